From an optimization exercise on the open Yosys and OpenROAD flow, aimed at small area and a short achievable clock period; shortcuts taken in it are not production practice.
At most, simulation tests tie the RTL to the original design; equivalence was not proved.
The runs stand in the order in which they began. Some may have run side by side, so a run need not build on the results above it, and the first need not be the original design.
The series may have gaps, and a smaller design here may also do less where the tests do not look.
Function not checked in runs 3, 10 and 11: the RTL went through the layout flow alone.

--- flow/run.sh ---
#!/bin/bash
# synth_recipe.tcl (not shown) runs the flow's synth.tcl, then flattens the netlist and writes it again
# the make line also repeats each setting of config.mk as NAME=value (left out here)
make -C /OpenROAD-flow-scripts/flow DESIGN_CONFIG=/design/flow/config.mk WORK_HOME=/design/flow/orfs CLKGATE_MAP_FILE= SYNTH_SCRIPT=/design/flow/synth_recipe.tcl finish
--- flow/config.mk ---
export PLATFORM = sky130hd
export DESIGN_NAME = lk_acc_cell
export DESIGN_NICKNAME = lk_acc_cell
export VERILOG_FILES = /design/flow/design.v
export SDC_FILE = /design/flow/constraint.sdc
export NUM_CORES = 4
export LEC_CHECK = 0
export CAP_MARGIN = 20
export CORE_MARGIN = 2
export CORE_UTILIZATION = 40
export SLEW_MARGIN = 20
--- flow/constraint.sdc ---
create_clock -name core_clock -period 22.0 [get_ports {clk}]
set_input_delay 4.4000 -clock core_clock [delete_from_list [all_inputs] [get_ports {clk}]]
set_output_delay 4.4000 -clock core_clock [all_outputs]
set_load 0.01 [all_outputs]
--- flow/design.v ---
module lk_acc_cell (
    input  wire        clk,
    input  wire        rst,       
    input  wire [1:0]  op,        
    input  wire        fmt_a,     
    input  wire        fmt_b,
    input  wire [15:0] a,
    input  wire [15:0] b,
    output wire [39:0] acc,
    output reg  [31:0] f32
);
    localparam OP_NOP   = 2'd0;
    localparam OP_MAC   = 2'd1;
    localparam OP_FIRST = 2'd2;
    localparam OP_LOAD  = 2'd3;
    localparam [39:0] ACC_NAN = {1'b0, 8'hFF, 1'b1, 30'd0};
    function automatic [24:0] decode16;    
        input [15:0] v;
        input        fp16;
        reg          s, nan, inf, hid;
        reg  [10:0]  sig;
        reg  signed [10:0] x;
        begin
            s = v[15];
            if (fp16) begin
                hid = (v[14:10] != 5'd0);
                nan = (v[14:10] == 5'h1F) && (v[9:0] != 10'd0);
                inf = (v[14:10] == 5'h1F) && (v[9:0] == 10'd0);
                sig = {hid, v[9:0]};
                x   = (hid ? $signed({6'd0, v[14:10]}) : 11'sd1) - 11'sd25;
            end else begin
                hid = (v[14:7] != 8'd0);
                nan = (v[14:7] == 8'hFF) && (v[6:0] != 7'd0);
                inf = (v[14:7] == 8'hFF) && (v[6:0] == 7'd0);
                sig = {hid, v[6:0], 3'b000};
                x   = (hid ? $signed({3'd0, v[14:7]}) : 11'sd1) - 11'sd137;
            end
            decode16 = {nan, inf, s, x, sig};
        end
    endfunction
    wire [24:0] da = decode16(a, fmt_a);
    wire [24:0] db = decode16(b, fmt_b);
    wire               a_nan = da[24], a_inf = da[23], a_s = da[22];
    wire signed [10:0] a_x   = da[21:11];
    wire [10:0]        a_sig = da[10:0];
    wire               b_nan = db[24], b_inf = db[23], b_s = db[22];
    wire signed [10:0] b_x   = db[21:11];
    wire [10:0]        b_sig = db[10:0];
    wire [21:0]        m_prod = a_sig * b_sig;
    wire signed [11:0] m_x    = a_x + b_x;
    reg [4:0] m_lead;
    integer i;
    always @(*) begin
        m_lead = 5'd0;
        for (i = 0; i < 22; i = i + 1)
            if (m_prod[i]) m_lead = i[4:0];
    end
    wire               m_zero = (m_prod == 22'd0);
    wire [21:0]        m_norm = m_prod << (5'd21 - m_lead);
    wire signed [11:0] m_e    = m_x + $signed({7'd0, m_lead});    
    wire               m_sign = a_s ^ b_s;
    reg        p_nan_d, p_inf_d, p_zero_d;
    reg [21:0] p_sig_d;
    reg signed [9:0] p_exp_d;    
    always @(*) begin
        p_nan_d  = a_nan | b_nan | (a_inf & (b_sig == 11'd0) & ~b_inf & ~b_nan)
                                 | (b_inf & (a_sig == 11'd0) & ~a_inf & ~a_nan);
        p_inf_d  = 1'b0;
        p_zero_d = 1'b0;
        p_sig_d  = m_norm;
        p_exp_d  = m_e[9:0] + 10'sd127;
        if (a_inf | b_inf) begin
            p_inf_d = 1'b1;
        end else if (m_zero) begin
            p_zero_d = 1'b1;
        end else if (m_e >= 12'sd128) begin
            p_inf_d = 1'b1;                          
        end else if (m_e < -12'sd157) begin
            if (m_e == -12'sd158 && m_norm != 22'h200000) begin
                p_sig_d = 22'h200000;
                p_exp_d = -10'sd30;                  
            end else begin
                p_zero_d = 1'b1;
            end
        end
    end
    reg [1:0]  s1_op;
    reg [31:0] s1_load;
    reg        p_nan, p_inf, p_zero, p_sign;
    reg [21:0] p_sig;
    reg signed [9:0] p_exp;
    always @(posedge clk) begin
        if (rst) begin
            s1_op  <= OP_NOP;
            s1_load <= 32'd0;
            p_nan  <= 1'b0;
            p_inf  <= 1'b0;
            p_zero <= 1'b1;
            p_sign <= 1'b0;
            p_sig  <= 22'd0;
            p_exp  <= 10'sd0;
        end else begin
            s1_op   <= op;
            s1_load <= {a, b};
            p_nan   <= p_nan_d;
            p_inf   <= p_inf_d;
            p_zero  <= p_zero_d;
            p_sign  <= m_sign;
            p_sig   <= p_sig_d;
            p_exp   <= p_exp_d;
        end
    end
    reg [39:0] acc_q;
    assign acc = acc_q;
    wire [39:0] x_raw  = (s1_op == OP_FIRST) ? 40'd0 : acc_q;
    wire        x_s    = x_raw[39];
    wire [7:0]  x_e    = x_raw[38:31];
    wire        x_nan  = (x_e == 8'hFF) && (x_raw[30:0] != 31'd0);
    wire        x_inf  = (x_e == 8'hFF) && (x_raw[30:0] == 31'd0);
    wire        x_zero = (x_e == 8'd0) && (x_raw[30:0] == 31'd0);
    wire [31:0] x_sig  = {x_e != 8'd0, x_raw[30:0]};
    wire signed [9:0] x_exp = (x_e == 8'd0) ? 10'sd1 : $signed({2'b00, x_e});
    wire [31:0] y_sig = {p_sig, 10'd0};
    wire        x_big   = (x_exp >= p_exp);
    wire signed [9:0] big_exp = x_big ? x_exp : p_exp;
    wire signed [9:0] sml_exp = x_big ? p_exp : x_exp;
    wire [31:0] big_sig = x_big ? x_sig : y_sig;
    wire [31:0] sml_sig = x_big ? y_sig : x_sig;
    wire        big_s   = x_big ? x_s : p_sign;
    wire        sml_s   = x_big ? p_sign : x_s;
    wire [9:0]  e_diff    = big_exp - sml_exp;
    wire [66:0]  w_big = {1'b0, big_sig, 34'd0};
    wire [133:0] w_sml_full = {1'b0, sml_sig, 34'd0, 67'd0} >> ((e_diff > 10'd67) ? 7'd67 : e_diff[6:0]);
    wire         w_sticky = (e_diff > 10'd67) ? (sml_sig != 32'd0) : (w_sml_full[66:0] != 67'd0);
    wire [66:0]  w_sml = {w_sml_full[133:68], w_sml_full[67] | w_sticky};
    wire         eff_sub = big_s ^ sml_s;
    wire [67:0]  w_sum   = eff_sub ? ({1'b0, w_big} - {1'b0, w_sml}) : ({1'b0, w_big} + {1'b0, w_sml});
    wire         w_neg   = w_sum[67];
    wire [66:0]  w_mag   = w_neg ? (~w_sum[66:0] + 67'd1) : w_sum[66:0];
    wire         r_sign  = big_s ^ w_neg;
    reg [6:0] w_lead;
    integer j;
    always @(*) begin
        w_lead = 7'd0;
        for (j = 0; j < 67; j = j + 1)
            if (w_mag[j]) w_lead = j[6:0];
    end
    wire [6:0]  sh_norm = 7'd66 - w_lead;
    wire [6:0]  sh      = ($signed({3'b000, sh_norm}) > big_exp) ? big_exp[6:0] : sh_norm;
    wire [66:0] n_mag   = w_mag << sh;
    wire signed [10:0] n_exp = $signed({big_exp[9], big_exp}) + 11'sd1 - $signed({4'd0, sh});
    wire [31:0] n_sig   = n_mag[66:35];
    wire        n_guard = n_mag[34];
    wire        n_stick = (n_mag[33:0] != 34'd0);
    wire        n_up    = n_guard & (n_stick | n_sig[0]);
    wire [32:0] r_sig   = {1'b0, n_sig} + {32'd0, n_up};
    wire signed [10:0] r_exp = r_sig[32] ? (n_exp + 11'sd1) : n_exp;
    wire [31:0] r_sig32 = r_sig[32] ? 32'h8000_0000 : r_sig[31:0];
    reg [39:0] sum40;
    always @(*) begin
        if (w_mag == 67'd0)
            sum40 = 40'd0;                                   
        else if (r_exp >= 11'sd255)
            sum40 = {r_sign, 8'hFF, 31'd0};                  
        else
            sum40 = {r_sign, (r_sig32[31] ? r_exp[7:0] : 8'd0), r_sig32[30:0]};
    end
    reg [39:0] acc_d;
    always @(*) begin
        case (s1_op)
            OP_NOP: acc_d = acc_q;
            OP_LOAD: begin
                if (s1_load[30:23] == 8'hFF && s1_load[22:0] != 23'd0)
                    acc_d = ACC_NAN;
                else
                    acc_d = {s1_load, 8'd0};
            end
            default: begin
                if (x_nan | p_nan | (x_inf & p_inf & (x_s != p_sign)))
                    acc_d = ACC_NAN;
                else if (x_inf)
                    acc_d = x_raw;
                else if (p_inf)
                    acc_d = {p_sign, 8'hFF, 31'd0};
                else if (p_zero)
                    acc_d = x_zero ? {x_s & p_sign, 39'd0} : x_raw;
                else
                    acc_d = sum40;
            end
        endcase
    end
    always @(posedge clk) begin
        if (rst)
            acc_q <= 40'd0;
        else
            acc_q <= acc_d;
    end
    wire        c_nan = (acc_q[38:31] == 8'hFF) && (acc_q[30:0] != 31'd0);
    wire        c_inf = (acc_q[38:31] == 8'hFF) && (acc_q[30:0] == 31'd0);
    wire        c_up  = acc_q[7] & ((acc_q[6:0] != 7'd0) | acc_q[8]);
    wire [30:0] c_mag = acc_q[38:8] + {30'd0, c_up};
    always @(posedge clk) begin
        if (rst)
            f32 <= 32'd0;
        else if (c_nan)
            f32 <= 32'h7FC0_0000;
        else if (c_inf)
            f32 <= {acc_q[39], 8'hFF, 23'd0};
        else
            f32 <= {acc_q[39], c_mag};
    end
endmodule
==> results of run 1 <==
## worst reg2reg max path: cells and delay by family, from the launching register on
kind	cells	cell delay, ps
AOI/OAI and AO/OA	29	8760
xor gates and xnor gates	2	530
adders and majority gates	5	1150
buffers and inverters	13	2580
DFF	1	420
muxes	3	940
and+or+nand+nor	29	6740
## cell usage in the layout (no fill, tap or decap), drive strengths merged, types with 63 or more instances in the layout
cell	instances
dfxtp	142
a211oi	84
a21o	63
buf	302
ha	187
a31oi	86
nand2	611
o21ai	343
clkdlybuf4s50	108
and2	93
o211ai	79
mux2i	139
a21oi	422
nor3	182
nor2	629
nor4	99
xor2	84
xnor2	172
fa	88
inv	308
nand3	194
nand4	87
and3	81
## cells in the mapped netlist (all sizes together) (20+ instances only)
| cell | instances |
|---|---|
| o2111ai | 25 |
| o22ai | 59 |
| a21boi | 27 |
| o21a | 31 |
| nand4 | 87 |
| fa | 88 |
| or2 | 39 |
| a21oi | 422 |
| o211a | 25 |
| nand2 | 611 |
| a41oi | 21 |
| o211ai | 79 |
| and2 | 93 |
| nor4 | 99 |
| a211oi | 84 |
| ha | 187 |
| a22oi | 35 |
| or3 | 46 |
| o32ai | 28 |
| o221ai | 29 |
| nor3 | 182 |
| and3 | 81 |
| o21bai | 55 |
| mux2i | 139 |
| nand2b | 53 |
| xnor2 | 172 |
| a31oi | 86 |
| nor2b | 59 |
| mux2 | 59 |
| xor2 | 84 |
| clkbuf | 267 |
| a2111oi | 41 |
| o31ai | 54 |
| o41ai | 20 |
| buf | 139 |
| a311oi | 31 |
| a221o | 30 |
| o21ai | 343 |
| nor2 | 629 |
| inv | 303 |
| dfxtp | 142 |
| or4 | 27 |
| nand3 | 194 |
| a221oi | 27 |
| a21o | 63 |
## routing by layer
| metal | track usage (%) | vias to the layer above | share of wire [%] |
|---|---|---|---|
| met4 | 17.5 | 4 | 5.0 |
| li1 | - | 21243 | - |
| met1 | 58.0 | 23153 | 42 |
| met2 | 64.0 | 3238 | 42 |
| met5 | 0 | - | 0.0096 |
| met3 | 8.96 | 520 | 11 |
## cell families (layout without fill, tap and decap cells)
kind of cell,after synthesis,count (layout),share of synthesized area [%]
flops,142,142,7.36
mux,208,208,5.91
fa+ha+maj,275,275,10.6
simple gates,2295,2295,29.4
buf+inv,711,747,7.64
compound gates,1824,1827,33.2
other cells,1,5,0.00970
xor+xnor,256,256,5.88
## worst paths after layout
| path | slack, ps | from | cells past startpoint | endpoint |
|---|---|---|---|---|
| hold reg to reg | 550 | s1_load[30] | 2 | acc_q[38] |
| hold / removal | 550 | s1_load[30] | 2 | acc_q[38] |
| setup / recovery | 770 | s1_op[0] | 81 | acc_q[3] |
| setup reg to reg | 770 | s1_op[0] | 81 | acc_q[3] |
## sequential cells by signal, indices dropped and copies added (netlist names)
register  flops
s1_load      32
p_inf         1
acc_q        40
p_nan         1
f32          32
p_sig        22
s1_op         2
p_exp        10
p_sign        1
p_zero        1
## area by class of cell
cell class / instances / area [sq um]
inverter: 305 / 1150
tap: 1276 / 1600
antenna: 3 / 7.51
multi-input combinational: 4863 / 33300
timing repair buffer: 410 / 3420
clock buffer: 18 / 439
sequential: 142 / 2840
fill: 10223 / 53400
clock inverter: 14 / 128
## through the flow
step                      TNS [ps]  util [%]  cell area, sq um
after floorplan                  0         -             38600
after global placement           0      43.5             41800
after detailed placement         0      43.5             41800
after CTS                        0      44.0             42400
after global routing          -178      44.5             42900
final                            0      44.5             42900
## timing repair
| item | 4_1_cts | 5_1_grt |
|---|---|---|
| endpoints found under the setup margin | 0 | 39 |
| setup buffers | 0 | 15 |
| hold buffers | 0 | 0 |
| resized for setup | 0 | 68 |
==> metrics.log, run 1 <==
[metrics] #FFs+latches synth: roughly 140
[metrics] area share of the largest cell type after synthesis: 7.36%
[metrics] Rel. slew slack: 13.2%
[metrics] worst setup path category: reg2reg
[metrics] Seq/Total Area, Yosys: roughly 7.4%
[metrics] non-filler instance count after layout: 7031
[metrics] number of synthesized flops with an enable pin: 0
[metrics] worst slack, placed: around 230 ps
[metrics] proportion of layout cells with a drive suffix above 1: 11.2%
[metrics] post-layout worst setup margin: 766 ps
[metrics] pin count of the biggest net entering global routing: 92
[metrics] Syn. warnings: 1
[metrics] Pre-Repair DR Iteration Count: 9
[metrics] Mapped Area: between 30000 and 40000 sq um
[metrics] number of remaining DRC errors: 0
[metrics] total of endpoints with negative setup slack in the final report: 0
[metrics] sum of routed wire length over all layers: between 200000 and 250000 um
[metrics] Total Die Area: 99100 sq um
[metrics] number of buffers created by CTS: 17
[metrics] largest fanout of any net on the critical path: 62
[metrics] total of max-cap violations: 0
[metrics] DPL Wire Length: approximately 170000 um
[metrics] average cell area after synthesis: 6.76 sq um
[metrics] clock slew at the register clock pins of the worst setup and hold paths: 80 ps
[metrics] count of final hold-check violations: 0
[metrics] slowest stage cell on the critical path: sky130_fd_sc_hd__a2111oi_1
[metrics] global-route total usage across every layer: a little over two fifths
[metrics] instance count of the mapped netlist: 5712
[metrics] count of different cell masters after synthesis: 143
[metrics] Tightest Pin Transition: approximately 1300 ps
[metrics] worst hold-check slack: 551 ps
[metrics] clock sink total: between 100 and 150
[metrics] async set-reset flop share out of synthesis: 0%
[metrics] Final Max Slew Viols: 0
[metrics] initial antenna violation count: 6
[metrics] number of design-rule violations left by the first detailed-router iteration: 7170
[metrics] total number of vias: 48.2k
[metrics] CP Buf/Inv Count: 13
[metrics] first-pass GRT wire length: approximately 310000 um
[metrics] kind of end point of the critical path: register
[metrics] most frequently used flop master after synthesis: sky130_fd_sc_hd__dfxtp_1
[metrics] arrival time reported for the critical path endpoint: 21590 ps
[metrics] Initial Util: 40.1%
[metrics] synthesis-to-finish area growth: 11.0%
[metrics] Most common cell on crit path: sky130_fd_sc_hd__ha_1
[metrics] top cells by area, synth: sky130_fd_sc_hd__dfxtp_1 (7.4%), sky130_fd_sc_hd__nor2_1 (6.1%), sky130_fd_sc_hd__ha_1 (6.1%)
[metrics] critical path's top delay family: compound AO/OA/AOI/OAI gates
[metrics] clock tree from TritonCTS: built
[metrics] final worst clock skew: 32.3 ps
[metrics] period utilisation layout: 96.5%
[metrics] worst hold path type: reg2reg
[metrics] Largest stage delay, worst path: ~900 ps
[metrics] Crit path required time: 22360 ps
[metrics] clock buffer depth: 2
[metrics] horizontal extent of the die: 315 um
[metrics] routed via count divided by cell count: 6.85
[metrics] total overflow reported by the global router: 0
[metrics] vias in the first global route: around 44k
[metrics] Die Ht: between 300 and 400 um
[metrics] final weighted congestion in routability-driven placement: between 1 and 1.5
[metrics] type of element launching the critical path: register
[metrics] I/O pin cnt: 110
[metrics] number of cells in the design after placement: ~7k
[metrics] timing-limited maximum frequency: 47.1 MHz
[metrics] count of port buffers added during placement: 109
[metrics] number of levels in the clock H-tree: 4
[metrics] final worst path period need: 21230 ps
[metrics] area of the placeable core: between 90000 and 100000 sq um
[metrics] result of the run: timing/DRC/antenna clean
[metrics] clock root cell: sky130_fd_sc_hd__clkbuf_16
[metrics] row count: 114
[metrics] drt wl/cell: 31.2 um
[metrics] antenna-violating nets left: 0
[metrics] clock latency (worst-skew pair): 480 ps
[metrics] top cell type by total area after synthesis: sky130_fd_sc_hd__dfxtp_1
[metrics] Total Nets Final: between 6k and 7k
Power of run 1 is not shown: default switching activity piles up to over one toggle a cycle in this logic, so the estimate is an artifact.
==> run 2, diff against run 1 <==
==> flow/design.v (replaced) <==
module lk_acc_cell (
    input  wire        clk,
    input  wire        rst,       
    input  wire [1:0]  op,        
    input  wire        fmt_a,     
    input  wire        fmt_b,
    input  wire [15:0] a,
    input  wire [15:0] b,
    output wire [39:0] acc,
    output reg  [31:0] f32
);
    localparam OP_NOP   = 2'd0;
    localparam OP_MAC   = 2'd1;
    localparam OP_FIRST = 2'd2;
    localparam OP_LOAD  = 2'd3;
    localparam [39:0] ACC_NAN = {1'b0, 8'hFF, 1'b1, 30'd0};
    localparam C_NORM = 2'd0;
    localparam C_ZERO = 2'd1;
    localparam C_INF  = 2'd2;
    localparam C_NAN  = 2'd3;
    wire        a_ez   = fmt_a ? (a[14:10] == 5'd0)  : (a[14:7] == 8'd0);
    wire        a_emax = fmt_a ? (a[14:10] == 5'h1F) : (a[14:7] == 8'hFF);
    wire        a_fz   = fmt_a ? (a[9:0] == 10'd0)   : (a[6:0] == 7'd0);
    wire [10:0] a_sig  = fmt_a ? {~a_ez, a[9:0]} : {~a_ez, a[6:0], 3'b000};
    wire [7:0]  a_ex   = fmt_a ? ({3'd0, a[14:10]} + 8'd112 + {7'd0, a_ez})
                               : (a[14:7] | {7'd0, a_ez});
    wire        b_ez   = fmt_b ? (b[14:10] == 5'd0)  : (b[14:7] == 8'd0);
    wire        b_emax = fmt_b ? (b[14:10] == 5'h1F) : (b[14:7] == 8'hFF);
    wire        b_fz   = fmt_b ? (b[9:0] == 10'd0)   : (b[6:0] == 7'd0);
    wire [10:0] b_sig  = fmt_b ? {~b_ez, b[9:0]} : {~b_ez, b[6:0], 3'b000};
    wire [7:0]  b_ex   = fmt_b ? ({3'd0, b[14:10]} + 8'd112 + {7'd0, b_ez})
                               : (b[14:7] | {7'd0, b_ez});
    wire a_nan  = a_emax & ~a_fz;
    wire a_inf  = a_emax & a_fz;
    wire a_zero = a_ez & a_fz;
    wire b_nan  = b_emax & ~b_fz;
    wire b_inf  = b_emax & b_fz;
    wire b_zero = b_ez & b_fz;
    wire [21:0] m_prod = a_sig * b_sig;
    reg [4:0] m_lz;
    integer i;
    always @(*) begin
        m_lz = 5'd0;
        for (i = 0; i < 22; i = i + 1)
            if (m_prod[i]) m_lz = 5'd21 - i[4:0];
    end
    wire [21:0] m_norm = m_prod << m_lz;
    wire [9:0]  m_q    = {2'd0, a_ex} + {2'd0, b_ex} + 10'd21 - {5'd0, m_lz};
    reg  [1:0]  p_cls_d;
    reg  [9:0]  p_exp_d;
    reg  [20:0] p_frac_d;
    always @(*) begin
        p_exp_d  = m_q - 10'd147;
        p_frac_d = m_norm[20:0];
        if (a_nan | b_nan | (a_inf & b_zero) | (b_inf & a_zero))
            p_cls_d = C_NAN;
        else if (a_inf | b_inf)
            p_cls_d = C_INF;
        else if (a_zero | b_zero)
            p_cls_d = C_ZERO;
        else if (m_q >= 10'd402)
            p_cls_d = C_INF;                         
        else if (m_q < 10'd117) begin
            if (m_q == 10'd116 && m_norm[20:0] != 21'd0) begin
                p_cls_d  = C_NORM;
                p_exp_d  = -10'sd30;                 
                p_frac_d = 21'd0;
            end else
                p_cls_d = C_ZERO;
        end else
            p_cls_d = C_NORM;
    end
    reg [1:0]  s1_op;
    reg [1:0]  p_cls;
    reg [31:0] p_w;      
    always @(posedge clk) begin
        if (rst)
            s1_op <= OP_NOP;
        else
            s1_op <= op;
    end
    always @(posedge clk) begin
        if (op == OP_LOAD) begin
            p_w   <= {a, b};
            p_cls <= (a[14:7] == 8'hFF && {a[6:0], b} != 23'd0) ? C_NAN : C_NORM;
        end else begin
            p_w   <= {p_exp_d, p_frac_d, a[15] ^ b[15]};
            p_cls <= p_cls_d;
        end
    end
    reg [39:0] acc_q;
    assign acc = acc_q;
    wire        p_s    = p_w[0];
    wire [9:0]  p_exp  = p_w[31:22];         
    wire [31:0] p_sig  = {1'b1, p_w[21:1], 10'd0};
    wire        p_nan  = (p_cls == C_NAN);
    wire        p_inf  = (p_cls == C_INF);
    wire        p_zero = (p_cls == C_ZERO);
    wire [39:0] x_raw  = (s1_op == OP_FIRST) ? 40'd0 : acc_q;
    wire        x_s    = x_raw[39];
    wire        x_ez   = (x_raw[38:31] == 8'd0);
    wire        x_emax = (x_raw[38:31] == 8'hFF);
    wire        x_fz   = (x_raw[30:0] == 31'd0);
    wire        x_nan  = x_emax & ~x_fz;
    wire        x_inf  = x_emax & x_fz;
    wire        x_zero = x_ez & x_fz;
    wire [7:0]  x_exp  = {x_raw[38:32], x_raw[31] | x_ez};
    wire [31:0] x_sig  = {~x_ez, x_raw[30:0]};
    wire [10:0] d_xp = {3'd0, x_exp} - {p_exp[9], p_exp};
    wire [10:0] d_px = {p_exp[9], p_exp} - {3'd0, x_exp};
    wire        x_big = ~d_xp[10];
    wire [10:0] ad   = x_big ? d_xp : d_px;
    wire [5:0]  sh   = (ad > 11'd35) ? 6'd36 : ad[5:0];
    wire [7:0]  big_exp = x_big ? x_exp : p_exp[7:0];
    wire [31:0] big_sig = x_big ? x_sig : p_sig;
    wire [31:0] sml_sig = x_big ? p_sig : x_sig;
    wire        big_s   = x_big ? x_s : p_s;
    wire        eff_sub = x_s ^ p_s;
    wire [34:0] sml_al = {sml_sig, 3'b000} >> sh;
    reg         sml_st;
    integer k;
    always @(*) begin
        sml_st = 1'b0;
        for (k = 0; k < 32; k = k + 1)
            if (sh >= k + 4) sml_st = sml_st | sml_sig[k];
    end
    wire [35:0] op_a = {1'b0, big_sig, 3'b000};
    wire [35:0] op_b = {1'b0, sml_al[34:1], sml_al[0] | sml_st};
    wire [35:0] s_sum = eff_sub ? (op_a - op_b) : (op_a + op_b);
    wire        s_neg = eff_sub & s_sum[35];
    wire [35:0] s_mag = s_neg ? (36'd0 - s_sum) : s_sum;
    wire        r_s   = big_s ^ s_neg;
    wire        s_z   = (s_mag == 36'd0);
    wire [35:0] lim = (big_exp <= 8'd35) ? (36'h8_0000_0000 >> big_exp) : 36'd0;
    wire [35:0] s_lz_in = s_mag | lim;
    reg  [5:0]  nlz;
    integer j;
    always @(*) begin
        nlz = 6'd0;
        for (j = 0; j < 36; j = j + 1)
            if (s_lz_in[j]) nlz = 6'd35 - j[5:0];
    end
    wire [35:0] n_mag = s_mag << nlz;
    wire [8:0]  n_exp = {1'b0, big_exp} + 9'd1 - {3'd0, nlz};
    wire [31:0] n_sig = n_mag[35:4];
    wire        n_up  = n_mag[3] & ((n_mag[2:0] != 3'd0) | n_mag[4]);
    wire [32:0] r_sig = {1'b0, n_sig} + {32'd0, n_up};
    wire [8:0]  r_exp = n_exp + {8'd0, r_sig[32]};
    wire        r_top = r_sig[32] | r_sig[31];
    reg [39:0] sum40;
    always @(*) begin
        if (s_z)
            sum40 = 40'd0;                                   
        else if (r_exp >= 9'd255)
            sum40 = {r_s, 8'hFF, 31'd0};                     
        else
            sum40 = {r_s, (r_top ? r_exp[7:0] : 8'd0), r_sig[30:0]};
    end
    reg [39:0] acc_d;
    always @(*) begin
        case (s1_op)
            OP_NOP:  acc_d = acc_q;
            OP_LOAD: acc_d = p_nan ? ACC_NAN : {p_w, 8'd0};
            default: begin
                if (x_nan | p_nan | (x_inf & p_inf & (x_s != p_s)))
                    acc_d = ACC_NAN;
                else if (x_inf)
                    acc_d = x_raw;
                else if (p_inf)
                    acc_d = {p_s, 8'hFF, 31'd0};
                else if (p_zero)
                    acc_d = x_zero ? {x_s & p_s, 39'd0} : x_raw;
                else
                    acc_d = sum40;
            end
        endcase
    end
    always @(posedge clk) begin
        if (rst)
            acc_q <= 40'd0;
        else
            acc_q <= acc_d;
    end
    wire        c_nan = (acc_q[38:31] == 8'hFF) && (acc_q[30:0] != 31'd0);
    wire        c_inf = (acc_q[38:31] == 8'hFF) && (acc_q[30:0] == 31'd0);
    wire        c_up  = acc_q[7] & ((acc_q[6:0] != 7'd0) | acc_q[8]);
    wire [30:0] c_mag = acc_q[38:8] + {30'd0, c_up};
    always @(posedge clk) begin
        if (rst)
            f32 <= 32'd0;
        else if (c_nan)
            f32 <= 32'h7FC0_0000;
        else if (c_inf)
            f32 <= {acc_q[39], 8'hFF, 23'd0};
        else
            f32 <= {acc_q[39], c_mag};
    end
endmodule
--- a/flow/config.mk
+++ b/flow/config.mk
@@ -6,4 +6,5 @@
 export NUM_CORES = 4
 export LEC_CHECK = 0
+export ABC_AREA = 1
 export CAP_MARGIN = 20
 export CORE_MARGIN = 2
==> metrics.log, run 2 <==
[metrics] DPL Wire Length: 81400 um (-53%)
[metrics] kind of end point of the critical path: register
[metrics] Total Die Area: 65100 sq um (-34%)
[metrics] count of different cell masters after synthesis: 81 (-43%)
[metrics] number of buffers inserted by hold repair at cts: 0 (unchanged)
[metrics] pin count of the biggest net entering global routing: 78 (-15%)
[metrics] antenna-violating nets left: 0 (unchanged)
[metrics] Seq/Total Area, Yosys: 8.57% (+1.2 points)
[metrics] largest registers: acc_q (40), f32 (32), p_w (32)
[metrics] Tightest Pin Transition: 1070 ps (-216 ps)
[metrics] clock latency (worst-skew pair): 370 ps (-110 ps)
[metrics] drt wl/cell: 18.9 um (-40%)
[metrics] most instantiated cells after synthesis: sky130_fd_sc_hd__nand2_1 (1040), sky130_fd_sc_hd__inv_1 (640), sky130_fd_sc_hd__nand3_1 (486)
[metrics] first-pass GRT wire length: 151000 um (-52%)
[metrics] Final Max Slew Viols: 0 (unchanged)
[metrics] type of element launching the critical path: register
[metrics] average cell area after synthesis: 5.71 sq um (-16%)
[metrics] Worst Hold Path Cells: 2 (unchanged)
[metrics] area share of the largest cell type after synthesis: 15.5% (+8.1 points)
[metrics] top cells by area, synth: sky130_fd_sc_hd__nand2_1 (15%), sky130_fd_sc_hd__nand3_1 (9.6%), sky130_fd_sc_hd__inv_1 (9.5%)
[metrics] largest fanout of any net on the critical path: 77 (+24%)
[metrics] Worst setup endpoint: acc_q[16]
[metrics] total of endpoints with negative setup slack in the final report: 0 (unchanged)
[metrics] period utilisation layout: 82.0% (-15 points)
[metrics] capture instance of the worst register-to-register path: acc_q[16]
[metrics] slowest stage cell on the critical path: sky130_fd_sc_hd__clkinv_1
[metrics] Antenna diodes: 0 (-3)
[metrics] number of levels in the clock H-tree: 3 (-1)
[metrics] start of the worst register-to-register path: s1_op[0]
[metrics] global-route total usage across every layer: 29.6% (-13 points)
[metrics] initial antenna violation count: 0 (-6)
[metrics] Largest stage delay, worst path: 920 ps (about the same)
[metrics] clock slew at the register clock pins of the worst setup and hold paths: 90 ps (about the same)
[metrics] result of the run: timing/DRC/antenna clean
[metrics] total of max-cap violations: 0 (unchanged)
[metrics] commonest cells after routing, fill and taps aside: sky130_fd_sc_hd__nand2_1 (1040), sky130_fd_sc_hd__inv_1 (640), sky130_fd_sc_hd__nand3_1 (486), sky130_fd_sc_hd__nor2_1 (464), sky130_fd_sc_hd__o21ai_0 (299)
[metrics] total number of cells along the worst setup path: 117 (+44%)
[metrics] Most common cell on crit path: sky130_fd_sc_hd__nand2_1
[metrics] most frequently used flop master after synthesis: sky130_fd_sc_hd__dfxtp_1
[metrics] number of remaining DRC errors: 0 (unchanged)
[metrics] reg2reg path depth: 117 (+44%)
[metrics] worst setup path category: reg2reg
[metrics] async set-reset flop share out of synthesis: 0% (unchanged)
[metrics] worst hold path type: reg2reg
[metrics] number of buffers created by CTS: 9 (-8)
[metrics] Pre-Repair DR Iteration Count: 6 (-3)
[metrics] Crit path required time: 22300 ps (-60 ps)
[metrics] clock tree from TritonCTS: built
[metrics] Mapped Area: 25200 sq um (-35%)
[metrics] most common cell after layout, fill and taps aside: sky130_fd_sc_hd__nand2_1
[metrics] routed via count divided by cell count: 5.59 (-18%)
[metrics] number of synthesized flops with an enable pin: 0 (unchanged)
[metrics] final worst path period need: 18030 ps (-3200 ps)
[metrics] count of final hold-check violations: 0 (unchanged)
[metrics] beginning of the critical path: s1_op[0]
[metrics] top sig layer: met4
[metrics] row count: 92 (-19%)
[metrics] sum of routed wire length over all layers: 99100 um (-55%)
[metrics] most frequent cell after synthesis: sky130_fd_sc_hd__nand2_1
[metrics] worst hold-check slack: 491 ps (-60.4 ps)
[metrics] count of port buffers added during placement: 109 (unchanged)
[metrics] final worst clock skew: 23.9 ps (-8.41 ps)
[metrics] area of the placeable core: 62700 sq um (-35%)
[metrics] I/O pin cnt: 110 (unchanged)
[metrics] met2 routed WL: 45300 um (-51%)
[metrics] #FFs+latches synth: 108 (-24%)
[metrics] RSZ-0062 raised after global routing: false
[metrics] critical path's top delay family: simple AND/OR/NAND/NOR gates
[metrics] Total Neg Setup Slack: 0 ps (unchanged)
[metrics] instance count of the mapped netlist: 4421 (-23%)
[metrics] final weighted congestion in routability-driven placement: 1.04 (-0.83%)
[metrics] Rel. slew slack: 27.9% (+15 points)
[metrics] buffers inserted by post-CTS timing repair: 0 (unchanged)
[metrics] Die Ht: 255 um (-19%)
[metrics] synthesis-to-finish area growth: 7.53%
[metrics] number of design-rule violations left by the first detailed-router iteration: 3285 (-54%)
[metrics] register-to-register setup slack: 3970 ps (+3200 ps)
[metrics] post-CTS sizing: 0 (unchanged)
[metrics] horizontal extent of the die: 255 um (-19%)
[metrics] top cell type by total area after synthesis: sky130_fd_sc_hd__nand2_1
[metrics] total number of vias: 29.4k (-39%)
[metrics] Total Nets Final: 4715 (-22%)
[metrics] arrival time reported for the critical path endpoint: 18330 ps (-3260 ps)
[metrics] Top reg by flops: acc_q
[metrics] timing-limited maximum frequency: 55.5 MHz (+18%)
[metrics] total length of routed met3 wires: 6270 um (-74%)
[metrics] number of flip-flops under the largest register name: 40 (unchanged)
[metrics] metal1 wirelength: 44000 um (-52%)
[metrics] clock buffer depth: 2 (unchanged)
[metrics] clock sink total: 108 (-24%)
[metrics] Syn. warnings: 1 (unchanged)
[metrics] vias in the first global route: 26.5k (-40%)
[metrics] total overflow reported by the global router: 0 (unchanged)
[metrics] CP Buf/Inv Count: 11 (-2)
[metrics] proportion of layout cells with a drive suffix above 1: 4.70% (-6.5 points)
[metrics] clock root cell: sky130_fd_sc_hd__clkbuf_16
[metrics] Initial Util: 40.2% (+0.088 points)
run 2: through the flow:
step | cell area [sq um] | std cells | utilization, % | setup slack (ps)
3_5_place_dp | 26800 | 5238 | 42.7 | 4490
3_3_place_gp | 26800 | 5238 | 42.7 | 4740
4_1_cts | 27100 | 5253 | 43.2 | 4400
6_report | 27100 | 5254 | 43.2 | 3970
5_1_grt | 27100 | 5254 | 43.2 | 2120
2_1_floorplan | 25200 | 4421 | - | 7600
run 2: routing by layer:
metal,global-route usage (%),vias up
li1,-,14397
met1,40.9,13528
met2,49.0,1261
met3,1.94,176
met4,9.82,0
met5,0,-
run 2: area by class of cell:
cell class	count	area, sq um
clock buffers	9	225
clock inverters	6	83.8
fillers	7012	35600
inverters	674	2540
multi-input cells	3464	19700
flip-flops and latches	108	2160
well taps	846	1060
repair buffers	147	1390
run 2: worst register-to-register path, delay by kind of cell, from the launching register on:
kind / cells / cell delay [ps]
xor+xnor: 1 / 130
fa+ha+maj: 6 / 1710
compound gates: 17 / 3280
simple gates: 82 / 10200
buf+inv: 11 / 2230
flops: 1 / 390
run 2: logic make-up after synthesis:
family,Yosys count,share of synthesized area (%)
adder cells (fa/ha/maj),273,16.2
AO/OA/AOI/OAI,784,17.4
XOR/XNOR,104,3.67
multiplexers,1,0.0397
flip-flops,108,8.57
buffers and inverters,849,13.6
AND/OR/NAND/NOR,2302,40.6
run 2: worst min-delay path by stage:
stage	slack, ps	startpoint	endpoint
2_1_floorplan	500	acc_q[4]	acc_q[4]
3_3_place_gp	480	acc_q[4]	acc_q[4]
3_5_place_dp	480	acc_q[6]	acc_q[6]
4_1_cts	500	acc_q[6]	acc_q[6]
5_1_grt	520	acc_q[5]	acc_q[5]
6_report	490	acc_q[6]	acc_q[6]
Power of run 2 is left out for the same reason.
==> run 3, diff against run 2 <==
==> flow/design.v (replaced) <==
module lk_acc_cell (
    input  wire        clk,
    input  wire        rst,       
    input  wire [1:0]  op,        
    input  wire        fmt_a,     
    input  wire        fmt_b,
    input  wire [15:0] a,
    input  wire [15:0] b,
    output wire [39:0] acc,
    output reg  [31:0] f32
);
    localparam OP_NOP   = 2'd0;
    localparam OP_MAC   = 2'd1;
    localparam OP_FIRST = 2'd2;
    localparam OP_LOAD  = 2'd3;
    localparam [39:0] ACC_NAN = {1'b0, 8'hFF, 1'b1, 30'd0};
    localparam C_NORM = 2'd0;
    localparam C_ZERO = 2'd1;
    localparam C_INF  = 2'd2;
    localparam C_NAN  = 2'd3;
    wire        a_ez   = fmt_a ? (a[14:10] == 5'd0)  : (a[14:7] == 8'd0);
    wire        a_emax = fmt_a ? (a[14:10] == 5'h1F) : (a[14:7] == 8'hFF);
    wire        a_fz   = fmt_a ? (a[9:0] == 10'd0)   : (a[6:0] == 7'd0);
    wire [9:0]  a_fr   = fmt_a ? a[9:0] : {a[6:0], 3'b000};
    wire [10:0] a_sig  = {~a_ez, a_fr};
    wire [7:0]  a_ex   = fmt_a ? ({3'd0, a[14:10]} + 8'd112 + {7'd0, a_ez})
                               : (a[14:7] | {7'd0, a_ez});
    wire        b_ez   = fmt_b ? (b[14:10] == 5'd0)  : (b[14:7] == 8'd0);
    wire        b_emax = fmt_b ? (b[14:10] == 5'h1F) : (b[14:7] == 8'hFF);
    wire        b_fz   = fmt_b ? (b[9:0] == 10'd0)   : (b[6:0] == 7'd0);
    wire [9:0]  b_fr   = fmt_b ? b[9:0] : {b[6:0], 3'b000};
    wire [10:0] b_sig  = {~b_ez, b_fr};
    wire [7:0]  b_ex   = fmt_b ? ({3'd0, b[14:10]} + 8'd112 + {7'd0, b_ez})
                               : (b[14:7] | {7'd0, b_ez});
    wire a_nan  = a_emax & ~a_fz;
    wire a_inf  = a_emax & a_fz;
    wire a_zero = a_ez & a_fz;
    wire b_nan  = b_emax & ~b_fz;
    wire b_inf  = b_emax & b_fz;
    wire b_zero = b_ez & b_fz;
    reg [3:0] a_lz, b_lz;
    integer i;
    always @(*) begin
        a_lz = 4'd0;
        b_lz = 4'd0;
        for (i = 0; i < 10; i = i + 1) begin
            if (a_fr[i]) a_lz = 4'd10 - i[3:0];
            if (b_fr[i]) b_lz = 4'd10 - i[3:0];
        end
        if (!a_ez) a_lz = 4'd0;
        if (!b_ez) b_lz = 4'd0;
    end
    wire a_p2 = a_ez ? ($countones(a_fr) == 1) : a_fz;
    wire b_p2 = b_ez ? ($countones(b_fr) == 1) : b_fz;
    wire [21:0] m_r0, m_r1;
    mul11_tree u_mul (.a(a_sig), .b(b_sig), .r0(m_r0), .r1(m_r1));
    wire [21:0] m_prod;
    wire        m_co;
    add_pfx #(.N(22)) u_madd (.a(m_r0), .b(m_r1), .ci(1'b0), .s(m_prod), .co(m_co));
    wire [4:0]  m_l   = {1'b0, a_lz} + {1'b0, b_lz};
    wire [21:0] m_sh  = m_prod << m_l;
    wire        m_top = m_sh[21];
    wire [20:0] m_fr  = m_top ? m_sh[20:0] : {m_sh[19:0], 1'b0};
    wire signed [10:0] m_e0 = $signed({3'd0, a_ex}) + $signed({3'd0, b_ex})
                            - 11'sd127 - $signed({6'd0, m_l});
    wire signed [10:0] m_e  = m_e0 + $signed({10'd0, m_top});
    reg  [1:0]  p_cls_d;
    reg  [9:0]  p_exp_d;
    reg  [20:0] p_frac_d;
    always @(*) begin
        p_exp_d  = m_e[9:0];
        p_frac_d = m_fr;
        if (a_nan | b_nan | (a_inf & b_zero) | (b_inf & a_zero))
            p_cls_d = C_NAN;
        else if (a_inf | b_inf)
            p_cls_d = C_INF;
        else if (a_zero | b_zero)
            p_cls_d = C_ZERO;
        else if (m_e >= 11'sd255)
            p_cls_d = C_INF;                         
        else if (m_e < -11'sd30) begin
            if (m_e == -11'sd31 && !(a_p2 && b_p2)) begin
                p_cls_d  = C_NORM;
                p_exp_d  = -10'sd30;                 
                p_frac_d = 21'd0;
            end else
                p_cls_d = C_ZERO;
        end else
            p_cls_d = C_NORM;
    end
    reg        s1_first, s1_load;
    reg [1:0]  p_cls;
    reg [31:0] p_w;      
    always @(posedge clk) begin
        if (rst) begin
            s1_first <= 1'b0;
            s1_load  <= 1'b0;
            p_cls    <= C_ZERO;
            p_w[0]   <= 1'b1;
        end else begin
            s1_first <= (op == OP_FIRST);
            s1_load  <= (op == OP_LOAD);
            case (op)
                OP_NOP:  begin p_cls <= C_ZERO; p_w[0] <= 1'b1; end
                OP_LOAD: begin
                    p_cls  <= (a[14:7] == 8'hFF && {a[6:0], b} != 23'd0) ? C_NAN : C_NORM;
                    p_w[0] <= b[0];
                end
                default: begin p_cls <= p_cls_d; p_w[0] <= a[15] ^ b[15]; end
            endcase
        end
    end
    always @(posedge clk) begin
        if (op == OP_LOAD)
            p_w[31:1] <= {a, b[15:1]};
        else
            p_w[31:1] <= {p_exp_d, p_frac_d};
    end
    reg [39:0] acc_q;
    assign acc = acc_q;
    wire        p_s    = p_w[0];
    wire [9:0]  p_exp  = p_w[31:22];         
    wire [31:0] p_sig  = {1'b1, p_w[21:1], 10'd0};
    wire        p_nan  = (p_cls == C_NAN);
    wire        p_inf  = (p_cls == C_INF);
    wire        p_zero = (p_cls == C_ZERO);
    wire [39:0] x_raw  = s1_first ? 40'd0 : acc_q;
    wire        x_s    = x_raw[39];
    wire        x_ez   = (x_raw[38:31] == 8'd0);
    wire        x_emax = (x_raw[38:31] == 8'hFF);
    wire        x_fz   = (x_raw[30:0] == 31'd0);
    wire        x_nan  = x_emax & ~x_fz;
    wire        x_inf  = x_emax & x_fz;
    wire        x_zero = x_ez & x_fz;
    wire [7:0]  x_exp  = {x_raw[38:32], x_raw[31] | x_ez};
    wire [31:0] x_sig  = {~x_ez, x_raw[30:0]};
    wire [10:0] d_xp = {3'd0, x_exp} - {p_exp[9], p_exp};
    wire [10:0] d_px = {p_exp[9], p_exp} - {3'd0, x_exp};
    wire        e_eq = ({2'd0, x_exp} == p_exp);
    wire [21:0] cmp_s;
    wire        x_ge;
    add_pfx #(.N(22)) u_cmp (.a(x_sig[31:10]), .b(~p_sig[31:10]), .ci(1'b1), .s(cmp_s), .co(x_ge));
    wire        p_gt_e = d_xp[10];
    wire        x_big  = ~p_gt_e & (~e_eq | x_ge);
    wire [10:0] ad     = p_gt_e ? d_px : d_xp;
    wire        sat    = (ad[10:6] != 5'd0) || (ad[5:0] > 6'd35);
    wire [5:0]  sh     = ad[5:0];
    wire [7:0]  big_exp = p_gt_e ? p_exp[7:0] : x_exp;
    wire [31:0] big_sig = x_big ? x_sig : p_sig;
    wire [31:0] sml_sig = x_big ? p_sig : x_sig;
    wire        big_s   = x_big ? x_s : p_s;
    wire        eff_sub = x_s ^ p_s;
    wire [34:0] sml_sh = {sml_sig, 3'b000} >> sh;
    wire [34:0] sml_al = sat ? 35'd0 : sml_sh;
    reg         sml_st;
    integer k;
    always @(*) begin
        sml_st = 1'b0;
        for (k = 0; k < 32; k = k + 1)
            if (sat || sh >= k + 4) sml_st = sml_st | sml_sig[k];
    end
    wire [35:0] op_a = {1'b0, big_sig, 3'b000};
    wire [35:0] op_b = {1'b0, sml_al[34:1], sml_al[0] | sml_st} ^ {36{eff_sub}};
    wire [35:0] s_sum;
    wire        s_co;
    add_pfx #(.N(36)) u_add (.a(op_a), .b(op_b), .ci(eff_sub), .s(s_sum), .co(s_co));
    wire        s_neg = eff_sub & s_sum[35];
    wire        r_s   = big_s ^ s_neg;
    wire        s_z   = (s_sum == 36'd0);
    wire [35:0] lim = (big_exp <= 8'd35) ? (36'h8_0000_0000 >> big_exp) : 36'd0;
    wire [5:0]  nlz;
    lzc36 u_lzc (.x(s_sum | lim), .n(nlz));
    wire [5:0]  nsh   = {nlz[5:1], nlz[0] | s_neg};
    wire [35:0] n_mag = s_sum << nsh;
    wire [8:0]  n_exp = {1'b0, big_exp} + 9'd1 - {3'd0, nsh};
    wire [4:0]  n_lo  = n_mag[4:0] ^ {5{s_neg}};
    wire        up_p  = n_lo[3] & ((n_lo[2:0] != 3'd0) | n_lo[4]);
    wire        c4_n  = (n_lo[3:0] == 4'hF);
    wire        t3_n  = n_lo[3] ^ (n_lo[2:0] == 3'h7);
    wire        up_n  = c4_n | (t3_n & ((n_lo[2:0] != 3'h7) | n_lo[4]));
    wire        n_up  = s_neg ? up_n : up_p;
    wire [31:0] r_in  = n_mag[35:4] ^ {32{s_neg}};
    wire [31:0] r_sig;
    wire        r_co;
    inc_pfx #(.N(32)) u_rnd (.a(r_in), .ci(n_up), .s(r_sig), .co(r_co));
    wire [8:0]  r_exp = n_exp + {8'd0, r_co};
    wire        r_top = r_co | r_sig[31];
    reg [39:0] sum40;
    always @(*) begin
        if (s_z)
            sum40 = 40'd0;                                   
        else if (r_exp >= 9'd255)
            sum40 = {r_s, 8'hFF, 31'd0};                     
        else
            sum40 = {r_s, (r_top ? r_exp[7:0] : 8'd0), r_sig[30:0]};
    end
    reg [39:0] acc_d;
    always @(*) begin
        if (s1_load)
            acc_d = p_nan ? ACC_NAN : {p_w, 8'd0};
        else if (x_nan | p_nan | (x_inf & p_inf & (x_s != p_s)))
            acc_d = ACC_NAN;
        else if (x_inf)
            acc_d = x_raw;
        else if (p_inf)
            acc_d = {p_s, 8'hFF, 31'd0};
        else if (p_zero)
            acc_d = x_zero ? {x_s & p_s, 39'd0} : x_raw;
        else
            acc_d = sum40;
    end
    always @(posedge clk) begin
        if (rst)
            acc_q <= 40'd0;
        else
            acc_q <= acc_d;
    end
    wire        c_nan = (acc_q[38:31] == 8'hFF) && (acc_q[30:0] != 31'd0);
    wire        c_inf = (acc_q[38:31] == 8'hFF) && (acc_q[30:0] == 31'd0);
    wire        c_up  = acc_q[7] & ((acc_q[6:0] != 7'd0) | acc_q[8]);
    wire [31:0] c_cy;
    wire [30:0] c_mag;
    assign c_cy[0] = c_up;
    genvar gc;
    generate for (gc = 0; gc < 31; gc = gc + 1) begin : drn
        assign c_mag[gc]  = acc_q[8 + gc] ^ c_cy[gc];
        assign c_cy[gc+1] = acc_q[8 + gc] & c_cy[gc];
    end endgenerate
    always @(posedge clk) begin
        if (rst)
            f32 <= 32'd0;
        else if (c_nan)
            f32 <= 32'h7FC0_0000;
        else if (c_inf)
            f32 <= {acc_q[39], 8'hFF, 23'd0};
        else
            f32 <= {acc_q[39], c_mag};
    end
endmodule
module add_pfx #(parameter N = 36) (
    input  wire [N-1:0] a,
    input  wire [N-1:0] b,
    input  wire         ci,
    output wire [N-1:0] s,
    output wire         co
);
    localparam L = $clog2(N + 1);
    wire [N:0] g [0:2*L];
    wire [N:0] p [0:2*L];
    assign g[0] = {a & b, ci};
    assign p[0] = {a ^ b, 1'b0};
    genvar l, i;
    generate
        for (l = 0; l < L; l = l + 1) begin : up
            for (i = 0; i <= N; i = i + 1) begin : b
                if (((i + 1) % (2 << l)) == 0) begin : op
                    assign g[l+1][i] = g[l][i] | (p[l][i] & g[l][i-(1<<l)]);
                    assign p[l+1][i] = p[l][i] & p[l][i-(1<<l)];
                end else begin : pass
                    assign g[l+1][i] = g[l][i];
                    assign p[l+1][i] = p[l][i];
                end
            end
        end
        for (l = 0; l < L; l = l + 1) begin : dn
            localparam integer m = L - 1 - l;
            for (i = 0; i <= N; i = i + 1) begin : b
                if (m > 0 && ((i + 1) % (2 << (m-1))) == (1 << (m-1)) && i >= (2 << (m-1))) begin : op
                    assign g[L+l+1][i] = g[L+l][i] | (p[L+l][i] & g[L+l][i-(1<<(m-1))]);
                    assign p[L+l+1][i] = p[L+l][i] & p[L+l][i-(1<<(m-1))];
                end else begin : pass
                    assign g[L+l+1][i] = g[L+l][i];
                    assign p[L+l+1][i] = p[L+l][i];
                end
            end
        end
    endgenerate
    assign s  = p[0][N:1] ^ g[2*L][N-1:0];
    assign co = g[2*L][N];
endmodule
module inc_pfx #(parameter N = 32) (
    input  wire [N-1:0] a,
    input  wire         ci,
    output wire [N-1:0] s,
    output wire         co
);
    localparam L = $clog2(N + 1);
    wire [N:0] t [0:L];
    assign t[0] = {a, ci};
    genvar l, i;
    generate
        for (l = 0; l < L; l = l + 1) begin : lv
            for (i = 0; i <= N; i = i + 1) begin : b
                if ((i >> l) & 1) begin : op
                    assign t[l+1][i] = t[l][i] & t[l][((i >> l) << l) - 1];
                end else begin : pass
                    assign t[l+1][i] = t[l][i];
                end
            end
        end
    endgenerate
    assign s  = a ^ t[L][N-1:0];
    assign co = t[L][N];
endmodule
module lzc36 (
    input  wire [35:0] x,
    output wire [5:0]  n
);
    wire [63:0] w = {x, 1'b1, 27'd0};
    wire [31:0] v1; wire [31:0] z1;
    genvar i;
    generate for (i = 0; i < 32; i = i + 1) begin : l1
        assign v1[i] = w[2*i+1] | w[2*i];
        assign z1[i] = ~w[2*i+1];
    end endgenerate
    wire [15:0] v2; wire [31:0] z2;
    generate for (i = 0; i < 16; i = i + 1) begin : l2
        assign v2[i] = v1[2*i+1] | v1[2*i];
        assign z2[2*i+1] = ~v1[2*i+1];
        assign z2[2*i]   = v1[2*i+1] ? z1[2*i+1] : z1[2*i];
    end endgenerate
    wire [7:0] v3; wire [23:0] z3;
    generate for (i = 0; i < 8; i = i + 1) begin : l3
        assign v3[i] = v2[2*i+1] | v2[2*i];
        assign z3[3*i+2] = ~v2[2*i+1];
        assign z3[3*i+1:3*i] = v2[2*i+1] ? z2[4*i+3:4*i+2] : z2[4*i+1:4*i];
    end endgenerate
    wire [3:0] v4; wire [15:0] z4;
    generate for (i = 0; i < 4; i = i + 1) begin : l4
        assign v4[i] = v3[2*i+1] | v3[2*i];
        assign z4[4*i+3] = ~v3[2*i+1];
        assign z4[4*i+2:4*i] = v3[2*i+1] ? z3[6*i+5:6*i+3] : z3[6*i+2:6*i];
    end endgenerate
    wire [1:0] v5; wire [9:0] z5;
    generate for (i = 0; i < 2; i = i + 1) begin : l5
        assign v5[i] = v4[2*i+1] | v4[2*i];
        assign z5[5*i+4] = ~v4[2*i+1];
        assign z5[5*i+3:5*i] = v4[2*i+1] ? z4[8*i+7:8*i+4] : z4[8*i+3:8*i];
    end endgenerate
    assign n = {~v5[1], v5[1] ? z5[9:5] : z5[4:0]};
endmodule
module mul11_tree (input wire [10:0] a, input wire [10:0] b, output wire [21:0] r0, output wire [21:0] r1);
    wire [120:0] pp;
    genvar gi, gj;
    generate for (gi = 0; gi < 11; gi = gi + 1) begin : ppr
        for (gj = 0; gj < 11; gj = gj + 1) begin : ppc
            assign pp[gi*11+gj] = a[gi] & b[gj];
        end end endgenerate
    wire s1;
    wire c2;
    assign s1 = pp[9] ^ pp[19];
    assign c2 = pp[9] & pp[19];
    wire s3;
    wire c4;
    assign s3 = pp[10] ^ pp[20] ^ pp[30];
    assign c4 = (pp[10] & pp[20]) | (pp[10] & pp[30]) | (pp[20] & pp[30]);
    wire s5;
    wire c6;
    assign s5 = pp[40] ^ pp[50];
    assign c6 = pp[40] & pp[50];
    wire s7;
    wire c8;
    assign s7 = pp[21] ^ pp[31] ^ pp[41];
    assign c8 = (pp[21] & pp[31]) | (pp[21] & pp[41]) | (pp[31] & pp[41]);
    wire s9;
    wire c10;
    assign s9 = pp[51] ^ pp[61];
    assign c10 = pp[51] & pp[61];
    wire s11;
    wire c12;
    assign s11 = pp[32] ^ pp[42] ^ pp[52];
    assign c12 = (pp[32] & pp[42]) | (pp[32] & pp[52]) | (pp[42] & pp[52]);
    wire s13;
    wire c14;
    assign s13 = pp[6] ^ pp[16];
    assign c14 = pp[6] & pp[16];
    wire s15;
    wire c16;
    assign s15 = pp[7] ^ pp[17] ^ pp[27];
    assign c16 = (pp[7] & pp[17]) | (pp[7] & pp[27]) | (pp[17] & pp[27]);
    wire s17;
    wire c18;
    assign s17 = pp[37] ^ pp[47];
    assign c18 = pp[37] & pp[47];
    wire s19;
    wire c20;
    assign s19 = pp[8] ^ pp[18] ^ pp[28];
    assign c20 = (pp[8] & pp[18]) | (pp[8] & pp[28]) | (pp[18] & pp[28]);
    wire s21;
    wire c22;
    assign s21 = pp[38] ^ pp[48] ^ pp[58];
    assign c22 = (pp[38] & pp[48]) | (pp[38] & pp[58]) | (pp[48] & pp[58]);
    wire s23;
    wire c24;
    assign s23 = pp[68] ^ pp[78];
    assign c24 = pp[68] & pp[78];
    wire s25;
    wire c26;
    assign s25 = s1 ^ pp[29] ^ pp[39];
    assign c26 = (s1 & pp[29]) | (s1 & pp[39]) | (pp[29] & pp[39]);
    wire s27;
    wire c28;
    assign s27 = pp[49] ^ pp[59] ^ pp[69];
    assign c28 = (pp[49] & pp[59]) | (pp[49] & pp[69]) | (pp[59] & pp[69]);
    wire s29;
    wire c30;
    assign s29 = pp[79] ^ pp[89] ^ pp[99];
    assign c30 = (pp[79] & pp[89]) | (pp[79] & pp[99]) | (pp[89] & pp[99]);
    wire s31;
    wire c32;
    assign s31 = c2 ^ s3 ^ s5;
    assign c32 = (c2 & s3) | (c2 & s5) | (s3 & s5);
    wire s33;
    wire c34;
    assign s33 = pp[60] ^ pp[70] ^ pp[80];
    assign c34 = (pp[60] & pp[70]) | (pp[60] & pp[80]) | (pp[70] & pp[80]);
    wire s35;
    wire c36;
    assign s35 = pp[90] ^ pp[100] ^ pp[110];
    assign c36 = (pp[90] & pp[100]) | (pp[90] & pp[110]) | (pp[100] & pp[110]);
    wire s37;
    wire c38;
    assign s37 = c4 ^ c6 ^ s7;
    assign c38 = (c4 & c6) | (c4 & s7) | (c6 & s7);
    wire s39;
    wire c40;
    assign s39 = s9 ^ pp[71] ^ pp[81];
    assign c40 = (s9 & pp[71]) | (s9 & pp[81]) | (pp[71] & pp[81]);
    wire s41;
    wire c42;
    assign s41 = pp[91] ^ pp[101] ^ pp[111];
    assign c42 = (pp[91] & pp[101]) | (pp[91] & pp[111]) | (pp[101] & pp[111]);
    wire s43;
    wire c44;
    assign s43 = c8 ^ c10 ^ s11;
    assign c44 = (c8 & c10) | (c8 & s11) | (c10 & s11);
    wire s45;
    wire c46;
    assign s45 = pp[62] ^ pp[72] ^ pp[82];
    assign c46 = (pp[62] & pp[72]) | (pp[62] & pp[82]) | (pp[72] & pp[82]);
    wire s47;
    wire c48;
    assign s47 = pp[92] ^ pp[102] ^ pp[112];
    assign c48 = (pp[92] & pp[102]) | (pp[92] & pp[112]) | (pp[102] & pp[112]);
    wire s49;
    wire c50;
    assign s49 = c12 ^ pp[43] ^ pp[53];
    assign c50 = (c12 & pp[43]) | (c12 & pp[53]) | (pp[43] & pp[53]);
    wire s51;
    wire c52;
    assign s51 = pp[63] ^ pp[73] ^ pp[83];
    assign c52 = (pp[63] & pp[73]) | (pp[63] & pp[83]) | (pp[73] & pp[83]);
    wire s53;
    wire c54;
    assign s53 = pp[93] ^ pp[103] ^ pp[113];
    assign c54 = (pp[93] & pp[103]) | (pp[93] & pp[113]) | (pp[103] & pp[113]);
    wire s55;
    wire c56;
    assign s55 = pp[54] ^ pp[64] ^ pp[74];
    assign c56 = (pp[54] & pp[64]) | (pp[54] & pp[74]) | (pp[64] & pp[74]);
    wire s57;
    wire c58;
    assign s57 = pp[84] ^ pp[94] ^ pp[104];
    assign c58 = (pp[84] & pp[94]) | (pp[84] & pp[104]) | (pp[94] & pp[104]);
    wire s59;
    wire c60;
    assign s59 = pp[65] ^ pp[75] ^ pp[85];
    assign c60 = (pp[65] & pp[75]) | (pp[65] & pp[85]) | (pp[75] & pp[85]);
    wire s61;
    wire c62;
    assign s61 = pp[4] ^ pp[14];
    assign c62 = pp[4] & pp[14];
    wire s63;
    wire c64;
    assign s63 = pp[5] ^ pp[15] ^ pp[25];
    assign c64 = (pp[5] & pp[15]) | (pp[5] & pp[25]) | (pp[15] & pp[25]);
    wire s65;
    wire c66;
    assign s65 = pp[35] ^ pp[45];
    assign c66 = pp[35] & pp[45];
    wire s67;
    wire c68;
    assign s67 = s13 ^ pp[26] ^ pp[36];
    assign c68 = (s13 & pp[26]) | (s13 & pp[36]) | (pp[26] & pp[36]);
    wire s69;
    wire c70;
    assign s69 = pp[46] ^ pp[56] ^ pp[66];
    assign c70 = (pp[46] & pp[56]) | (pp[46] & pp[66]) | (pp[56] & pp[66]);
    wire s71;
    wire c72;
    assign s71 = c14 ^ s15 ^ s17;
    assign c72 = (c14 & s15) | (c14 & s17) | (s15 & s17);
    wire s73;
    wire c74;
    assign s73 = pp[57] ^ pp[67] ^ pp[77];
    assign c74 = (pp[57] & pp[67]) | (pp[57] & pp[77]) | (pp[67] & pp[77]);
    wire s75;
    wire c76;
    assign s75 = c16 ^ c18 ^ s19;
    assign c76 = (c16 & c18) | (c16 & s19) | (c18 & s19);
    wire s77;
    wire c78;
    assign s77 = s21 ^ s23 ^ pp[88];
    assign c78 = (s21 & s23) | (s21 & pp[88]) | (s23 & pp[88]);
    wire s79;
    wire c80;
    assign s79 = c20 ^ c22 ^ c24;
    assign c80 = (c20 & c22) | (c20 & c24) | (c22 & c24);
    wire s81;
    wire c82;
    assign s81 = s25 ^ s27 ^ s29;
    assign c82 = (s25 & s27) | (s25 & s29) | (s27 & s29);
    wire s83;
    wire c84;
    assign s83 = c26 ^ c28 ^ c30;
    assign c84 = (c26 & c28) | (c26 & c30) | (c28 & c30);
    wire s85;
    wire c86;
    assign s85 = s31 ^ s33 ^ s35;
    assign c86 = (s31 & s33) | (s31 & s35) | (s33 & s35);
    wire s87;
    wire c88;
    assign s87 = c32 ^ c34 ^ c36;
    assign c88 = (c32 & c34) | (c32 & c36) | (c34 & c36);
    wire s89;
    wire c90;
    assign s89 = s37 ^ s39 ^ s41;
    assign c90 = (s37 & s39) | (s37 & s41) | (s39 & s41);
    wire s91;
    wire c92;
    assign s91 = c38 ^ c40 ^ c42;
    assign c92 = (c38 & c40) | (c38 & c42) | (c40 & c42);
    wire s93;
    wire c94;
    assign s93 = s43 ^ s45 ^ s47;
    assign c94 = (s43 & s45) | (s43 & s47) | (s45 & s47);
    wire s95;
    wire c96;
    assign s95 = c44 ^ c46 ^ c48;
    assign c96 = (c44 & c46) | (c44 & c48) | (c46 & c48);
    wire s97;
    wire c98;
    assign s97 = s49 ^ s51 ^ s53;
    assign c98 = (s49 & s51) | (s49 & s53) | (s51 & s53);
    wire s99;
    wire c100;
    assign s99 = c50 ^ c52 ^ c54;
    assign c100 = (c50 & c52) | (c50 & c54) | (c52 & c54);
    wire s101;
    wire c102;
    assign s101 = s55 ^ s57 ^ pp[114];
    assign c102 = (s55 & s57) | (s55 & pp[114]) | (s57 & pp[114]);
    wire s103;
    wire c104;
    assign s103 = c56 ^ c58 ^ s59;
    assign c104 = (c56 & c58) | (c56 & s59) | (c58 & s59);
    wire s105;
    wire c106;
    assign s105 = pp[95] ^ pp[105] ^ pp[115];
    assign c106 = (pp[95] & pp[105]) | (pp[95] & pp[115]) | (pp[105] & pp[115]);
    wire s107;
    wire c108;
    assign s107 = c60 ^ pp[76] ^ pp[86];
    assign c108 = (c60 & pp[76]) | (c60 & pp[86]) | (pp[76] & pp[86]);
    wire s109;
    wire c110;
    assign s109 = pp[96] ^ pp[106] ^ pp[116];
    assign c110 = (pp[96] & pp[106]) | (pp[96] & pp[116]) | (pp[106] & pp[116]);
    wire s111;
    wire c112;
    assign s111 = pp[87] ^ pp[97] ^ pp[107];
    assign c112 = (pp[87] & pp[97]) | (pp[87] & pp[107]) | (pp[97] & pp[107]);
    wire s113;
    wire c114;
    assign s113 = pp[3] ^ pp[13];
    assign c114 = pp[3] & pp[13];
    wire s115;
    wire c116;
    assign s115 = s61 ^ pp[24] ^ pp[34];
    assign c116 = (s61 & pp[24]) | (s61 & pp[34]) | (pp[24] & pp[34]);
    wire s117;
    wire c118;
    assign s117 = c62 ^ s63 ^ s65;
    assign c118 = (c62 & s63) | (c62 & s65) | (s63 & s65);
    wire s119;
    wire c120;
    assign s119 = c64 ^ c66 ^ s67;
    assign c120 = (c64 & c66) | (c64 & s67) | (c66 & s67);
    wire s121;
    wire c122;
    assign s121 = c68 ^ c70 ^ s71;
    assign c122 = (c68 & c70) | (c68 & s71) | (c70 & s71);
    wire s123;
    wire c124;
    assign s123 = c72 ^ c74 ^ s75;
    assign c124 = (c72 & c74) | (c72 & s75) | (c74 & s75);
    wire s125;
    wire c126;
    assign s125 = c76 ^ c78 ^ s79;
    assign c126 = (c76 & c78) | (c76 & s79) | (c78 & s79);
    wire s127;
    wire c128;
    assign s127 = c80 ^ c82 ^ s83;
    assign c128 = (c80 & c82) | (c80 & s83) | (c82 & s83);
    wire s129;
    wire c130;
    assign s129 = c84 ^ c86 ^ s87;
    assign c130 = (c84 & c86) | (c84 & s87) | (c86 & s87);
    wire s131;
    wire c132;
    assign s131 = c88 ^ c90 ^ s91;
    assign c132 = (c88 & c90) | (c88 & s91) | (c90 & s91);
    wire s133;
    wire c134;
    assign s133 = c92 ^ c94 ^ s95;
    assign c134 = (c92 & c94) | (c92 & s95) | (c94 & s95);
    wire s135;
    wire c136;
    assign s135 = c96 ^ c98 ^ s99;
    assign c136 = (c96 & c98) | (c96 & s99) | (c98 & s99);
    wire s137;
    wire c138;
    assign s137 = c100 ^ c102 ^ s103;
    assign c138 = (c100 & c102) | (c100 & s103) | (c102 & s103);
    wire s139;
    wire c140;
    assign s139 = c104 ^ c106 ^ s107;
    assign c140 = (c104 & c106) | (c104 & s107) | (c106 & s107);
    wire s141;
    wire c142;
    assign s141 = c108 ^ c110 ^ s111;
    assign c142 = (c108 & c110) | (c108 & s111) | (c110 & s111);
    wire s143;
    wire c144;
    assign s143 = c112 ^ pp[98] ^ pp[108];
    assign c144 = (c112 & pp[98]) | (c112 & pp[108]) | (pp[98] & pp[108]);
    wire s145;
    wire c146;
    assign s145 = pp[2] ^ pp[12];
    assign c146 = pp[2] & pp[12];
    wire s147;
    wire c148;
    assign s147 = s113 ^ pp[23] ^ pp[33];
    assign c148 = (s113 & pp[23]) | (s113 & pp[33]) | (pp[23] & pp[33]);
    wire s149;
    wire c150;
    assign s149 = c114 ^ s115 ^ pp[44];
    assign c150 = (c114 & s115) | (c114 & pp[44]) | (s115 & pp[44]);
    wire s151;
    wire c152;
    assign s151 = c116 ^ s117 ^ pp[55];
    assign c152 = (c116 & s117) | (c116 & pp[55]) | (s117 & pp[55]);
    wire s153;
    wire c154;
    assign s153 = c118 ^ s119 ^ s69;
    assign c154 = (c118 & s119) | (c118 & s69) | (s119 & s69);
    wire s155;
    wire c156;
    assign s155 = c120 ^ s121 ^ s73;
    assign c156 = (c120 & s121) | (c120 & s73) | (s121 & s73);
    wire s157;
    wire c158;
    assign s157 = c122 ^ s123 ^ s77;
    assign c158 = (c122 & s123) | (c122 & s77) | (s123 & s77);
    wire s159;
    wire c160;
    assign s159 = c124 ^ s125 ^ s81;
    assign c160 = (c124 & s125) | (c124 & s81) | (s125 & s81);
    wire s161;
    wire c162;
    assign s161 = c126 ^ s127 ^ s85;
    assign c162 = (c126 & s127) | (c126 & s85) | (s127 & s85);
    wire s163;
    wire c164;
    assign s163 = c128 ^ s129 ^ s89;
    assign c164 = (c128 & s129) | (c128 & s89) | (s129 & s89);
    wire s165;
    wire c166;
    assign s165 = c130 ^ s131 ^ s93;
    assign c166 = (c130 & s131) | (c130 & s93) | (s131 & s93);
    wire s167;
    wire c168;
    assign s167 = c132 ^ s133 ^ s97;
    assign c168 = (c132 & s133) | (c132 & s97) | (s133 & s97);
    wire s169;
    wire c170;
    assign s169 = c134 ^ s135 ^ s101;
    assign c170 = (c134 & s135) | (c134 & s101) | (s135 & s101);
    wire s171;
    wire c172;
    assign s171 = c136 ^ s137 ^ s105;
    assign c172 = (c136 & s137) | (c136 & s105) | (s137 & s105);
    wire s173;
    wire c174;
    assign s173 = c138 ^ s139 ^ s109;
    assign c174 = (c138 & s139) | (c138 & s109) | (s139 & s109);
    wire s175;
    wire c176;
    assign s175 = c140 ^ s141 ^ pp[117];
    assign c176 = (c140 & s141) | (c140 & pp[117]) | (s141 & pp[117]);
    wire s177;
    wire c178;
    assign s177 = c142 ^ s143 ^ pp[118];
    assign c178 = (c142 & s143) | (c142 & pp[118]) | (s143 & pp[118]);
    wire s179;
    wire c180;
    assign s179 = c144 ^ pp[109] ^ pp[119];
    assign c180 = (c144 & pp[109]) | (c144 & pp[119]) | (pp[109] & pp[119]);
    assign r0 = {1'b0, c180, c178, c176, c174, c172, c170, c168, c166, c164, c162, c160, c158, c156, c154, c152, c150, c148, c146, s145, pp[1], pp[0]};
    assign r1 = {1'b0, pp[120], s179, s177, s175, s173, s171, s169, s167, s165, s163, s161, s159, s157, s155, s153, s151, s149, s147, pp[22], pp[11], 1'b0};
endmodule
--- a/flow/config.mk
+++ b/flow/config.mk
@@ -10,3 +10,4 @@
 export CORE_MARGIN = 2
 export CORE_UTILIZATION = 40
+export SETUP_SLACK_MARGIN = 4
 export SLEW_MARGIN = 20
==> metrics.log, run 3 <==
[metrics] result of the run: timing/DRC/antenna clean
[metrics] async set-reset flop share out of synthesis: 0% (unchanged)
[metrics] proportion of layout cells with a drive suffix above 1: 5.65% (+0.96 points)
[metrics] drt wl/cell: 20.4 um (+8.4%)
[metrics] top cells by area, synth: sky130_fd_sc_hd__nand2_1 (13%), sky130_fd_sc_hd__fa_1 (11%), sky130_fd_sc_hd__ha_1 (11%)
[metrics] post-route design area: 24500 sq um (-9.8%)
[metrics] Total Nets Final: 3998 (-15%)
[metrics] total of endpoints with negative setup slack in the final report: 0 (unchanged)
[metrics] clock root cell: sky130_fd_sc_hd__clkbuf_16
[metrics] clock tree from TritonCTS: built
[metrics] number of design-rule violations left by the first detailed-router iteration: 2295 (-30%)
[metrics] final worst clock skew: 21.5 ps (-2.43 ps)
[metrics] kind of end point of the critical path: register
[metrics] count of different cell masters after synthesis: 73 (-9.9%)
[metrics] Initial Util: 40.5% (+0.29 points)
[metrics] area of the placeable core: 55100 sq um (-12%)
[metrics] period utilisation layout: 74.9% (-7.1 points)
[metrics] RSZ-0062 raised after global routing: false
[metrics] largest registers: acc_q (40), f32 (32), p_w (32)
[metrics] Die Ht: 240 um (-5.9%)
[metrics] largest fanout of any net on the critical path: 40 (-48%)
[metrics] number of buffers inserted by hold repair at cts: 0 (unchanged)
[metrics] most frequently used flop master after synthesis: sky130_fd_sc_hd__dfxtp_1
[metrics] most instantiated cells after synthesis: sky130_fd_sc_hd__nand2_1 (796), sky130_fd_sc_hd__inv_1 (555), sky130_fd_sc_hd__nor2_1 (360)
[metrics] DPL Wire Length: 73100 um (-10%)
[metrics] total of max-cap violations: 0 (unchanged)
[metrics] Rel. slew slack: 32.5% (+4.7 points)
[metrics] Placed Area: 23900 sq um (-11%)
[metrics] Top reg by flops: acc_q
[metrics] clock latency (worst-skew pair): 400 ps (+30 ps)
[metrics] synthesis-to-finish area growth: 9.63%
[metrics] number of flip-flops under the largest register name: 40 (unchanged)
[metrics] most common cell after layout, fill and taps aside: sky130_fd_sc_hd__nand2_1
[metrics] I/O pin cnt: 110 (unchanged)
[metrics] #FFs+latches synth: 108 (unchanged)
[metrics] Largest stage delay, worst path: 390 ps (-530 ps)
[metrics] number of levels in the clock H-tree: 3 (unchanged)
[metrics] sum of routed wire length over all layers: 89800 um (-9.3%)
[metrics] initial antenna violation count: 0 (unchanged)
[metrics] instance count of the mapped netlist: 3625 (-18%)
[metrics] total overflow reported by the global router: 0 (unchanged)
[metrics] timing-limited maximum frequency: 60.7 MHz (+9.5%)
[metrics] average cell area after synthesis: 6.16 sq um (+7.9%)
[metrics] clock slew at the register clock pins of the worst setup and hold paths: 90 ps (about the same)
[metrics] type of element launching the critical path: register
[metrics] final weighted congestion in routability-driven placement: 1.00 (-3.4%)
[metrics] area share of the largest cell type after synthesis: 13.4% (-2.1 points)
[metrics] number of fillers in the final layout: 6021 (-14%)
[metrics] Total Die Area: 57700 sq um (-11%)
[metrics] count of port buffers added during placement: 109 (unchanged)
[metrics] Crit path required time: 22310 ps (about the same)
[metrics] clock sink total: 108 (unchanged)
[metrics] worst hold path type: reg2reg
[metrics] Most common cell on crit path: sky130_fd_sc_hd__nand2_1
[metrics] final worst path period need: 16470 ps (-1560 ps)
[metrics] slowest stage cell on the critical path: sky130_fd_sc_hd__fa_1
[metrics] row count: 86 (-6.5%)
[metrics] arrival time reported for the critical path endpoint: 16780 ps (-1550 ps)
[metrics] first-pass GRT wire length: 135000 um (-11%)
[metrics] total number of vias: 24.6k (-16%)
[metrics] Mapped Area: 22300 sq um (-12%)
[metrics] Final Max Slew Viols: 0 (unchanged)
[metrics] Pre-Repair DR Iteration Count: 6 (unchanged)
[metrics] horizontal extent of the die: 240 um (-5.9%)
[metrics] clock buffer depth: 2 (unchanged)
[metrics] most frequent cell after synthesis: sky130_fd_sc_hd__nand2_1
[metrics] global-route total usage across every layer: 30.7% (+1.1 points)
[metrics] antenna-violating nets left: 0 (unchanged)
[metrics] Total Neg Setup Slack: 0 ps (unchanged)
[metrics] worst hold-check slack: 537 ps (+46.0 ps)
[metrics] top cell type by total area after synthesis: sky130_fd_sc_hd__nand2_1
[metrics] Tightest Pin Transition: 1000 ps (-68.5 ps)
[metrics] final design utilization: 44.4% (+1.2 points)
[metrics] Seq/Total Area, Yosys: 9.69% (+1.1 points)
[metrics] number of synthesized flops with an enable pin: 0 (unchanged)
[metrics] number of remaining DRC errors: 0 (unchanged)
[metrics] number of buffers created by CTS: 9 (unchanged)
[metrics] Syn. warnings: 4 (+3)
[metrics] routed via count divided by cell count: 5.61 (+0.35%)
[metrics] pin count of the biggest net entering global routing: 89 (+14%)
[metrics] count of final hold-check violations: 0 (unchanged)
[metrics] vias in the first global route: 23.1k (-13%)
[metrics] Antenna diodes: 0 (unchanged)
[metrics] worst setup path category: reg2reg
[metrics] commonest cells after routing, fill and taps aside: sky130_fd_sc_hd__nand2_1 (793), sky130_fd_sc_hd__inv_1 (553), sky130_fd_sc_hd__nor2_1 (355), sky130_fd_sc_hd__o21ai_0 (276), sky130_fd_sc_hd__nand3_1 (223)
[run 3: layer usage]
layer	vias to the layer above	share of wire, %	track usage (%)
met2	1095	46	51.2
met5	-	0	0
met3	221	7.4	3.47
li1	11879	-	-
met1	11436	42	39.9
met4	0	5.0	14.1
[run 3: final cells by class]
type                    count  area (sq um)  area share [%]
repair buffers            156          1460            5.96
clock buffers               9           225           0.920
inverters                 592          2240            9.16
well taps                 748           936            3.82
flip-flops and latches    108          2160            8.84
clock inverters             7          93.8           0.384
multi-input cells        2772         17400            70.9
[run 3: per-stage QoR]
| stage | std cells | setup slack, ps |
|---|---|---|
| 2_1_floorplan | 3625 | 8360 |
| 5_1_grt | 4392 | 4000 |
| 6_report | 4392 | 5530 |
| 4_1_cts | 4375 | 4040 |
| 3_5_place_dp | 4359 | 3370 |
| 3_3_place_gp | 4359 | 3730 |
[run 3: final timing paths]
path / from / end / slack, ps / cells past startpoint
worst max-delay path: s1_first / acc_q[16] / 5530 / 101
worst max register to register: s1_first / acc_q[16] / 5530 / 101
worst min register to register: p_w[5] / acc_q[13] / 540 / 2
worst min-delay path: p_w[5] / acc_q[13] / 540 / 2
[run 3: cell families after synthesis]
logic type               count (synthesis)  synth area share, %
XOR/XNOR                               112                 4.43
buffers and inverters                  749                 13.2
AO/OA/AOI/OAI                          733                 19.3
multiplexers                             5                0.224
adder cells (fa/ha/maj)                321                 22.2
flip-flops                             108                 9.69
AND/OR/NAND/NOR                       1597                 31.0
[run 3: critical path: cells and delay by family (launching register included)]
family	cells	cell delay, ps
xor+xnor	4	660
buf+inv	16	2560
fa+ha+maj	8	1960
compound gates	22	3180
flops	1	350
simple gates	51	7610
[run 3: timing repair]
| item | in CTS | in global routing |
|---|---|---|
| hold endpoints to repair | 0 | 0 |
| pin swaps | 0 | 7 |
| setup endpoints to repair | 28 | 39 |
| gates cloned | 0 | 4 |
| setup buffers | 0 | 13 |
| gates resized for setup | 3 | 27 |
Power of run 3 is left out for the same reason.
==> run 4, diff against run 3 <==
--- a/flow/design.v
+++ b/flow/design.v
@@ -51,11 +51,11 @@
         if (!b_ez) b_lz = 4'd0;
     end
-    wire a_p2 = a_ez ? ($countones(a_fr) == 1) : a_fz;
-    wire b_p2 = b_ez ? ($countones(b_fr) == 1) : b_fz;
+    wire a_p2 = a_ez ? ((a_fr & (a_fr - 10'd1)) == 10'd0) : a_fz;
+    wire b_p2 = b_ez ? ((b_fr & (b_fr - 10'd1)) == 10'd0) : b_fz;
     wire [21:0] m_r0, m_r1;
     mul11_tree u_mul (.a(a_sig), .b(b_sig), .r0(m_r0), .r1(m_r1));
     wire [21:0] m_prod;
     wire        m_co;
-    add_pfx #(.N(22)) u_madd (.a(m_r0), .b(m_r1), .ci(1'b0), .s(m_prod), .co(m_co));
+    add_pfx #(.N(22), .L(5)) u_madd (.a(m_r0), .b(m_r1), .ci(1'b0), .s(m_prod), .co(m_co));
     wire [4:0]  m_l   = {1'b0, a_lz} + {1'b0, b_lz};
     wire [21:0] m_sh  = m_prod << m_l;
@@ -140,5 +140,5 @@
     wire [21:0] cmp_s;
     wire        x_ge;
-    add_pfx #(.N(22)) u_cmp (.a(x_sig[31:10]), .b(~p_sig[31:10]), .ci(1'b1), .s(cmp_s), .co(x_ge));
+    add_pfx #(.N(22), .L(5)) u_cmp (.a(x_sig[31:10]), .b(~p_sig[31:10]), .ci(1'b1), .s(cmp_s), .co(x_ge));
     wire        p_gt_e = d_xp[10];
     wire        x_big  = ~p_gt_e & (~e_eq | x_ge);
@@ -164,5 +164,5 @@
     wire [35:0] s_sum;
     wire        s_co;
-    add_pfx #(.N(36)) u_add (.a(op_a), .b(op_b), .ci(eff_sub), .s(s_sum), .co(s_co));
+    add_pfx #(.N(36), .L(6)) u_add (.a(op_a), .b(op_b), .ci(eff_sub), .s(s_sum), .co(s_co));
     wire        s_neg = eff_sub & s_sum[35];
     wire        r_s   = big_s ^ s_neg;
@@ -183,5 +183,5 @@
     wire [31:0] r_sig;
     wire        r_co;
-    inc_pfx #(.N(32)) u_rnd (.a(r_in), .ci(n_up), .s(r_sig), .co(r_co));
+    inc_pfx #(.N(32), .L(6)) u_rnd (.a(r_in), .ci(n_up), .s(r_sig), .co(r_co));
     wire [8:0]  r_exp = n_exp + {8'd0, r_co};
     wire        r_top = r_co | r_sig[31];
@@ -238,5 +238,5 @@
     end
 endmodule
-module add_pfx #(parameter N = 36) (
+module add_pfx #(parameter N = 36, parameter L = 6) (    
     input  wire [N-1:0] a,
     input  wire [N-1:0] b,
@@ -245,5 +245,4 @@
     output wire         co
 );
-    localparam L = $clog2(N + 1);
     wire [N:0] g [0:2*L];
     wire [N:0] p [0:2*L];
@@ -279,5 +278,5 @@
     assign co = g[2*L][N];
 endmodule
-module inc_pfx #(parameter N = 32) (
+module inc_pfx #(parameter N = 32, parameter L = 6) (    
     input  wire [N-1:0] a,
     input  wire         ci,
@@ -285,5 +284,4 @@
     output wire         co
 );
-    localparam L = $clog2(N + 1);
     wire [N:0] t [0:L];
     assign t[0] = {a, ci};
--- a/flow/config.mk
+++ b/flow/config.mk
@@ -10,4 +10,3 @@
 export CORE_MARGIN = 2
 export CORE_UTILIZATION = 40
-export SETUP_SLACK_MARGIN = 4
 export SLEW_MARGIN = 20
==> metrics.log, run 4 <==
[metrics] result of the run: timing/DRC/antenna clean
[metrics] routed via count divided by cell count: 5.67 (+1.0%)
[metrics] arrival time reported for the critical path endpoint: 19770 ps (+2990 ps)
[metrics] RSZ-0062 raised after global routing: false
[metrics] Tightest Pin Transition: 1110 ps (+110 ps)
[metrics] timing-limited maximum frequency: 51.4 MHz (-15%)
[metrics] sum of routed wire length over all layers: 86300 um (-3.9%)
[metrics] number of buffers inserted by hold repair at cts: 0 (unchanged)
[metrics] vias in the first global route: 22.5k (-2.8%)
[metrics] final worst clock skew: 18.1 ps (-3.41 ps)
[metrics] worst slack, placed: 2950 ps (-416 ps)
[metrics] number of fillers in the final layout: 5882 (-2.3%)
[metrics] average cell area after synthesis: 6.12 sq um (-0.54%)
[metrics] reg2reg path depth: 104 (+3.0%)
[metrics] async set-reset flop share out of synthesis: 0% (unchanged)
[metrics] metal1 wirelength: 37200 um (-0.96%)
[metrics] Seq/Total Area, Yosys: 9.89% (+0.20 points)
[metrics] worst hold-check slack: 545 ps (+8.20 ps)
[metrics] Initial Util: 40.6% (+0.046 points)
[metrics] top cells by area, synth: sky130_fd_sc_hd__nand2_1 (14%), sky130_fd_sc_hd__ha_1 (11%), sky130_fd_sc_hd__fa_1 (10%)
[metrics] top cell type by total area after synthesis: sky130_fd_sc_hd__nand2_1
[metrics] beginning of the critical path: s1_first
[metrics] met2 routed WL: 38800 um (-5.5%)
[metrics] row count: 85 (-1.2%)
[metrics] Syn. warnings: 4 (unchanged)
[metrics] global-route total usage across every layer: 30.0% (-0.73 points)
[metrics] CP Buf/Inv Count: 12 (-4)
[metrics] Worst setup endpoint: acc_q[10]
[metrics] number of cells in the design after placement: 4252 (-2.5%)
[metrics] first-pass GRT wire length: 132000 um (-2.2%)
[metrics] initial antenna violation count: 0 (unchanged)
[metrics] #FFs+latches synth: 108 (unchanged)
[metrics] synthesis-to-finish area growth: 8.11%
[metrics] total overflow reported by the global router: 0 (unchanged)
[metrics] number of remaining DRC errors: 0 (unchanged)
[metrics] pin count of the biggest net entering global routing: 85 (-4.5%)
[metrics] Top reg by flops: acc_q
[metrics] final weighted congestion in routability-driven placement: 1.00 (-0.31%)
[metrics] most frequent cell after synthesis: sky130_fd_sc_hd__nand2_1
[metrics] start of the worst register-to-register path: s1_first
[metrics] post-CTS sizing: 0 (-3)
[metrics] number of flip-flops under the largest register name: 40 (unchanged)
[metrics] DPL Wire Length: 70700 um (-3.2%)
[metrics] count of final hold-check violations: 0 (unchanged)
[metrics] clock tree from TritonCTS: built
[metrics] worst setup path category: reg2reg
[metrics] top sig layer: met4
[metrics] clock buffer depth: 2 (unchanged)
[metrics] critical path's top delay family: simple AND/OR/NAND/NOR gates
[metrics] commonest cells after routing, fill and taps aside: sky130_fd_sc_hd__nand2_1 (806), sky130_fd_sc_hd__inv_1 (516), sky130_fd_sc_hd__nor2_1 (335), sky130_fd_sc_hd__o21ai_0 (282), sky130_fd_sc_hd__nand3_1 (254)
[metrics] type of element launching the critical path: register
[metrics] Crit path required time: 22310 ps (about the same)
[metrics] Total Nets Final: 3910 (-2.2%)
[metrics] Largest stage delay, worst path: 910 ps (+520 ps)
[metrics] buffers inserted by post-CTS timing repair: 0 (unchanged)
[metrics] slowest stage cell on the critical path: sky130_fd_sc_hd__dfxtp_1
[metrics] I/O pin cnt: 110 (unchanged)
[metrics] area share of the largest cell type after synthesis: 13.8% (+0.45 points)
[metrics] most common cell after layout, fill and taps aside: sky130_fd_sc_hd__nand2_1
[metrics] most frequently used flop master after synthesis: sky130_fd_sc_hd__dfxtp_1
[metrics] largest fanout of any net on the critical path: 54 (+35%)
[metrics] post-layout worst setup margin: 2540 ps (-2990 ps)
[metrics] number of design-rule violations left by the first detailed-router iteration: 2630 (+15%)
[metrics] count of different cell masters after synthesis: 74 (+1.4%)
[metrics] number of levels in the clock H-tree: 3 (unchanged)
[metrics] non-filler instance count after layout: 4268 (-2.8%)
[metrics] clock latency (worst-skew pair): 380 ps (-20 ps)
[metrics] Die Ht: 238 um (-1.0%)
[metrics] register-to-register setup slack: 2540 ps (-2990 ps)
[metrics] Antenna diodes: 0 (unchanged)
[metrics] count of port buffers added during placement: 109 (unchanged)
[metrics] total of endpoints with negative setup slack in the final report: 0 (unchanged)
[metrics] Total Neg Setup Slack: 0 ps (unchanged)
[metrics] period utilisation layout: 88.5% (+14 points)
[metrics] Final Max Slew Viols: 0 (unchanged)
[metrics] Mapped Area: 21900 sq um (-2.0%)
[metrics] Total Die Area: 56600 sq um (-2.0%)
[metrics] antenna-violating nets left: 0 (unchanged)
[metrics] most instantiated cells after synthesis: sky130_fd_sc_hd__nand2_1 (806), sky130_fd_sc_hd__inv_1 (516), sky130_fd_sc_hd__nor2_1 (336)
[metrics] Pre-Repair DR Iteration Count: 6 (unchanged)
[metrics] Rel. slew slack: 25.5% (-7.0 points)
[metrics] clock root cell: sky130_fd_sc_hd__clkbuf_16
[metrics] clock sink total: 108 (unchanged)
[metrics] worst hold path type: reg2reg
[metrics] Most common cell on crit path: sky130_fd_sc_hd__nand2_1
[metrics] capture instance of the worst register-to-register path: acc_q[10]
[metrics] total length of routed met3 wires: 6710 um (+0.49%)
[metrics] final worst path period need: 19460 ps (+2990 ps)
[metrics] area of the placeable core: 53900 sq um (-2.1%)
[metrics] total number of vias: 24.2k (-1.8%)
[metrics] instance count of the mapped netlist: 3571 (-1.5%)
[metrics] total of max-cap violations: 0 (unchanged)
[metrics] number of buffers created by CTS: 9 (unchanged)
[metrics] total number of cells along the worst setup path: 104 (+3.0%)
[metrics] kind of end point of the critical path: register
[metrics] drt wl/cell: 20.2 um (-1.1%)
[metrics] proportion of layout cells with a drive suffix above 1: 4.42% (-1.2 points)
[metrics] clock slew at the register clock pins of the worst setup and hold paths: 90 ps (about the same)
[metrics] footprint of the flip-flops and latches: 2160 sq um (unchanged)
[metrics] horizontal extent of the die: 238 um (-1.0%)
[metrics] number of synthesized flops with an enable pin: 0 (unchanged)
[metrics] largest registers: acc_q (40), f32 (32), p_w (32)
[metrics] combined area of the multi-input logic cells: 16900 sq um (-2.8%)
==> run 4: how the worst min path moves through the flow <==
stage,start,end,slack (ps),cells past startpoint
floorplan,p_w[2],acc_q[10],460,2
global placement,p_w[16],acc_q[24],520,2
detailed placement,p_w[16],acc_q[24],530,2
CTS,p_w[16],acc_q[24],540,2
global route,p_w[5],acc_q[13],550,2
finish,p_w[5],acc_q[13],550,2
==> run 4: metrics by stage <==
step	utilization, %	area, sq um
after floorplan	-	21900
after global placement	43.3	23400
after detailed placement	43.3	23400
after CTS	43.8	23600
after global routing	43.8	23600
final	43.8	23600
==> run 4: routing by layer <==
metal,track usage (%),vias up
li1,-,11714
met1,40.1,11212
met2,48.9,1096
met3,4.50,162
met4,11.3,0
met5,0,-
==> run 4: kinds of logic after synthesis <==
logic type	synth area share (%)
AND/OR/NAND/NOR	31.9
AO/OA/AOI/OAI	19.0
buffers and inverters	13.0
adder cells (fa/ha/maj)	21.3
XOR/XNOR	4.45
flip-flops	9.89
multiplexers	0.458
==> run 4: area by class of cell <==
type,count,area share (%)
sequential,108,9.14
tap,696,3.68
multi-input combinational,2750,71.3
clock buffer,9,0.953
clock inverter,7,0.280
inverter,550,8.74
timing repair buffer,148,5.85
==> run 4: tightest hold or removal path, cell delays in order, from the launching register on <==
cell and delay (ps):
sky130_fd_sc_hd__dfxtp_1 370, sky130_fd_sc_hd__nand2_1 90, sky130_fd_sc_hd__a21oi_1 60
Power of run 4 is left out for the same reason.
==> run 5, diff against run 4 <==
--- a/flow/design.v
+++ b/flow/design.v
@@ -10,13 +10,71 @@
     output reg  [31:0] f32
 );
-    localparam OP_NOP   = 2'd0;
-    localparam OP_MAC   = 2'd1;
-    localparam OP_FIRST = 2'd2;
-    localparam OP_LOAD  = 2'd3;
-    localparam [39:0] ACC_NAN = {1'b0, 8'hFF, 1'b1, 30'd0};
-    localparam C_NORM = 2'd0;
-    localparam C_ZERO = 2'd1;
-    localparam C_INF  = 2'd2;
-    localparam C_NAN  = 2'd3;
+    wire        s1_first_d, s1_load_d;
+    wire [1:0]  p_cls_d;
+    wire [31:0] p_w_d;
+    lk_mul u_s1 (.op(op), .fmt_a(fmt_a), .fmt_b(fmt_b), .a(a), .b(b),
+                 .first(s1_first_d), .load(s1_load_d), .cls(p_cls_d), .w(p_w_d));
+    reg        s1_first, s1_load;
+    reg [1:0]  p_cls;
+    reg [31:0] p_w;      
+    always @(posedge clk) begin
+        if (rst) begin
+            s1_first <= 1'b0;
+            s1_load  <= 1'b0;
+            p_cls    <= 2'd1;
+            p_w[0]   <= 1'b1;
+        end else begin
+            s1_first <= s1_first_d;
+            s1_load  <= s1_load_d;
+            p_cls    <= p_cls_d;
+            p_w[0]   <= p_w_d[0];
+        end
+    end
+    always @(posedge clk)
+        p_w[31:1] <= p_w_d[31:1];
+    reg  [39:0] acc_q;
+    wire [39:0] acc_d;
+    assign acc = acc_q;
+    lk_add u_s2 (.first(s1_first), .load(s1_load), .cls(p_cls), .w(p_w),
+                 .x(acc_q), .y(acc_d));
+    always @(posedge clk) begin
+        if (rst)
+            acc_q <= 40'd0;
+        else
+            acc_q <= acc_d;
+    end
+    wire        c_nan = (acc_q[38:31] == 8'hFF) && (acc_q[30:0] != 31'd0);
+    wire        c_inf = (acc_q[38:31] == 8'hFF) && (acc_q[30:0] == 31'd0);
+    wire        c_up  = acc_q[7] & ((acc_q[6:0] != 7'd0) | acc_q[8]);
+    wire [31:0] c_cy;
+    wire [30:0] c_mag;
+    assign c_cy[0] = c_up;
+    genvar gc;
+    generate for (gc = 0; gc < 31; gc = gc + 1) begin : drn
+        assign c_mag[gc]  = acc_q[8 + gc] ^ c_cy[gc];
+        assign c_cy[gc+1] = acc_q[8 + gc] & c_cy[gc];
+    end endgenerate
+    always @(posedge clk) begin
+        if (rst)
+            f32 <= 32'd0;
+        else if (c_nan)
+            f32 <= 32'h7FC0_0000;
+        else if (c_inf)
+            f32 <= {acc_q[39], 8'hFF, 23'd0};
+        else
+            f32 <= {acc_q[39], c_mag};
+    end
+endmodule
+module lk_mul (
+    input  wire [1:0]  op,
+    input  wire        fmt_a,
+    input  wire        fmt_b,
+    input  wire [15:0] a,
+    input  wire [15:0] b,
+    output wire        first,
+    output wire        load,
+    output reg  [1:0]  cls,
+    output reg  [31:0] w
+);
     wire        a_ez   = fmt_a ? (a[14:10] == 5'd0)  : (a[14:7] == 8'd0);
     wire        a_emax = fmt_a ? (a[14:10] == 5'h1F) : (a[14:7] == 8'hFF);
@@ -57,5 +115,5 @@
     wire [21:0] m_prod;
     wire        m_co;
-    add_pfx #(.N(22), .L(5)) u_madd (.a(m_r0), .b(m_r1), .ci(1'b0), .s(m_prod), .co(m_co));
+    add_pfx #(.N(22), .L(5), .KIND(1)) u_madd (.a(m_r0), .b(m_r1), .ci(1'b0), .s(m_prod), .co(m_co));
     wire [4:0]  m_l   = {1'b0, a_lz} + {1'b0, b_lz};
     wire [21:0] m_sh  = m_prod << m_l;
@@ -64,66 +122,69 @@
     wire signed [10:0] m_e0 = $signed({3'd0, a_ex}) + $signed({3'd0, b_ex})
                             - 11'sd127 - $signed({6'd0, m_l});
-    wire signed [10:0] m_e  = m_e0 + $signed({10'd0, m_top});
-    reg  [1:0]  p_cls_d;
-    reg  [9:0]  p_exp_d;
-    reg  [20:0] p_frac_d;
+    wire signed [10:0] m_e1 = $signed({3'd0, a_ex}) + $signed({3'd0, b_ex})
+                            - 11'sd126 - $signed({6'd0, m_l});
+    wire m_ovf  = m_top ? (m_e1 >= 11'sd255) : (m_e0 >= 11'sd255);
+    wire m_unf  = m_top ? (m_e1 < -11'sd30)  : (m_e0 < -11'sd30);
+    wire m_half = m_top ? (m_e1 == -11'sd31) : (m_e0 == -11'sd31);
+    wire [9:0] m_e = m_top ? m_e1[9:0] : m_e0[9:0];
+    reg  [1:0]  c_d;
+    reg  [9:0]  e_d;
+    reg  [20:0] f_d;
     always @(*) begin
-        p_exp_d  = m_e[9:0];
-        p_frac_d = m_fr;
+        e_d = m_e;
+        f_d = m_fr;
         if (a_nan | b_nan | (a_inf & b_zero) | (b_inf & a_zero))
-            p_cls_d = C_NAN;
+            c_d = 2'd3;
         else if (a_inf | b_inf)
-            p_cls_d = C_INF;
+            c_d = 2'd2;
         else if (a_zero | b_zero)
-            p_cls_d = C_ZERO;
-        else if (m_e >= 11'sd255)
-            p_cls_d = C_INF;                         
-        else if (m_e < -11'sd30) begin
-            if (m_e == -11'sd31 && !(a_p2 && b_p2)) begin
-                p_cls_d  = C_NORM;
-                p_exp_d  = -10'sd30;                 
-                p_frac_d = 21'd0;
+            c_d = 2'd1;
+        else if (m_ovf)
+            c_d = 2'd2;                              
+        else if (m_unf) begin
+            if (m_half && !(a_p2 && b_p2)) begin
+                c_d = 2'd0;
+                e_d = -10'sd30;                      
+                f_d = 21'd0;
             end else
-                p_cls_d = C_ZERO;
+                c_d = 2'd1;
         end else
-            p_cls_d = C_NORM;
+            c_d = 2'd0;
     end
-    reg        s1_first, s1_load;
-    reg [1:0]  p_cls;
-    reg [31:0] p_w;      
-    always @(posedge clk) begin
-        if (rst) begin
-            s1_first <= 1'b0;
-            s1_load  <= 1'b0;
-            p_cls    <= C_ZERO;
-            p_w[0]   <= 1'b1;
-        end else begin
-            s1_first <= (op == OP_FIRST);
-            s1_load  <= (op == OP_LOAD);
-            case (op)
-                OP_NOP:  begin p_cls <= C_ZERO; p_w[0] <= 1'b1; end
-                OP_LOAD: begin
-                    p_cls  <= (a[14:7] == 8'hFF && {a[6:0], b} != 23'd0) ? C_NAN : C_NORM;
-                    p_w[0] <= b[0];
-                end
-                default: begin p_cls <= p_cls_d; p_w[0] <= a[15] ^ b[15]; end
-            endcase
-        end
-    end
-    always @(posedge clk) begin
-        if (op == OP_LOAD)
-            p_w[31:1] <= {a, b[15:1]};
-        else
-            p_w[31:1] <= {p_exp_d, p_frac_d};
+    assign first = (op == 2'd2);
+    assign load  = (op == 2'd3);
+    always @(*) begin
+        case (op)
+            2'd0: begin
+                cls = 2'd1;
+                w   = {e_d, f_d, 1'b1};
+            end
+            2'd3: begin
+                cls = (a[14:7] == 8'hFF && {a[6:0], b} != 23'd0) ? 2'd3 : 2'd0;
+                w   = {a, b};
+            end
+            default: begin
+                cls = c_d;
+                w   = {e_d, f_d, a[15] ^ b[15]};
+            end
+        endcase
     end
-    reg [39:0] acc_q;
-    assign acc = acc_q;
-    wire        p_s    = p_w[0];
-    wire [9:0]  p_exp  = p_w[31:22];         
-    wire [31:0] p_sig  = {1'b1, p_w[21:1], 10'd0};
-    wire        p_nan  = (p_cls == C_NAN);
-    wire        p_inf  = (p_cls == C_INF);
-    wire        p_zero = (p_cls == C_ZERO);
-    wire [39:0] x_raw  = s1_first ? 40'd0 : acc_q;
+endmodule
+module lk_add (
+    input  wire        first,
+    input  wire        load,
+    input  wire [1:0]  cls,
+    input  wire [31:0] w,
+    input  wire [39:0] x,
+    output reg  [39:0] y
+);
+    localparam [39:0] ACC_NAN = {1'b0, 8'hFF, 1'b1, 30'd0};
+    wire        p_s    = w[0];
+    wire [9:0]  p_exp  = w[31:22];
+    wire [31:0] p_sig  = {1'b1, w[21:1], 10'd0};
+    wire        p_nan  = (cls == 2'd3);
+    wire        p_inf  = (cls == 2'd2);
+    wire        p_zero = (cls == 2'd1);
+    wire [39:0] x_raw  = first ? 40'd0 : x;
     wire        x_s    = x_raw[39];
     wire        x_ez   = (x_raw[38:31] == 8'd0);
@@ -140,5 +201,5 @@
     wire [21:0] cmp_s;
     wire        x_ge;
-    add_pfx #(.N(22), .L(5)) u_cmp (.a(x_sig[31:10]), .b(~p_sig[31:10]), .ci(1'b1), .s(cmp_s), .co(x_ge));
+    add_pfx #(.N(22), .L(5), .KIND(1)) u_cmp (.a(x_sig[31:10]), .b(~p_sig[31:10]), .ci(1'b1), .s(cmp_s), .co(x_ge));
     wire        p_gt_e = d_xp[10];
     wire        x_big  = ~p_gt_e & (~e_eq | x_ge);
@@ -164,5 +225,5 @@
     wire [35:0] s_sum;
     wire        s_co;
-    add_pfx #(.N(36), .L(6)) u_add (.a(op_a), .b(op_b), .ci(eff_sub), .s(s_sum), .co(s_co));
+    add_pfx #(.N(36), .L(6), .KIND(1)) u_add (.a(op_a), .b(op_b), .ci(eff_sub), .s(s_sum), .co(s_co));
     wire        s_neg = eff_sub & s_sum[35];
     wire        r_s   = big_s ^ s_neg;
@@ -172,6 +233,12 @@
     lzc36 u_lzc (.x(s_sum | lim), .n(nlz));
     wire [5:0]  nsh   = {nlz[5:1], nlz[0] | s_neg};
-    wire [35:0] n_mag = s_sum << nsh;
+    wire [35:0] n_5   = nsh[5] ? {s_sum[3:0], 32'd0} : s_sum;
+    wire [35:0] n_4   = nsh[4] ? {n_5[19:0], 16'd0}  : n_5;
+    wire [35:0] n_3   = nsh[3] ? {n_4[27:0], 8'd0}   : n_4;
+    wire [35:0] n_2   = nsh[2] ? {n_3[31:0], 4'd0}   : n_3;
+    wire [35:0] n_1   = nsh[1] ? {n_2[33:0], 2'd0}   : n_2;
+    wire [35:0] n_mag = nsh[0] ? {n_1[34:0], 1'd0}   : n_1;
     wire [8:0]  n_exp = {1'b0, big_exp} + 9'd1 - {3'd0, nsh};
+    wire [8:0]  n_exp1 = {1'b0, big_exp} + 9'd2 - {3'd0, nsh};
     wire [4:0]  n_lo  = n_mag[4:0] ^ {5{s_neg}};
     wire        up_p  = n_lo[3] & ((n_lo[2:0] != 3'd0) | n_lo[4]);
@@ -184,59 +251,32 @@
     wire        r_co;
     inc_pfx #(.N(32), .L(6)) u_rnd (.a(r_in), .ci(n_up), .s(r_sig), .co(r_co));
-    wire [8:0]  r_exp = n_exp + {8'd0, r_co};
+    wire [8:0]  r_exp = r_co ? n_exp1 : n_exp;
     wire        r_top = r_co | r_sig[31];
+    wire        r_ovf = (n_exp >= 9'd255) | (r_co & (n_exp == 9'd254));
     reg [39:0] sum40;
     always @(*) begin
         if (s_z)
             sum40 = 40'd0;                                   
-        else if (r_exp >= 9'd255)
+        else if (r_ovf)
             sum40 = {r_s, 8'hFF, 31'd0};                     
         else
             sum40 = {r_s, (r_top ? r_exp[7:0] : 8'd0), r_sig[30:0]};
     end
-    reg [39:0] acc_d;
     always @(*) begin
-        if (s1_load)
-            acc_d = p_nan ? ACC_NAN : {p_w, 8'd0};
+        if (load)
+            y = p_nan ? ACC_NAN : {w, 8'd0};
         else if (x_nan | p_nan | (x_inf & p_inf & (x_s != p_s)))
-            acc_d = ACC_NAN;
+            y = ACC_NAN;
         else if (x_inf)
-            acc_d = x_raw;
+            y = x_raw;
         else if (p_inf)
-            acc_d = {p_s, 8'hFF, 31'd0};
+            y = {p_s, 8'hFF, 31'd0};
         else if (p_zero)
-            acc_d = x_zero ? {x_s & p_s, 39'd0} : x_raw;
-        else
-            acc_d = sum40;
-    end
-    always @(posedge clk) begin
-        if (rst)
-            acc_q <= 40'd0;
+            y = x_zero ? {x_s & p_s, 39'd0} : x_raw;
         else
-            acc_q <= acc_d;
-    end
-    wire        c_nan = (acc_q[38:31] == 8'hFF) && (acc_q[30:0] != 31'd0);
-    wire        c_inf = (acc_q[38:31] == 8'hFF) && (acc_q[30:0] == 31'd0);
-    wire        c_up  = acc_q[7] & ((acc_q[6:0] != 7'd0) | acc_q[8]);
-    wire [31:0] c_cy;
-    wire [30:0] c_mag;
-    assign c_cy[0] = c_up;
-    genvar gc;
-    generate for (gc = 0; gc < 31; gc = gc + 1) begin : drn
-        assign c_mag[gc]  = acc_q[8 + gc] ^ c_cy[gc];
-        assign c_cy[gc+1] = acc_q[8 + gc] & c_cy[gc];
-    end endgenerate
-    always @(posedge clk) begin
-        if (rst)
-            f32 <= 32'd0;
-        else if (c_nan)
-            f32 <= 32'h7FC0_0000;
-        else if (c_inf)
-            f32 <= {acc_q[39], 8'hFF, 23'd0};
-        else
-            f32 <= {acc_q[39], c_mag};
+            y = sum40;
     end
 endmodule
-module add_pfx #(parameter N = 36, parameter L = 6) (    
+module add_pfx #(parameter N = 36, parameter L = 6, parameter KIND = 0) (    
     input  wire [N-1:0] a,
     input  wire [N-1:0] b,
@@ -251,24 +291,42 @@
     genvar l, i;
     generate
-        for (l = 0; l < L; l = l + 1) begin : up
-            for (i = 0; i <= N; i = i + 1) begin : b
-                if (((i + 1) % (2 << l)) == 0) begin : op
-                    assign g[l+1][i] = g[l][i] | (p[l][i] & g[l][i-(1<<l)]);
-                    assign p[l+1][i] = p[l][i] & p[l][i-(1<<l)];
-                end else begin : pass
-                    assign g[l+1][i] = g[l][i];
-                    assign p[l+1][i] = p[l][i];
+        if (KIND == 1) begin : sk
+            for (l = 0; l < L; l = l + 1) begin : lv
+                for (i = 0; i <= N; i = i + 1) begin : b
+                    if ((i >> l) & 1) begin : op
+                        assign g[l+1][i] = g[l][i] | (p[l][i] & g[l][((i >> l) << l) - 1]);
+                        assign p[l+1][i] = p[l][i] & p[l][((i >> l) << l) - 1];
+                    end else begin : pass
+                        assign g[l+1][i] = g[l][i];
+                        assign p[l+1][i] = p[l][i];
+                    end
                 end
             end
-        end
-        for (l = 0; l < L; l = l + 1) begin : dn
-            localparam integer m = L - 1 - l;
-            for (i = 0; i <= N; i = i + 1) begin : b
-                if (m > 0 && ((i + 1) % (2 << (m-1))) == (1 << (m-1)) && i >= (2 << (m-1))) begin : op
-                    assign g[L+l+1][i] = g[L+l][i] | (p[L+l][i] & g[L+l][i-(1<<(m-1))]);
-                    assign p[L+l+1][i] = p[L+l][i] & p[L+l][i-(1<<(m-1))];
-                end else begin : pass
-                    assign g[L+l+1][i] = g[L+l][i];
-                    assign p[L+l+1][i] = p[L+l][i];
+            for (l = L; l < 2*L; l = l + 1) begin : cp
+                assign g[l+1] = g[l];
+                assign p[l+1] = p[l];
+            end
+        end else begin : bk
+            for (l = 0; l < L; l = l + 1) begin : up
+                for (i = 0; i <= N; i = i + 1) begin : b
+                    if (((i + 1) % (2 << l)) == 0) begin : op
+                        assign g[l+1][i] = g[l][i] | (p[l][i] & g[l][i-(1<<l)]);
+                        assign p[l+1][i] = p[l][i] & p[l][i-(1<<l)];
+                    end else begin : pass
+                        assign g[l+1][i] = g[l][i];
+                        assign p[l+1][i] = p[l][i];
+                    end
+                end
+            end
+            for (l = 0; l < L; l = l + 1) begin : dn
+                localparam integer m = L - 1 - l;
+                for (i = 0; i <= N; i = i + 1) begin : b
+                    if (m > 0 && ((i + 1) % (2 << (m-1))) == (1 << (m-1)) && i >= (2 << (m-1))) begin : op
+                        assign g[L+l+1][i] = g[L+l][i] | (p[L+l][i] & g[L+l][i-(1<<(m-1))]);
+                        assign p[L+l+1][i] = p[L+l][i] & p[L+l][i-(1<<(m-1))];
+                    end else begin : pass
+                        assign g[L+l+1][i] = g[L+l][i];
+                        assign p[L+l+1][i] = p[L+l][i];
+                    end
                 end
             end
==> metrics.log, run 5 <==
[metrics] most instantiated cells after synthesis: sky130_fd_sc_hd__nand2_1 (1017), sky130_fd_sc_hd__inv_1 (596), sky130_fd_sc_hd__nand3_1 (505)
[metrics] Initial Util: 40.6% (+0.061 points)
[metrics] top cell type by total area after synthesis: sky130_fd_sc_hd__nand2_1
[metrics] Largest stage delay, worst path: 960 ps (+50 ps)
[metrics] Total Nets Final: 4484 (+15%)
[metrics] synthesis-to-finish area growth: 7.70%
[metrics] number of remaining DRC errors: 0 (unchanged)
[metrics] period utilisation layout: 63.9% (-25 points)
[metrics] slowest stage cell on the critical path: sky130_fd_sc_hd__dfxtp_2
[metrics] type of element launching the critical path: register
[metrics] clock root cell: sky130_fd_sc_hd__clkbuf_16
[metrics] I/O pin cnt: 110 (unchanged)
[metrics] Final Max Slew Viols: 0 (unchanged)
[metrics] largest fanout of any net on the critical path: 49 (-9.3%)
[metrics] critical path's top delay family: simple AND/OR/NAND/NOR gates
[metrics] row count: 89 (+4.7%)
[metrics] pin count of the biggest net entering global routing: 91 (+7.1%)
[metrics] vias in the first global route: 25.8k (+15%)
[metrics] sum of routed wire length over all layers: 101000 um (+17%)
[metrics] count of port buffers added during placement: 109 (unchanged)
[metrics] Placed Area: 25600 sq um (+9.8%)
[metrics] RSZ-0062 raised after global routing: false
[metrics] instance count of the mapped netlist: 4181 (+17%)
[metrics] number of cells in the design after placement: 4923 (+16%)
[metrics] most common cell after layout, fill and taps aside: sky130_fd_sc_hd__nand2_1
[metrics] area share of the largest cell type after synthesis: 15.8% (+2.0 points)
[metrics] final worst clock skew: 17.0 ps (-1.09 ps)
[metrics] global-route total usage across every layer: 31.5% (+1.5 points)
[metrics] #FFs+latches synth: 108 (unchanged)
[metrics] area of the placeable core: 59400 sq um (+10%)
[metrics] non-filler instance count after layout: 4940 (+16%)
[metrics] clock tree from TritonCTS: built
[metrics] Total Neg Setup Slack: 0 ps (unchanged)
[metrics] Total Die Area: 62300 sq um (+10%)
[metrics] Seq/Total Area, Yosys: 8.97% (-0.92 points)
[metrics] top cells by area, synth: sky130_fd_sc_hd__nand2_1 (16%), sky130_fd_sc_hd__nand3_1 (10%), sky130_fd_sc_hd__ha_1 (9.8%)
[metrics] worst hold path type: reg2reg
[metrics] Antenna diodes: 0 (unchanged)
[metrics] async set-reset flop share out of synthesis: 0% (unchanged)
[metrics] arrival time reported for the critical path endpoint: 14310 ps (-5460 ps)
[metrics] number of levels in the clock H-tree: 3 (unchanged)
[metrics] largest registers: acc_q (40), f32 (32), p_w (32)
[metrics] worst setup path category: reg2reg
[metrics] Most common cell on crit path: sky130_fd_sc_hd__nand2_1
[metrics] DPL Wire Length: 82500 um (+17%)
[metrics] result of the run: timing/DRC/antenna clean
[metrics] number of buffers created by CTS: 9 (unchanged)
[metrics] number of design-rule violations left by the first detailed-router iteration: 2862 (+8.8%)
[metrics] number of flip-flops under the largest register name: 40 (unchanged)
[metrics] first-pass GRT wire length: 154000 um (+16%)
[metrics] clock latency (worst-skew pair): 400 ps (+20 ps)
[metrics] initial antenna violation count: 0 (unchanged)
[metrics] CP Buf/Inv Count: 12 (unchanged)
[metrics] timing-limited maximum frequency: 71.2 MHz (+38%)
[metrics] Crit path required time: 22260 ps (-50 ps)
[metrics] buffers inserted by post-CTS timing repair: 0 (unchanged)
[metrics] post-CTS sizing: 0 (unchanged)
[metrics] final weighted congestion in routability-driven placement: 1.03 (+2.8%)
[metrics] number of synthesized flops with an enable pin: 0 (unchanged)
[metrics] number of fillers in the final layout: 6633 (+13%)
[metrics] Top reg by flops: acc_q
[metrics] final worst path period need: 14050 ps (-5410 ps)
[metrics] horizontal extent of the die: 250 um (+4.9%)
[metrics] proportion of layout cells with a drive suffix above 1: 4.30% (-0.13 points)
[metrics] total of endpoints with negative setup slack in the final report: 0 (unchanged)
[metrics] average cell area after synthesis: 5.77 sq um (-5.8%)
[metrics] total overflow reported by the global router: 0 (unchanged)
[metrics] most frequent cell after synthesis: sky130_fd_sc_hd__nand2_1
[metrics] kind of end point of the critical path: register
[metrics] Mapped Area: 24100 sq um (+10%)
[metrics] Die Ht: 250 um (+4.9%)
[metrics] post-route design area: 26000 sq um (+9.8%)
[metrics] Tightest Pin Transition: 1020 ps (-99.2 ps)
[metrics] Pre-Repair DR Iteration Count: 6 (unchanged)
[metrics] count of different cell masters after synthesis: 71 (-4.1%)
[metrics] most frequently used flop master after synthesis: sky130_fd_sc_hd__dfxtp_1
[metrics] clock slew at the register clock pins of the worst setup and hold paths: 90 ps (about the same)
[metrics] drt wl/cell: 20.4 um (+0.68%)
[metrics] number of buffers inserted by hold repair at cts: 0 (unchanged)
[metrics] count of final hold-check violations: 0 (unchanged)
[metrics] clock sink total: 108 (unchanged)
[metrics] total number of vias: 27.8k (+15%)
[metrics] total of max-cap violations: 0 (unchanged)
[metrics] clock buffer depth: 2 (unchanged)
[metrics] commonest cells after routing, fill and taps aside: sky130_fd_sc_hd__nand2_1 (1017), sky130_fd_sc_hd__inv_1 (596), sky130_fd_sc_hd__nand3_1 (504), sky130_fd_sc_hd__nor2_1 (444), sky130_fd_sc_hd__o21ai_0 (230)
[metrics] routed via count divided by cell count: 5.62 (-0.75%)
[metrics] Rel. slew slack: 32.1% (+6.6 points)
[metrics] Syn. warnings: 6 (+2)
[metrics] worst hold-check slack: 537 ps (-8.51 ps)
[metrics] antenna-violating nets left: 0 (unchanged)
[run 5: cell types whose count changed after synthesis, sizes merged, moves of 11 or more]
| cell | previous run | this run |
|---|---|---|
| buf | 63 | 87 |
| nor2 | 351 | 470 |
| fa | 113 | 96 |
| nand2 | 818 | 1047 |
| o22ai | 28 | 39 |
| a31oi | 25 | 40 |
| nand3 | 260 | 517 |
| nor4 | 35 | 24 |
| nor3 | 33 | 46 |
| inv | 545 | 614 |
| o21ai | 347 | 264 |
[run 5: routing by layer]
layer	routed length (um)	track usage (%)	vias up
li1	-	-	13618
met1	42900	40.7	12816
met4	5210	15.1	0
met3	5810	2.84	211
met2	46600	52.9	1137
met5	0	0	-
[run 5: logic make-up (layout without fill, tap and decap cells)]
group	after synthesis	count (layout)	share of synthesized area (%)
muxes	4	4	0.166
xor gates and xnor gates	102	102	3.80
AOI/OAI and AO/OA	655	655	15.6
buffers and inverters	807	793	13.4
and+or+nand+nor	2221	2221	40.4
DFF	108	108	8.97
adders and majority gates	284	284	17.7
[run 5: through the flow]
step	setup slack, ps	utilization [%]
2_1_floorplan	9960	-
3_3_place_gp	8150	43.2
3_5_place_dp	8170	43.2
4_1_cts	8270	43.7
5_1_grt	6710	43.7
6_report	7950	43.7
[run 5: worst register-to-register path, delay by kind of cell, from the launching register on]
kind	cells	cell delay, ps
adder cells (fa/ha/maj)	5	970
AND/OR/NAND/NOR	39	6850
AO/OA/AOI/OAI	14	2420
XOR/XNOR	1	180
buffers and inverters	12	2510
flip-flops	1	960
[run 5: cell type report]
cell class / count / area (sq um) / share of cell area (%)
clock buffers: 9 / 225 / 0.867
clock inverters: 7 / 80.1 / 0.308
inverters: 623 / 2340 / 9.02
multi-input cells: 3266 / 18800 / 72.2
flip-flops and latches: 108 / 2160 / 8.33
well taps: 773 / 967 / 3.72
repair buffers: 154 / 1440 / 5.53
[run 5: worst paths after layout]
check	startpoint	end	slack [ps]	depth (start not counted)
hold / removal	p_w[16]	acc_q[24]	540	2
hold reg to reg	p_w[16]	acc_q[24]	540	2
setup / recovery	s1_first	acc_q[30]	7950	71
setup reg to reg	s1_first	acc_q[30]	7950	71
Power of run 5 is left out for the same reason.
==> run 6, diff against run 5 <==
--- a/flow/config.mk
+++ b/flow/config.mk
@@ -9,4 +9,5 @@
 export CAP_MARGIN = 20
 export CORE_MARGIN = 2
-export CORE_UTILIZATION = 40
+export CORE_UTILIZATION = 65
+export SETUP_SLACK_MARGIN = 5
 export SLEW_MARGIN = 20
==> metrics.log, run 6 <==
[metrics] final worst clock skew: 18.9 ps (+1.89 ps)
[metrics] clock root cell: sky130_fd_sc_hd__clkbuf_16
[metrics] Initial Util: 65.9% (+25 points)
[metrics] global-route total usage across every layer: 48.2% (+17 points)
[metrics] clock latency (worst-skew pair): 380 ps (-20 ps)
[metrics] average cell area after synthesis: 5.77 sq um (unchanged)
[metrics] horizontal extent of the die: 197 um (-21%)
[metrics] final worst path period need: 14390 ps (+340 ps)
[metrics] most instantiated cells after synthesis: sky130_fd_sc_hd__nand2_1 (1017), sky130_fd_sc_hd__inv_1 (596), sky130_fd_sc_hd__nand3_1 (505)
[metrics] count of final hold-check violations: 0 (unchanged)
[metrics] total of max-cap violations: 0 (unchanged)
[metrics] total of endpoints with negative setup slack in the final report: 0 (unchanged)
[metrics] Antenna diodes: 0 (unchanged)
[metrics] Pre-Repair DR Iteration Count: 9 (+3)
[metrics] worst hold path type: reg2reg
[metrics] timing-limited maximum frequency: 69.5 MHz (-2.4%)
[metrics] arrival time reported for the critical path endpoint: 14650 ps (+340 ps)
[metrics] Mapped Area: 24100 sq um (unchanged)
[metrics] Total Nets Final: 4476 (-0.18%)
[metrics] vias in the first global route: 27.6k (+6.8%)
[metrics] non-filler instance count after layout: 4627 (-6.3%)
[metrics] #FFs+latches synth: 108 (unchanged)
[metrics] number of levels in the clock H-tree: 3 (unchanged)
[metrics] Final Max Slew Viols: 0 (unchanged)
[metrics] buffers inserted by post-CTS timing repair: 0 (unchanged)
[metrics] worst hold-check slack: 539 ps (+2.18 ps)
[metrics] proportion of layout cells with a drive suffix above 1: 4.14% (-0.16 points)
[metrics] top cells by area, synth: sky130_fd_sc_hd__nand2_1 (16%), sky130_fd_sc_hd__nand3_1 (10%), sky130_fd_sc_hd__ha_1 (9.8%)
[metrics] Largest stage delay, worst path: 610 ps (-350 ps)
[metrics] Tightest Pin Transition: 1210 ps (+194 ps)
[metrics] top cell type by total area after synthesis: sky130_fd_sc_hd__nand2_1
[metrics] first-pass GRT wire length: 147000 um (-4.6%)
[metrics] number of cells in the design after placement: 4611 (-6.3%)
[metrics] Rel. slew slack: 18.5% (-14 points)
[metrics] Crit path required time: 22250 ps (about the same)
[metrics] clock slew at the register clock pins of the worst setup and hold paths: 100 ps (about the same)
[metrics] area of the placeable core: 36600 sq um (-38%)
[metrics] Most common cell on crit path: sky130_fd_sc_hd__nand2_1
[metrics] async set-reset flop share out of synthesis: 0% (unchanged)
[metrics] final weighted congestion in routability-driven placement: 1.13 (+9.6%)
[metrics] number of design-rule violations left by the first detailed-router iteration: 4118 (+44%)
[metrics] clock sink total: 108 (unchanged)
[metrics] Top reg by flops: acc_q
[metrics] type of element launching the critical path: register
[metrics] period utilisation layout: 65.4% (+1.5 points)
[metrics] drt wl/cell: 20.6 um (+1.1%)
[metrics] count of port buffers added during placement: 109 (unchanged)
[metrics] worst setup path category: reg2reg
[metrics] synthesis-to-finish area growth: 5.84%
[metrics] RSZ-0062 raised after global routing: false
[metrics] most common cell after layout, fill and taps aside: sky130_fd_sc_hd__nand2_1
[metrics] clock buffer depth: 2 (unchanged)
[metrics] largest fanout of any net on the critical path: 49 (unchanged)
[metrics] commonest cells after routing, fill and taps aside: sky130_fd_sc_hd__nand2_1 (1017), sky130_fd_sc_hd__inv_1 (595), sky130_fd_sc_hd__nand3_1 (504), sky130_fd_sc_hd__nor2_1 (444), sky130_fd_sc_hd__o21ai_0 (228)
[metrics] number of buffers created by CTS: 9 (unchanged)
[metrics] result of the run: timing/DRC/antenna clean
[metrics] Syn. warnings: 6 (unchanged)
[metrics] most frequent cell after synthesis: sky130_fd_sc_hd__nand2_1
[metrics] number of synthesized flops with an enable pin: 0 (unchanged)
[metrics] routed via count divided by cell count: 6.39 (+14%)
[metrics] number of remaining DRC errors: 0 (unchanged)
[metrics] initial antenna violation count: 0 (unchanged)
[metrics] clock tree from TritonCTS: built
[metrics] row count: 70 (-21%)
[metrics] number of fillers in the final layout: 3365 (-49%)
[metrics] sum of routed wire length over all layers: 95200 um (-5.3%)
[metrics] total number of vias: 29.6k (+6.5%)
[metrics] Die Ht: 197 um (-21%)
[metrics] total overflow reported by the global router: 0 (unchanged)
[metrics] I/O pin cnt: 110 (unchanged)
[metrics] largest registers: acc_q (40), f32 (32), p_w (32)
[metrics] Total Neg Setup Slack: 0 ps (unchanged)
[metrics] slowest stage cell on the critical path: sky130_fd_sc_hd__nand2_2
[metrics] pin count of the biggest net entering global routing: 91 (unchanged)
[metrics] DPL Wire Length: 74800 um (-9.4%)
[metrics] post-CTS sizing: 0 (unchanged)
[metrics] final design utilization: 69.7% (+26 points)
[metrics] instance count of the mapped netlist: 4181 (unchanged)
[metrics] antenna-violating nets left: 0 (unchanged)
[metrics] count of different cell masters after synthesis: 71 (unchanged)
[metrics] number of buffers inserted by hold repair at cts: 0 (unchanged)
[metrics] kind of end point of the critical path: register
[metrics] Seq/Total Area, Yosys: 8.97% (unchanged)
[metrics] number of flip-flops under the largest register name: 40 (unchanged)
[metrics] Total Die Area: 38600 sq um (-38%)
[metrics] most frequently used flop master after synthesis: sky130_fd_sc_hd__dfxtp_1
[metrics] area share of the largest cell type after synthesis: 15.8% (unchanged)
==> run 6: cell counts after synthesis <==
No cell type changed its count.
==> run 6: stage by stage <==
step	worst slack [ps]	instance area [sq um]
after floorplan	9960	24100
after global placement	8010	25200
after detailed placement	7990	25200
after CTS	8190	25500
after global routing	6340	25500
final	7610	25500
==> run 6: layout make-up <==
cell class                 count  area (sq um)  share of cell area [%]
inverter                     623          2340                    9.17
sequential                   108          2160                    8.47
clock inverter                 7          73.8                   0.289
tap                          468           586                    2.29
multi-input combinational   3266         18800                    73.5
timing repair buffer         146          1370                    5.36
clock buffer                   9           225                   0.883
==> run 6: final timing paths <==
check / start / to / slack, ps / cells after the start
worst max register to register: s1_first / acc_q[19] / 7610 / 71
worst min register to register: p_w[17] / acc_q[25] / 540 / 2
worst min-delay path: p_w[17] / acc_q[25] / 540 / 2
worst max-delay path: s1_first / acc_q[19] / 7610 / 71
==> run 6: routing by layer <==
layer  global-route usage (%)  part of all wire, %
met5                        0                    0
met3                     12.0                   12
met2                     76.9                   43
met4                     36.6                  9.4
met1                     56.0                   35
==> run 6: worst max-delay path: cells and delay by family, from the launching register on <==
| kind | cells | cell delay [ps] |
|---|---|---|
| xor+xnor | 1 | 210 |
| fa+ha+maj | 5 | 1170 |
| simple gates | 39 | 7420 |
| flops | 1 | 310 |
| buf+inv | 12 | 2710 |
| compound gates | 14 | 2330 |
==> run 6: logic make-up after synthesis <==
kind of cell             synth area share, %
adder cells (fa/ha/maj)                 17.7
AO/OA/AOI/OAI                           15.6
flip-flops                              8.97
buffers and inverters                   13.4
multiplexers                           0.166
XOR/XNOR                                3.80
AND/OR/NAND/NOR                         40.4
Power of run 6 is left out for the same reason.
==> run 7, diff against run 6 <==
==> flow/flow/run.sh (new file) <==
#!/bin/bash
set -euo pipefail
MARGIN=$(cat flow/margin.txt)
bash standard.sh SETUP_SLACK_MARGIN=$MARGIN finish > standard.log 2>&1
==> flow/flow/margin.txt (new file) <==
10
==> flow/standard.sh (new file) <==
#!/bin/bash
# synth_recipe.tcl (not shown) runs the flow's synth.tcl, then flattens the netlist and writes it again
# the make line also repeats each setting of config.mk as NAME=value (left out here)
make -C /OpenROAD-flow-scripts/flow DESIGN_CONFIG=/design/flow/config.mk WORK_HOME=/design/flow/orfs CLKGATE_MAP_FILE= SYNTH_SCRIPT=/design/flow/synth_recipe.tcl "${@:-finish}"
--- a/flow/config.mk
+++ b/flow/config.mk
@@ -9,5 +9,4 @@
 export CAP_MARGIN = 20
 export CORE_MARGIN = 2
-export CORE_UTILIZATION = 65
-export SETUP_SLACK_MARGIN = 5
+export CORE_UTILIZATION = 40
 export SLEW_MARGIN = 20
removed: flow/run.sh
==> metrics.log, run 7 <==
[metrics] clock latency (worst-skew pair): 390 ps (about the same)
[metrics] final worst path period need: 11850 ps (-2540 ps)
[metrics] number of buffers inserted by hold repair at cts: 0 (unchanged)
[metrics] synthesis-to-finish area growth: 13.2%
[metrics] top cell type by total area after synthesis: sky130_fd_sc_hd__nand2_1
[metrics] count of final hold-check violations: 0 (unchanged)
[metrics] total of max-cap violations: 0 (unchanged)
[metrics] Total Neg Setup Slack: 0 ps (unchanged)
[metrics] slowest stage cell on the critical path: sky130_fd_sc_hd__fa_1
[metrics] routed via count divided by cell count: 5.75 (-10%)
[metrics] final worst clock skew: 11.1 ps (-7.77 ps)
[metrics] clock slew at the register clock pins of the worst setup and hold paths: 90 ps (about the same)
[metrics] drt wl/cell: 21.0 um (+1.8%)
[metrics] number of design-rule violations left by the first detailed-router iteration: 3135 (-24%)
[metrics] count of different cell masters after synthesis: 71 (unchanged)
[metrics] Top reg by flops: acc_q
[metrics] vias in the first global route: 26.3k (-4.8%)
[metrics] clock root cell: sky130_fd_sc_hd__clkbuf_16
[metrics] global route hottest layer: met2
[metrics] row count: 89 (+27%)
[metrics] RSZ-0062 raised after global routing: false
[metrics] timing-limited maximum frequency: 84.4 MHz (+21%)
[metrics] Largest stage delay, worst path: 560 ps (-50 ps)
[metrics] critical path's top delay family: adder cells
[metrics] Syn. warnings: 6 (unchanged)
[metrics] total number of vias: 28.9k (-2.4%)
[metrics] Final Max Slew Viols: 0 (unchanged)
[metrics] number of buffers created by CTS: 9 (unchanged)
[metrics] average cell area after synthesis: 5.77 sq um (unchanged)
[metrics] first-pass GRT wire length: 156000 um (+6.4%)
[metrics] most frequent cell after synthesis: sky130_fd_sc_hd__nand2_1
[metrics] pin count of the biggest net entering global routing: 50 (-45%)
[metrics] global routing met3 resource utilization: 2.77% (-9.3 points)
[metrics] Pre-Repair DR Iteration Count: 7 (-2)
[metrics] number of synthesized flops with an enable pin: 0 (unchanged)
[metrics] horizontal extent of the die: 250 um (+27%)
[metrics] kind of end point of the critical path: register
[metrics] #FFs+latches synth: 108 (unchanged)
[metrics] I/O pin cnt: 110 (unchanged)
[metrics] instance count of the mapped netlist: 4181 (unchanged)
[metrics] top cells by area, synth: sky130_fd_sc_hd__nand2_1 (16%), sky130_fd_sc_hd__nand3_1 (10%), sky130_fd_sc_hd__ha_1 (9.8%)
[metrics] global routing met2 resource utilization: 54.1% (-23 points)
[metrics] worst hold path type: reg2reg
[metrics] area share of the largest cell type after synthesis: 15.8% (unchanged)
[metrics] clock buffer depth: 2 (unchanged)
[metrics] initial antenna violation count: 3 (+3)
[metrics] async set-reset flop share out of synthesis: 0% (unchanged)
[metrics] worst setup path category: in2reg
[metrics] most common cell after layout, fill and taps aside: sky130_fd_sc_hd__nand2_1
[metrics] Total Die Area: 62300 sq um (+61%)
[metrics] Mapped Area: 24100 sq um (unchanged)
[metrics] DPL Wire Length: 82100 um (+9.8%)
[metrics] Die Ht: 250 um (+27%)
[metrics] total of endpoints with negative setup slack in the final report: 0 (unchanged)
[metrics] area of the placeable core: 59400 sq um (+62%)
[metrics] most frequently used flop master after synthesis: sky130_fd_sc_hd__dfxtp_1
[metrics] Tightest Pin Transition: 1090 ps (-120 ps)
[metrics] arrival time reported for the critical path endpoint: 12080 ps (-2570 ps)
[metrics] global-route total usage across every layer: 32.0% (-16 points)
[metrics] result of the run: timing/DRC/antenna clean
[metrics] count of port buffers added during placement: 109 (unchanged)
[metrics] largest registers: acc_q (40), f32 (32), p_w (32)
[metrics] clock tree from TritonCTS: built
[metrics] Rel. slew slack: 26.9% (+8.4 points)
[metrics] Global Route met1 Usage: 41.4% (-15 points)
[metrics] Most common cell on crit path: sky130_fd_sc_hd__nand2_1
[metrics] CP Buf/Inv Count: 10 (-2)
[metrics] Seq/Total Area, Yosys: 8.97% (unchanged)
[metrics] antenna-violating nets left: 0 (unchanged)
[metrics] clock sink total: 108 (unchanged)
[metrics] final weighted congestion in routability-driven placement: 1.04 (-7.7%)
[metrics] commonest cells after routing, fill and taps aside: sky130_fd_sc_hd__nand2_1 (1006), sky130_fd_sc_hd__inv_1 (580), sky130_fd_sc_hd__nand3_1 (501), sky130_fd_sc_hd__nor2_1 (433), sky130_fd_sc_hd__o21ai_0 (210)
[metrics] Initial Util: 40.6% (-25 points)
[metrics] largest fanout of any net on the critical path: 6 (-88%)
[metrics] number of flip-flops under the largest register name: 40 (unchanged)
[metrics] type of element launching the critical path: primary input
[metrics] number of remaining DRC errors: 0 (unchanged)
[metrics] Total Nets Final: 4565 (+2.0%)
[metrics] most instantiated cells after synthesis: sky130_fd_sc_hd__nand2_1 (1017), sky130_fd_sc_hd__inv_1 (596), sky130_fd_sc_hd__nand3_1 (505)
[metrics] total overflow reported by the global router: 0 (unchanged)
[metrics] period utilisation layout: 53.9% (-12 points)
[metrics] sum of routed wire length over all layers: 105000 um (+11%)
[metrics] proportion of layout cells with a drive suffix above 1: 8.12% (+4.0 points)
[metrics] number of levels in the clock H-tree: 3 (unchanged)
[metrics] Crit path required time: 22230 ps (-20 ps)
-- run 7: cells by family (layout without fill, tap and decap cells) --
| logic type | after synthesis | after routing | synth area share (%) |
|---|---|---|---|
| buf+inv | 807 | 869 | 13.4 |
| other cells | 0 | 1 | 0 |
| mux | 4 | 4 | 0.166 |
| fa+ha+maj | 284 | 284 | 17.7 |
| flops | 108 | 108 | 8.97 |
| simple gates | 2221 | 2226 | 40.4 |
| compound gates | 655 | 655 | 15.6 |
| xor+xnor | 102 | 102 | 3.80 |
-- run 7: layout make-up --
| class | instances | area, sq um |
|---|---|---|
| Clock inverter | 6 | 62.6 |
| Sequential cell | 108 | 2170 |
| Inverter | 623 | 2380 |
| Antenna cell | 1 | 2.50 |
| Fill cell | 6588 | 32100 |
| Multi-Input combinational cell | 3271 | 19200 |
| Timing Repair Buffer | 228 | 2210 |
| Clock buffer | 10 | 239 |
| Timing Repair inverter | 2 | 10.0 |
| Tap cell | 773 | 967 |
-- run 7: final timing paths --
check | depth (start not counted) | from | end | slack (ps)
worst max register to register | 67 | acc_q[34] | acc_q[16] | 10710
worst min register to register | 2 | p_w[17] | acc_q[25] | 530
worst min-delay path | 2 | p_w[17] | acc_q[25] | 530
worst max-delay path | 42 | b[9] | p_w[6] | 10150
-- run 7: worst min-delay path, delay by kind of cell (launching register included) --
kind | cells | cell delay [ps]
DFF | 1 | 350
and+or+nand+nor | 1 | 80
AOI/OAI and AO/OA | 1 | 60
-- run 7: per-layer routing --
metal	wire length [um]	vias to the layer above
li1	-	13761
met1	43200	13435
met2	49000	1398
met3	7460	268
met4	5600	4
met5	28	-
-- run 7: what timing repair did --
action / CTS / global route
hold endpoints to repair: 0 / 0
resized for setup: 57 / 147
setup buffers: 19 / 51
setup endpoints to repair: 68 / 64
pin swaps: 7 / 34
gates cloned: 7 / 6
-- run 7: per-stage QoR --
step / setup slack [ps] / instances / utilization, % / cell area [sq um] / hold WS, ps
CTS: 10020 / 4962 / 44.4 / 26300 / 526
floorplan: 10070 / 4181 / - / 24100 / 458
global placement: 8110 / 4920 / 43.2 / 25600 / 506
global route: 9890 / 5021 / 46.0 / 27300 / 545
detailed placement: 8080 / 4920 / 43.2 / 25600 / 511
finish: 10150 / 5022 / 46.0 / 27300 / 529
Power of run 7 is left out for the same reason.
==> run 8, diff against run 7 <==
--- a/flow/design.v
+++ b/flow/design.v
@@ -10,31 +10,50 @@
     output reg  [31:0] f32
 );
-    wire        s1_first_d, s1_load_d;
-    wire [1:0]  p_cls_d;
-    wire [31:0] p_w_d;
+    wire        s1_first_d, s1_load_d, p_top_d, p_s_d;
+    wire [1:0]  p_cls0_d, p_cls1_d, p_ovr_d;
+    wire [9:0]  p_e0_d, p_e1_d;
+    wire [21:0] p_m_d;
     lk_mul u_s1 (.op(op), .fmt_a(fmt_a), .fmt_b(fmt_b), .a(a), .b(b),
-                 .first(s1_first_d), .load(s1_load_d), .cls(p_cls_d), .w(p_w_d));
-    reg        s1_first, s1_load;
-    reg [1:0]  p_cls;
-    reg [31:0] p_w;      
+                 .first(s1_first_d), .load(s1_load_d), .cls0(p_cls0_d), .cls1(p_cls1_d),
+                 .ovr(p_ovr_d), .top(p_top_d), .sign(p_s_d), .e0(p_e0_d), .e1(p_e1_d), .m(p_m_d));
+    reg        s1_first, s1_keep, s1_load;    
+    reg [1:0]  p_cls0, p_cls1;
+    reg        p_s;
+    reg [1:0]  p_ovr;
+    reg        p_top;
+    reg [9:0]  p_e0, p_e1;
+    reg [21:0] p_m;
     always @(posedge clk) begin
         if (rst) begin
             s1_first <= 1'b0;
+            s1_keep  <= 1'b1;
             s1_load  <= 1'b0;
-            p_cls    <= 2'd1;
-            p_w[0]   <= 1'b1;
+            p_cls0   <= 2'd1;
+            p_cls1   <= 2'd1;
+            p_s      <= 1'b1;
         end else begin
             s1_first <= s1_first_d;
+            s1_keep  <= ~s1_first_d;
             s1_load  <= s1_load_d;
-            p_cls    <= p_cls_d;
-            p_w[0]   <= p_w_d[0];
+            p_cls0   <= p_cls0_d;
+            p_cls1   <= p_cls1_d;
+            p_s      <= p_s_d;
         end
     end
-    always @(posedge clk)
-        p_w[31:1] <= p_w_d[31:1];
+    always @(posedge clk) begin
+        p_ovr <= p_ovr_d;
+        p_top <= p_top_d;
+        p_e0  <= p_e0_d;
+        p_e1  <= p_e1_d;
+        p_m   <= p_m_d;
+    end
+    wire [1:0]  p_cls;
+    wire [31:0] p_w;
+    lk_sel u_sel (.cls0(p_cls0), .cls1(p_cls1), .ovr(p_ovr), .top(p_top), .sign(p_s),
+                  .e0(p_e0), .e1(p_e1), .m(p_m), .cls(p_cls), .w(p_w));
     reg  [39:0] acc_q;
     wire [39:0] acc_d;
     assign acc = acc_q;
-    lk_add u_s2 (.first(s1_first), .load(s1_load), .cls(p_cls), .w(p_w),
+    lk_add u_s2 (.first(s1_first), .keep(s1_keep), .load(s1_load), .cls(p_cls), .w(p_w),
                  .x(acc_q), .y(acc_d));
     always @(posedge clk) begin
@@ -44,6 +63,4 @@
             acc_q <= acc_d;
     end
-    wire        c_nan = (acc_q[38:31] == 8'hFF) && (acc_q[30:0] != 31'd0);
-    wire        c_inf = (acc_q[38:31] == 8'hFF) && (acc_q[30:0] == 31'd0);
     wire        c_up  = acc_q[7] & ((acc_q[6:0] != 7'd0) | acc_q[8]);
     wire [31:0] c_cy;
@@ -58,8 +75,4 @@
         if (rst)
             f32 <= 32'd0;
-        else if (c_nan)
-            f32 <= 32'h7FC0_0000;
-        else if (c_inf)
-            f32 <= {acc_q[39], 8'hFF, 23'd0};
         else
             f32 <= {acc_q[39], c_mag};
@@ -74,6 +87,12 @@
     output wire        first,
     output wire        load,
-    output reg  [1:0]  cls,
-    output reg  [31:0] w
+    output reg  [1:0]  cls0,     
+    output reg  [1:0]  cls1,     
+    output wire [1:0]  ovr,      
+    output wire        top,
+    output wire        sign,
+    output wire [9:0]  e0,       
+    output wire [9:0]  e1,
+    output wire [21:0] m         
 );
     wire        a_ez   = fmt_a ? (a[14:10] == 5'd0)  : (a[14:7] == 8'd0);
@@ -118,59 +137,65 @@
     wire [4:0]  m_l   = {1'b0, a_lz} + {1'b0, b_lz};
     wire [21:0] m_sh  = m_prod << m_l;
-    wire        m_top = m_sh[21];
-    wire [20:0] m_fr  = m_top ? m_sh[20:0] : {m_sh[19:0], 1'b0};
-    wire signed [10:0] m_e0 = $signed({3'd0, a_ex}) + $signed({3'd0, b_ex})
-                            - 11'sd127 - $signed({6'd0, m_l});
-    wire signed [10:0] m_e1 = $signed({3'd0, a_ex}) + $signed({3'd0, b_ex})
-                            - 11'sd126 - $signed({6'd0, m_l});
-    wire m_ovf  = m_top ? (m_e1 >= 11'sd255) : (m_e0 >= 11'sd255);
-    wire m_unf  = m_top ? (m_e1 < -11'sd30)  : (m_e0 < -11'sd30);
-    wire m_half = m_top ? (m_e1 == -11'sd31) : (m_e0 == -11'sd31);
-    wire [9:0] m_e = m_top ? m_e1[9:0] : m_e0[9:0];
-    reg  [1:0]  c_d;
-    reg  [9:0]  e_d;
-    reg  [20:0] f_d;
+    wire [21:0] m_thr = 22'h3F_FFFF << (5'd21 - m_l);
+    wire        m_top = |(m_prod & m_thr);
+    wire [9:0]  m_s   = {2'd0, a_ex} + {2'd0, b_ex} + 10'd32 - {5'd0, m_l};   
+    wire [9:0]  m_e0  = m_s - 10'd159;
+    wire [9:0]  m_e1  = m_s - 10'd158;
+    wire        p2    = a_p2 & b_p2;
+    wire        spec_nan  = a_nan | b_nan | (a_inf & b_zero) | (b_inf & a_zero);
+    wire        spec_inf  = a_inf | b_inf;
+    wire        spec_zero = a_zero | b_zero;
+    wire        ovf0 = (m_s >= 10'd414), ovf1 = (m_s >= 10'd413);
+    wire        unf0 = (m_s < 10'd129),  unf1 = (m_s < 10'd128);
+    wire        up0  = (m_s == 10'd128) & ~p2, up1 = (m_s == 10'd127) & ~p2;
     always @(*) begin
-        e_d = m_e;
-        f_d = m_fr;
-        if (a_nan | b_nan | (a_inf & b_zero) | (b_inf & a_zero))
-            c_d = 2'd3;
-        else if (a_inf | b_inf)
-            c_d = 2'd2;
-        else if (a_zero | b_zero)
-            c_d = 2'd1;
-        else if (m_ovf)
-            c_d = 2'd2;                              
-        else if (m_unf) begin
-            if (m_half && !(a_p2 && b_p2)) begin
-                c_d = 2'd0;
-                e_d = -10'sd30;                      
-                f_d = 21'd0;
-            end else
-                c_d = 2'd1;
-        end else
-            c_d = 2'd0;
+        if (op == 2'd0) begin
+            cls0 = 2'd1;
+            cls1 = 2'd1;
+        end else if (op == 2'd3) begin
+            cls0 = (a[14:7] == 8'hFF && {a[6:0], b} != 23'd0) ? 2'd3 : 2'd0;
+            cls1 = cls0;
+        end else if (spec_nan) begin
+            cls0 = 2'd3;
+            cls1 = 2'd3;
+        end else if (spec_inf) begin
+            cls0 = 2'd2;
+            cls1 = 2'd2;
+        end else if (spec_zero) begin
+            cls0 = 2'd1;
+            cls1 = 2'd1;
+        end else begin
+            cls0 = ovf0 ? 2'd2 : (unf0 & ~up0) ? 2'd1 : 2'd0;
+            cls1 = ovf1 ? 2'd2 : (unf1 & ~up1) ? 2'd1 : 2'd0;
+        end
     end
     assign first = (op == 2'd2);
     assign load  = (op == 2'd3);
-    always @(*) begin
-        case (op)
-            2'd0: begin
-                cls = 2'd1;
-                w   = {e_d, f_d, 1'b1};
-            end
-            2'd3: begin
-                cls = (a[14:7] == 8'hFF && {a[6:0], b} != 23'd0) ? 2'd3 : 2'd0;
-                w   = {a, b};
-            end
-            default: begin
-                cls = c_d;
-                w   = {e_d, f_d, a[15] ^ b[15]};
-            end
-        endcase
-    end
+    assign top   = load | m_top;
+    assign sign  = load ? b[0] : (op == 2'd0) ? 1'b1 : (a[15] ^ b[15]);
+    assign ovr   = load ? 2'b00 : {up1, up0};
+    assign e0    = up0 ? -10'sd30 : m_e0;
+    assign e1    = load ? a[15:6] : up1 ? -10'sd30 : m_e1;
+    assign m     = load ? {1'b0, a[5:0], b[15:1]} : m_sh;
+endmodule
+module lk_sel (
+    input  wire [1:0]  cls0,
+    input  wire [1:0]  cls1,
+    input  wire [1:0]  ovr,
+    input  wire        top,
+    input  wire        sign,
+    input  wire [9:0]  e0,
+    input  wire [9:0]  e1,
+    input  wire [21:0] m,
+    output wire [1:0]  cls,
+    output wire [31:0] w
+);
+    assign cls = top ? cls1 : cls0;
+    assign w   = top ? {e1, m[20:0] & {21{~ovr[1]}}, sign}
+                     : {e0, m[19:0] & {20{~ovr[0]}}, 1'b0, sign};
 endmodule
 module lk_add (
     input  wire        first,
+    input  wire        keep,         
     input  wire        load,
     input  wire [1:0]  cls,
@@ -186,5 +211,5 @@
     wire        p_inf  = (cls == 2'd2);
     wire        p_zero = (cls == 2'd1);
-    wire [39:0] x_raw  = first ? 40'd0 : x;
+    wire [39:0] x_raw  = {x[39:31] & {9{~first}}, x[30:0] & {31{keep}}};
     wire        x_s    = x_raw[39];
     wire        x_ez   = (x_raw[38:31] == 8'd0);
==> flow/flow/margin.txt (replaced) <==
12
==> metrics.log, run 8 <==
[metrics] final weighted congestion in routability-driven placement: 1.04 (about the same)
[metrics] Initial Util: 40.6% (about the same)
[metrics] register-to-register setup slack: 11790 ps (+1080 ps)
[metrics] result of the run: timing/DRC/antenna clean
[metrics] synthesis-to-finish area growth: 36.0%
[metrics] first-pass GRT wire length: 174000 um (+11%)
[metrics] clock latency (worst-skew pair): 440 ps (+50 ps)
[metrics] number of remaining DRC errors: 0 (unchanged)
[metrics] Total Die Area: 63500 sq um (+2.0%)
[metrics] total number of vias: 31.7k (+10%)
[metrics] drt wl/cell: 22.3 um (+6.4%)
[metrics] number of design-rule violations left by the first detailed-router iteration: 3858 (+23%)
[metrics] Worst setup endpoint: p_top
[metrics] clock buffer depth: 2 (unchanged)
[metrics] largest fanout of any net on the critical path: 7 (+1)
[metrics] beginning of the critical path: fmt_b
[metrics] type of element launching the critical path: primary input
[metrics] commonest cells after routing, fill and taps aside: sky130_fd_sc_hd__nand2_1 (890), sky130_fd_sc_hd__inv_1 (536), sky130_fd_sc_hd__nand3_1 (529), sky130_fd_sc_hd__nor2_1 (365), sky130_fd_sc_hd__buf_4 (308)
[metrics] count of port buffers added during placement: 109 (unchanged)
[metrics] instance count of the mapped netlist: 4202 (+0.50%)
[metrics] most frequent cell after synthesis: sky130_fd_sc_hd__nand2_1
[metrics] capture instance of the worst register-to-register path: acc_q[25]
[metrics] horizontal extent of the die: 252 um (+0.97%)
[metrics] clock root cell: sky130_fd_sc_hd__clkbuf_16
[metrics] proportion of layout cells with a drive suffix above 1: 22.7% (+15 points)
[metrics] final worst clock skew: 16.6 ps (+5.54 ps)
[metrics] initial antenna violation count: 0 (-3)
[metrics] timing-limited maximum frequency: 96.0 MHz (+14%)
[metrics] number of levels in the clock H-tree: 4 (+1)
[metrics] total overflow reported by the global router: 0 (unchanged)
[metrics] global-route total usage across every layer: 35.4% (+3.4 points)
[metrics] async set-reset flop share out of synthesis: 0% (unchanged)
[metrics] final worst path period need: 10410 ps (-1440 ps)
[metrics] count of different cell masters after synthesis: 72 (+1.4%)
[metrics] number of buffers created by CTS: 17 (+8)
[metrics] Total Neg Setup Slack: 0 ps (unchanged)
[metrics] reg2reg path depth: 67 (unchanged)
[metrics] Top reg by flops: acc_q
[metrics] total of max-cap violations: 0 (unchanged)
[metrics] Antenna diodes: 0 (-1)
[metrics] Pre-Repair DR Iteration Count: 6 (-1)
[metrics] number of buffers inserted by hold repair at cts: 0 (unchanged)
[metrics] kind of end point of the critical path: register
[metrics] Syn. warnings: 6 (unchanged)
[metrics] row count: 90 (+1.1%)
[metrics] startpoint of the most critical hold path: acc_q[38]
[metrics] total of endpoints with negative setup slack in the final report: 0 (unchanged)
[metrics] clock tree from TritonCTS: built
[metrics] period utilisation layout: 47.3% (-6.6 points)
[metrics] Rel. slew slack: 16.0% (-11 points)
[metrics] clock slew at the register clock pins of the worst setup and hold paths: 60 ps (-30 ps)
[metrics] Die Ht: 252 um (+0.97%)
[metrics] arrival time reported for the critical path endpoint: 10660 ps (-1420 ps)
[metrics] top cell type by total area after synthesis: sky130_fd_sc_hd__nand2_1
[metrics] clock sink total: 124 (+15%)
[metrics] Mapped Area: 24600 sq um (+2.0%)
[metrics] count of final hold-check violations: 0 (unchanged)
[metrics] Crit path required time: 22250 ps (+20 ps)
[metrics] antenna-violating nets left: 0 (unchanged)
[metrics] largest registers: acc_q (40), f32 (32), p_m (21)
[metrics] I/O pin cnt: 110 (unchanged)
[metrics] average cell area after synthesis: 5.85 sq um (+1.5%)
[metrics] top cells by area, synth: sky130_fd_sc_hd__nand2_1 (15%), sky130_fd_sc_hd__nand3_1 (11%), sky130_fd_sc_hd__dfxtp_1 (10%)
[metrics] worst setup path category: in2reg
[metrics] Seq/Total Area, Yosys: 10.1% (+1.1 points)
[metrics] Tightest Pin Transition: 1250 ps (+166 ps)
[metrics] routed via count divided by cell count: 5.92 (+3.0%)
[metrics] pin count of the biggest net entering global routing: 49 (-2.0%)
[metrics] worst hold path type: reg2reg
[metrics] most common cell after layout, fill and taps aside: sky130_fd_sc_hd__nand2_1
[metrics] Total Nets Final: 4887 (+7.1%)
[metrics] most frequently used flop master after synthesis: sky130_fd_sc_hd__dfxtp_1
[metrics] area share of the largest cell type after synthesis: 14.5% (-1.3 points)
[metrics] RSZ-0062 raised after global routing: true
[metrics] start of the worst register-to-register path: p_top
[metrics] Final Max Slew Viols: 0 (unchanged)
[metrics] vias in the first global route: 29.3k (+12%)
[metrics] number of synthesized flops with an enable pin: 0 (unchanged)
[metrics] number of fillers in the final layout: 5955 (-9.6%)
[metrics] sum of routed wire length over all layers: 120000 um (+14%)
[metrics] number of flip-flops under the largest register name: 40 (unchanged)
[metrics] area of the placeable core: 60600 sq um (+2.1%)
[metrics] DPL Wire Length: 85100 um (+3.6%)
[metrics] #FFs+latches synth: 124 (+15%)
[metrics] most instantiated cells after synthesis: sky130_fd_sc_hd__nand2_1 (953), sky130_fd_sc_hd__inv_1 (605), sky130_fd_sc_hd__nand3_1 (563)
==> run 8: cell count changes in the layout (fill, tap and decap cells not counted), moves of 28 or more <==
cell                      delta
sky130_fd_sc_hd__buf_4     +214
sky130_fd_sc_hd__ha_1       -30
sky130_fd_sc_hd__inv_1      -44
sky130_fd_sc_hd__inv_2      +40
sky130_fd_sc_hd__nand2_1   -116
sky130_fd_sc_hd__nand3_1    +28
sky130_fd_sc_hd__nor2_1     -68
sky130_fd_sc_hd__o21ai_0    -36
==> run 8: how the worst min path moves through the flow <==
stage	endpoint	slack, ps	cells past startpoint
after floorplan	acc_q[8]	470	2
after global routing	acc_q[8]	620	2
final	f32[30]	600	2
after CTS	f32[30]	600	2
after global placement	f32[30]	580	2
after detailed placement	f32[30]	580	2
==> run 8: cell families (layout without fill, tap and decap cells) <==
kind of cell | Yosys count | after routing | synth area share, %
and+or+nand+nor | 2211 | 2227 | 39.9
AOI/OAI and AO/OA | 678 | 678 | 15.7
muxes | 7 | 7 | 0.285
DFF | 124 | 124 | 10.1
buffers and inverters | 801 | 1161 | 13.1
xor gates and xnor gates | 97 | 97 | 3.49
adders and majority gates | 284 | 284 | 17.4
==> run 8: layout make-up <==
class | count | area, sq um | area share (%)
flip-flops and latches | 124 | 2500 | 7.46
clock inverters | 14 | 171 | 0.512
multi-input cells | 3293 | 22000 | 65.9
well taps | 782 | 978 | 2.93
repair buffers | 498 | 4830 | 14.4
clock buffers | 18 | 439 | 1.31
inverters | 627 | 2470 | 7.39
repair inverters | 4 | 31.3 | 0.0935
==> run 8: what timing repair did <==
| action | 4_1_cts | 5_1_grt |
|---|---|---|
| resized for setup | 450 | 427 |
| gates cloned | 31 | 9 |
| setup buffers | 173 | 150 |
| pin swaps | 120 | 228 |
| setup endpoints to repair | 69 | 63 |
==> run 8: metrics by stage <==
stage,area [sq um],util [%],hold WS [ps],setup slack [ps],cells
detailed placement,26300,43.4,576,8260,4965
CTS,30500,50.3,604,11510,5201
global route,33500,55.2,622,11360,5360
floorplan,24800,-,468,11790,4202
global placement,26300,43.4,579,8380,4965
finish,33500,55.2,596,11590,5360
==> run 8: per-layer routing <==
metal / vias to the layer above / wire [um] / track usage [%]
li1: 14619 / - / -
met1: 14560 / 45800 / 44.4
met2: 2012 / 52700 / 56.4
met3: 550 / 11900 / 6.02
met4: 0 / 9210 / 22.1
met5: - / 0 / 0
==> run 8: worst max-delay path: stages <==
cell and delay, ps:
sky130_fd_sc_hd__buf_12 120, sky130_fd_sc_hd__buf_16 140, sky130_fd_sc_hd__buf_4 140, sky130_fd_sc_hd__o21ai_4 260
sky130_fd_sc_hd__nor2_1 80, sky130_fd_sc_hd__ha_1 340, sky130_fd_sc_hd__fa_1 550, sky130_fd_sc_hd__inv_1 60
sky130_fd_sc_hd__fa_2 390, sky130_fd_sc_hd__fa_1 510, sky130_fd_sc_hd__inv_1 50, sky130_fd_sc_hd__fa_1 480
sky130_fd_sc_hd__ha_4 290, sky130_fd_sc_hd__a21o_1 130, sky130_fd_sc_hd__a21o_1 150, sky130_fd_sc_hd__a21o_1 140
sky130_fd_sc_hd__a21o_1 160, sky130_fd_sc_hd__a21oi_2 80, sky130_fd_sc_hd__fa_2 580, sky130_fd_sc_hd__o21ai_1 80
sky130_fd_sc_hd__a211oi_1 170, sky130_fd_sc_hd__o211ai_1 120, sky130_fd_sc_hd__a31oi_1 150, sky130_fd_sc_hd__o2111ai_1 150
sky130_fd_sc_hd__o41ai_1 320, sky130_fd_sc_hd__nand2_1 110, sky130_fd_sc_hd__a221oi_2 270, sky130_fd_sc_hd__o2111ai_2 240
Power of run 8 is left out for the same reason.
==> run 9, diff against run 8 <==
==> flow/flow/margin.txt (replaced) <==
11
--- a/flow/config.mk
+++ b/flow/config.mk
@@ -10,3 +10,4 @@
 export CORE_MARGIN = 2
 export CORE_UTILIZATION = 40
+export PLACE_DENSITY = 0.8
 export SLEW_MARGIN = 20
==> metrics.log, run 9 <==
[metrics] result of the run: timing/DRC/antenna clean
[metrics] number of buffers created by CTS: 17 (unchanged)
[metrics] RSZ-0062 raised after global routing: false
[metrics] horizontal extent of the die: 252 um (unchanged)
[metrics] Largest stage delay, worst path: 600 ps (+20 ps)
[metrics] first-pass GRT wire length: 162000 um (-6.6%)
[metrics] largest registers: acc_q (40), f32 (32), p_m (21)
[metrics] antenna-violating nets left: 0 (unchanged)
[metrics] count of port buffers added during placement: 109 (unchanged)
[metrics] Total Nets Final: 4694 (-3.9%)
[metrics] total number of vias: 30.7k (-3.1%)
[metrics] proportion of layout cells with a drive suffix above 1: 13.1% (-9.6 points)
[metrics] count of final hold-check violations: 0 (unchanged)
[metrics] row count: 90 (unchanged)
[metrics] total overflow reported by the global router: 0 (unchanged)
[metrics] most common cell after layout, fill and taps aside: sky130_fd_sc_hd__nand2_1
[metrics] most frequent cell after synthesis: sky130_fd_sc_hd__nand2_1
[metrics] area share of the largest cell type after synthesis: 14.5% (unchanged)
[metrics] number of design-rule violations left by the first detailed-router iteration: 4026 (+4.4%)
[metrics] commonest cells after routing, fill and taps aside: sky130_fd_sc_hd__nand2_1 (922), sky130_fd_sc_hd__inv_1 (580), sky130_fd_sc_hd__nand3_1 (555), sky130_fd_sc_hd__nor2_1 (400), sky130_fd_sc_hd__o21ai_0 (217)
[metrics] most frequently used flop master after synthesis: sky130_fd_sc_hd__dfxtp_1
[metrics] Antenna diodes: 0 (unchanged)
[metrics] critical path's top delay family: simple AND/OR/NAND/NOR gates
[metrics] arrival time reported for the critical path endpoint: 11010 ps (+350 ps)
[metrics] initial antenna violation count: 3 (+3)
[metrics] I/O pin cnt: 110 (unchanged)
[metrics] Total Die Area: 63500 sq um (unchanged)
[metrics] worst hold path type: reg2reg
[metrics] number of buffers inserted by hold repair at cts: 0 (unchanged)
[metrics] final worst clock skew: 20.0 ps (+3.34 ps)
[metrics] pin count of the biggest net entering global routing: 59 (+20%)
[metrics] clock tree from TritonCTS: built
[metrics] largest fanout of any net on the critical path: 14 (+7)
[metrics] number of flip-flops under the largest register name: 40 (unchanged)
[metrics] period utilisation layout: 48.6% (+1.3 points)
[metrics] clock latency (worst-skew pair): 460 ps (+20 ps)
[metrics] timing-limited maximum frequency: 93.5 MHz (-2.7%)
[metrics] CP Buf/Inv Count: 14 (+9)
[metrics] Pre-Repair DR Iteration Count: 10 (+4)
[metrics] instance count of the mapped netlist: 4202 (unchanged)
[metrics] clock slew at the register clock pins of the worst setup and hold paths: 70 ps (about the same)
[metrics] final worst path period need: 10700 ps (+289 ps)
[metrics] number of levels in the clock H-tree: 4 (unchanged)
[metrics] total of endpoints with negative setup slack in the final report: 0 (unchanged)
[metrics] Die Ht: 252 um (unchanged)
[metrics] Initial Util: 40.6% (unchanged)
[metrics] Most common cell on crit path: sky130_fd_sc_hd__nand2_4
[metrics] Top reg by flops: acc_q
[metrics] number of remaining DRC errors: 0 (unchanged)
[metrics] clock root cell: sky130_fd_sc_hd__clkbuf_16
[metrics] count of different cell masters after synthesis: 72 (unchanged)
[metrics] Seq/Total Area, Yosys: 10.1% (unchanged)
[metrics] Mapped Area: 24600 sq um (unchanged)
[metrics] number of synthesized flops with an enable pin: 0 (unchanged)
[metrics] routed via count divided by cell count: 5.95 (+0.49%)
[metrics] slowest stage cell on the critical path: sky130_fd_sc_hd__fa_2
[metrics] global-route total usage across every layer: 32.8% (-2.6 points)
[metrics] DPL Wire Length: 82900 um (-2.5%)
[metrics] total of max-cap violations: 0 (unchanged)
[metrics] Tightest Pin Transition: 1140 ps (-117 ps)
[metrics] area of the placeable core: 60600 sq um (unchanged)
[metrics] final weighted congestion in routability-driven placement: 1.05 (+1.3%)
[metrics] vias in the first global route: 27.9k (-4.9%)
[metrics] Total Neg Setup Slack: 0 ps (unchanged)
[metrics] Syn. warnings: 6 (unchanged)
[metrics] top cells by area, synth: sky130_fd_sc_hd__nand2_1 (15%), sky130_fd_sc_hd__nand3_1 (11%), sky130_fd_sc_hd__dfxtp_1 (10%)
[metrics] synthesis-to-finish area growth: 21.6%
[metrics] #FFs+latches synth: 124 (unchanged)
[metrics] clock sink total: 124 (unchanged)
[metrics] most instantiated cells after synthesis: sky130_fd_sc_hd__nand2_1 (953), sky130_fd_sc_hd__inv_1 (605), sky130_fd_sc_hd__nand3_1 (563)
[metrics] top cell type by total area after synthesis: sky130_fd_sc_hd__nand2_1
[metrics] sum of routed wire length over all layers: 110000 um (-7.6%)
[metrics] clock buffer depth: 2 (unchanged)
[metrics] worst setup path category: reg2reg
[metrics] drt wl/cell: 21.4 um (-4.1%)
[metrics] kind of end point of the critical path: register
[metrics] average cell area after synthesis: 5.85 sq um (unchanged)
[metrics] Crit path required time: 22310 ps (+60 ps)
[metrics] async set-reset flop share out of synthesis: 0% (unchanged)
[metrics] Rel. slew slack: 23.7% (+7.6 points)
[metrics] Final Max Slew Viols: 0 (unchanged)
[metrics] type of element launching the critical path: register
-- run 9: path summary, 6_finish.rpt --
check                  from   endpoint  slack, ps  cells after the start
setup / recovery   s1_first  acc_q[16]      11300                     68
hold / removal    acc_q[39]    f32[31]        550                      2
setup reg to reg   s1_first  acc_q[16]      11300                     68
hold reg to reg   acc_q[39]    f32[31]        550                      2
-- run 9: kinds of logic after synthesis --
kind of cell	count (synthesis)	share of synthesized area, %
and+or+nand+nor	2211	39.9
buffers and inverters	801	13.1
AOI/OAI and AO/OA	678	15.7
adders and majority gates	284	17.4
DFF	124	10.1
xor gates and xnor gates	97	3.49
muxes	7	0.285
-- run 9: layer usage --
metal | vias up | global-route usage [%] | share of wire (%)
li1 | 14212 | - | -
met1 | 14047 | 40.3 | 38
met2 | 1999 | 52.2 | 44
met3 | 485 | 7.10 | 11
met4 | 4 | 20.3 | 7.4
met5 | - | 0 | 0.022
-- run 9: area by class of cell --
type	instances	area [sq um]
fillers	6248	30700
flip-flops and latches	124	2490
repair inverters	3	23.8
inverters	627	2430
well taps	782	978
clock buffers	18	429
clock inverters	14	174
multi-input cells	3286	20300
repair buffers	313	3080
-- run 9: per-stage QoR --
step	instances	utilization, %	instance area [sq um]	setup slack, ps	hold WS, ps
finish	5167	49.3	29900	11300	547
global route	5167	49.3	29900	10890	594
CTS	5063	46.2	28000	11000	543
detailed placement	4965	43.1	26100	7720	528
global placement	4965	43.1	26100	7800	513
floorplan	4202	-	24600	11030	468
-- run 9: worst min-delay path, stage by stage, from the launching register on --
cell                      delay (ps)
sky130_fd_sc_hd__dfxtp_1         320
sky130_fd_sc_hd__inv_1            90
sky130_fd_sc_hd__nor2_1           90
-- run 9: what timing repair did --
action,CTS,global route
cloned,12,11
resized for setup,161,256
setup endpoints to repair,42,42
endpoints found under the hold margin,0,0
pin swaps,29,90
setup buffers,54,93
Power of run 9 is left out for the same reason.
==> run 10, diff against run 9 <==
--- a/flow/design.v
+++ b/flow/design.v
@@ -422,371 +422,371 @@
 endmodule
 module mul11_tree (input wire [10:0] a, input wire [10:0] b, output wire [21:0] r0, output wire [21:0] r1);
-    wire [120:0] pp;
+    wire [120:0] ppn;
     genvar gi, gj;
     generate for (gi = 0; gi < 11; gi = gi + 1) begin : ppr
         for (gj = 0; gj < 11; gj = gj + 1) begin : ppc
-            assign pp[gi*11+gj] = a[gi] & b[gj];
+            assign ppn[gi*11+gj] = ~(a[gi] & b[gj]);
         end end endgenerate
-    wire s1;
-    wire c2;
-    assign s1 = pp[9] ^ pp[19];
-    assign c2 = pp[9] & pp[19];
-    wire s3;
-    wire c4;
-    assign s3 = pp[10] ^ pp[20] ^ pp[30];
-    assign c4 = (pp[10] & pp[20]) | (pp[10] & pp[30]) | (pp[20] & pp[30]);
-    wire s5;
-    wire c6;
-    assign s5 = pp[40] ^ pp[50];
-    assign c6 = pp[40] & pp[50];
-    wire s7;
-    wire c8;
-    assign s7 = pp[21] ^ pp[31] ^ pp[41];
-    assign c8 = (pp[21] & pp[31]) | (pp[21] & pp[41]) | (pp[31] & pp[41]);
-    wire s9;
-    wire c10;
-    assign s9 = pp[51] ^ pp[61];
-    assign c10 = pp[51] & pp[61];
-    wire s11;
-    wire c12;
-    assign s11 = pp[32] ^ pp[42] ^ pp[52];
-    assign c12 = (pp[32] & pp[42]) | (pp[32] & pp[52]) | (pp[42] & pp[52]);
-    wire s13;
-    wire c14;
-    assign s13 = pp[6] ^ pp[16];
-    assign c14 = pp[6] & pp[16];
-    wire s15;
-    wire c16;
-    assign s15 = pp[7] ^ pp[17] ^ pp[27];
-    assign c16 = (pp[7] & pp[17]) | (pp[7] & pp[27]) | (pp[17] & pp[27]);
-    wire s17;
-    wire c18;
-    assign s17 = pp[37] ^ pp[47];
-    assign c18 = pp[37] & pp[47];
-    wire s19;
-    wire c20;
-    assign s19 = pp[8] ^ pp[18] ^ pp[28];
-    assign c20 = (pp[8] & pp[18]) | (pp[8] & pp[28]) | (pp[18] & pp[28]);
-    wire s21;
-    wire c22;
-    assign s21 = pp[38] ^ pp[48] ^ pp[58];
-    assign c22 = (pp[38] & pp[48]) | (pp[38] & pp[58]) | (pp[48] & pp[58]);
-    wire s23;
-    wire c24;
-    assign s23 = pp[68] ^ pp[78];
-    assign c24 = pp[68] & pp[78];
-    wire s25;
-    wire c26;
-    assign s25 = s1 ^ pp[29] ^ pp[39];
-    assign c26 = (s1 & pp[29]) | (s1 & pp[39]) | (pp[29] & pp[39]);
-    wire s27;
-    wire c28;
-    assign s27 = pp[49] ^ pp[59] ^ pp[69];
-    assign c28 = (pp[49] & pp[59]) | (pp[49] & pp[69]) | (pp[59] & pp[69]);
-    wire s29;
-    wire c30;
-    assign s29 = pp[79] ^ pp[89] ^ pp[99];
-    assign c30 = (pp[79] & pp[89]) | (pp[79] & pp[99]) | (pp[89] & pp[99]);
-    wire s31;
-    wire c32;
-    assign s31 = c2 ^ s3 ^ s5;
-    assign c32 = (c2 & s3) | (c2 & s5) | (s3 & s5);
-    wire s33;
-    wire c34;
-    assign s33 = pp[60] ^ pp[70] ^ pp[80];
-    assign c34 = (pp[60] & pp[70]) | (pp[60] & pp[80]) | (pp[70] & pp[80]);
-    wire s35;
-    wire c36;
-    assign s35 = pp[90] ^ pp[100] ^ pp[110];
-    assign c36 = (pp[90] & pp[100]) | (pp[90] & pp[110]) | (pp[100] & pp[110]);
-    wire s37;
-    wire c38;
-    assign s37 = c4 ^ c6 ^ s7;
-    assign c38 = (c4 & c6) | (c4 & s7) | (c6 & s7);
-    wire s39;
-    wire c40;
-    assign s39 = s9 ^ pp[71] ^ pp[81];
-    assign c40 = (s9 & pp[71]) | (s9 & pp[81]) | (pp[71] & pp[81]);
-    wire s41;
-    wire c42;
-    assign s41 = pp[91] ^ pp[101] ^ pp[111];
-    assign c42 = (pp[91] & pp[101]) | (pp[91] & pp[111]) | (pp[101] & pp[111]);
-    wire s43;
-    wire c44;
-    assign s43 = c8 ^ c10 ^ s11;
-    assign c44 = (c8 & c10) | (c8 & s11) | (c10 & s11);
-    wire s45;
-    wire c46;
-    assign s45 = pp[62] ^ pp[72] ^ pp[82];
-    assign c46 = (pp[62] & pp[72]) | (pp[62] & pp[82]) | (pp[72] & pp[82]);
-    wire s47;
-    wire c48;
-    assign s47 = pp[92] ^ pp[102] ^ pp[112];
-    assign c48 = (pp[92] & pp[102]) | (pp[92] & pp[112]) | (pp[102] & pp[112]);
-    wire s49;
-    wire c50;
-    assign s49 = c12 ^ pp[43] ^ pp[53];
-    assign c50 = (c12 & pp[43]) | (c12 & pp[53]) | (pp[43] & pp[53]);
-    wire s51;
-    wire c52;
-    assign s51 = pp[63] ^ pp[73] ^ pp[83];
-    assign c52 = (pp[63] & pp[73]) | (pp[63] & pp[83]) | (pp[73] & pp[83]);
-    wire s53;
-    wire c54;
-    assign s53 = pp[93] ^ pp[103] ^ pp[113];
-    assign c54 = (pp[93] & pp[103]) | (pp[93] & pp[113]) | (pp[103] & pp[113]);
-    wire s55;
-    wire c56;
-    assign s55 = pp[54] ^ pp[64] ^ pp[74];
-    assign c56 = (pp[54] & pp[64]) | (pp[54] & pp[74]) | (pp[64] & pp[74]);
-    wire s57;
-    wire c58;
-    assign s57 = pp[84] ^ pp[94] ^ pp[104];
-    assign c58 = (pp[84] & pp[94]) | (pp[84] & pp[104]) | (pp[94] & pp[104]);
-    wire s59;
-    wire c60;
-    assign s59 = pp[65] ^ pp[75] ^ pp[85];
-    assign c60 = (pp[65] & pp[75]) | (pp[65] & pp[85]) | (pp[75] & pp[85]);
-    wire s61;
-    wire c62;
-    assign s61 = pp[4] ^ pp[14];
-    assign c62 = pp[4] & pp[14];
-    wire s63;
-    wire c64;
-    assign s63 = pp[5] ^ pp[15] ^ pp[25];
-    assign c64 = (pp[5] & pp[15]) | (pp[5] & pp[25]) | (pp[15] & pp[25]);
-    wire s65;
-    wire c66;
-    assign s65 = pp[35] ^ pp[45];
-    assign c66 = pp[35] & pp[45];
-    wire s67;
-    wire c68;
-    assign s67 = s13 ^ pp[26] ^ pp[36];
-    assign c68 = (s13 & pp[26]) | (s13 & pp[36]) | (pp[26] & pp[36]);
-    wire s69;
-    wire c70;
-    assign s69 = pp[46] ^ pp[56] ^ pp[66];
-    assign c70 = (pp[46] & pp[56]) | (pp[46] & pp[66]) | (pp[56] & pp[66]);
-    wire s71;
-    wire c72;
-    assign s71 = c14 ^ s15 ^ s17;
-    assign c72 = (c14 & s15) | (c14 & s17) | (s15 & s17);
-    wire s73;
-    wire c74;
-    assign s73 = pp[57] ^ pp[67] ^ pp[77];
-    assign c74 = (pp[57] & pp[67]) | (pp[57] & pp[77]) | (pp[67] & pp[77]);
-    wire s75;
-    wire c76;
-    assign s75 = c16 ^ c18 ^ s19;
-    assign c76 = (c16 & c18) | (c16 & s19) | (c18 & s19);
-    wire s77;
-    wire c78;
-    assign s77 = s21 ^ s23 ^ pp[88];
-    assign c78 = (s21 & s23) | (s21 & pp[88]) | (s23 & pp[88]);
-    wire s79;
-    wire c80;
-    assign s79 = c20 ^ c22 ^ c24;
-    assign c80 = (c20 & c22) | (c20 & c24) | (c22 & c24);
-    wire s81;
-    wire c82;
-    assign s81 = s25 ^ s27 ^ s29;
-    assign c82 = (s25 & s27) | (s25 & s29) | (s27 & s29);
-    wire s83;
-    wire c84;
-    assign s83 = c26 ^ c28 ^ c30;
-    assign c84 = (c26 & c28) | (c26 & c30) | (c28 & c30);
-    wire s85;
-    wire c86;
-    assign s85 = s31 ^ s33 ^ s35;
-    assign c86 = (s31 & s33) | (s31 & s35) | (s33 & s35);
-    wire s87;
-    wire c88;
-    assign s87 = c32 ^ c34 ^ c36;
-    assign c88 = (c32 & c34) | (c32 & c36) | (c34 & c36);
-    wire s89;
-    wire c90;
-    assign s89 = s37 ^ s39 ^ s41;
-    assign c90 = (s37 & s39) | (s37 & s41) | (s39 & s41);
-    wire s91;
-    wire c92;
-    assign s91 = c38 ^ c40 ^ c42;
-    assign c92 = (c38 & c40) | (c38 & c42) | (c40 & c42);
-    wire s93;
-    wire c94;
-    assign s93 = s43 ^ s45 ^ s47;
-    assign c94 = (s43 & s45) | (s43 & s47) | (s45 & s47);
-    wire s95;
-    wire c96;
-    assign s95 = c44 ^ c46 ^ c48;
-    assign c96 = (c44 & c46) | (c44 & c48) | (c46 & c48);
-    wire s97;
-    wire c98;
-    assign s97 = s49 ^ s51 ^ s53;
-    assign c98 = (s49 & s51) | (s49 & s53) | (s51 & s53);
-    wire s99;
-    wire c100;
-    assign s99 = c50 ^ c52 ^ c54;
-    assign c100 = (c50 & c52) | (c50 & c54) | (c52 & c54);
-    wire s101;
-    wire c102;
-    assign s101 = s55 ^ s57 ^ pp[114];
-    assign c102 = (s55 & s57) | (s55 & pp[114]) | (s57 & pp[114]);
-    wire s103;
-    wire c104;
-    assign s103 = c56 ^ c58 ^ s59;
-    assign c104 = (c56 & c58) | (c56 & s59) | (c58 & s59);
-    wire s105;
-    wire c106;
-    assign s105 = pp[95] ^ pp[105] ^ pp[115];
-    assign c106 = (pp[95] & pp[105]) | (pp[95] & pp[115]) | (pp[105] & pp[115]);
-    wire s107;
-    wire c108;
-    assign s107 = c60 ^ pp[76] ^ pp[86];
-    assign c108 = (c60 & pp[76]) | (c60 & pp[86]) | (pp[76] & pp[86]);
-    wire s109;
-    wire c110;
-    assign s109 = pp[96] ^ pp[106] ^ pp[116];
-    assign c110 = (pp[96] & pp[106]) | (pp[96] & pp[116]) | (pp[106] & pp[116]);
-    wire s111;
-    wire c112;
-    assign s111 = pp[87] ^ pp[97] ^ pp[107];
-    assign c112 = (pp[87] & pp[97]) | (pp[87] & pp[107]) | (pp[97] & pp[107]);
-    wire s113;
-    wire c114;
-    assign s113 = pp[3] ^ pp[13];
-    assign c114 = pp[3] & pp[13];
-    wire s115;
-    wire c116;
-    assign s115 = s61 ^ pp[24] ^ pp[34];
-    assign c116 = (s61 & pp[24]) | (s61 & pp[34]) | (pp[24] & pp[34]);
-    wire s117;
-    wire c118;
-    assign s117 = c62 ^ s63 ^ s65;
-    assign c118 = (c62 & s63) | (c62 & s65) | (s63 & s65);
-    wire s119;
-    wire c120;
-    assign s119 = c64 ^ c66 ^ s67;
-    assign c120 = (c64 & c66) | (c64 & s67) | (c66 & s67);
-    wire s121;
-    wire c122;
-    assign s121 = c68 ^ c70 ^ s71;
-    assign c122 = (c68 & c70) | (c68 & s71) | (c70 & s71);
-    wire s123;
-    wire c124;
-    assign s123 = c72 ^ c74 ^ s75;
-    assign c124 = (c72 & c74) | (c72 & s75) | (c74 & s75);
-    wire s125;
-    wire c126;
-    assign s125 = c76 ^ c78 ^ s79;
-    assign c126 = (c76 & c78) | (c76 & s79) | (c78 & s79);
-    wire s127;
-    wire c128;
-    assign s127 = c80 ^ c82 ^ s83;
-    assign c128 = (c80 & c82) | (c80 & s83) | (c82 & s83);
-    wire s129;
-    wire c130;
-    assign s129 = c84 ^ c86 ^ s87;
-    assign c130 = (c84 & c86) | (c84 & s87) | (c86 & s87);
-    wire s131;
-    wire c132;
-    assign s131 = c88 ^ c90 ^ s91;
-    assign c132 = (c88 & c90) | (c88 & s91) | (c90 & s91);
-    wire s133;
-    wire c134;
-    assign s133 = c92 ^ c94 ^ s95;
-    assign c134 = (c92 & c94) | (c92 & s95) | (c94 & s95);
-    wire s135;
-    wire c136;
-    assign s135 = c96 ^ c98 ^ s99;
-    assign c136 = (c96 & c98) | (c96 & s99) | (c98 & s99);
-    wire s137;
-    wire c138;
-    assign s137 = c100 ^ c102 ^ s103;
-    assign c138 = (c100 & c102) | (c100 & s103) | (c102 & s103);
-    wire s139;
-    wire c140;
-    assign s139 = c104 ^ c106 ^ s107;
-    assign c140 = (c104 & c106) | (c104 & s107) | (c106 & s107);
-    wire s141;
-    wire c142;
-    assign s141 = c108 ^ c110 ^ s111;
-    assign c142 = (c108 & c110) | (c108 & s111) | (c110 & s111);
-    wire s143;
-    wire c144;
-    assign s143 = c112 ^ pp[98] ^ pp[108];
-    assign c144 = (c112 & pp[98]) | (c112 & pp[108]) | (pp[98] & pp[108]);
-    wire s145;
-    wire c146;
-    assign s145 = pp[2] ^ pp[12];
-    assign c146 = pp[2] & pp[12];
-    wire s147;
-    wire c148;
-    assign s147 = s113 ^ pp[23] ^ pp[33];
-    assign c148 = (s113 & pp[23]) | (s113 & pp[33]) | (pp[23] & pp[33]);
-    wire s149;
-    wire c150;
-    assign s149 = c114 ^ s115 ^ pp[44];
-    assign c150 = (c114 & s115) | (c114 & pp[44]) | (s115 & pp[44]);
-    wire s151;
-    wire c152;
-    assign s151 = c116 ^ s117 ^ pp[55];
-    assign c152 = (c116 & s117) | (c116 & pp[55]) | (s117 & pp[55]);
-    wire s153;
-    wire c154;
-    assign s153 = c118 ^ s119 ^ s69;
-    assign c154 = (c118 & s119) | (c118 & s69) | (s119 & s69);
-    wire s155;
-    wire c156;
-    assign s155 = c120 ^ s121 ^ s73;
-    assign c156 = (c120 & s121) | (c120 & s73) | (s121 & s73);
-    wire s157;
-    wire c158;
-    assign s157 = c122 ^ s123 ^ s77;
-    assign c158 = (c122 & s123) | (c122 & s77) | (s123 & s77);
-    wire s159;
-    wire c160;
-    assign s159 = c124 ^ s125 ^ s81;
-    assign c160 = (c124 & s125) | (c124 & s81) | (s125 & s81);
-    wire s161;
-    wire c162;
-    assign s161 = c126 ^ s127 ^ s85;
-    assign c162 = (c126 & s127) | (c126 & s85) | (s127 & s85);
-    wire s163;
-    wire c164;
-    assign s163 = c128 ^ s129 ^ s89;
-    assign c164 = (c128 & s129) | (c128 & s89) | (s129 & s89);
-    wire s165;
-    wire c166;
-    assign s165 = c130 ^ s131 ^ s93;
-    assign c166 = (c130 & s131) | (c130 & s93) | (s131 & s93);
-    wire s167;
-    wire c168;
-    assign s167 = c132 ^ s133 ^ s97;
-    assign c168 = (c132 & s133) | (c132 & s97) | (s133 & s97);
-    wire s169;
-    wire c170;
-    assign s169 = c134 ^ s135 ^ s101;
-    assign c170 = (c134 & s135) | (c134 & s101) | (s135 & s101);
-    wire s171;
-    wire c172;
-    assign s171 = c136 ^ s137 ^ s105;
-    assign c172 = (c136 & s137) | (c136 & s105) | (s137 & s105);
-    wire s173;
-    wire c174;
-    assign s173 = c138 ^ s139 ^ s109;
-    assign c174 = (c138 & s139) | (c138 & s109) | (s139 & s109);
-    wire s175;
-    wire c176;
-    assign s175 = c140 ^ s141 ^ pp[117];
-    assign c176 = (c140 & s141) | (c140 & pp[117]) | (s141 & pp[117]);
-    wire s177;
-    wire c178;
-    assign s177 = c142 ^ s143 ^ pp[118];
-    assign c178 = (c142 & s143) | (c142 & pp[118]) | (s143 & pp[118]);
-    wire s179;
-    wire c180;
-    assign s179 = c144 ^ pp[109] ^ pp[119];
-    assign c180 = (c144 & pp[109]) | (c144 & pp[119]) | (pp[109] & pp[119]);
-    assign r0 = {1'b0, c180, c178, c176, c174, c172, c170, c168, c166, c164, c162, c160, c158, c156, c154, c152, c150, c148, c146, s145, pp[1], pp[0]};
-    assign r1 = {1'b0, pp[120], s179, s177, s175, s173, s171, s169, s167, s165, s163, s161, s159, s157, s155, s153, s151, s149, s147, pp[22], pp[11], 1'b0};
+    wire sn1;
+    wire cn2;
+    assign sn1 = ~(ppn[9] ^ ppn[19]);
+    assign cn2 = ppn[9] | ppn[19];
+    wire sn3;
+    wire cn4;
+    assign sn3 = ppn[10] ^ ppn[20] ^ ppn[30];
+    assign cn4 = (ppn[10] & ppn[20]) | (ppn[10] & ppn[30]) | (ppn[20] & ppn[30]);
+    wire sn5;
+    wire cn6;
+    assign sn5 = ~(ppn[40] ^ ppn[50]);
+    assign cn6 = ppn[40] | ppn[50];
+    wire sn7;
+    wire cn8;
+    assign sn7 = ppn[21] ^ ppn[31] ^ ppn[41];
+    assign cn8 = (ppn[21] & ppn[31]) | (ppn[21] & ppn[41]) | (ppn[31] & ppn[41]);
+    wire sn9;
+    wire cn10;
+    assign sn9 = ~(ppn[51] ^ ppn[61]);
+    assign cn10 = ppn[51] | ppn[61];
+    wire sn11;
+    wire cn12;
+    assign sn11 = ppn[32] ^ ppn[42] ^ ppn[52];
+    assign cn12 = (ppn[32] & ppn[42]) | (ppn[32] & ppn[52]) | (ppn[42] & ppn[52]);
+    wire sn13;
+    wire cn14;
+    assign sn13 = ~(ppn[6] ^ ppn[16]);
+    assign cn14 = ppn[6] | ppn[16];
+    wire sn15;
+    wire cn16;
+    assign sn15 = ppn[7] ^ ppn[17] ^ ppn[27];
+    assign cn16 = (ppn[7] & ppn[17]) | (ppn[7] & ppn[27]) | (ppn[17] & ppn[27]);
+    wire sn17;
+    wire cn18;
+    assign sn17 = ~(ppn[37] ^ ppn[47]);
+    assign cn18 = ppn[37] | ppn[47];
+    wire sn19;
+    wire cn20;
+    assign sn19 = ppn[8] ^ ppn[18] ^ ppn[28];
+    assign cn20 = (ppn[8] & ppn[18]) | (ppn[8] & ppn[28]) | (ppn[18] & ppn[28]);
+    wire sn21;
+    wire cn22;
+    assign sn21 = ppn[38] ^ ppn[48] ^ ppn[58];
+    assign cn22 = (ppn[38] & ppn[48]) | (ppn[38] & ppn[58]) | (ppn[48] & ppn[58]);
+    wire sn23;
+    wire cn24;
+    assign sn23 = ~(ppn[68] ^ ppn[78]);
+    assign cn24 = ppn[68] | ppn[78];
+    wire sn25;
+    wire cn26;
+    assign sn25 = sn1 ^ ppn[29] ^ ppn[39];
+    assign cn26 = (sn1 & ppn[29]) | (sn1 & ppn[39]) | (ppn[29] & ppn[39]);
+    wire sn27;
+    wire cn28;
+    assign sn27 = ppn[49] ^ ppn[59] ^ ppn[69];
+    assign cn28 = (ppn[49] & ppn[59]) | (ppn[49] & ppn[69]) | (ppn[59] & ppn[69]);
+    wire sn29;
+    wire cn30;
+    assign sn29 = ppn[79] ^ ppn[89] ^ ppn[99];
+    assign cn30 = (ppn[79] & ppn[89]) | (ppn[79] & ppn[99]) | (ppn[89] & ppn[99]);
+    wire sn31;
+    wire cn32;
+    assign sn31 = cn2 ^ sn3 ^ sn5;
+    assign cn32 = (cn2 & sn3) | (cn2 & sn5) | (sn3 & sn5);
+    wire sn33;
+    wire cn34;
+    assign sn33 = ppn[60] ^ ppn[70] ^ ppn[80];
+    assign cn34 = (ppn[60] & ppn[70]) | (ppn[60] & ppn[80]) | (ppn[70] & ppn[80]);
+    wire sn35;
+    wire cn36;
+    assign sn35 = ppn[90] ^ ppn[100] ^ ppn[110];
+    assign cn36 = (ppn[90] & ppn[100]) | (ppn[90] & ppn[110]) | (ppn[100] & ppn[110]);
+    wire sn37;
+    wire cn38;
+    assign sn37 = cn4 ^ cn6 ^ sn7;
+    assign cn38 = (cn4 & cn6) | (cn4 & sn7) | (cn6 & sn7);
+    wire sn39;
+    wire cn40;
+    assign sn39 = sn9 ^ ppn[71] ^ ppn[81];
+    assign cn40 = (sn9 & ppn[71]) | (sn9 & ppn[81]) | (ppn[71] & ppn[81]);
+    wire sn41;
+    wire cn42;
+    assign sn41 = ppn[91] ^ ppn[101] ^ ppn[111];
+    assign cn42 = (ppn[91] & ppn[101]) | (ppn[91] & ppn[111]) | (ppn[101] & ppn[111]);
+    wire sn43;
+    wire cn44;
+    assign sn43 = cn8 ^ cn10 ^ sn11;
+    assign cn44 = (cn8 & cn10) | (cn8 & sn11) | (cn10 & sn11);
+    wire sn45;
+    wire cn46;
+    assign sn45 = ppn[62] ^ ppn[72] ^ ppn[82];
+    assign cn46 = (ppn[62] & ppn[72]) | (ppn[62] & ppn[82]) | (ppn[72] & ppn[82]);
+    wire sn47;
+    wire cn48;
+    assign sn47 = ppn[92] ^ ppn[102] ^ ppn[112];
+    assign cn48 = (ppn[92] & ppn[102]) | (ppn[92] & ppn[112]) | (ppn[102] & ppn[112]);
+    wire sn49;
+    wire cn50;
+    assign sn49 = cn12 ^ ppn[43] ^ ppn[53];
+    assign cn50 = (cn12 & ppn[43]) | (cn12 & ppn[53]) | (ppn[43] & ppn[53]);
+    wire sn51;
+    wire cn52;
+    assign sn51 = ppn[63] ^ ppn[73] ^ ppn[83];
+    assign cn52 = (ppn[63] & ppn[73]) | (ppn[63] & ppn[83]) | (ppn[73] & ppn[83]);
+    wire sn53;
+    wire cn54;
+    assign sn53 = ppn[93] ^ ppn[103] ^ ppn[113];
+    assign cn54 = (ppn[93] & ppn[103]) | (ppn[93] & ppn[113]) | (ppn[103] & ppn[113]);
+    wire sn55;
+    wire cn56;
+    assign sn55 = ppn[54] ^ ppn[64] ^ ppn[74];
+    assign cn56 = (ppn[54] & ppn[64]) | (ppn[54] & ppn[74]) | (ppn[64] & ppn[74]);
+    wire sn57;
+    wire cn58;
+    assign sn57 = ppn[84] ^ ppn[94] ^ ppn[104];
+    assign cn58 = (ppn[84] & ppn[94]) | (ppn[84] & ppn[104]) | (ppn[94] & ppn[104]);
+    wire sn59;
+    wire cn60;
+    assign sn59 = ppn[65] ^ ppn[75] ^ ppn[85];
+    assign cn60 = (ppn[65] & ppn[75]) | (ppn[65] & ppn[85]) | (ppn[75] & ppn[85]);
+    wire sn61;
+    wire cn62;
+    assign sn61 = ~(ppn[4] ^ ppn[14]);
+    assign cn62 = ppn[4] | ppn[14];
+    wire sn63;
+    wire cn64;
+    assign sn63 = ppn[5] ^ ppn[15] ^ ppn[25];
+    assign cn64 = (ppn[5] & ppn[15]) | (ppn[5] & ppn[25]) | (ppn[15] & ppn[25]);
+    wire sn65;
+    wire cn66;
+    assign sn65 = ~(ppn[35] ^ ppn[45]);
+    assign cn66 = ppn[35] | ppn[45];
+    wire sn67;
+    wire cn68;
+    assign sn67 = sn13 ^ ppn[26] ^ ppn[36];
+    assign cn68 = (sn13 & ppn[26]) | (sn13 & ppn[36]) | (ppn[26] & ppn[36]);
+    wire sn69;
+    wire cn70;
+    assign sn69 = ppn[46] ^ ppn[56] ^ ppn[66];
+    assign cn70 = (ppn[46] & ppn[56]) | (ppn[46] & ppn[66]) | (ppn[56] & ppn[66]);
+    wire sn71;
+    wire cn72;
+    assign sn71 = cn14 ^ sn15 ^ sn17;
+    assign cn72 = (cn14 & sn15) | (cn14 & sn17) | (sn15 & sn17);
+    wire sn73;
+    wire cn74;
+    assign sn73 = ppn[57] ^ ppn[67] ^ ppn[77];
+    assign cn74 = (ppn[57] & ppn[67]) | (ppn[57] & ppn[77]) | (ppn[67] & ppn[77]);
+    wire sn75;
+    wire cn76;
+    assign sn75 = cn16 ^ cn18 ^ sn19;
+    assign cn76 = (cn16 & cn18) | (cn16 & sn19) | (cn18 & sn19);
+    wire sn77;
+    wire cn78;
+    assign sn77 = sn21 ^ sn23 ^ ppn[88];
+    assign cn78 = (sn21 & sn23) | (sn21 & ppn[88]) | (sn23 & ppn[88]);
+    wire sn79;
+    wire cn80;
+    assign sn79 = cn20 ^ cn22 ^ cn24;
+    assign cn80 = (cn20 & cn22) | (cn20 & cn24) | (cn22 & cn24);
+    wire sn81;
+    wire cn82;
+    assign sn81 = sn25 ^ sn27 ^ sn29;
+    assign cn82 = (sn25 & sn27) | (sn25 & sn29) | (sn27 & sn29);
+    wire sn83;
+    wire cn84;
+    assign sn83 = cn26 ^ cn28 ^ cn30;
+    assign cn84 = (cn26 & cn28) | (cn26 & cn30) | (cn28 & cn30);
+    wire sn85;
+    wire cn86;
+    assign sn85 = sn31 ^ sn33 ^ sn35;
+    assign cn86 = (sn31 & sn33) | (sn31 & sn35) | (sn33 & sn35);
+    wire sn87;
+    wire cn88;
+    assign sn87 = cn32 ^ cn34 ^ cn36;
+    assign cn88 = (cn32 & cn34) | (cn32 & cn36) | (cn34 & cn36);
+    wire sn89;
+    wire cn90;
+    assign sn89 = sn37 ^ sn39 ^ sn41;
+    assign cn90 = (sn37 & sn39) | (sn37 & sn41) | (sn39 & sn41);
+    wire sn91;
+    wire cn92;
+    assign sn91 = cn38 ^ cn40 ^ cn42;
+    assign cn92 = (cn38 & cn40) | (cn38 & cn42) | (cn40 & cn42);
+    wire sn93;
+    wire cn94;
+    assign sn93 = sn43 ^ sn45 ^ sn47;
+    assign cn94 = (sn43 & sn45) | (sn43 & sn47) | (sn45 & sn47);
+    wire sn95;
+    wire cn96;
+    assign sn95 = cn44 ^ cn46 ^ cn48;
+    assign cn96 = (cn44 & cn46) | (cn44 & cn48) | (cn46 & cn48);
+    wire sn97;
+    wire cn98;
+    assign sn97 = sn49 ^ sn51 ^ sn53;
+    assign cn98 = (sn49 & sn51) | (sn49 & sn53) | (sn51 & sn53);
+    wire sn99;
+    wire cn100;
+    assign sn99 = cn50 ^ cn52 ^ cn54;
+    assign cn100 = (cn50 & cn52) | (cn50 & cn54) | (cn52 & cn54);
+    wire sn101;
+    wire cn102;
+    assign sn101 = sn55 ^ sn57 ^ ppn[114];
+    assign cn102 = (sn55 & sn57) | (sn55 & ppn[114]) | (sn57 & ppn[114]);
+    wire sn103;
+    wire cn104;
+    assign sn103 = cn56 ^ cn58 ^ sn59;
+    assign cn104 = (cn56 & cn58) | (cn56 & sn59) | (cn58 & sn59);
+    wire sn105;
+    wire cn106;
+    assign sn105 = ppn[95] ^ ppn[105] ^ ppn[115];
+    assign cn106 = (ppn[95] & ppn[105]) | (ppn[95] & ppn[115]) | (ppn[105] & ppn[115]);
+    wire sn107;
+    wire cn108;
+    assign sn107 = cn60 ^ ppn[76] ^ ppn[86];
+    assign cn108 = (cn60 & ppn[76]) | (cn60 & ppn[86]) | (ppn[76] & ppn[86]);
+    wire sn109;
+    wire cn110;
+    assign sn109 = ppn[96] ^ ppn[106] ^ ppn[116];
+    assign cn110 = (ppn[96] & ppn[106]) | (ppn[96] & ppn[116]) | (ppn[106] & ppn[116]);
+    wire sn111;
+    wire cn112;
+    assign sn111 = ppn[87] ^ ppn[97] ^ ppn[107];
+    assign cn112 = (ppn[87] & ppn[97]) | (ppn[87] & ppn[107]) | (ppn[97] & ppn[107]);
+    wire sn113;
+    wire cn114;
+    assign sn113 = ~(ppn[3] ^ ppn[13]);
+    assign cn114 = ppn[3] | ppn[13];
+    wire sn115;
+    wire cn116;
+    assign sn115 = sn61 ^ ppn[24] ^ ppn[34];
+    assign cn116 = (sn61 & ppn[24]) | (sn61 & ppn[34]) | (ppn[24] & ppn[34]);
+    wire sn117;
+    wire cn118;
+    assign sn117 = cn62 ^ sn63 ^ sn65;
+    assign cn118 = (cn62 & sn63) | (cn62 & sn65) | (sn63 & sn65);
+    wire sn119;
+    wire cn120;
+    assign sn119 = cn64 ^ cn66 ^ sn67;
+    assign cn120 = (cn64 & cn66) | (cn64 & sn67) | (cn66 & sn67);
+    wire sn121;
+    wire cn122;
+    assign sn121 = cn68 ^ cn70 ^ sn71;
+    assign cn122 = (cn68 & cn70) | (cn68 & sn71) | (cn70 & sn71);
+    wire sn123;
+    wire cn124;
+    assign sn123 = cn72 ^ cn74 ^ sn75;
+    assign cn124 = (cn72 & cn74) | (cn72 & sn75) | (cn74 & sn75);
+    wire sn125;
+    wire cn126;
+    assign sn125 = cn76 ^ cn78 ^ sn79;
+    assign cn126 = (cn76 & cn78) | (cn76 & sn79) | (cn78 & sn79);
+    wire sn127;
+    wire cn128;
+    assign sn127 = cn80 ^ cn82 ^ sn83;
+    assign cn128 = (cn80 & cn82) | (cn80 & sn83) | (cn82 & sn83);
+    wire sn129;
+    wire cn130;
+    assign sn129 = cn84 ^ cn86 ^ sn87;
+    assign cn130 = (cn84 & cn86) | (cn84 & sn87) | (cn86 & sn87);
+    wire sn131;
+    wire cn132;
+    assign sn131 = cn88 ^ cn90 ^ sn91;
+    assign cn132 = (cn88 & cn90) | (cn88 & sn91) | (cn90 & sn91);
+    wire sn133;
+    wire cn134;
+    assign sn133 = cn92 ^ cn94 ^ sn95;
+    assign cn134 = (cn92 & cn94) | (cn92 & sn95) | (cn94 & sn95);
+    wire sn135;
+    wire cn136;
+    assign sn135 = cn96 ^ cn98 ^ sn99;
+    assign cn136 = (cn96 & cn98) | (cn96 & sn99) | (cn98 & sn99);
+    wire sn137;
+    wire cn138;
+    assign sn137 = cn100 ^ cn102 ^ sn103;
+    assign cn138 = (cn100 & cn102) | (cn100 & sn103) | (cn102 & sn103);
+    wire sn139;
+    wire cn140;
+    assign sn139 = cn104 ^ cn106 ^ sn107;
+    assign cn140 = (cn104 & cn106) | (cn104 & sn107) | (cn106 & sn107);
+    wire sn141;
+    wire cn142;
+    assign sn141 = cn108 ^ cn110 ^ sn111;
+    assign cn142 = (cn108 & cn110) | (cn108 & sn111) | (cn110 & sn111);
+    wire sn143;
+    wire cn144;
+    assign sn143 = cn112 ^ ppn[98] ^ ppn[108];
+    assign cn144 = (cn112 & ppn[98]) | (cn112 & ppn[108]) | (ppn[98] & ppn[108]);
+    wire sn145;
+    wire cn146;
+    assign sn145 = ~(ppn[2] ^ ppn[12]);
+    assign cn146 = ppn[2] | ppn[12];
+    wire sn147;
+    wire cn148;
+    assign sn147 = sn113 ^ ppn[23] ^ ppn[33];
+    assign cn148 = (sn113 & ppn[23]) | (sn113 & ppn[33]) | (ppn[23] & ppn[33]);
+    wire sn149;
+    wire cn150;
+    assign sn149 = cn114 ^ sn115 ^ ppn[44];
+    assign cn150 = (cn114 & sn115) | (cn114 & ppn[44]) | (sn115 & ppn[44]);
+    wire sn151;
+    wire cn152;
+    assign sn151 = cn116 ^ sn117 ^ ppn[55];
+    assign cn152 = (cn116 & sn117) | (cn116 & ppn[55]) | (sn117 & ppn[55]);
+    wire sn153;
+    wire cn154;
+    assign sn153 = cn118 ^ sn119 ^ sn69;
+    assign cn154 = (cn118 & sn119) | (cn118 & sn69) | (sn119 & sn69);
+    wire sn155;
+    wire cn156;
+    assign sn155 = cn120 ^ sn121 ^ sn73;
+    assign cn156 = (cn120 & sn121) | (cn120 & sn73) | (sn121 & sn73);
+    wire sn157;
+    wire cn158;
+    assign sn157 = cn122 ^ sn123 ^ sn77;
+    assign cn158 = (cn122 & sn123) | (cn122 & sn77) | (sn123 & sn77);
+    wire sn159;
+    wire cn160;
+    assign sn159 = cn124 ^ sn125 ^ sn81;
+    assign cn160 = (cn124 & sn125) | (cn124 & sn81) | (sn125 & sn81);
+    wire sn161;
+    wire cn162;
+    assign sn161 = cn126 ^ sn127 ^ sn85;
+    assign cn162 = (cn126 & sn127) | (cn126 & sn85) | (sn127 & sn85);
+    wire sn163;
+    wire cn164;
+    assign sn163 = cn128 ^ sn129 ^ sn89;
+    assign cn164 = (cn128 & sn129) | (cn128 & sn89) | (sn129 & sn89);
+    wire sn165;
+    wire cn166;
+    assign sn165 = cn130 ^ sn131 ^ sn93;
+    assign cn166 = (cn130 & sn131) | (cn130 & sn93) | (sn131 & sn93);
+    wire sn167;
+    wire cn168;
+    assign sn167 = cn132 ^ sn133 ^ sn97;
+    assign cn168 = (cn132 & sn133) | (cn132 & sn97) | (sn133 & sn97);
+    wire sn169;
+    wire cn170;
+    assign sn169 = cn134 ^ sn135 ^ sn101;
+    assign cn170 = (cn134 & sn135) | (cn134 & sn101) | (sn135 & sn101);
+    wire sn171;
+    wire cn172;
+    assign sn171 = cn136 ^ sn137 ^ sn105;
+    assign cn172 = (cn136 & sn137) | (cn136 & sn105) | (sn137 & sn105);
+    wire sn173;
+    wire cn174;
+    assign sn173 = cn138 ^ sn139 ^ sn109;
+    assign cn174 = (cn138 & sn139) | (cn138 & sn109) | (sn139 & sn109);
+    wire sn175;
+    wire cn176;
+    assign sn175 = cn140 ^ sn141 ^ ppn[117];
+    assign cn176 = (cn140 & sn141) | (cn140 & ppn[117]) | (sn141 & ppn[117]);
+    wire sn177;
+    wire cn178;
+    assign sn177 = cn142 ^ sn143 ^ ppn[118];
+    assign cn178 = (cn142 & sn143) | (cn142 & ppn[118]) | (sn143 & ppn[118]);
+    wire sn179;
+    wire cn180;
+    assign sn179 = cn144 ^ ppn[109] ^ ppn[119];
+    assign cn180 = (cn144 & ppn[109]) | (cn144 & ppn[119]) | (ppn[109] & ppn[119]);
+    assign r0 = {1'b0, ~cn180, ~cn178, ~cn176, ~cn174, ~cn172, ~cn170, ~cn168, ~cn166, ~cn164, ~cn162, ~cn160, ~cn158, ~cn156, ~cn154, ~cn152, ~cn150, ~cn148, ~cn146, ~sn145, ~ppn[1], ~ppn[0]};
+    assign r1 = {1'b0, ~ppn[120], ~sn179, ~sn177, ~sn175, ~sn173, ~sn171, ~sn169, ~sn167, ~sn165, ~sn163, ~sn161, ~sn159, ~sn157, ~sn155, ~sn153, ~sn151, ~sn149, ~sn147, ~ppn[22], ~ppn[11], 1'b0};
 endmodule
==> flow/flow/margin.txt (replaced) <==
10
--- a/flow/config.mk
+++ b/flow/config.mk
@@ -10,4 +10,3 @@
 export CORE_MARGIN = 2
 export CORE_UTILIZATION = 40
-export PLACE_DENSITY = 0.8
 export SLEW_MARGIN = 20
==> metrics.log, run 10 <==
[metrics] result of the run: timing/DRC/antenna clean
[metrics] horizontal extent of the die: 251 um (-0.46%)
[metrics] initial antenna violation count: 0 (-3)
[metrics] number of buffers inserted by hold repair at cts: 0 (unchanged)
[metrics] clock latency (worst-skew pair): 450 ps (about the same)
[metrics] total of endpoints with negative setup slack in the final report: 0 (unchanged)
[metrics] vias in the first global route: 26.4k (-5.3%)
[metrics] count of different cell masters after synthesis: 72 (unchanged)
[metrics] top cell type by total area after synthesis: sky130_fd_sc_hd__nand2_1
[metrics] antenna-violating nets left: 0 (unchanged)
[metrics] Seq/Total Area, Yosys: 10.2% (+0.094 points)
[metrics] most instantiated cells after synthesis: sky130_fd_sc_hd__nand2_1 (1012), sky130_fd_sc_hd__inv_1 (568), sky130_fd_sc_hd__nand3_1 (525)
[metrics] number of synthesized flops with an enable pin: 0 (unchanged)
[metrics] largest registers: acc_q (40), f32 (32), p_m (21)
[metrics] global-route total usage across every layer: 32.5% (-0.23 points)
[metrics] Top reg by flops: acc_q
[metrics] total of max-cap violations: 0 (unchanged)
[metrics] RSZ-0062 raised after global routing: false
[metrics] most frequent cell after synthesis: sky130_fd_sc_hd__nand2_1
[metrics] sum of routed wire length over all layers: 107000 um (-3.6%)
[metrics] DPL Wire Length: 82500 um (-0.43%)
[metrics] arrival time reported for the critical path endpoint: 11910 ps (+900 ps)
[metrics] Syn. warnings: 6 (unchanged)
[metrics] Largest stage delay, worst path: 590 ps (about the same)
[metrics] clock sink total: 124 (unchanged)
[metrics] final worst path period need: 11630 ps (+928 ps)
[metrics] total number of vias: 29.1k (-5.5%)
[metrics] number of levels in the clock H-tree: 4 (unchanged)
[metrics] I/O pin cnt: 110 (unchanged)
[metrics] timing-limited maximum frequency: 86.0 MHz (-8.0%)
[metrics] async set-reset flop share out of synthesis: 0% (unchanged)
[metrics] Pre-Repair DR Iteration Count: 6 (-4)
[metrics] Total Neg Setup Slack: 0 ps (unchanged)
[metrics] Rel. slew slack: 32.7% (+9.1 points)
[metrics] number of design-rule violations left by the first detailed-router iteration: 3262 (-19%)
[metrics] Total Nets Final: 4556 (-2.9%)
[metrics] clock buffer depth: 2 (unchanged)
[metrics] clock slew at the register clock pins of the worst setup and hold paths: 60 ps (about the same)
[metrics] final weighted congestion in routability-driven placement: 1.07 (+1.6%)
[metrics] kind of end point of the critical path: register
[metrics] CP Buf/Inv Count: 7 (-7)
[metrics] slowest stage cell on the critical path: sky130_fd_sc_hd__fa_1
[metrics] clock tree from TritonCTS: built
[metrics] number of buffers created by CTS: 17 (unchanged)
[metrics] commonest cells after routing, fill and taps aside: sky130_fd_sc_hd__nand2_1 (1005), sky130_fd_sc_hd__inv_1 (560), sky130_fd_sc_hd__nand3_1 (524), sky130_fd_sc_hd__nor2_1 (415), sky130_fd_sc_hd__o21ai_0 (240)
[metrics] #FFs+latches synth: 124 (unchanged)
[metrics] area of the placeable core: 60200 sq um (-0.56%)
[metrics] Tightest Pin Transition: 1010 ps (-129 ps)
[metrics] Initial Util: 40.4% (-0.15 points)
[metrics] clock root cell: sky130_fd_sc_hd__clkbuf_16
[metrics] Final Max Slew Viols: 0 (unchanged)
[metrics] count of final hold-check violations: 0 (unchanged)
[metrics] worst hold path type: reg2reg
[metrics] most frequently used flop master after synthesis: sky130_fd_sc_hd__dfxtp_1
[metrics] area share of the largest cell type after synthesis: 15.6% (+1.0 points)
[metrics] drt wl/cell: 21.2 um (-0.90%)
[metrics] average cell area after synthesis: 5.83 sq um (-0.36%)
[metrics] worst setup path category: in2reg
[metrics] first-pass GRT wire length: 159000 um (-2.0%)
[metrics] final worst clock skew: 16.4 ps (-3.56 ps)
[metrics] routed via count divided by cell count: 5.78 (-2.9%)
[metrics] Crit path required time: 22280 ps (-30 ps)
[metrics] number of remaining DRC errors: 0 (unchanged)
[metrics] Total Die Area: 62900 sq um (-0.91%)
[metrics] top cells by area, synth: sky130_fd_sc_hd__nand2_1 (16%), sky130_fd_sc_hd__nand3_1 (11%), sky130_fd_sc_hd__dfxtp_1 (10%)
[metrics] total overflow reported by the global router: 0 (unchanged)
[metrics] number of flip-flops under the largest register name: 40 (unchanged)
[metrics] Most common cell on crit path: sky130_fd_sc_hd__nand2_1
[metrics] Die Ht: 251 um (-0.46%)
[metrics] proportion of layout cells with a drive suffix above 1: 8.22% (-4.9 points)
[metrics] count of port buffers added during placement: 109 (unchanged)
[metrics] most common cell after layout, fill and taps aside: sky130_fd_sc_hd__nand2_1
[metrics] Mapped Area: 24400 sq um (-0.93%)
[metrics] row count: 90 (unchanged)
[metrics] period utilisation layout: 52.9% (+4.2 points)
[metrics] instance count of the mapped netlist: 4178 (-0.57%)
[metrics] type of element launching the critical path: primary input
[metrics] largest fanout of any net on the critical path: 27 (+13)
[metrics] Antenna diodes: 0 (unchanged)
[metrics] critical path's top delay family: adder cells
[metrics] pin count of the biggest net entering global routing: 59 (unchanged)
[metrics] synthesis-to-finish area growth: 14.0%
[run 10: worst paths after layout]
kind / cells past startpoint / end / from / slack, ps
setup / recovery: 35 / p_top / fmt_b / 10370
hold / removal: 3 / f32[4] / acc_q[12] / 620
setup reg to reg: 63 / acc_q[25] / acc_q[38] / 10580
hold reg to reg: 3 / f32[4] / acc_q[12] / 620
[run 10: area by class of cell]
type / instances / area (sq um)
Fill cell: 6464 / 32500
Multi-Input combinational cell: 3288 / 19500
Sequential cell: 124 / 2490
Inverter: 598 / 2310
Timing Repair Buffer: 201 / 1910
Tap cell: 782 / 978
Clock buffer: 17 / 425
Clock inverter: 15 / 164
Timing Repair inverter: 4 / 28.8
[run 10: what timing repair did]
action                     CTS  global route
setup endpoints to repair   40            41
pin swaps                   10            18
cloned                       9             8
setup buffers               17            32
hold endpoints to repair     0             0
gates resized for setup     74           108
[run 10: through the flow]
stage          setup slack (ps)  instances  hold slack (ps)  utilization, %  cell area [sq um]
6_report                  10370       5029              620            46.1              27800
2_1_floorplan             10960       4178              473               -              24400
3_3_place_gp               7810       4931              603            42.9              25900
3_5_place_dp               7600       4931              613            42.9              25900
4_1_cts                    9980       4989              628            44.8              27000
5_1_grt                    9930       5029              676            46.1              27800
[run 10: layer usage]
layer	vias up	wire length [um]	global-route usage [%]
met3	204	10600	4.94
met4	0	3760	10.7
met5	-	0	0
li1	13843	-	-
met2	1602	45400	49.4
met1	13403	46800	46.9
[run 10: logic make-up after synthesis]
kind of cell	share of synthesized area [%]
AOI/OAI and AO/OA	15.8
buffers and inverters	12.8
and+or+nand+nor	39.8
adders and majority gates	17.6
xor gates and xnor gates	3.52
muxes	0.329
DFF	10.2
[run 10: worst min-delay path, stage by stage (launching register included)]
cell and delay, ps:
sky130_fd_sc_hd__dfxtp_1 350, sky130_fd_sc_hd__ha_1 140, sky130_fd_sc_hd__inv_1 30, sky130_fd_sc_hd__nor2_1 60
Power of run 10 is left out for the same reason.
==> run 11, diff against run 10 <==
==> flow/flow/margin.txt (replaced) <==
9
==> metrics.log, run 11 <==
[metrics] clock latency (worst-skew pair): 450 ps (about the same)
[metrics] worst setup path category: reg2reg
[metrics] clock root cell: sky130_fd_sc_hd__clkbuf_16
[metrics] Mapped Area: 24400 sq um (unchanged)
[metrics] critical path's top delay family: simple AND/OR/NAND/NOR gates
[metrics] top cells by area, synth: sky130_fd_sc_hd__nand2_1 (16%), sky130_fd_sc_hd__nand3_1 (11%), sky130_fd_sc_hd__dfxtp_1 (10%)
[metrics] Total Neg Setup Slack: 0 ps (unchanged)
[metrics] area of the placeable core: 60200 sq um (unchanged)
[metrics] most instantiated cells after synthesis: sky130_fd_sc_hd__nand2_1 (1012), sky130_fd_sc_hd__inv_1 (568), sky130_fd_sc_hd__nand3_1 (525)
[metrics] Initial Util: 40.4% (unchanged)
[metrics] count of different cell masters after synthesis: 72 (unchanged)
[metrics] type of element launching the critical path: register
[metrics] number of cells in the design after placement: 4931 (unchanged)
[metrics] combined area of the multi-input logic cells: 19200 sq um (-1.4%)
[metrics] pin count of the biggest net entering global routing: 59 (unchanged)
[metrics] number of buffers inserted by hold repair at cts: 0 (unchanged)
[metrics] area share of the largest cell type after synthesis: 15.6% (unchanged)
[metrics] drt wl/cell: 21.1 um (-0.32%)
[metrics] number of flip-flops under the largest register name: 40 (unchanged)
[metrics] top cell type by total area after synthesis: sky130_fd_sc_hd__nand2_1
[metrics] footprint of the flip-flops and latches: 2490 sq um (-0.10%)
[metrics] number of levels in the clock H-tree: 4 (unchanged)
[metrics] average cell area after synthesis: 5.83 sq um (unchanged)
[metrics] clock slew at the register clock pins of the worst setup and hold paths: 70 ps (about the same)
[metrics] total of max-cap violations: 0 (unchanged)
[metrics] number of remaining DRC errors: 0 (unchanged)
[metrics] Tightest Pin Transition: 948 ps (-60.5 ps)
[metrics] most frequent cell after synthesis: sky130_fd_sc_hd__nand2_1
[metrics] total number of vias: 28.9k (-0.67%)
[metrics] global-route total usage across every layer: 32.3% (-0.28 points)
[metrics] Most common cell on crit path: sky130_fd_sc_hd__nand2_1
[metrics] beginning of the critical path: s1_first
[metrics] I/O pin cnt: 110 (unchanged)
[metrics] most frequently used flop master after synthesis: sky130_fd_sc_hd__dfxtp_1
[metrics] number of buffers created by CTS: 17 (unchanged)
[metrics] final worst path period need: 12310 ps (+681 ps)
[metrics] commonest cells after routing, fill and taps aside: sky130_fd_sc_hd__nand2_1 (1010), sky130_fd_sc_hd__inv_1 (564), sky130_fd_sc_hd__nand3_1 (524), sky130_fd_sc_hd__nor2_1 (423), sky130_fd_sc_hd__o21ai_0 (249)
[metrics] async set-reset flop share out of synthesis: 0% (unchanged)
[metrics] most common cell after layout, fill and taps aside: sky130_fd_sc_hd__nand2_1
[metrics] Antenna diodes: 0 (unchanged)
[metrics] Placed Area: 25900 sq um (unchanged)
[metrics] Syn. warnings: 6 (unchanged)
[metrics] count of port buffers added during placement: 109 (unchanged)
[metrics] clock tree from TritonCTS: built
[metrics] total overflow reported by the global router: 0 (unchanged)
[metrics] Crit path required time: 22300 ps (+20 ps)
[metrics] synthesis-to-finish area growth: 11.7%
[metrics] row count: 90 (unchanged)
[metrics] Rel. slew slack: 36.2% (+3.5 points)
[metrics] antenna-violating nets left: 0 (unchanged)
[metrics] instance count of the mapped netlist: 4178 (unchanged)
[metrics] Top reg by flops: acc_q
[metrics] initial antenna violation count: 1 (+1)
[metrics] total of endpoints with negative setup slack in the final report: 0 (unchanged)
[metrics] final worst clock skew: 20.6 ps (+4.15 ps)
[metrics] clock sink total: 124 (unchanged)
[metrics] timing-limited maximum frequency: 81.2 MHz (-5.5%)
[metrics] period utilisation layout: 55.9% (+3.1 points)
[metrics] CP Buf/Inv Count: 13 (+6)
[metrics] arrival time reported for the critical path endpoint: 12610 ps (+700 ps)
[metrics] Largest stage delay, worst path: 550 ps (-40 ps)
[metrics] largest fanout of any net on the critical path: 46 (+70%)
[metrics] DPL Wire Length: 82500 um (unchanged)
[metrics] Seq/Total Area, Yosys: 10.2% (unchanged)
[metrics] largest registers: acc_q (40), f32 (32), p_m (21)
[metrics] worst hold-check slack: 620 ps (+0.326 ps)
[metrics] Final Max Slew Viols: 0 (unchanged)
[metrics] vias in the first global route: 26.2k (-0.92%)
[metrics] #FFs+latches synth: 124 (unchanged)
[metrics] final weighted congestion in routability-driven placement: 1.07 (unchanged)
[metrics] kind of end point of the critical path: register
[metrics] slowest stage cell on the critical path: sky130_fd_sc_hd__fa_1
[metrics] startpoint of the most critical hold path: acc_q[12]
[metrics] count of final hold-check violations: 0 (unchanged)
[metrics] Pre-Repair DR Iteration Count: 6 (unchanged)
[metrics] number of design-rule violations left by the first detailed-router iteration: 3455 (+5.9%)
[metrics] non-filler instance count after layout: 5004 (-0.50%)
[metrics] clock buffer depth: 2 (unchanged)
[metrics] Die Ht: 251 um (unchanged)
[metrics] first-pass GRT wire length: 158000 um (-0.78%)
[metrics] proportion of layout cells with a drive suffix above 1: 6.73% (-1.5 points)
[metrics] number of fillers in the final layout: 6514 (+0.77%)
[metrics] post-route design area: 27200 sq um (-2.0%)
[metrics] sum of routed wire length over all layers: 106000 um (-0.82%)
[metrics] horizontal extent of the die: 251 um (unchanged)
[metrics] RSZ-0062 raised after global routing: false
[metrics] start of the worst register-to-register path: s1_first
[metrics] number of synthesized flops with an enable pin: 0 (unchanged)
[metrics] routed via count divided by cell count: 5.77 (-0.18%)
[metrics] Total Nets Final: 4531 (-0.55%)
[metrics] worst hold path type: reg2reg
[metrics] result of the run: timing/DRC/antenna clean
[metrics] Total Die Area: 62900 sq um (unchanged)
run 11: cell counts after synthesis:
Identical to the previous run, type by type.
run 11: stage by stage:
step	setup slack (ps)	util [%]
6_report	9690	45.2
4_1_cts	9040	44.4
3_3_place_gp	7810	42.9
3_5_place_dp	7600	42.9
2_1_floorplan	10960	-
5_1_grt	8970	45.2
run 11: worst paths after layout:
path / cells after the start / end / slack, ps
worst min register to register: 3 / f32[4] / 620
worst max register to register: 64 / acc_q[23] / 9690
worst max-delay path: 64 / acc_q[23] / 9690
worst min-delay path: 3 / f32[4] / 620
run 11: worst reg2reg max path: cells and delay by family, from the launching register on:
family	cells	cell delay [ps]
XOR/XNOR	2	400
adder cells (fa/ha/maj)	7	2490
AND/OR/NAND/NOR	35	5300
buffers and inverters	13	2020
AO/OA/AOI/OAI	7	1540
flip-flops	1	390
run 11: cell families after synthesis:
group / count (synthesis) / synth area share [%]
AOI/OAI and AO/OA: 672 / 15.8
xor gates and xnor gates: 98 / 3.52
adders and majority gates: 285 / 17.6
buffers and inverters: 777 / 12.8
DFF: 124 / 10.2
muxes: 8 / 0.329
and+or+nand+nor: 2214 / 39.8
run 11: area by class of cell:
class / instances / share of cell area, %
clock inverter: 15 / 0.602
clock buffer: 17 / 1.56
inverter: 598 / 8.45
multi-input combinational: 3287 / 70.5
timing repair buffer: 179 / 6.08
sequential: 124 / 9.14
tap: 782 / 3.60
timing repair inverter: 2 / 0.0552
run 11: repair_timing:
item | in CTS | in global routing
gates resized for setup | 43 | 59
cloned | 6 | 6
pin swaps | 5 | 8
setup endpoints to repair | 39 | 40
setup buffers | 5 | 24
run 11: metal layers:
metal	track usage, %	up-vias	wire length [um]
li1	-	13773	-
met1	46.6	13275	46700
met2	48.8	1600	44500
met3	5.17	206	10900
met4	10.1	2	3560
met5	0	-	12
Power of run 11 is left out for the same reason.
==> run 12, diff against run 11 <==
--- a/flow/design.v
+++ b/flow/design.v
@@ -264,6 +264,10 @@
     wire [35:0] n_1   = nsh[1] ? {n_2[33:0], 2'd0}   : n_2;
     wire [35:0] n_mag = nsh[0] ? {n_1[34:0], 1'd0}   : n_1;
-    wire [8:0]  n_exp = {1'b0, big_exp} + 9'd1 - {3'd0, nsh};
-    wire [8:0]  n_exp1 = {1'b0, big_exp} + 9'd2 - {3'd0, nsh};
+    wire [8:0]  be_p1 = {1'b0, big_exp} + 9'd1;
+    wire [8:0]  be_p2 = {1'b0, big_exp} + 9'd2;
+    wire [8:0]  n_exp, n_exp1;
+    wire        n_exp_co, n_exp1_co;
+    add_pfx #(.N(9), .L(4), .KIND(1)) u_nexp  (.a(be_p1), .b(~{3'd0, nsh}), .ci(1'b1), .s(n_exp),  .co(n_exp_co));
+    add_pfx #(.N(9), .L(4), .KIND(1)) u_nexp1 (.a(be_p2), .b(~{3'd0, nsh}), .ci(1'b1), .s(n_exp1), .co(n_exp1_co));
     wire [4:0]  n_lo  = n_mag[4:0] ^ {5{s_neg}};
     wire        up_p  = n_lo[3] & ((n_lo[2:0] != 3'd0) | n_lo[4]);
@@ -278,5 +282,9 @@
     wire [8:0]  r_exp = r_co ? n_exp1 : n_exp;
     wire        r_top = r_co | r_sig[31];
-    wire        r_ovf = (n_exp >= 9'd255) | (r_co & (n_exp == 9'd254));
+    wire        nsh0  = (nsh == 6'd0);
+    wire        nsh1  = (nsh == 6'd1);
+    wire        be254 = (big_exp == 8'd254);
+    wire        be253 = (big_exp == 8'd253);
+    wire        r_ovf = (be254 & nsh0) | (r_co & ((be254 & nsh1) | (be253 & nsh0)));
     reg [39:0] sum40;
     always @(*) begin
==> flow/flow/run.sh (replaced) <==
#!/bin/bash
set -euo pipefail
bash standard.sh $(cat flow/args.txt) finish > standard.log 2>&1
==> flow/flow/args.txt (new file) <==
SETUP_SLACK_MARGIN=10
removed: flow/flow/margin.txt
==> metrics.log, run 12 <==
[metrics] total of endpoints with negative setup slack in the final report: 0 (unchanged)
[metrics] clock slew at the register clock pins of the worst setup and hold paths: 70 ps (about the same)
[metrics] worst setup path category: in2reg
[metrics] worst hold path type: reg2reg
[metrics] global-route total usage across every layer: 32.0% (-0.30 points)
[metrics] Tightest Pin Transition: 1030 ps (+85.8 ps)
[metrics] final worst path period need: 11590 ps (-722 ps)
[metrics] synthesis-to-finish area growth: 13.4%
[metrics] proportion of layout cells with a drive suffix above 1: 7.59% (+0.86 points)
[metrics] Placed Area: 26100 sq um (+0.76%)
[metrics] mux contribution to synthesized area: 0.429% (+0.10 points)
[metrics] Mapped Area: 24500 sq um (+0.68%)
[metrics] met2 routed WL: 47100 um (+5.7%)
[metrics] Top reg by flops: acc_q
[metrics] Antenna diodes: 0 (unchanged)
[metrics] top cell type by total area after synthesis: sky130_fd_sc_hd__nand2_1
[metrics] synthesized-area fraction occupied by xor and xnor cells: 3.79% (+0.26 points)
[metrics] Most common cell on crit path: sky130_fd_sc_hd__fa_1
[metrics] initial antenna violation count: 1 (unchanged)
[metrics] RSZ-0062 raised after global routing: true
[metrics] clock buffer depth: 2 (unchanged)
[metrics] horizontal extent of the die: 252 um (+0.33%)
[metrics] number of buffers created by CTS: 17 (unchanged)
[metrics] Die Ht: 252 um (+0.33%)
[metrics] DPL Wire Length: 82300 um (-0.30%)
[metrics] worst hold-check slack: 546 ps (-74.0 ps)
[metrics] total number of vias: 28.9k (+0.14%)
[metrics] critical path's top delay family: adder cells
[metrics] instance count of the mapped netlist: 4182 (+0.096%)
[metrics] complex-gate fraction of the synthesized area: 15.1% (-0.68 points)
[metrics] Final Max Slew Viols: 0 (unchanged)
[metrics] commonest cells after routing, fill and taps aside: sky130_fd_sc_hd__nand2_1 (1010), sky130_fd_sc_hd__nand3_1 (561), sky130_fd_sc_hd__inv_1 (551), sky130_fd_sc_hd__nor2_1 (392), sky130_fd_sc_hd__o21ai_0 (234)
[metrics] CP Buf/Inv Count: 7 (-6)
[metrics] total of max-cap violations: 0 (unchanged)
[metrics] row count: 90 (unchanged)
[metrics] clock sink total: 124 (unchanged)
[metrics] first-pass GRT wire length: 157000 um (-0.38%)
[metrics] kind of end point of the critical path: register
[metrics] routed via count divided by cell count: 5.75 (-0.32%)
[metrics] largest registers: acc_q (40), f32 (32), p_m (21)
[metrics] clock latency (worst-skew pair): 470 ps (+20 ps)
[metrics] count of port buffers added during placement: 109 (unchanged)
[metrics] vias in the first global route: 26.8k (+2.5%)
[metrics] area share of the largest cell type after synthesis: 15.6% (-0.028 points)
[metrics] number of design-rule violations left by the first detailed-router iteration: 2967 (-14%)
[metrics] metal1 wirelength: 44200 um (-5.3%)
[metrics] number of levels in the clock H-tree: 4 (unchanged)
[metrics] Total Die Area: 63300 sq um (+0.67%)
[metrics] Pre-Repair DR Iteration Count: 8 (+2)
[metrics] most frequent cell after synthesis: sky130_fd_sc_hd__nand2_1
[metrics] average cell area after synthesis: 5.86 sq um (+0.58%)
[metrics] period utilisation layout: 52.7% (-3.3 points)
[metrics] Total Nets Final: 4557 (+0.57%)
[metrics] number of flip-flops under the largest register name: 40 (unchanged)
[metrics] final worst clock skew: 16.6 ps (-3.93 ps)
[metrics] Initial Util: 40.6% (+0.12 points)
[metrics] Total Neg Setup Slack: 0 ps (unchanged)
[metrics] top sig layer: met4
[metrics] sum of routed wire length over all layers: 105000 um (-1.1%)
[metrics] type of element launching the critical path: primary input
[metrics] final weighted congestion in routability-driven placement: 1.01 (-5.5%)
[metrics] Syn. warnings: 7 (+1)
[metrics] result of the run: timing/DRC/antenna clean
[metrics] number of synthesized flops with an enable pin: 0 (unchanged)
[metrics] slowest stage cell on the critical path: sky130_fd_sc_hd__fa_1
[metrics] top cells by area, synth: sky130_fd_sc_hd__nand2_1 (16%), sky130_fd_sc_hd__nand3_1 (11%), sky130_fd_sc_hd__dfxtp_1 (10%)
[metrics] most instantiated cells after synthesis: sky130_fd_sc_hd__nand2_1 (1017), sky130_fd_sc_hd__nand3_1 (562), sky130_fd_sc_hd__inv_1 (556)
[metrics] total overflow reported by the global router: 0 (unchanged)
[metrics] basic-gate share of the synthesized area counting and, or, nand and nor cells: 40.5% (+0.68 points)
[metrics] drt wl/cell: 20.8 um (-1.5%)
[metrics] number of remaining DRC errors: 0 (unchanged)
[metrics] post-route design area: 27800 sq um (+2.2%)
[metrics] I/O pin cnt: 110 (unchanged)
[metrics] #FFs+latches synth: 124 (unchanged)
[metrics] most common cell after layout, fill and taps aside: sky130_fd_sc_hd__nand2_1
[metrics] total length of routed met3 wires: 8960 um (-18%)
[metrics] async set-reset flop share out of synthesis: 0% (unchanged)
[metrics] Rel. slew slack: 30.6% (-5.6 points)
[metrics] antenna-violating nets left: 0 (unchanged)
[metrics] Largest stage delay, worst path: 540 ps (about the same)
[metrics] Crit path required time: 22240 ps (-60 ps)
[metrics] area of the placeable core: 60500 sq um (+0.37%)
[metrics] count of final hold-check violations: 0 (unchanged)
[metrics] arrival time reported for the critical path endpoint: 11830 ps (-780 ps)
[metrics] pin count of the biggest net entering global routing: 58 (-1.7%)
[metrics] Seq/Total Area, Yosys: 10.1% (-0.069 points)
[metrics] most frequently used flop master after synthesis: sky130_fd_sc_hd__dfxtp_1
[metrics] timing-limited maximum frequency: 86.3 MHz (+6.2%)
[metrics] count of different cell masters after synthesis: 69 (-4.2%)
[metrics] synthesized-area fraction occupied by adder cells: 17.6% (+0.055 points)
[metrics] clock tree from TritonCTS: built
[metrics] largest fanout of any net on the critical path: 13 (-72%)
[metrics] clock root cell: sky130_fd_sc_hd__clkbuf_16
[metrics] main combinational cell family by area after synthesis: simple AND/OR/NAND/NOR gates
## run 12: logic make-up (layout without fill, tap and decap cells)
group,Yosys count,count (layout)
AOI/OAI and AO/OA,648,648
xor gates and xnor gates,106,106
adders and majority gates,287,287
buffers and inverters,764,819
DFF,124,124
muxes,10,10
and+or+nand+nor,2243,2251
## run 12: worst paths after layout
check	start	to	slack, ps	depth (start not counted)
setup / recovery	b[14]	p_top	10410	28
hold / removal	acc_q[39]	f32[31]	550	2
setup reg to reg	p_top	acc_q[16]	10660	70
hold reg to reg	acc_q[39]	f32[31]	550	2
## run 12: worst register-to-register path: cells and delay by family, from the launching register on
kind | cells | cell delay [ps]
flip-flops | 1 | 450
AO/OA/AOI/OAI | 19 | 3440
adder cells (fa/ha/maj) | 5 | 1570
XOR/XNOR | 2 | 260
AND/OR/NAND/NOR | 32 | 3880
buffers and inverters | 12 | 1680
## run 12: timing repair
item,4_1_cts,5_1_grt
pin swaps,9,17
hold buffers,0,0
gates resized for setup,62,84
cloned,8,4
setup endpoints to repair,40,40
setup buffers,14,33
## run 12: stage by stage
stage / setup WS [ps] / cells / utilization [%]
after global placement: 7700 / 4935 / 43.1
after CTS: 10000 / 4989 / 44.9
final: 10410 / 5027 / 46.0
after detailed placement: 7350 / 4935 / 43.1
after floorplan: 11160 / 4182 / -
after global routing: 9780 / 5027 / 46.0
## run 12: layout make-up
| class | count | area, sq um |
|---|---|---|
| Clock inverter | 14 | 146 |
| Sequential cell | 124 | 2490 |
| Fill cell | 6624 | 32700 |
| Multi-Input combinational cell | 3302 | 19600 |
| Timing Repair Buffer | 203 | 1910 |
| Tap cell | 782 | 978 |
| Clock buffer | 18 | 439 |
| Inverter | 582 | 2230 |
| Timing Repair inverter | 2 | 15.0 |
## run 12: layer usage
layer / GRT usage, % / up-vias
met4: 12.3 / 0
met5: 0 / -
li1: - / 13912
met2: 52.0 / 1359
met1: 42.4 / 13415
met3: 5.12 / 210
Power of run 12 is left out for the same reason.
==> run 13, diff against run 12 <==
==> flow/design.v: back to that of run 8 <==
==> flow/flow/run.sh (replaced) <==
#!/bin/bash
set -euo pipefail
MARGIN=$(cat flow/margin.txt)
bash standard.sh SETUP_SLACK_MARGIN=$MARGIN finish > standard.log 2>&1
==> flow/flow/margin.txt (new file) <==
10
removed: flow/flow/args.txt
==> metrics.log, run 13 <==
[metrics] result of the run: timing/DRC/antenna clean
[metrics] antenna-violating nets left: 0 (unchanged)
[metrics] clock tree from TritonCTS: built
[metrics] sum of routed wire length over all layers: 111000 um (+6.3%)
[metrics] Global Route met1 Usage: 42.4% (about the same)
[metrics] area share of the largest cell type after synthesis: 14.5% (-1.0 points)
[metrics] most common cell after layout, fill and taps aside: sky130_fd_sc_hd__nand2_1
[metrics] worst slack, placed: 7590 ps (+238 ps)
[metrics] largest registers: acc_q (40), f32 (32), p_m (21)
[metrics] average cell area after synthesis: 5.85 sq um (-0.22%)
[metrics] number of flip-flops under the largest register name: 40 (unchanged)
[metrics] count of final hold-check violations: 0 (unchanged)
[metrics] period utilisation layout: 52.3% (-0.32 points)
[metrics] post-layout worst setup margin: 10480 ps (+70.8 ps)
[metrics] number of buffers inserted by hold repair at cts: 0 (unchanged)
[metrics] commonest cells after routing, fill and taps aside: sky130_fd_sc_hd__nand2_1 (943), sky130_fd_sc_hd__inv_1 (595), sky130_fd_sc_hd__nand3_1 (560), sky130_fd_sc_hd__nor2_1 (410), sky130_fd_sc_hd__o21ai_0 (242)
[metrics] most frequent cell after synthesis: sky130_fd_sc_hd__nand2_1
[metrics] worst hold path type: reg2reg
[metrics] complex-gate fraction of the synthesized area: 15.7% (+0.63 points)
[metrics] clock slew at the register clock pins of the worst setup and hold paths: 60 ps (about the same)
[metrics] timing-limited maximum frequency: 86.8 MHz (+0.61%)
[metrics] most frequently used flop master after synthesis: sky130_fd_sc_hd__dfxtp_1
[metrics] Seq/Total Area, Yosys: 10.1% (-0.026 points)
[metrics] number of buffers created by CTS: 17 (unchanged)
[metrics] synthesis-to-finish area growth: 13.4% (about the same)
[metrics] total overflow reported by the global router: 0 (unchanged)
[metrics] global routing met2 resource utilization: 56.5% (+4.5 points)
[metrics] arrival time reported for the critical path endpoint: 11780 ps (-50 ps)
[metrics] routed via count divided by cell count: 5.85 (+1.8%)
[metrics] Syn. warnings: 6 (-1)
[metrics] kind of end point of the critical path: register
[metrics] Pre-Repair DR Iteration Count: 10 (+2)
[metrics] synthesized-area fraction occupied by adder cells: 17.4% (-0.26 points)
[metrics] type of element launching the critical path: primary input
[metrics] Total Nets Final: 4582 (+0.55%)
[metrics] count of different cell masters after synthesis: 72 (+4.3%)
[metrics] clock root cell: sky130_fd_sc_hd__clkbuf_16
[metrics] instance count of the mapped netlist: 4202 (+0.48%)
[metrics] basic-gate share of the synthesized area counting and, or, nand and nor cells: 39.9% (-0.54 points)
[metrics] Total Neg Setup Slack: 0 ps (unchanged)
[metrics] number of cells in the design after placement: 4967 (+0.65%)
[metrics] I/O pin cnt: 110 (unchanged)
[metrics] Total Die Area: 63500 sq um (+0.25%)
[metrics] Crit path required time: 22270 ps (+30 ps)
[metrics] final worst clock skew: 18.1 ps (+1.43 ps)
[metrics] count of port buffers added during placement: 109 (unchanged)
[metrics] most instantiated cells after synthesis: sky130_fd_sc_hd__nand2_1 (953), sky130_fd_sc_hd__inv_1 (605), sky130_fd_sc_hd__nand3_1 (563)
[metrics] number of remaining DRC errors: 0 (unchanged)
[metrics] RSZ-0062 raised after global routing: false
[metrics] Tightest Pin Transition: 1210 ps (+179 ps)
[metrics] non-filler instance count after layout: 5057 (+0.60%)
[metrics] Largest stage delay, worst path: 620 ps (+80 ps)
[metrics] global-route total usage across every layer: 33.7% (+1.7 points)
[metrics] top cells by area, synth: sky130_fd_sc_hd__nand2_1 (15%), sky130_fd_sc_hd__nand3_1 (11%), sky130_fd_sc_hd__dfxtp_1 (10%)
[metrics] global routing met3 resource utilization: 5.61% (+0.50 points)
[metrics] initial antenna violation count: 2 (+1)
[metrics] drt wl/cell: 22.0 um (+5.7%)
[metrics] final weighted congestion in routability-driven placement: 1.02 (+0.22%)
[metrics] Mapped Area: 24600 sq um (+0.26%)
[metrics] worst setup path category: in2reg
[metrics] number of levels in the clock H-tree: 4 (unchanged)
[metrics] area of the placeable core: 60600 sq um (+0.19%)
[metrics] top cell type by total area after synthesis: sky130_fd_sc_hd__nand2_1
[metrics] clock buffer depth: 2 (unchanged)
[metrics] total number of vias: 29.6k (+2.4%)
[metrics] final worst path period need: 11520 ps (-70.8 ps)
[metrics] main combinational cell family by area after synthesis: simple AND/OR/NAND/NOR gates
[metrics] Die Ht: 252 um (+0.13%)
[metrics] mux contribution to synthesized area: 0.285% (-0.14 points)
[metrics] horizontal extent of the die: 252 um (+0.13%)
[metrics] number of synthesized flops with an enable pin: 0 (unchanged)
[metrics] Top reg by flops: acc_q
[metrics] largest fanout of any net on the critical path: 30 (+17)
[metrics] synthesized-area fraction occupied by xor and xnor cells: 3.49% (-0.30 points)
[metrics] vias in the first global route: 27.5k (+2.4%)
[metrics] total of endpoints with negative setup slack in the final report: 0 (unchanged)
[metrics] first-pass GRT wire length: 165000 um (+4.9%)
[metrics] Rel. slew slack: 18.5% (-12 points)
[metrics] Initial Util: 40.6% (about the same)
[metrics] slowest stage cell on the critical path: sky130_fd_sc_hd__fa_1
[metrics] number of design-rule violations left by the first detailed-router iteration: 3686 (+24%)
[metrics] async set-reset flop share out of synthesis: 0% (unchanged)
[metrics] global route hottest layer: met2
[metrics] row count: 90 (unchanged)
[metrics] pin count of the biggest net entering global routing: 58 (unchanged)
[metrics] Final Max Slew Viols: 0 (unchanged)
[metrics] clock sink total: 124 (unchanged)
[metrics] #FFs+latches synth: 124 (unchanged)
[metrics] total of max-cap violations: 0 (unchanged)
[metrics] proportion of layout cells with a drive suffix above 1: 7.98% (+0.39 points)
[metrics] clock latency (worst-skew pair): 450 ps (-20 ps)
[metrics] worst hold-check slack: 543 ps (-3.35 ps)
[metrics] DPL Wire Length: 87500 um (+6.3%)
[run 13: cell count changes in the layout (fill, tap and decap cells not counted), sizes merged, moves of 3 or more]
cell	change
a31oi	-5
o22ai	-8
o21a	-3
inv	+45
o21ai	+11
and2	-6
nand2	-65
a21o	+4
xor2	-10
a21oi	+28
nor2	+20
nor3	+13
nand3b	+8
a22oi	-3
[run 13: layout make-up]
type	instances	area [sq um]
repair buffers	202	1920
multi-input cells	3285	19500
diodes	2	5.00
fillers	6652	32700
inverters	627	2400
flip-flops and latches	124	2490
repair inverters	3	20.0
clock inverters	14	160
well taps	782	978
clock buffers	18	439
[run 13: cells by family (layout without fill, tap and decap cells)]
kind of cell | Yosys count | count (layout)
XOR/XNOR | 97 | 97
flip-flops | 124 | 124
AO/OA/AOI/OAI | 678 | 678
other | 0 | 2
buffers and inverters | 801 | 864
multiplexers | 7 | 7
AND/OR/NAND/NOR | 2211 | 2219
adder cells (fa/ha/maj) | 284 | 284
[run 13: worst paths after layout]
kind	startpoint	end	slack [ps]	cells past startpoint
hold reg to reg	acc_q[39]	f32[31]	540	2
hold / removal	acc_q[39]	f32[31]	540	2
setup / recovery	fmt_a	p_top	10480	29
setup reg to reg	s1_first	acc_q[11]	10630	62
[run 13: per-stage QoR]
stage,utilization (%),instance area [sq um]
after global placement,43.2,26100
final,46.0,27900
after CTS,44.7,27100
after detailed placement,43.2,26100
after floorplan,-,24600
after global routing,46.0,27900
[run 13: critical path, delay by kind of cell]
family,cells,cell delay [ps]
buf+inv,4,1080
simple gates,4,570
compound gates,15,2830
fa+ha+maj,6,2870
[run 13: what timing repair did]
action	4_1_cts	5_1_grt
setup buffers	13	30
pin swaps	9	13
gates cloned	5	8
resized for setup	52	117
setup endpoints to repair	40	40
[run 13: layer usage]
layer  vias up  part of all wire (%)
met5         -                     0
met4         0                   5.3
met3       337                   8.8
met2      1589                    46
met1     13693                    40
li1      13980                     -
Power of run 13 is left out for the same reason.
==> run 14, diff against run 13 <==
==> flow/design.v: back to that of run 12 <==
==> flow/flow/run.sh (replaced) <==
#!/bin/bash
set -euo pipefail
bash standard.sh $(cat flow/args.txt) finish > standard.log 2>&1
==> flow/flow/args.txt (new file) <==
SETUP_SLACK_MARGIN=10
--- a/flow/config.mk
+++ b/flow/config.mk
@@ -9,4 +9,4 @@
 export CAP_MARGIN = 20
 export CORE_MARGIN = 2
-export CORE_UTILIZATION = 40
+export CORE_UTILIZATION = 55
 export SLEW_MARGIN = 20
removed: flow/flow/margin.txt
==> metrics.log, run 14 <==
[metrics] Pre-Repair DR Iteration Count: 10 (unchanged)
[metrics] Tightest Pin Transition: 1160 ps (-50.6 ps)
[metrics] largest registers: acc_q (40), f32 (32), p_m (21)
[metrics] total of max-cap violations: 0 (unchanged)
[metrics] number of buffers created by CTS: 17 (unchanged)
[metrics] count of port buffers added during placement: 109 (unchanged)
[metrics] worst hold path type: reg2reg
[metrics] pin count of the biggest net entering global routing: 58 (unchanged)
[metrics] kind of end point of the critical path: register
[metrics] number of synthesized flops with an enable pin: 0 (unchanged)
[metrics] number of design-rule violations left by the first detailed-router iteration: 3913 (+6.2%)
[metrics] final weighted congestion in routability-driven placement: 1.11 (+9.0%)
[metrics] area share of the largest cell type after synthesis: 15.6% (+1.0 points)
[metrics] DPL Wire Length: 80900 um (-7.5%)
[metrics] total overflow reported by the global router: 0 (unchanged)
[metrics] Initial Util: 55.6% (+15 points)
[metrics] total number of vias: 29.9k (+0.95%)
[metrics] horizontal extent of the die: 215 um (-15%)
[metrics] Die Ht: 215 um (-15%)
[metrics] worst setup path category: in2reg
[metrics] routed via count divided by cell count: 6.18 (+5.5%)
[metrics] initial antenna violation count: 0 (-2)
[metrics] Rel. slew slack: 22.4% (+3.9 points)
[metrics] clock buffer depth: 2 (unchanged)
[metrics] total of endpoints with negative setup slack in the final report: 0 (unchanged)
[metrics] first-pass GRT wire length: 157000 um (-4.7%)
[metrics] Total Nets Final: 4559 (-0.50%)
[metrics] number of fillers in the final layout: 4372 (-34%)
[metrics] clock latency (worst-skew pair): 480 ps (+30 ps)
[metrics] largest fanout of any net on the critical path: 30 (unchanged)
[metrics] clock root cell: sky130_fd_sc_hd__clkbuf_16
[metrics] period utilisation layout: 51.9% (-0.42 points)
[metrics] most instantiated cells after synthesis: sky130_fd_sc_hd__nand2_1 (1017), sky130_fd_sc_hd__nand3_1 (562), sky130_fd_sc_hd__inv_1 (556)
[metrics] RSZ-0062 raised after global routing: false
[metrics] count of final hold-check violations: 0 (unchanged)
[metrics] global-route total usage across every layer: 43.7% (+9.9 points)
[metrics] most frequent cell after synthesis: sky130_fd_sc_hd__nand2_1
[metrics] top cell type by total area after synthesis: sky130_fd_sc_hd__nand2_1
[metrics] number of remaining DRC errors: 0 (unchanged)
[metrics] Final Max Slew Viols: 0 (unchanged)
[metrics] combined area of the multi-input logic cells: 19600 sq um (+0.83%)
[metrics] vias in the first global route: 27.2k (-0.94%)
[metrics] slowest stage cell on the critical path: sky130_fd_sc_hd__fa_1
[metrics] Mapped Area: 24500 sq um (-0.25%)
[metrics] Seq/Total Area, Yosys: 10.1% (+0.026 points)
[metrics] number of levels in the clock H-tree: 4 (unchanged)
[metrics] async set-reset flop share out of synthesis: 0% (unchanged)
[metrics] result of the run: timing/DRC/antenna clean
[metrics] count of different cell masters after synthesis: 69 (-4.2%)
[metrics] clock slew at the register clock pins of the worst setup and hold paths: 80 ps (+20 ps)
[metrics] Crit path required time: 22290 ps (+20 ps)
[metrics] row count: 77 (-14%)
[metrics] Antenna diodes: 0 (-2)
[metrics] instance count of the mapped netlist: 4182 (-0.48%)
[metrics] most common cell after layout, fill and taps aside: sky130_fd_sc_hd__nand2_1
[metrics] commonest cells after routing, fill and taps aside: sky130_fd_sc_hd__nand2_1 (1012), sky130_fd_sc_hd__nand3_1 (558), sky130_fd_sc_hd__inv_1 (552), sky130_fd_sc_hd__nor2_1 (386), sky130_fd_sc_hd__o21ai_0 (232)
[metrics] arrival time reported for the critical path endpoint: 11710 ps (-70 ps)
[metrics] final worst path period need: 11420 ps (-92.9 ps)
[metrics] area of the placeable core: 44100 sq um (-27%)
[metrics] Top reg by flops: acc_q
[metrics] average cell area after synthesis: 5.86 sq um (+0.22%)
[metrics] Largest stage delay, worst path: 560 ps (-60 ps)
[metrics] number of buffers inserted by hold repair at cts: 0 (unchanged)
[metrics] drt wl/cell: 21.6 um (-1.6%)
[metrics] synthesis-to-finish area growth: 12.5%
[metrics] Total Die Area: 46300 sq um (-27%)
[metrics] I/O pin cnt: 110 (unchanged)
[metrics] #FFs+latches synth: 124 (unchanged)
[metrics] timing-limited maximum frequency: 87.5 MHz (+0.81%)
[metrics] clock sink total: 124 (unchanged)
[metrics] number of flip-flops under the largest register name: 40 (unchanged)
[metrics] top cells by area, synth: sky130_fd_sc_hd__nand2_1 (16%), sky130_fd_sc_hd__nand3_1 (11%), sky130_fd_sc_hd__dfxtp_1 (10%)
[metrics] type of element launching the critical path: primary input
[metrics] proportion of layout cells with a drive suffix above 1: 7.86% (-0.12 points)
[metrics] final worst clock skew: 19.4 ps (+1.33 ps)
[metrics] Syn. warnings: 7 (+1)
[metrics] antenna-violating nets left: 0 (unchanged)
[metrics] most frequently used flop master after synthesis: sky130_fd_sc_hd__dfxtp_1
[metrics] footprint of the flip-flops and latches: 2490 sq um (-0.10%)
[metrics] clock tree from TritonCTS: built
[metrics] Total Neg Setup Slack: 0 ps (unchanged)
[metrics] sum of routed wire length over all layers: 105000 um (-5.8%)
-- run 14: changes by cell type after synthesis, sizes merged, moves of 11 or more --
cell    delta
nand2     +65
inv       -47
a21oi     -28
buf       +19
nor2      -19
nor3      -13
clkbuf    -11
o21ai     -11
-- run 14: timing repair --
action | in CTS | in global routing
gates cloned | 8 | 3
setup buffers | 26 | 25
endpoints found under the setup margin | 39 | 40
resized for setup | 54 | 100
pin swaps | 10 | 16
-- run 14: per-stage QoR --
stage          cells  worst slack [ps]  area, sq um  hold WS [ps]  util [%]
2_1_floorplan   4182             11160        24500           469         -
3_3_place_gp    4745              8320        25800           493      58.5
3_5_place_dp    4745              7890        25800           506      58.5
4_1_cts         4811             10010        27000           506      61.1
5_1_grt         4839              9940        27600           534      62.5
6_report        4839             10580        27600           515      62.5
-- run 14: final timing paths --
path,start,end,slack (ps),cells after the start
worst min-delay path,acc_q[39],f32[31],510,2
worst max register to register,s1_first,acc_q[16],10670,64
worst min register to register,acc_q[39],f32[31],510,2
worst max-delay path,fmt_a,p_top,10580,32
-- run 14: layout make-up --
class	count	area share (%)
repair inverters	2	0.0544
multi-input cells	3301	71.2
well taps	592	2.68
clock inverters	15	0.612
clock buffers	17	1.54
repair buffers	206	6.89
flip-flops and latches	124	9.01
inverters	582	8.05
-- run 14: worst max-delay path: cells and delay by family --
family	cells	cell delay [ps]
compound gates	12	2520
fa+ha+maj	5	2140
simple gates	10	1650
buf+inv	5	980
-- run 14: per-layer routing --
| layer | global-route usage, % | wire length [um] | vias up |
|---|---|---|---|
| met3 | 8.82 | 11500 | 418 |
| met5 | 0 | 0 | - |
| met2 | 69.7 | 46100 | 1933 |
| met4 | 25.7 | 7430 | 0 |
| li1 | - | - | 13895 |
| met1 | 54.5 | 39700 | 13635 |
-- run 14: logic make-up (layout without fill, tap and decap cells) --
family	after synthesis	count (layout)	share of synthesized area, %
mux	10	10	0.429
simple gates	2243	2250	40.5
xor+xnor	106	106	3.79
compound gates	648	648	15.1
flops	124	124	10.1
fa+ha+maj	287	287	17.6
buf+inv	764	822	12.5
Power of run 14 is left out for the same reason.
==> run 15, diff against run 14 <==
==> flow/flow/args.txt (replaced) <==
SETUP_SLACK_MARGIN=10 TNS_END_PERCENT=0
--- a/flow/config.mk
+++ b/flow/config.mk
@@ -9,4 +9,4 @@
 export CAP_MARGIN = 20
 export CORE_MARGIN = 2
-export CORE_UTILIZATION = 55
+export CORE_UTILIZATION = 40
 export SLEW_MARGIN = 20
==> metrics.log, run 15 <==
[metrics] number of buffers inserted by hold repair at cts: 0 (unchanged)
[metrics] type of element launching the critical path: primary input
[metrics] Die Ht: 252 um (+17%)
[metrics] Most common cell on crit path: sky130_fd_sc_hd__fa_1
[metrics] pin count of the biggest net entering global routing: 58 (unchanged)
[metrics] average cell area after synthesis: 5.86 sq um (unchanged)
[metrics] row count: 90 (+17%)
[metrics] most frequently used flop master after synthesis: sky130_fd_sc_hd__dfxtp_1
[metrics] footprint of the flip-flops and latches: 2490 sq um (unchanged)
[metrics] clock tree from TritonCTS: built
[metrics] startpoint of the most critical hold path: acc_q[39]
[metrics] first-pass GRT wire length: 157000 um (unchanged)
[metrics] Final Max Slew Viols: 0 (unchanged)
[metrics] horizontal extent of the die: 252 um (+17%)
[metrics] top cells by area, synth: sky130_fd_sc_hd__nand2_1 (16%), sky130_fd_sc_hd__nand3_1 (11%), sky130_fd_sc_hd__dfxtp_1 (10%)
[metrics] Top reg by flops: acc_q
[metrics] timing-limited maximum frequency: 86.6 MHz (-1.0%)
[metrics] DPL Wire Length: 82300 um (+1.7%)
[metrics] Initial Util: 40.6% (-15 points)
[metrics] Seq/Total Area, Yosys: 10.1% (unchanged)
[metrics] commonest cells after routing, fill and taps aside: sky130_fd_sc_hd__nand2_1 (1010), sky130_fd_sc_hd__nand3_1 (561), sky130_fd_sc_hd__inv_1 (551), sky130_fd_sc_hd__nor2_1 (392), sky130_fd_sc_hd__o21ai_0 (234)
[metrics] Pre-Repair DR Iteration Count: 5 (-5)
[metrics] area of the placeable core: 60500 sq um (+37%)
[metrics] largest fanout of any net on the critical path: 13 (-57%)
[metrics] total of max-cap violations: 0 (unchanged)
[metrics] CP Buf/Inv Count: 7 (+2)
[metrics] antenna-violating nets left: 0 (unchanged)
[metrics] clock latency (worst-skew pair): 470 ps (about the same)
[metrics] Total Nets Final: 4555 (-0.088%)
[metrics] area share of the largest cell type after synthesis: 15.6% (unchanged)
[metrics] number of fillers in the final layout: 6628 (+52%)
[metrics] final worst clock skew: 18.5 ps (-0.875 ps)
[metrics] slowest stage cell on the critical path: sky130_fd_sc_hd__fa_1
[metrics] worst hold path type: reg2reg
[metrics] total number of vias: 28.9k (-3.4%)
[metrics] Total Neg Setup Slack: 0 ps (unchanged)
[metrics] period utilisation layout: 52.5% (+0.54 points)
[metrics] total of endpoints with negative setup slack in the final report: 0 (unchanged)
[metrics] async set-reset flop share out of synthesis: 0% (unchanged)
[metrics] total overflow reported by the global router: 0 (unchanged)
[metrics] most instantiated cells after synthesis: sky130_fd_sc_hd__nand2_1 (1017), sky130_fd_sc_hd__nand3_1 (562), sky130_fd_sc_hd__inv_1 (556)
[metrics] most common cell after layout, fill and taps aside: sky130_fd_sc_hd__nand2_1
[metrics] clock buffer depth: 2 (unchanged)
[metrics] worst hold-check slack: 543 ps (+28.7 ps)
[metrics] Antenna diodes: 0 (unchanged)
[metrics] I/O pin cnt: 110 (unchanged)
[metrics] number of flip-flops under the largest register name: 40 (unchanged)
[metrics] sum of routed wire length over all layers: 105000 um (-0.16%)
[metrics] combined area of the multi-input logic cells: 19600 sq um (-0.25%)
[metrics] Crit path required time: 22250 ps (-40 ps)
[metrics] result of the run: timing/DRC/antenna clean
[metrics] Syn. warnings: 7 (unchanged)
[metrics] number of levels in the clock H-tree: 4 (unchanged)
[metrics] number of synthesized flops with an enable pin: 0 (unchanged)
[metrics] final worst path period need: 11540 ps (+119 ps)
[metrics] clock sink total: 124 (unchanged)
[metrics] final weighted congestion in routability-driven placement: 1.01 (-8.5%)
[metrics] Largest stage delay, worst path: 540 ps (-20 ps)
[metrics] count of final hold-check violations: 0 (unchanged)
[metrics] proportion of layout cells with a drive suffix above 1: 7.54% (-0.32 points)
[metrics] kind of end point of the critical path: register
[metrics] global-route total usage across every layer: 32.0% (-12 points)
[metrics] count of different cell masters after synthesis: 69 (unchanged)
[metrics] number of buffers created by CTS: 17 (unchanged)
[metrics] clock root cell: sky130_fd_sc_hd__clkbuf_16
[metrics] synthesis-to-finish area growth: 13.3%
[metrics] number of design-rule violations left by the first detailed-router iteration: 2940 (-25%)
[metrics] Total Die Area: 63300 sq um (+37%)
[metrics] Tightest Pin Transition: 1040 ps (-125 ps)
[metrics] clock slew at the register clock pins of the worst setup and hold paths: 70 ps (about the same)
[metrics] beginning of the critical path: b[14]
[metrics] start of the worst register-to-register path: acc_q[33]
[metrics] vias in the first global route: 26.8k (-1.4%)
[metrics] number of remaining DRC errors: 0 (unchanged)
[metrics] largest registers: acc_q (40), f32 (32), p_m (21)
[metrics] routed via count divided by cell count: 5.75 (-6.9%)
[metrics] critical path's top delay family: adder cells
[metrics] drt wl/cell: 20.8 um (-3.9%)
[metrics] worst setup path category: in2reg
[metrics] instance count of the mapped netlist: 4182 (unchanged)
[metrics] top cell type by total area after synthesis: sky130_fd_sc_hd__nand2_1
[metrics] #FFs+latches synth: 124 (unchanged)
[metrics] RSZ-0062 raised after global routing: true
[metrics] Mapped Area: 24500 sq um (unchanged)
[metrics] initial antenna violation count: 1 (+1)
[metrics] most frequent cell after synthesis: sky130_fd_sc_hd__nand2_1
[metrics] Rel. slew slack: 30.4% (+8.0 points)
[metrics] count of port buffers added during placement: 109 (unchanged)
[metrics] arrival time reported for the critical path endpoint: 11790 ps (+80 ps)
run 15: worst register-to-register path: cells and delay by family, from the launching register on:
kind	cells	cell delay [ps]
xor gates and xnor gates	1	260
and+or+nand+nor	39	5520
buffers and inverters	11	1480
adders and majority gates	5	1600
AOI/OAI and AO/OA	10	2040
DFF	1	360
run 15: area by class of cell:
cell class              instances  share of cell area [%]
multi-input cells            3302                    70.5
flip-flops and latches        124                    8.95
inverters                     582                    8.01
repair inverters                2                  0.0541
clock inverters                14                   0.527
well taps                     782                    3.52
clock buffers                  18                    1.58
repair buffers                201                    6.82
run 15: kinds of logic after synthesis:
group                      count (synthesis)  share of synthesized area, %
xor gates and xnor gates                 106                          3.79
DFF                                      124                          10.1
AOI/OAI and AO/OA                        648                          15.1
buffers and inverters                    764                          12.5
adders and majority gates                287                          17.6
and+or+nand+nor                         2243                          40.5
muxes                                     10                         0.429
run 15: path summary, 6_finish.rpt:
path | to | slack (ps) | cells after the start
min reg2reg | f32[31] | 540 | 2
max | p_top | 10460 | 28
max reg2reg | acc_q[31] | 10640 | 66
min | f32[31] | 540 | 2
run 15: layer usage:
layer | wire length [um] | share of wire, % | GRT usage, %
met1 | 43800 | 42 | 42.4
met4 | 4470 | 4.3 | 12.3
met5 | 0 | 0 | 0
met3 | 9380 | 9.0 | 5.12
met2 | 46900 | 45 | 52.0
run 15: repair_timing:
| item | 4_1_cts | 5_1_grt |
|---|---|---|
| pin swaps | 9 | 17 |
| resized for setup | 62 | 82 |
| setup buffers | 14 | 31 |
| endpoints found under the setup margin | 40 | 40 |
| cloned | 8 | 4 |
run 15: metrics by stage:
| stage | setup slack [ps] | utilization [%] | cell area [sq um] | instances |
|---|---|---|---|---|
| 2_1_floorplan | 11160 | - | 24500 | 4182 |
| 3_3_place_gp | 7700 | 43.1 | 26100 | 4935 |
| 3_5_place_dp | 7350 | 43.1 | 26100 | 4935 |
| 4_1_cts | 10000 | 44.9 | 27100 | 4989 |
| 5_1_grt | 9760 | 45.9 | 27800 | 5025 |
| 6_report | 10460 | 45.9 | 27800 | 5025 |
Power of run 15 is left out for the same reason.
==> run 16, diff against run 15 <==
==> flow/flow/args.txt (replaced) <==
SETUP_SLACK_MARGIN=11 TNS_END_PERCENT=0
==> metrics.log, run 16 <==
[metrics] top cell type by total area after synthesis: sky130_fd_sc_hd__nand2_1
[metrics] DPL Wire Length: 82300 um (unchanged)
[metrics] number of fillers in the final layout: 6368 (-3.9%)
[metrics] clock slew at the register clock pins of the worst setup and hold paths: 70 ps (about the same)
[metrics] drt wl/cell: 21.2 um (+2.0%)
[metrics] clock sink total: 124 (unchanged)
[metrics] vias in the first global route: 27.2k (+1.3%)
[metrics] timing-limited maximum frequency: 93.0 MHz (+7.4%)
[metrics] Total Nets Final: 4715 (+3.5%)
[metrics] CP Buf/Inv Count: 7 (unchanged)
[metrics] result of the run: timing/DRC/antenna clean
[metrics] kind of end point of the critical path: register
[metrics] start of the worst register-to-register path: p_top
[metrics] clock buffer depth: 2 (unchanged)
[metrics] pin count of the biggest net entering global routing: 58 (unchanged)
[metrics] Initial Util: 40.6% (unchanged)
[metrics] synthesis-to-finish area growth: 23.5%
[metrics] Pre-Repair DR Iteration Count: 6 (+1)
[metrics] capture instance of the worst register-to-register path: acc_q[16]
[metrics] clock tree from TritonCTS: built
[metrics] #FFs+latches synth: 124 (unchanged)
[metrics] largest registers: acc_q (40), f32 (32), p_m (21)
[metrics] top cells by area, synth: sky130_fd_sc_hd__nand2_1 (16%), sky130_fd_sc_hd__nand3_1 (11%), sky130_fd_sc_hd__dfxtp_1 (10%)
[metrics] Total Die Area: 63300 sq um (unchanged)
[metrics] total overflow reported by the global router: 0 (unchanged)
[metrics] Mapped Area: 24500 sq um (unchanged)
[metrics] arrival time reported for the critical path endpoint: 11040 ps (-750 ps)
[metrics] clock root cell: sky130_fd_sc_hd__clkbuf_16
[metrics] number of flip-flops under the largest register name: 40 (unchanged)
[metrics] total number of vias: 29.9k (+3.6%)
[metrics] row count: 90 (unchanged)
[metrics] final weighted congestion in routability-driven placement: 1.01 (unchanged)
[metrics] initial antenna violation count: 1 (unchanged)
[metrics] Syn. warnings: 7 (unchanged)
[metrics] Worst setup endpoint: p_top
[metrics] Final Max Slew Viols: 0 (unchanged)
[metrics] most frequent cell after synthesis: sky130_fd_sc_hd__nand2_1
[metrics] number of synthesized flops with an enable pin: 0 (unchanged)
[metrics] number of levels in the clock H-tree: 4 (unchanged)
[metrics] first-pass GRT wire length: 160000 um (+1.8%)
[metrics] Largest stage delay, worst path: 580 ps (+40 ps)
[metrics] startpoint of the most critical hold path: acc_q[39]
[metrics] number of buffers created by CTS: 17 (unchanged)
[metrics] register-to-register setup slack: 11360 ps (+720 ps)
[metrics] routed via count divided by cell count: 5.77 (+0.38%)
[metrics] reg2reg path depth: 68 (+3.0%)
[metrics] final worst clock skew: 17.7 ps (-0.807 ps)
[metrics] most frequently used flop master after synthesis: sky130_fd_sc_hd__dfxtp_1
[metrics] final worst path period need: 10750 ps (-791 ps)
[metrics] number of design-rule violations left by the first detailed-router iteration: 3107 (+5.7%)
[metrics] I/O pin cnt: 110 (unchanged)
[metrics] Antenna diodes: 0 (unchanged)
[metrics] slowest stage cell on the critical path: sky130_fd_sc_hd__fa_2
[metrics] worst setup path category: in2reg
[metrics] beginning of the critical path: b[8]
[metrics] Total Neg Setup Slack: 0 ps (unchanged)
[metrics] sum of routed wire length over all layers: 110000 um (+5.2%)
[metrics] largest fanout of any net on the critical path: 4 (-9)
[metrics] count of different cell masters after synthesis: 69 (unchanged)
[metrics] average cell area after synthesis: 5.86 sq um (unchanged)
[metrics] Die Ht: 252 um (unchanged)
[metrics] horizontal extent of the die: 252 um (unchanged)
[metrics] global-route total usage across every layer: 32.6% (+0.64 points)
[metrics] combined area of the multi-input logic cells: 20600 sq um (+5.1%)
[metrics] count of final hold-check violations: 0 (unchanged)
[metrics] worst hold path type: reg2reg
[metrics] area of the placeable core: 60500 sq um (unchanged)
[metrics] total of endpoints with negative setup slack in the final report: 0 (unchanged)
[metrics] clock latency (worst-skew pair): 470 ps (about the same)
[metrics] antenna-violating nets left: 0 (unchanged)
[metrics] total of max-cap violations: 0 (unchanged)
[metrics] critical path's top delay family: adder cells
[metrics] type of element launching the critical path: primary input
[metrics] area share of the largest cell type after synthesis: 15.6% (unchanged)
[metrics] commonest cells after routing, fill and taps aside: sky130_fd_sc_hd__nand2_1 (985), sky130_fd_sc_hd__nand3_1 (543), sky130_fd_sc_hd__inv_1 (527), sky130_fd_sc_hd__nor2_1 (372), sky130_fd_sc_hd__o21ai_0 (214)
[metrics] number of remaining DRC errors: 0 (unchanged)
[metrics] Crit path required time: 22290 ps (+40 ps)
[metrics] Tightest Pin Transition: 1050 ps (+10.9 ps)
[metrics] proportion of layout cells with a drive suffix above 1: 14.3% (+6.8 points)
[metrics] instance count of the mapped netlist: 4182 (unchanged)
[metrics] most instantiated cells after synthesis: sky130_fd_sc_hd__nand2_1 (1017), sky130_fd_sc_hd__nand3_1 (562), sky130_fd_sc_hd__inv_1 (556)
[metrics] RSZ-0062 raised after global routing: true
[metrics] period utilisation layout: 48.9% (-3.6 points)
[metrics] Rel. slew slack: 29.6% (-0.73 points)
[metrics] most common cell after layout, fill and taps aside: sky130_fd_sc_hd__nand2_1
[metrics] total number of cells along the worst setup path: 28 (unchanged)
[metrics] footprint of the flip-flops and latches: 2490 sq um (+0.15%)
[metrics] async set-reset flop share out of synthesis: 0% (unchanged)
[metrics] count of port buffers added during placement: 109 (unchanged)
[metrics] Top reg by flops: acc_q
[metrics] Seq/Total Area, Yosys: 10.1% (unchanged)
[run 16: area by class of cell]
| cell class | instances | share of cell area, % |
|---|---|---|
| multi-input combinational | 3307 | 68.0 |
| timing repair buffer | 352 | 11.0 |
| sequential | 124 | 8.22 |
| inverter | 582 | 7.52 |
| tap | 782 | 3.23 |
| clock buffer | 18 | 1.45 |
| clock inverter | 14 | 0.483 |
| timing repair inverter | 6 | 0.169 |
[run 16: repair_timing]
item / in CTS / in global routing
hold buffers: 0 / 0
pin swaps: 23 / 119
setup buffers: 42 / 146
gates cloned: 12 / 17
resized for setup: 161 / 264
endpoints found under the setup margin: 50 / 40
[run 16: tightest hold or removal path: cells and delay by family (launching register included)]
family | cells | cell delay, ps
buf+inv | 1 | 130
flops | 1 | 310
simple gates | 1 | 60
[run 16: worst min path at each step]
stage | slack (ps) | depth (start not counted) | to
2_1_floorplan | 470 | 2 | f32[31]
3_3_place_gp | 540 | 2 | f32[31]
3_5_place_dp | 520 | 2 | f32[31]
4_1_cts | 540 | 2 | f32[31]
5_1_grt | 570 | 2 | f32[31]
6_report | 540 | 2 | f32[31]
[run 16: routing by layer]
metal	GRT usage (%)	share of wire, %	vias to the layer above
li1	-	-	14251
met5	0	0	-
met2	53.4	45	1513
met3	5.66	9.2	280
met1	42.8	41	13865
met4	12.1	4.8	0
[run 16: kinds of logic (layout without fill, tap and decap cells)]
family	count (synthesis)	count (layout)	synth area share, %
AND/OR/NAND/NOR	2243	2256	40.5
buffers and inverters	764	972	12.5
AO/OA/AOI/OAI	648	648	15.1
adder cells (fa/ha/maj)	287	287	17.6
multiplexers	10	10	0.429
XOR/XNOR	106	106	3.79
flip-flops	124	124	10.1
[run 16: per-stage QoR]
stage	utilization, %	hold slack, ps	cell area (sq um)	std cells	setup slack (ps)
after global placement	43.1	535	26100	4935	7700
after global routing	50.1	568	30300	5185	10840
after floorplan	-	469	24500	4182	11160
after CTS	46.0	544	27800	5021	10970
final	50.1	541	30300	5185	11250
after detailed placement	43.1	523	26100	4935	7350
Power of run 16 is left out for the same reason.
==> run 17, diff against run 16 <==
==> flow/flow/args.txt (replaced) <==
SETUP_SLACK_MARGIN=10.5 TNS_END_PERCENT=0
==> metrics.log, run 17 <==
[metrics] result of the run: timing/DRC/antenna clean
[metrics] most frequently used flop master after synthesis: sky130_fd_sc_hd__dfxtp_1
[metrics] clock sink total: 124 (unchanged)
[metrics] top cells by area, synth: sky130_fd_sc_hd__nand2_1 (16%), sky130_fd_sc_hd__nand3_1 (11%), sky130_fd_sc_hd__dfxtp_1 (10%)
[metrics] instance count of the mapped netlist: 4182 (unchanged)
[metrics] area of the placeable core: 60500 sq um (unchanged)
[metrics] synthesis-to-finish area growth: 16.7%
[metrics] top cell type by total area after synthesis: sky130_fd_sc_hd__nand2_1
[metrics] clock latency (worst-skew pair): 470 ps (about the same)
[metrics] post-route design area: 28600 sq um (-5.5%)
[metrics] Mapped Area: 24500 sq um (unchanged)
[metrics] Antenna diodes: 0 (unchanged)
[metrics] row count: 90 (unchanged)
[metrics] synthesized-area fraction occupied by xor and xnor cells: 3.79% (unchanged)
[metrics] final worst path period need: 11150 ps (+402 ps)
[metrics] most common cell after layout, fill and taps aside: sky130_fd_sc_hd__nand2_1
[metrics] number of synthesized flops with an enable pin: 0 (unchanged)
[metrics] basic-gate share of the synthesized area counting and, or, nand and nor cells: 40.5% (unchanged)
[metrics] proportion of layout cells with a drive suffix above 1: 9.88% (-4.4 points)
[metrics] number of buffers inserted by hold repair at cts: 0 (unchanged)
[metrics] number of flip-flops under the largest register name: 40 (unchanged)
[metrics] Total Nets Final: 4612 (-2.2%)
[metrics] Placed Area: 26100 sq um (unchanged)
[metrics] Initial Util: 40.6% (unchanged)
[metrics] most frequent cell after synthesis: sky130_fd_sc_hd__nand2_1
[metrics] largest registers: acc_q (40), f32 (32), p_m (21)
[metrics] Rel. slew slack: 29.7% (+0.072 points)
[metrics] number of remaining DRC errors: 0 (unchanged)
[metrics] first-pass GRT wire length: 158000 um (-1.5%)
[metrics] antenna-violating nets left: 0 (unchanged)
[metrics] clock buffer depth: 2 (unchanged)
[metrics] Crit path required time: 22290 ps (about the same)
[metrics] type of element launching the critical path: primary input
[metrics] clock slew at the register clock pins of the worst setup and hold paths: 70 ps (about the same)
[metrics] average cell area after synthesis: 5.86 sq um (unchanged)
[metrics] timing-limited maximum frequency: 89.7 MHz (-3.6%)
[metrics] sum of routed wire length over all layers: 106000 um (-3.4%)
[metrics] global-route total usage across every layer: 32.1% (-0.56 points)
[metrics] main combinational cell family by area after synthesis: simple AND/OR/NAND/NOR gates
[metrics] Final Max Slew Viols: 0 (unchanged)
[metrics] area share of the largest cell type after synthesis: 15.6% (unchanged)
[metrics] total number of vias: 29.4k (-1.7%)
[metrics] count of port buffers added during placement: 109 (unchanged)
[metrics] clock root cell: sky130_fd_sc_hd__clkbuf_16
[metrics] number of levels in the clock H-tree: 4 (unchanged)
[metrics] most instantiated cells after synthesis: sky130_fd_sc_hd__nand2_1 (1017), sky130_fd_sc_hd__nand3_1 (562), sky130_fd_sc_hd__inv_1 (556)
[metrics] final worst clock skew: 18.9 ps (+1.19 ps)
[metrics] register-to-register setup slack: 11030 ps (-330 ps)
[metrics] total of max-cap violations: 0 (unchanged)
[metrics] #FFs+latches synth: 124 (unchanged)
[metrics] RSZ-0062 raised after global routing: true
[metrics] period utilisation layout: 50.7% (+1.8 points)
[metrics] total overflow reported by the global router: 0 (unchanged)
[metrics] commonest cells after routing, fill and taps aside: sky130_fd_sc_hd__nand2_1 (1005), sky130_fd_sc_hd__nand3_1 (556), sky130_fd_sc_hd__inv_1 (547), sky130_fd_sc_hd__nor2_1 (384), sky130_fd_sc_hd__o21ai_0 (228)
[metrics] arrival time reported for the critical path endpoint: 11440 ps (+400 ps)
[metrics] mux contribution to synthesized area: 0.429% (unchanged)
[metrics] Top reg by flops: acc_q
[metrics] synthesized-area fraction occupied by adder cells: 17.6% (unchanged)
[metrics] worst hold path type: reg2reg
[metrics] pin count of the biggest net entering global routing: 58 (unchanged)
[metrics] kind of end point of the critical path: register
[metrics] routed via count divided by cell count: 5.79 (+0.30%)
[metrics] clock tree from TritonCTS: built
[metrics] number of design-rule violations left by the first detailed-router iteration: 3023 (-2.7%)
[metrics] complex-gate fraction of the synthesized area: 15.1% (unchanged)
[metrics] DPL Wire Length: 82300 um (unchanged)
[metrics] Pre-Repair DR Iteration Count: 7 (+1)
[metrics] Total Die Area: 63300 sq um (unchanged)
[metrics] initial antenna violation count: 1 (unchanged)
[metrics] Syn. warnings: 7 (unchanged)
[metrics] async set-reset flop share out of synthesis: 0% (unchanged)
[metrics] Tightest Pin Transition: 1040 ps (-4.23 ps)
[metrics] Seq/Total Area, Yosys: 10.1% (unchanged)
[metrics] horizontal extent of the die: 252 um (unchanged)
[metrics] count of different cell masters after synthesis: 69 (unchanged)
[metrics] drt wl/cell: 20.9 um (-1.4%)
[metrics] worst setup path category: in2reg
[metrics] number of buffers created by CTS: 17 (unchanged)
[metrics] Die Ht: 252 um (unchanged)
[metrics] largest fanout of any net on the critical path: 13 (+9)
[metrics] vias in the first global route: 26.9k (-1.1%)
[metrics] I/O pin cnt: 110 (unchanged)
[metrics] final weighted congestion in routability-driven placement: 1.01 (unchanged)
[metrics] Total Neg Setup Slack: 0 ps (unchanged)
[metrics] count of final hold-check violations: 0 (unchanged)
[metrics] total of endpoints with negative setup slack in the final report: 0 (unchanged)
==> run 17: cell types whose count changed in the layout (fill, tap and decap cells not counted), moves of 12 or more <==
cell	previous run	this run
sky130_fd_sc_hd__nand2_1	985	1005
sky130_fd_sc_hd__nand3_1	543	556
sky130_fd_sc_hd__nand2_2	33	20
sky130_fd_sc_hd__inv_1	527	547
sky130_fd_sc_hd__inv_2	33	16
sky130_fd_sc_hd__nor2_1	372	384
sky130_fd_sc_hd__o21ai_0	214	228
sky130_fd_sc_hd__nand3_2	23	10
sky130_fd_sc_hd__buf_4	202	126
==> run 17: critical path, cell delays in order <==
cell	delay, ps
sky130_fd_sc_hd__clkdlybuf4s50_1	450
sky130_fd_sc_hd__inv_1	180
sky130_fd_sc_hd__nand3_1	160
sky130_fd_sc_hd__a21oi_2	210
sky130_fd_sc_hd__buf_6	200
sky130_fd_sc_hd__nor2_1	80
sky130_fd_sc_hd__fa_1	530
sky130_fd_sc_hd__inv_1	60
sky130_fd_sc_hd__fa_1	510
sky130_fd_sc_hd__inv_1	60
sky130_fd_sc_hd__fa_1	440
sky130_fd_sc_hd__fa_1	450
sky130_fd_sc_hd__fa_1	510
sky130_fd_sc_hd__ha_1	310
sky130_fd_sc_hd__inv_1	130
sky130_fd_sc_hd__o21ai_0	120
sky130_fd_sc_hd__a21oi_2	190
sky130_fd_sc_hd__o31ai_4	110
sky130_fd_sc_hd__a21o_1	200
sky130_fd_sc_hd__fa_2	470
sky130_fd_sc_hd__nor2_1	130
sky130_fd_sc_hd__o31ai_1	90
sky130_fd_sc_hd__a311oi_1	270
sky130_fd_sc_hd__o2111ai_1	180
sky130_fd_sc_hd__o41ai_2	250
sky130_fd_sc_hd__nand3_1	180
sky130_fd_sc_hd__a2111oi_4	330
sky130_fd_sc_hd__nand3_2	230
==> run 17: final timing paths <==
check,end,startpoint,cells after the start
hold reg to reg,f32[31],acc_q[39],2
setup / recovery,p_top,b[8],28
hold / removal,f32[31],acc_q[39],2
setup reg to reg,acc_q[16],p_top,69
==> run 17: layout make-up <==
cell class | count | area (sq um)
clock buffer | 18 | 439
sequential | 124 | 2490
clock inverter | 14 | 146
timing repair inverter | 2 | 15.0
inverter | 582 | 2240
multi-input combinational | 3304 | 19900
tap | 782 | 978
fill | 6553 | 31900
timing repair buffer | 256 | 2370
==> run 17: layer usage <==
metal | track usage (%) | routed length [um]
met5 | 0 | 0
met4 | 11.9 | 4290
met3 | 5.03 | 9550
met2 | 52.4 | 48100
met1 | 42.5 | 44300
==> run 17: timing repair <==
item,4_1_cts,5_1_grt
setup buffers,27,72
pin swaps,13,52
resized for setup,90,146
gates cloned,8,7
endpoints found under the setup margin,40,40
==> run 17: kinds of logic (layout without fill, tap and decap cells) <==
group                      count (synthesis)  after routing
adders and majority gates                287            287
DFF                                      124            124
buffers and inverters                    764            872
muxes                                     10             10
xor gates and xnor gates                 106            106
AOI/OAI and AO/OA                        648            648
and+or+nand+nor                         2243           2253
==> run 17: per-stage QoR <==
stage | util (%) | cells | hold WS, ps | setup WS [ps]
final | 47.3 | 5082 | 543 | 10850
after global routing | 47.3 | 5082 | 568 | 10360
after CTS | 45.2 | 5002 | 544 | 10480
after detailed placement | 43.1 | 4935 | 523 | 7350
after global placement | 43.1 | 4935 | 535 | 7700
after floorplan | - | 4182 | 469 | 11160
Power of run 17 is left out for the same reason.

[port drivers added, routing unchanged]
Ports are ideal in the flow. The routed layouts listed here were re-timed in OpenROAD.
Step 1 assumes that a clkbuf_16 drives the clock port and a buf_2 every other input.
Step 2 times the ports against the registers' clock, not the clock port: input delays grow and output delays shrink by t, the midpoint of the rising clock arrivals with the driver on.
Three values: no drivers, after step 1, after step 2; two values: the first two.
run	t (ns)	slack for setup (ns)	clock arrival spread, ns	worst data-port slew with drivers (ns)	cell pins on the clock port's net
run 1	0.516	0.766 / 0.766 / 0.766	0.033 / 0.033	0.04	1
run 2	0.408	3.969 / 3.969 / 3.969	0.024 / 0.024	0.07	1
run 3	0.445	5.527 / 5.527 / 5.527	0.021 / 0.021	0.05	1
run 4	0.424	2.539 / 2.539 / 2.539	0.019 / 0.020	0.04	1
run 5	0.443	7.947 / 7.947 / 7.947	0.017 / 0.017	0.04	1
run 6	0.424	7.607 / 7.607 / 7.607	0.018 / 0.019	0.04	1
run 7	0.437	10.147 / 10.173 / 9.736	0.011 / 0.012	0.05	1
run 8	0.484	11.589 / 11.590 / 11.106	0.017 / 0.016	0.06	1
run 9	0.493	11.300 / 11.300 / 10.875	0.021 / 0.021	0.07	1
run 10	0.494	10.372 / 10.397 / 9.903	0.017 / 0.016	0.05	1
run 11	0.494	9.692 / 9.692 / 9.375	0.021 / 0.021	0.05	1
run 12	0.513	10.414 / 10.446 / 9.933	0.017 / 0.016	0.05	1
run 13	0.498	10.485 / 10.516 / 10.018	0.021 / 0.020	0.06	1
run 14	0.524	10.578 / 10.607 / 10.084	0.019 / 0.019	0.05	1
run 15	0.511	10.459 / 10.489 / 9.978	0.019 / 0.018	0.05	1
run 16	0.511	11.249 / 11.278 / 10.767	0.018 / 0.018	0.05	1
run 17	0.511	10.848 / 10.880 / 10.369	0.019 / 0.018	0.05	1
After both steps setup and hold are still met in every run listed. For run 14, which loses most, drivers alone change the setup slack by +0.029 ns; drivers and shift together by -0.494 ns.
